From an optimization exercise on the open Yosys and OpenROAD flow, aimed at small area, a short achievable clock period and few clock cycles per item; shortcuts taken in it are not production practice.
Function was checked by simulation only, so behaviour that the tests miss may differ from the original.
The runs stand in the order in which they began. Some may have run side by side, so a run need not build on the results above it, and the first need not be the original design.
The series may have gaps, and a smaller design here may also do less where the tests do not look.
Power and IR drop assume default switching activity.

[flow/design.v]
module em_div #(
    parameter NW = 32,
    parameter DW = 16
) (
    input  wire          clk,
    input  wire          start,
    input  wire [NW-1:0] num,
    input  wire [DW-1:0] den,
    output reg  [NW-1:0] quot,
    output reg           busy
);
    reg [DW-1:0]  rem;
    reg [NW-1:0]  nsh;
    reg [DW-1:0]  dreg;
    reg [7:0]     cnt;
    wire [DW:0]   trial = {rem, nsh[NW-1]};
    wire          ge    = trial >= {1'b0, dreg};
    wire [DW:0]   diff  = trial - {1'b0, dreg};
    always @(posedge clk) begin
        if (start) begin
            rem  <= {DW{1'b0}};
            nsh  <= num;
            dreg <= den;
            quot <= {NW{1'b0}};
            cnt  <= NW[7:0];
            busy <= 1'b1;
        end else if (busy) begin
            rem  <= ge ? diff[DW-1:0] : trial[DW-1:0];
            nsh  <= {nsh[NW-2:0], 1'b0};
            quot <= {quot[NW-2:0], ge};
            cnt  <= cnt - 8'd1;
            if (cnt == 8'd1)
                busy <= 1'b0;
        end
    end
endmodule
module em_isqrt #(
    parameter XW = 48
) (
    input  wire            clk,
    input  wire            start,
    input  wire [XW-1:0]   x,
    output reg  [XW/2-1:0] root,
    output reg             busy
);
    reg [XW-1:0]   xsh;
    reg [XW/2+1:0] rem;
    reg [7:0]      cnt;
    wire [XW/2+3:0] trial = {rem, xsh[XW-1:XW-2]};
    wire [XW/2+3:0] sub   = {2'b00, root, 2'b01};
    wire            ge    = trial >= sub;
    wire [XW/2+3:0] diff  = trial - sub;
    always @(posedge clk) begin
        if (start) begin
            xsh  <= x;
            rem  <= {(XW/2+2){1'b0}};
            root <= {(XW/2){1'b0}};
            cnt  <= XW/2;
            busy <= 1'b1;
        end else if (busy) begin
            rem  <= ge ? diff[XW/2+1:0] : trial[XW/2+1:0];
            root <= {root[XW/2-2:0], ge};
            xsh  <= {xsh[XW-3:0], 2'b00};
            cnt  <= cnt - 8'd1;
            if (cnt == 8'd1)
                busy <= 1'b0;
        end
    end
endmodule
module echo_measure (
    input  wire        clk,
    input  wire        rst,
    input  wire        in_valid,
    output wire        in_ready,
    input  wire [19:0] wstart,     
    input  wire [2:0]  width,      
    input  wire [10:0] idx,        
    input  wire [19:0] peak,       
    input  wire [19:0] left,       
    input  wire [19:0] right,      
    input  wire        left_bg,    
    input  wire        right_bg,   
    input  wire [23:0] b16,        
    input  wire [30:0] run_sum,    
    input  wire [11:0] run_len,    
    input  wire [19:0] shots,      
    output reg         out_valid,
    input  wire        out_ready,
    output reg  [19:0] range,
    output reg  [3:0]  frac,
    output reg  [19:0] amp,
    output reg  [7:0]  qual
);
    localparam S_IDLE = 3'd0, S_PREP = 3'd1, S_DIV = 3'd2, S_SQRT = 3'd3,
               S_FIN = 3'd4, S_OUT = 3'd5;
    reg [2:0] state;
    reg [19:0] r_wstart;
    reg [2:0]  r_width;
    reg [10:0] r_idx;
    reg [19:0] r_peak, r_left, r_right;
    reg        r_left_bg, r_right_bg;
    reg [23:0] r_b16;
    reg [30:0] r_sum;
    reg [11:0] r_len;
    reg [19:0] r_shots;
    assign in_ready = (state == S_IDLE);
    wire [24:0] a16 = r_left_bg  ? {1'b0, r_b16} : {1'b0, r_left, 4'b0};
    wire [24:0] c16 = r_right_bg ? {1'b0, r_b16} : {1'b0, r_right, 4'b0};
    wire [24:0] p16 = {1'b0, r_peak, 4'b0};
    wire        d_neg  = c16 < a16;
    wire [24:0] d_mag  = d_neg ? (a16 - c16) : (c16 - a16);
    wire [26:0] d_den  = {1'b0, p16, 1'b0} - {2'b0, a16} - {2'b0, c16};
    wire [33:0] d_num  = {9'b0, d_mag, 3'b0} << r_width;           
    wire [35:0] d_rnum = {1'b0, d_num, 1'b0} + {9'b0, d_den};      
    wire [27:0] d_rden = {d_den, 1'b0};                            
    wire [35:0] e16    = {r_sum, 4'b0} - r_len * r_b16;
    wire [40:0] a_rnum = {e16, 5'b0} + {21'b0, r_shots};           
    wire [20:0] a_rden = {r_shots, 1'b0};                          
    wire [24:0] q_x    = p16 - {1'b0, r_b16};
    wire [49:0] q_num  = q_x * q_x;
    wire [23:0] q_den  = (r_b16 < 24'd16) ? 24'd16 : r_b16;
    wire [35:0] d_quot;
    wire [40:0] a_quot;
    wire [47:0] q_quot;
    wire [23:0] q_root;
    wire        d_busy, a_busy, q_busy, s_busy;
    wire        div_start  = (state == S_PREP);
    reg         sqrt_start;
    em_div #(.NW(36), .DW(28)) u_div_delta (
        .clk(clk), .start(div_start), .num(d_rnum), .den(d_rden),
        .quot(d_quot), .busy(d_busy));
    em_div #(.NW(41), .DW(21)) u_div_amp (
        .clk(clk), .start(div_start), .num(a_rnum), .den(a_rden),
        .quot(a_quot), .busy(a_busy));
    em_div #(.NW(48), .DW(24)) u_div_qual (
        .clk(clk), .start(div_start), .num(q_num[47:0]), .den(q_den),
        .quot(q_quot), .busy(q_busy));
    em_isqrt #(.XW(48)) u_sqrt (
        .clk(clk), .start(sqrt_start), .x(q_quot),
        .root(q_root), .busy(s_busy));
    wire signed [27:0] rd    = d_neg ? -$signed({1'b0, d_quot[26:0]})
                                     :  $signed({1'b0, d_quot[26:0]});
    wire        [27:0] base  = {4'b0, r_wstart, 4'b0}
                             + ({13'b0, r_idx, 4'b0} << r_width)
                             + ({24'b0, 4'b1000} << r_width) - 28'd8;
    wire signed [27:0] r16   = $signed(base) + rd;
    always @(posedge clk) begin
        if (rst) begin
            state      <= S_IDLE;
            out_valid  <= 1'b0;
            sqrt_start <= 1'b0;
        end else begin
            sqrt_start <= 1'b0;
            case (state)
                S_IDLE: if (in_valid) begin
                    r_wstart   <= wstart;
                    r_width    <= width;
                    r_idx      <= idx;
                    r_peak     <= peak;
                    r_left     <= left;
                    r_right    <= right;
                    r_left_bg  <= left_bg;
                    r_right_bg <= right_bg;
                    r_b16      <= b16;
                    r_sum      <= run_sum;
                    r_len      <= run_len;
                    r_shots    <= shots;
                    state      <= S_PREP;
                end
                S_PREP: state <= S_DIV;
                S_DIV: if (!d_busy && !a_busy && !q_busy) begin
                    sqrt_start <= 1'b1;
                    state      <= S_SQRT;
                end
                S_SQRT: if (!sqrt_start && !s_busy)
                    state <= S_FIN;
                S_FIN: begin
                    if (r16 < 0) begin
                        range <= 20'd0;
                        frac  <= 4'd0;
                    end else if (r16 > 28'sd16777215) begin
                        range <= 20'hFFFFF;
                        frac  <= 4'd15;
                    end else begin
                        range <= r16[23:4];
                        frac  <= r16[3:0];
                    end
                    amp       <= (a_quot > 41'hFFFFF) ? 20'hFFFFF : a_quot[19:0];
                    qual      <= (q_root > 24'd255) ? 8'd255 : q_root[7:0];
                    out_valid <= 1'b1;
                    state     <= S_OUT;
                end
                S_OUT: if (out_ready) begin
                    out_valid <= 1'b0;
                    state     <= S_IDLE;
                end
                default: state <= S_IDLE;
            endcase
        end
    end
endmodule
[flow/run.sh]
#!/bin/bash
# synth_recipe.tcl (not shown) runs the flow's synth.tcl, then flattens the netlist and writes it again
# the make line also repeats each setting of config.mk as NAME=value (left out here)
make -C /OpenROAD-flow-scripts/flow DESIGN_CONFIG=/design/flow/config.mk WORK_HOME=/design/flow/orfs CLKGATE_MAP_FILE= SYNTH_SCRIPT=/design/flow/synth_recipe.tcl finish
[flow/config.mk]
export PLATFORM = sky130hd
export DESIGN_NAME = echo_measure
export DESIGN_NICKNAME = echo_measure
export VERILOG_FILES = /design/flow/design.v
export SDC_FILE = /design/flow/constraint.sdc
export NUM_CORES = 4
export LEC_CHECK = 0
export CAP_MARGIN = 20
export CORE_MARGIN = 2
export CORE_UTILIZATION = 40
export SLEW_MARGIN = 20
[flow/constraint.sdc]
create_clock -name core_clock -period 12.0 [get_ports {clk}]
set_input_delay 2.4000 -clock core_clock [delete_from_list [all_inputs] [get_ports {clk}]]
set_output_delay 2.4000 -clock core_clock [all_outputs]
set_load 0.01 [all_outputs]
==> flow_metrics.env, run 1 <==
export IMPL_met1_usage=0.279
export IMPL_start_util=0.403
export IMPL_path_class="flip-flop to flip-flop"
export IMPL_period_needed_ps=11140
export IMPL_htreeDepth=3
export IMPL_reg2reg_from="r_b16[6]"
export IMPL_grtUsageMet2=0.349
export IMPL_worstPathRequired_ps=12420
export IMPL_cpPeakStageDelay_ps=790
export IMPL_status="finished clean"
export IMPL_synth_edff_count=479
export IMPL_insertion_delay_ps=740
export IMPL_holdPathStages=0
export IMPL_final_cell_mix="inv_1 (1077), nand2_1 (778), fa_1 (760)"
export IMPL_crit_family="adder cells"
export IMPL_yosysSeqAreaShare=0.282
export IMPL_cts_sinks=759
export IMPL_syn2layout_area_growth_pct=11.6
export IMPL_hold_path_end="u_div_amp.dreg[5]"
export IMPL_drv_slew=0
export IMPL_post_route_drc_count=0
export IMPL_grt_first_pass_wirelength_um=302000
export IMPL_synth_top_cell_area_share=0.214
export IMPL_regArea_mm2=0.0200
export IMPL_grt_ovfl_total=0
export IMPL_slew_headroom=0.227
export IMPL_io_pins=241
export IMPL_die_h_um=425
export IMPL_holdBufCountCts=0
export IMPL_setup_viol=0
export IMPL_crit_slowest_cell="edfxtp_1"
export IMPL_worst_slew_pin_slew_ps=1160
export IMPL_rows=154
export IMPL_syn_nets=8946
export IMPL_timing_rr_end="u_div_qual.nsh[44]"
export IMPL_crit_top_cell="fa_1"
export IMPL_finalWorstSetupSlack_ps=863
export IMPL_synth_main_ff_cell="edfxtp_1"
export IMPL_timing_critical_path_buf_inv=8
export IMPL_post_place_ws_ps=928
export IMPL_drt_wl_total_um=193000
export IMPL_synth_seq_cells=759
export IMPL_fin_setup_tns_ps=0
export IMPL_fin_util=0.449
export IMPL_die_w_um=425
export IMPL_syn_area_per_cell_um2=9.55
export IMPL_async_reset_ff_frac=0
export IMPL_die_area_mm2=0.181
export IMPL_fmax_mhz=89.8
export IMPL_fin_area_mm2=0.0792
export IMPL_io_buffers=240
export IMPL_yosysUniqueCellTypes=95
export IMPL_syn_inst=7436
export IMPL_ys_top_cells_by_area="fa_1 (21%), edfxtp_1 (20%), ha_1 (9.9%)"
export IMPL_viasPerCell=5.28
export IMPL_numCtsBuffers=93
export IMPL_layout_commonest_cell="inv_1"
export IMPL_drive_above_1_share=0.0504
export IMPL_final_hold_viol_count=0
export IMPL_cts_buffer_depth=3
export IMPL_grt_util_all_layers=0.214
export IMPL_dpl_hpwl_um=148000
export IMPL_wl_per_cell_um=19.4
export IMPL_drtAntennaViolNets=0
export IMPL_postCtsSetupBuffers=0
export IMPL_cp_end_kind="flip-flop"
export IMPL_timing_final_crit_share=0.928
export IMPL_layout_nets=9071
export IMPL_top_usage_layer="met2"
export IMPL_worst_hold_path_type="flip-flop to flip-flop"
export IMPL_rsz0062_at_grt="false"
export IMPL_placed_area_mm2=0.0760
export IMPL_clockRootBuffer="clkbuf_16"
export IMPL_use_met3=0.0342
export IMPL_grt_max_degree=106
export IMPL_rrSetupSlack_ps=860
export IMPL_reg2regPathDepth=40
export IMPL_cp_max_fo=18
export IMPL_drv_cap=0
export IMPL_synth_largest_area_cell="fa_1"
export IMPL_cts_tree="built"
export IMPL_antenna_found_initial=6
export IMPL_netlist_area_mm2=0.0710
export IMPL_fillers=16900
export IMPL_clock_skew_ps=48.9
export IMPL_gp_congestion=0.927
export IMPL_cts_repair_resized=0
export IMPL_yosysWarnings=5
export IMPL_core_area_mm2=0.176
export IMPL_grt_pass1_vias=53500
export IMPL_path_clk_slew_ps=60
export IMPL_route_vias_total=52700
export IMPL_drt_iter0_markers=3608
export IMPL_dr_pass1_iters=6
export IMPL_min_from="r_shots[4]"
export IMPL_multi_input_area_mm2=0.0458
export IMPL_worstSetupStartpointType="flip-flop"
export IMPL_cp_arrival_ps=11560
cells by family (layout without fill, tap and decap cells):
logic type | Yosys count | in the layout | synth area share
other cells | 0 | 2 | 0
buf+inv | 1399 | 1603 | 0.0745
compound gates | 1261 | 1261 | 0.113
mux | 327 | 327 | 0.0476
simple gates | 2028 | 2028 | 0.128
fa+ha+maj | 1323 | 1323 | 0.314
xor+xnor | 339 | 339 | 0.0418
flops | 759 | 759 | 0.282
Yosys cell counts, types with 12 or more instances:
| cell | number |
|---|---|
| dfxtp_1 | 280 |
| fa_1 | 760 |
| a211o_1 | 15 |
| clkbuf_1 | 261 |
| o22ai_1 | 13 |
| o31ai_1 | 25 |
| nand2b_1 | 97 |
| o21a_1 | 51 |
| o211ai_1 | 24 |
| nor2_1 | 636 |
| mux2i_1 | 262 |
| a21boi_0 | 23 |
| nand2_1 | 779 |
| ha_1 | 563 |
| o21bai_1 | 36 |
| a31oi_1 | 36 |
| inv_1 | 1079 |
| and2_1 | 112 |
| a21oi_1 | 370 |
| or2_2 | 19 |
| a211oi_1 | 53 |
| xnor2_1 | 197 |
| mux2_2 | 63 |
| edfxtp_1 | 479 |
| a21o_1 | 133 |
| nor2b_1 | 49 |
| and3_1 | 36 |
| or3_1 | 27 |
| buf_2 | 12 |
| nand4_1 | 45 |
| nor4_1 | 37 |
| o21ai_0 | 320 |
| nand3_1 | 56 |
| buf_1 | 35 |
| a311oi_1 | 29 |
| o31a_1 | 14 |
| xor2_1 | 142 |
| nor3_1 | 76 |
stage by stage:
stage,hold slack (ps),instances
3_5_place_dp,455,9806
3_3_place_gp,447,9806
5_1_grt,489,9982
4_1_cts,460,9980
2_1_floorplan,418,7436
6_report,458,9982
worst max path at each step:
stage,start,end,slack [ps],cells after the start
2_1_floorplan,r_b16[5],u_div_qual.nsh[46],1920,41
3_3_place_gp,r_b16[6],u_div_qual.nsh[46],1110,40
3_5_place_dp,r_b16[6],u_div_qual.nsh[46],930,40
4_1_cts,r_b16[1],u_div_qual.nsh[46],870,40
5_1_grt,r_b16[4],u_div_qual.nsh[46],170,40
6_report,r_b16[6],u_div_qual.nsh[44],860,40
cell type report:
class,count,area share
multi-input combinational,5278,0.578
sequential,759,0.253
inverter,1085,0.0515
timing repair buffer,344,0.0402
tap,2340,0.0370
clock buffer,118,0.0329
clock inverter,56,0.00768
antenna,2,0.0000632
routing by layer:
metal  share of wire  up-vias
met5               0        -
met4           0.050        0
met3           0.056      345
met2            0.46     1477
met1            0.43    25900
li1                -    25000
flip-flops by register name (all words and copies together), names as in the netlist, 21 cells and up:
| name | count |
|---|---|
| u_div_amp.quot | 41 |
| u_div_amp.rem | 21 |
| u_div_qual.rem | 24 |
| u_div_qual.dreg | 24 |
| u_sqrt.xsh | 48 |
| u_div_amp.nsh | 41 |
| u_sqrt.root | 24 |
| u_sqrt.rem | 26 |
| u_div_qual.nsh | 48 |
| r_sum | 31 |
| u_div_qual.quot | 48 |
| u_div_delta.dreg | 27 |
| u_div_delta.nsh | 36 |
| u_div_delta.rem | 28 |
| u_div_delta.quot | 27 |
| r_b16 | 24 |
Testbench counts, summed over its fixed seeds: cycles 101,120, items 1,280.
Power of run 1 is not shown: default switching activity piles up to over one toggle a cycle in this logic, so the estimate is an artifact.
==> run 2: changes to the inputs <==
==> flow/design.v (replaced) <==
module echo_measure (
    input  wire        clk,
    input  wire        rst,
    input  wire        in_valid,
    output wire        in_ready,
    input  wire [19:0] wstart,     
    input  wire [2:0]  width,      
    input  wire [10:0] idx,        
    input  wire [19:0] peak,       
    input  wire [19:0] left,       
    input  wire [19:0] right,      
    input  wire        left_bg,    
    input  wire        right_bg,   
    input  wire [23:0] b16,        
    input  wire [30:0] run_sum,    
    input  wire [11:0] run_len,    
    input  wire [19:0] shots,      
    output reg         out_valid,
    input  wire        out_ready,
    output reg  [19:0] range,
    output reg  [3:0]  frac,
    output reg  [19:0] amp,
    output reg  [7:0]  qual
);
    reg  [3:0] cnt;
    wire idle = (cnt == 4'd0);
    wire last = (cnt == 4'd8);
    wire c1   = (cnt == 4'd1);
    wire c7   = (cnt == 4'd7);
    wire run  = !idle && !last;                  
    wire fire = last && (!out_valid || out_ready);
    assign in_ready = idle || (last && !out_valid);
    wire ld   = in_ready;                        
    wire take = in_valid && in_ready;
    always @(posedge clk) begin
        if (rst) begin
            cnt       <= 4'd0;
            out_valid <= 1'b0;
        end else begin
            if (take)
                cnt <= 4'd1;
            else if (run)
                cnt <= cnt + 4'd1;
            else if (fire)
                cnt <= 4'd0;
            if (fire)
                out_valid <= 1'b1;
            else if (out_ready)
                out_valid <= 1'b0;
        end
    end
    reg [19:0] r_ws;
    reg [10:0] r_idx;
    reg [2:0]  r_w;
    always @(posedge clk)
        if (ld) begin
            r_ws  <= wstart;
            r_idx <= idx;
            r_w   <= width;
        end
    reg signed [26:0] dS;
    reg [25:0] dDen;
    reg [10:0] dQ;
    reg        dNeg;
    reg [19:0] dP;
    wire [24:0] in_a16 = left_bg  ? {1'b0, b16} : {1'b0, left, 4'b0};
    wire [24:0] in_c16 = right_bg ? {1'b0, b16} : {1'b0, right, 4'b0};
    wire [24:0] p16   = {1'b0, dP, 4'b0};
    wire [24:0] du    = p16 - dS[24:0];          
    wire [24:0] dv    = p16 - dDen[24:0];        
    wire        dneg  = dv > du;                 
    wire [24:0] dmag  = dneg ? (dv - du) : (du - dv);
    wire [25:0] dden  = {1'b0, du} + {1'b0, dv};
    wire        dq10  = (dv == 25'd0);           
    wire signed [26:0] dt1 = {dS[25:0], 1'b0};
    wire signed [26:0] ds1 = dS[26] ? dt1 + $signed({1'b0, dDen}) : dt1 - $signed({1'b0, dDen});
    wire signed [26:0] dt2 = {ds1[25:0], 1'b0};
    wire signed [26:0] ds2 = ds1[26] ? dt2 + $signed({1'b0, dDen}) : dt2 - $signed({1'b0, dDen});
    wire [10:0] dQs   = dQ >> (3'd6 - r_w);
    wire [10:0] dm    = (dQs + 11'd1) >> 1;
    wire [26:0] base  = {3'b0, r_ws, 4'b0} + ({12'b0, r_idx, 4'b1000} << r_w) - 27'd8;
    always @(posedge clk) begin
        if (ld) begin
            dS   <= {2'b0, in_a16};
            dDen <= {1'b0, in_c16};
            dP   <= peak;
        end else if (c1) begin
            dS   <= dq10 ? 27'sd0 : $signed({2'b0, dmag});
            dDen <= dden;
            dQ   <= {10'b0, dq10};
            dNeg <= dneg;
        end else if (c7) begin
            dS   <= $signed(base);
            dDen <= {15'b0, dm};
        end else if (run) begin
            dS   <= ds2;
            dQ   <= {dQ[8:0], ~ds1[26], ~ds2[26]};
        end
    end
    wire signed [26:0] r16 = dNeg ? dS - $signed({1'b0, dDen}) : dS + $signed({1'b0, dDen});
    wire r_lo = r16[26];
    wire r_hi = !r16[26] && (r16[25:24] != 2'b00);
    reg signed [21:0] aS;
    reg [20:0] aF;
    reg [19:0] aN;
    reg [23:0] qB;
    wire [30:0] a_sum = {aS[21:0], aF[20:12]};
    wire [11:0] a_len = aF[11:0];
    wire [35:0] a_lb  = a_len * qB;
    wire [39:0] a_f   = {1'b0, a_sum, 8'b0} - {a_lb, 4'b0} + {21'b0, aN[19:1]};
    wire signed [21:0] aNs = $signed({2'b0, aN});
    wire signed [21:0] at1 = {aS[20:0], aF[20]};
    wire signed [21:0] as1 = aS[21]  ? at1 + aNs : at1 - aNs;
    wire signed [21:0] at2 = {as1[20:0], aF[19]};
    wire signed [21:0] as2 = as1[21] ? at2 + aNs : at2 - aNs;
    wire signed [21:0] at3 = {as2[20:0], aF[18]};
    wire signed [21:0] as3 = as2[21] ? at3 + aNs : at3 - aNs;
    always @(posedge clk) begin
        if (ld) begin
            aS <= run_sum[30:9];
            aF <= {run_sum[8:0], run_len};
            aN <= shots;
        end else if (c1) begin
            aS <= {3'b0, a_f[39:21]};
            aF <= a_f[20:0];
        end else if (run) begin
            aS <= as3;
            aF <= {aF[17:0], ~as1[21], ~as2[21], ~as3[21]};
        end
    end
    reg signed [25:0] qS;
    reg [17:0] qD;
    reg        qHi;
    reg [9:0]  iR;
    reg [7:0]  iRoot;
    wire [23:0] in_x = {peak, 4'b0} - b16;       
    wire [19:0] xq = qS[19:0];
    reg  [39:0] xsq;
    integer i;
    always @* begin
        xsq = 40'd0;
        for (i = 0; i < 20; i = i + 1)
            xsq[2*i] = xq[i];
        for (i = 0; i < 19; i = i + 1)
            xsq = xsq + ((xq[i] ? ({20'b0, xq} >> (i + 1)) : 40'd0) << (2 * i + 2));
    end
    wire signed [25:0] qBs = $signed({2'b0, qB});
    wire signed [25:0] qt1 = {qS[24:0], qD[17]};
    wire signed [25:0] qs1 = qS[25]  ? qt1 + qBs : qt1 - qBs;
    wire signed [25:0] qt2 = {qs1[24:0], qD[16]};
    wire signed [25:0] qs2 = qs1[25] ? qt2 + qBs : qt2 - qBs;
    wire signed [25:0] qt3 = {qs2[24:0], qD[15]};
    wire signed [25:0] qs3 = qs2[25] ? qt3 + qBs : qt3 - qBs;
    wire        odd   = cnt[0];
    wire [1:0]  pA    = {qD[3] & (cnt != 4'd3), qD[2]};
    wire [11:0] iTA   = {iR, pA};
    wire [9:0]  iSA   = {iRoot, 2'b01};
    wire        iGA   = iTA >= {2'b0, iSA};
    wire [9:0]  iRA   = iGA ? iTA - {2'b0, iSA} : iTA[9:0];
    wire [7:0]  iQA   = {iRoot[6:0], iGA};
    wire [9:0]  iR0   = odd ? iRA : iR;
    wire [7:0]  iQ0   = odd ? iQA : iRoot;
    wire [1:0]  pB    = odd ? qD[1:0] : qD[2:1];
    wire [11:0] iTB   = {iR0, pB};
    wire [9:0]  iSB   = {iQ0, 2'b01};
    wire        iGB   = iTB >= {2'b0, iSB};
    wire [9:0]  iRB   = iGB ? iTB - {2'b0, iSB} : iTB[9:0];
    wire [7:0]  iQB   = {iQ0[6:0], iGB};
    always @(posedge clk) begin
        if (ld) begin
            qS <= {2'b0, in_x};
            qB <= b16;
        end else if (c1) begin
            qHi <= |qS[23:20];
            qS  <= {3'b0, xsq[39:17]};
            qD  <= {xsq[16:0], 1'b0};
            qB  <= (qB[23:4] == 20'd0) ? 24'd16 : qB;
            iR    <= 10'd0;
            iRoot <= 8'd0;
        end else if (run) begin
            qS <= qs3;
            qD <= {qD[14:0], ~qs1[25], ~qs2[25], ~qs3[25]};
            if (cnt >= 4'd3) begin
                iR    <= iRB;
                iRoot <= iQB;
            end
        end
    end
    always @(posedge clk) begin
        if (fire) begin
            range <= r_lo ? 20'd0 : r_hi ? 20'hFFFFF : r16[23:4];
            frac  <= r_lo ? 4'd0  : r_hi ? 4'd15     : r16[3:0];
            amp   <= aF[17] ? 20'hFFFFF : {aF[16:0], ~as1[21], ~as2[21], ~as3[21]};
            qual  <= (qHi || qD[17]) ? 8'd255 : iQB;
        end
    end
endmodule
==> run 2 against run 1 <==
Against the previous run:
- clock skew fell by 8.0 ps
- sequential share of layout area fell by 9.7 points
- wire length rose by 0.78%
- via count fell by 6.2%
- register-to-register slack improved by 50 ps
- final area fell by 22%
- non-clock buffer count fell by 2
==> flow_metrics.env, run 2 <==
export IMPL_status="finished clean"
export IMPL_cts_sinks=326
export IMPL_postCtsSetupBuffers=0
export IMPL_start_util=0.403
export IMPL_async_reset_ff_frac=0
export IMPL_period_needed_ps=11090
export IMPL_synth_edff_count=316
export IMPL_yosysMostFrequentCell="ha_1"
export IMPL_worst_slew_pin_slew_ps=1180
export IMPL_yosysWarnings=1
export IMPL_route_vias_total=49500
export IMPL_post_route_drc_count=0
export IMPL_top_register="dS"
export IMPL_cp_end_kind="flip-flop"
export IMPL_synth_xor_area_share=0.0904
export IMPL_syn_inst=6686
export IMPL_core_area_mm2=0.139
export IMPL_gp_congestion=0.962
export IMPL_crit_slowest_cell="xor3_1"
export IMPL_fin_setup_tns_ps=0
export IMPL_synth_comb_area_leader="adder cells"
export IMPL_clockRootBuffer="clkbuf_16"
export IMPL_synth_fa_ha_area_frac=0.296
export IMPL_dpl_hpwl_um=157000
export IMPL_rsz0062_at_grt="false"
export IMPL_synth_simple_area_share=0.168
export IMPL_final_cell_mix="ha_1 (715), inv_1 (679), nand2_1 (620)"
export IMPL_die_w_um=378
export IMPL_die_area_mm2=0.143
export IMPL_grt_first_pass_wirelength_um=291000
export IMPL_timing_final_crit_share=0.924
export IMPL_regArea_mm2=0.00969
export IMPL_syn_nets=7970
export IMPL_die_h_um=378
export IMPL_yosysSeqAreaShare=0.173
export IMPL_setup_viol=0
export IMPL_wl_per_cell_um=22.4
export IMPL_rows=137
export IMPL_synth_top_cell_area_share=0.169
export IMPL_syn2layout_area_growth_pct=10.7
export IMPL_clock_skew_ps=40.9
export IMPL_numCtsBuffers=45
export IMPL_ys_top_cells_by_area="edfxtp_1 (17%), ha_1 (16%), fa_1 (14%)"
export IMPL_yosys_top_cells_count="ha_1 (715), inv_1 (680), nand2_1 (623)"
export IMPL_slew_headroom=0.213
export IMPL_yosysUniqueCellTypes=103
export IMPL_io_pins=241
export IMPL_worstPathRequired_ps=12340
export IMPL_largest_reg_flops=27
export IMPL_drtAntennaViolNets=0
export IMPL_antenna_found_initial=11
export IMPL_synthMuxAreaShare=0.0269
export IMPL_crit_family="compound AO/OA/AOI/OAI gates"
export IMPL_cts_buffer_depth=3
export IMPL_timing_critical_path_buf_inv=5
export IMPL_final_hold_viol_count=0
export IMPL_fillers=13800
export IMPL_dr_pass1_iters=6
export IMPL_insertion_delay_ps=640
export IMPL_layout_nets=8080
export IMPL_drive_above_1_share=0.0452
export IMPL_grt_util_all_layers=0.267
export IMPL_synth_main_ff_cell="edfxtp_1"
export IMPL_cts_tree="built"
export IMPL_netlist_area_mm2=0.0561
export IMPL_grt_pass1_vias=47500
export IMPL_synth_compound_area_frac=0.180
export IMPL_viasPerCell=5.68
export IMPL_multi_input_area_mm2=0.0429
export IMPL_drv_slew=0
export IMPL_path_clk_slew_ps=60
export IMPL_reg_top3="dS: 27 flops, dDen: 26 flops, qS: 26 flops"
export IMPL_io_buffers=240
export IMPL_synth_largest_area_cell="edfxtp_1"
export IMPL_drt_wl_total_um=195000
export IMPL_syn_area_per_cell_um2=8.39
export IMPL_synth_seq_cells=326
export IMPL_cpPeakStageDelay_ps=470
export IMPL_layout_commonest_cell="ha_1"
export IMPL_grt_ovfl_total=0
export IMPL_worst_hold_path_type="flip-flop to flip-flop"
export IMPL_fmax_mhz=90.2
export IMPL_htreeDepth=2
export IMPL_drt_iter0_markers=4577
export IMPL_cp_arrival_ps=11430
export IMPL_drv_cap=0
export IMPL_worstSetupStartpointType="flip-flop"
export IMPL_cp_max_fo=16
export IMPL_path_class="flip-flop to flip-flop"
export IMPL_grt_max_degree=68
[run 2: changes by cell type after synthesis, moves of 146 or more]
cell and change:
inv_1 -399, fa_1 -378, dfxtp_1 -270, a21oi_1 +182, edfxtp_1 -163, nand2_1 -156, ha_1 +152, mux2i_1 -147
xnor2_1 +146
[run 2: worst paths after layout]
kind	startpoint	end	slack (ps)	cells past startpoint
worst max register to register	qB[2]	qD[0]	910	48
worst min register to register	dS[26]	dS[26]	500	1
worst max-delay path	qB[2]	qD[0]	910	48
worst min-delay path	dS[26]	dS[26]	500	1
[run 2: through the flow]
stage / cells / instance area (µm²) / hold WS [ps] / util / worst slack (ps)
2_1_floorplan: 6686 / 56100 / 473 / - / 1570
3_3_place_gp: 8625 / 60600 / 483 / 0.435 / 590
3_5_place_dp: 8625 / 60600 / 490 / 0.435 / 569
4_1_cts: 8707 / 62000 / 504 / 0.445 / 490
5_1_grt: 8708 / 62100 / 545 / 0.445 / 80.1
6_report: 8712 / 62100 / 503 / 0.446 / 912
[run 2: worst reg2reg max path, delay by kind of cell, from the launching register on]
family | cells | cell delay, ps
buf+inv | 5 | 1040
fa+ha+maj | 3 | 1060
xor+xnor | 9 | 2180
simple gates | 15 | 2530
compound gates | 16 | 3590
flops | 1 | 400
[run 2: timing repair]
item / in CTS / in global routing
hold buffers: 0 / 0
resized for setup: 0 / 9
endpoints found under the setup margin: 0 / 9
[run 2: logic make-up after synthesis]
group / Yosys count
flip-flops: 326
multiplexers: 143
XOR/XNOR: 571
AO/OA/AOI/OAI: 1595
buffers and inverters: 966
adder cells (fa/ha/maj): 1097
AND/OR/NAND/NOR: 1988
[run 2: cell type report]
cell class / count / area share
multi-input combinational: 5394 / 0.690
sequential: 326 / 0.156
timing repair buffer: 342 / 0.0509
inverter: 687 / 0.0416
tap: 1876 / 0.0378
clock buffer: 50 / 0.0191
clock inverter: 32 / 0.00389
antenna: 5 / 0.000202
[run 2: per-layer routing]
layer / share of wire / wire [µm] / GRT usage / vias to the layer above
met1: 0.46 / 88800 / 0.387 / 23900
met5: 0.00012 / 23 / 0 / -
li1: - / - / - / 23300
met2: 0.42 / 82800 / 0.401 / 1971
met3: 0.083 / 16200 / 0.0384 / 272
met4: 0.036 / 7100 / 0.0931 / 4
Testbench counts for the RTL of run 2, summed over its fixed seeds: cycles 10,256, items 1,280.
Power of run 2 is left out for the same reason.
==> run 3: changes to the inputs <==
==> flow/design.v (replaced) <==
module em_r4 #(
    parameter W = 20         
) (
    input  wire [W-1:0] r,
    input  wire [1:0]   b,
    input  wire [W-1:0] d1,
    input  wire [W+1:0] d3,
    output wire [W-1:0] rn,
    output wire [1:0]   q
);
    wire [W+1:0] t  = {r, b};
    wire [W+2:0] s1 = {1'b0, t} - {3'b0, d1};
    wire [W+2:0] s2 = {1'b0, t} - {2'b0, d1, 1'b0};
    wire [W+2:0] s3 = {1'b0, t} - {1'b0, d3};
    assign q  = !s3[W+2] ? 2'd3 : !s2[W+2] ? 2'd2 : !s1[W+2] ? 2'd1 : 2'd0;
    assign rn = !s3[W+2] ? s3[W-1:0] : !s2[W+2] ? s2[W-1:0] : !s1[W+2] ? s1[W-1:0] : t[W-1:0];
endmodule
module em_sq (
    input  wire [9:0] r,
    input  wire [7:0] root,
    input  wire [1:0] b,
    output wire [9:0] rn,
    output wire [7:0] rootn
);
    wire [11:0] t  = {r, b};
    wire [12:0] s  = {1'b0, t} - {3'b0, root, 2'b01};
    assign rn    = s[12] ? t[9:0] : s[9:0];
    assign rootn = {root[6:0], !s[12]};
endmodule
module echo_measure (
    input  wire        clk,
    input  wire        rst,
    input  wire        in_valid,
    output wire        in_ready,
    input  wire [19:0] wstart,     
    input  wire [2:0]  width,      
    input  wire [10:0] idx,        
    input  wire [19:0] peak,       
    input  wire [19:0] left,       
    input  wire [19:0] right,      
    input  wire        left_bg,    
    input  wire        right_bg,   
    input  wire [23:0] b16,        
    input  wire [30:0] run_sum,    
    input  wire [11:0] run_len,    
    input  wire [19:0] shots,      
    output reg         out_valid,
    input  wire        out_ready,
    output reg  [19:0] range,
    output reg  [3:0]  frac,
    output reg  [19:0] amp,
    output reg  [7:0]  qual
);
    reg  [2:0] cnt;
    reg        fv;                               
    wire idle = (cnt == 3'd0);
    wire c1   = (cnt == 3'd1);
    wire c2   = (cnt == 3'd2);
    wire last = (cnt == 3'd6);
    wire run  = !idle && !last;                  
    wire free = !out_valid && !fv;
    wire fire = last && free;
    assign in_ready = idle || fire;
    wire ld   = in_ready;                        
    wire take = in_valid && in_ready;
    always @(posedge clk) begin
        if (rst) begin
            cnt       <= 3'd0;
            fv        <= 1'b0;
            out_valid <= 1'b0;
        end else begin
            if (take)
                cnt <= 3'd1;
            else if (run)
                cnt <= cnt + 3'd1;
            else if (fire)
                cnt <= 3'd0;
            fv <= fire;
            if (fv)
                out_valid <= 1'b1;
            else if (out_ready)
                out_valid <= 1'b0;
        end
    end
    reg [30:0] rB;           
    reg [2:0]  rW;
    wire [19:0] r_ws  = rB[30:11];
    wire [10:0] r_idx = rB[10:0];
    wire [26:0] base  = {3'b0, r_ws, 4'b0} + ({12'b0, r_idx, 4'b1000} << rW) - 27'd8;
    always @(posedge clk)
        if (ld) begin
            rB <= {wstart, idx};
            rW <= width;
        end else if (c1)
            rB <= {4'b0, base};
    reg [25:0] dS;           
    reg [25:0] dD;           
    reg [27:0] d3;           
    reg [7:0]  dQ;
    reg        dQ10, dNeg;
    wire [24:0] in_a16 = left_bg  ? {1'b0, b16} : {1'b0, left, 4'b0};
    wire [24:0] in_c16 = right_bg ? {1'b0, b16} : {1'b0, right, 4'b0};
    wire [24:0] pa16  = dS[24:0];
    wire [24:0] pc16  = dD[24:0];
    wire [24:0] pp16  = {1'b0, d3[19:0], 4'b0};
    wire [25:0] dca   = {1'b0, pc16} - {1'b0, pa16};
    wire [25:0] dac   = {1'b0, pa16} - {1'b0, pc16};
    wire        dneg  = dca[25];                  
    wire [25:0] dmag  = dneg ? dac : dca;
    wire [25:0] dden  = {pp16, 1'b0} - {1'b0, pa16} - {1'b0, pc16};
    wire [27:0] dden3 = {1'b0, pp16, 2'b0} + {2'b0, pp16, 1'b0}
                      - {2'b0, pa16, 1'b0} - {3'b0, pa16}
                      - {2'b0, pc16, 1'b0} - {3'b0, pc16};
    wire        dq10  = (pp16 == pc16);          
    wire [25:0] drn;
    wire [1:0]  dq;
    em_r4 #(.W(26)) u_dr4 (.r(dS), .b(2'b00), .d1(dD), .d3(d3), .rn(drn), .q(dq));
    always @(posedge clk) begin
        if (ld) begin
            dS <= {1'b0, in_a16};
            dD <= {1'b0, in_c16};
            d3 <= {8'b0, peak};
        end else if (c1) begin
            dS   <= dq10 ? 26'd0 : dmag;
            dD   <= dden;
            d3   <= dden3;
            dQ10 <= dq10;
            dNeg <= dneg;
        end else if (run) begin
            dS <= drn;
            dQ <= {dQ[5:0], dq};
        end
    end
    reg [26:0] fB;
    reg [2:0]  fW;
    reg [10:0] fQ;
    reg        fNeg;
    always @(posedge clk) begin
        fB   <= rB[26:0];
        fW   <= rW;
        fQ   <= {dQ10, dQ, dq};
        fNeg <= dNeg;
    end
    wire [10:0] fQs  = fQ >> (3'd6 - fW);
    wire [26:0] fmk  = {17'b0, fQs[10:1]};
    wire [26:0] r16  = fB + (fNeg ? ~fmk : fmk) + {26'b0, fNeg ^ fQs[0]};
    wire r_lo = r16[26];
    wire r_hi = !r16[26] && (r16[25:24] != 2'b00);
    reg [19:0] aS;
    reg [19:0] aF;
    reg [21:0] a3;
    reg [19:0] aN;
    reg        aSat;
    reg [23:0] qB;
    wire [30:0] a_sum = {aS, aF[19:9]};
    wire [11:0] a_len = {aF[8:0], a3[2:0]};
    reg  [39:0] a_f;
    integer j;
    always @* begin
        a_f = {1'b0, a_sum, 8'b0} + {21'b0, aN[19:1]};
        for (j = 0; j < 12; j = j + 1)
            a_f = a_f - ((a_len[j] ? {16'b0, qB} : 40'd0) << (j + 4));
    end
    wire [19:0] ar1, ar2;
    wire [1:0]  aq1, aq2;
    em_r4 #(.W(20)) u_ar4a (.r(aS),  .b(aF[19:18]), .d1(aN), .d3(a3), .rn(ar1), .q(aq1));
    em_r4 #(.W(20)) u_ar4b (.r(ar1), .b(aF[17:16]), .d1(aN), .d3(a3), .rn(ar2), .q(aq2));
    wire        a_sat = !(aS < aN);
    always @(posedge clk) begin
        if (ld) begin
            {aS, aF, a3[2:0]} <= {run_sum, run_len};
            aN <= shots;
        end else if (c1) begin
            aS <= a_f[39:20];
            aF <= a_f[19:0];
            a3 <= {2'b0, aN} + {1'b0, aN, 1'b0};
        end else if (run) begin
            aS <= ar2;
            aF <= {aF[15:0], aq1, aq2};
            if (c2)
                aSat <= a_sat;
        end
    end
    reg [23:0] qS;
    reg [15:0] qD;
    reg [25:0] q3;
    reg        qHi, qSat;
    reg [9:0]  iR;
    reg [7:0]  iRoot;
    wire [23:0] in_x = {peak, 4'b0} - b16;       
    wire [19:0] xq = qS[19:0];
    reg  [39:0] xsq;
    integer i;
    always @* begin
        xsq = 40'd0;
        for (i = 0; i < 20; i = i + 1)
            xsq[2*i] = xq[i];
        for (i = 0; i < 19; i = i + 1)
            xsq = xsq + ((xq[i] ? ({20'b0, xq} >> (i + 1)) : 40'd0) << (2 * i + 2));
    end
    wire [23:0] qBm = (qB[23:4] == 20'd0) ? 24'd16 : qB;
    wire [23:0] qr1, qr2;
    wire [1:0]  qq1, qq2;
    em_r4 #(.W(24)) u_qr4a (.r(qS),  .b(qD[15:14]), .d1(qB), .d3(q3), .rn(qr1), .q(qq1));
    em_r4 #(.W(24)) u_qr4b (.r(qr1), .b(qD[13:12]), .d1(qB), .d3(q3), .rn(qr2), .q(qq2));
    wire        q_sat = !(qS < qB);
    wire [9:0] iR1, iR2;
    wire [7:0] iQ1, iQ2;
    em_sq u_sqa (.r(iR),  .root(iRoot), .b(qD[3:2]), .rn(iR1), .rootn(iQ1));
    em_sq u_sqb (.r(iR1), .root(iQ1),   .b(qD[1:0]), .rn(iR2), .rootn(iQ2));
    always @(posedge clk) begin
        if (ld) begin
            qS <= in_x;
            qB <= b16;
        end else if (c1) begin
            qHi <= |qS[23:20];
            qS  <= xsq[39:16];
            qD  <= xsq[15:0];
            qB  <= qBm;
            q3  <= {2'b0, qBm} + {1'b0, qBm, 1'b0};
        end else if (run) begin
            qS <= qr2;
            qD <= {qD[11:0], qq1, qq2};
            if (c2) begin
                qSat  <= q_sat;
                iR    <= 10'd0;
                iRoot <= 8'd0;
            end else begin
                iR    <= iR2;
                iRoot <= iQ2;
            end
        end
    end
    always @(posedge clk) begin
        if (fire) begin
            amp  <= aSat ? 20'hFFFFF : {aF[15:0], aq1, aq2};
            qual <= (qHi || qSat) ? 8'd255 : iQ2;
        end
        if (fv) begin
            range <= r_lo ? 20'd0 : r_hi ? 20'hFFFFF : r16[23:4];
            frac  <= r_lo ? 4'd0  : r_hi ? 4'd15     : r16[3:0];
        end
    end
endmodule
==> run 3 against run 2 <==
Against the previous run:
- cell count rose by 16%
- hold slack worse by 160 ps
- register-to-register slack better by 1400 ps
- synthesized cell count rose by 16%
- critical endpoint is now aS[6]
- highest routed layer unchanged
==> flow_metrics.env, run 3 <==
export IMPL_htreeDepth=2
export IMPL_numCtsBuffers=54
export IMPL_ys_top_cells_by_area="ha_1 (17%), edfxtp_1 (16%), fa_1 (16%)"
export IMPL_timing_critical_path_buf_inv=2
export IMPL_die_w_um=413
export IMPL_antenna_found_initial=12
export IMPL_yosysUniqueCellTypes=91
export IMPL_dpl_hpwl_um=181000
export IMPL_yosysWarnings=1
export IMPL_largest_reg_flops=31
export IMPL_fillers=16300
export IMPL_fin_setup_tns_ps=0
export IMPL_timing_rr_end="aS[6]"
export IMPL_final_hold_viol_count=0
export IMPL_synth_simple_area_share=0.155
export IMPL_rows=150
export IMPL_path_clk_slew_ps=70
export IMPL_cp_depth=25
export IMPL_synth_compound_area_frac=0.188
export IMPL_insertion_delay_ps=700
export IMPL_cts_tree="built"
export IMPL_instances_no_fill=10100
export IMPL_synth_main_ff_cell="edfxtp_1"
export IMPL_async_reset_ff_frac=0
export IMPL_gp_congestion=0.965
export IMPL_start_util=0.401
export IMPL_setup_viol=0
export IMPL_drive_above_1_share=0.0383
export IMPL_reg_top3="rB: 31 flops, d3: 28 flops, fB: 27 flops"
export IMPL_cp_max_fo=23
export IMPL_worstPathRequired_ps=12510
export IMPL_clockRootBuffer="clkbuf_16"
export IMPL_status="finished clean"
export IMPL_drv_cap=0
export IMPL_cts_buffer_depth=3
export IMPL_wl_per_cell_um=22.2
export IMPL_crit_slowest_cell="edfxtp_1"
export IMPL_syn_inst=7732
export IMPL_netlist_area_mm2=0.0668
export IMPL_worst_slew_pin_slew_ps=1070
export IMPL_viasPerCell=5.70
export IMPL_syn_nets=9341
export IMPL_grt_util_all_layers=0.259
export IMPL_endpoint="aS[6]"
export IMPL_drv_slew=0
export IMPL_period_needed_ps=9640
export IMPL_postCtsSetupBuffers=0
export IMPL_crit_family="compound AO/OA/AOI/OAI gates"
export IMPL_layout_nets=9470
export IMPL_yosys_top_cells_count="ha_1 (891), inv_1 (844), nand2_1 (739)"
export IMPL_cp_end_kind="flip-flop"
export IMPL_fmax_mhz=104
export IMPL_clock_skew_ps=63.8
export IMPL_path_class="flip-flop to flip-flop"
export IMPL_grt_first_pass_wirelength_um=341000
export IMPL_slew_headroom=0.279
export IMPL_dr_pass1_iters=6
export IMPL_final_cell_mix="ha_1 (891), inv_1 (839), nand2_1 (739)"
export IMPL_dp_cells=10000
export IMPL_synth_edff_count=359
export IMPL_worstSetupStartpointType="flip-flop"
export IMPL_synth_fa_ha_area_frac=0.326
export IMPL_layout_commonest_cell="ha_1"
export IMPL_cp_arrival_ps=10150
export IMPL_syn_area_per_cell_um2=8.64
export IMPL_cts_repair_resized=0
export IMPL_rsz0062_at_grt="false"
export IMPL_yosysMostFrequentCell="ha_1"
export IMPL_core_area_mm2=0.166
export IMPL_synth_top_cell_area_share=0.167
export IMPL_grt_max_degree=142
export IMPL_worst_hold_path_type="flip-flop to flip-flop"
export IMPL_fin_util=0.443
export IMPL_multi_input_area_mm2=0.0508
export IMPL_cts_sinks=416
export IMPL_reg2reg_from="a3[1]"
export IMPL_regArea_mm2=0.0119
export IMPL_holdPathStages=0
export IMPL_synth_largest_area_cell="ha_1"
export IMPL_die_area_mm2=0.170
export IMPL_holdBufCountCts=0
export IMPL_grt_ovfl_total=0
export IMPL_yosysSeqAreaShare=0.178
export IMPL_post_route_drc_count=0
export IMPL_route_vias_total=57600
export IMPL_io_buffers=240
export IMPL_timing_final_crit_share=0.803
export IMPL_top_register="rB"
export IMPL_drt_iter0_markers=4435
export IMPL_rrSetupSlack_ps=2360
export IMPL_io_pins=241
export IMPL_grt_pass1_vias=56700
export IMPL_synth_seq_cells=416
export IMPL_synth_comb_area_leader="adder cells"
export IMPL_synth_xor_area_share=0.0664
export IMPL_reg2regPathDepth=25
export IMPL_syn2layout_area_growth_pct=10.3
export IMPL_synthMuxAreaShare=0.0237
export IMPL_startpoint="a3[1]"
export IMPL_cpPeakStageDelay_ps=950
export IMPL_drt_wl_total_um=225000
export IMPL_drtAntennaViolNets=0
export IMPL_die_h_um=413
[run 3: cell types whose count changed after synthesis, moves of 47 or more]
cell | previous run | this run
dfxtp_1 | 10 | 57
fa_1 | 382 | 531
o21a_1 | 53 | 108
and2_1 | 196 | 246
o21ai_0 | 286 | 463
inv_1 | 680 | 844
nand3_1 | 80 | 128
nor2_1 | 562 | 471
nand2_1 | 623 | 739
ha_1 | 715 | 891
[run 3: worst min path at each step]
| stage | start | end |
|---|---|---|
| 3_5_place_dp | dQ[6] | fQ[8] |
| 2_1_floorplan | dNeg | fNeg |
| 3_3_place_gp | dQ[6] | fQ[8] |
| 5_1_grt | dQ[6] | fQ[8] |
| 6_report | dQ[6] | fQ[8] |
| 4_1_cts | dQ[6] | fQ[8] |
[run 3: area by class of cell]
class / instances / share of cell area
inverter: 845 / 0.0433
sequential: 416 / 0.162
clock inverter: 32 / 0.00516
antenna: 6 / 0.000204
multi-input combinational: 6214 / 0.690
timing repair buffer: 330 / 0.0421
tap: 2204 / 0.0374
clock buffer: 68 / 0.0201
[run 3: cells by family after synthesis]
group | Yosys count
flip-flops | 416
multiplexers | 148
buffers and inverters | 1102
AND/OR/NAND/NOR | 2176
adder cells (fa/ha/maj) | 1422
XOR/XNOR | 507
AO/OA/AOI/OAI | 1961
[run 3: per-layer routing]
metal / GRT usage / vias to the layer above / routed length [µm]
met4: 0.0851 / 8 / 8100
met3: 0.0321 / 366 / 14600
li1: - / 27200 / -
met5: 0 / - / 57
met2: 0.430 / 1905 / 104000
met1: 0.348 / 28100 / 98200
[run 3: per-stage QoR]
| stage | worst slack [ps] | hold WS, ps | area (µm²) |
|---|---|---|---|
| 2_1_floorplan | 4660 | 323 | 66800 |
| 3_3_place_gp | 2970 | 324 | 71800 |
| 3_5_place_dp | 2670 | 328 | 71800 |
| 4_1_cts | 2630 | 342 | 73600 |
| 5_1_grt | 1770 | 353 | 73700 |
| 6_report | 2360 | 340 | 73700 |
Testbench counts for the RTL of run 3, summed over its fixed seeds: cycles 7,704, items 1,280.
Power of run 3 is left out for the same reason.
--- run 4: outline of the changes from run 3 ---
flow/design.v: 244 -> 1616 lines; modules unchanged: 0
  em_r4: edited, 17 -> 17 lines
  em_dstage: new, 29 lines
  em_sstage: new, 20 lines
  echo_measure: edited, 215 -> 267 lines
  em_ampcs: new, 845 lines, shown in part
  em_sqcs: new, 438 lines, not shown
  removed: em_sq
==> module em_r4, changes in run 4 <==
@@ -1,3 +1,3 @@
 module em_r4 #(
-    parameter W = 20         
+    parameter W = 20
 ) (
==> module em_dstage as of run 4 <==
module em_dstage #(
    parameter W  = 20,       
    parameter FW = 20        
) (
    input  wire          clk,
    input  wire          en,
    input  wire [W-1:0]  r,
    input  wire [FW-1:0] f,
    input  wire [W-1:0]  d,
    input  wire [W+1:0]  d3,
    input  wire          flag,
    output reg  [W-1:0]  ro,
    output reg  [FW-1:0] fo,
    output reg  [W-1:0]  dout,
    output reg  [W+1:0]  d3o,
    output reg           flago
);
    wire [W-1:0] rn;
    wire [1:0]   q;
    em_r4 #(.W(W)) u_r4 (.r(r), .b(f[FW-1:FW-2]), .d1(d), .d3(d3), .rn(rn), .q(q));
    always @(posedge clk)
        if (en) begin
            ro    <= rn;
            fo    <= {f[FW-3:0], q};
            dout  <= d;
            d3o   <= d3;
            flago <= flag;
        end
endmodule
==> module em_sstage as of run 4 <==
module em_sstage (
    input  wire       clk,
    input  wire       en,
    input  wire [9:0] r,
    input  wire [7:0] root,
    input  wire [1:0] b,
    input  wire       flag,
    output reg  [9:0] ro,
    output reg  [7:0] rooto,
    output reg        flago
);
    wire [11:0] t = {r, b};
    wire [12:0] s = {1'b0, t} - {3'b0, root, 2'b01};
    always @(posedge clk)
        if (en) begin
            ro    <= s[12] ? t[9:0] : s[9:0];
            rooto <= {root[6:0], !s[12]};
            flago <= flag;
        end
endmodule
==> module echo_measure as of run 4 <==
module echo_measure (
    input  wire        clk,
    input  wire        rst,
    input  wire        in_valid,
    output wire        in_ready,
    input  wire [19:0] wstart,     
    input  wire [2:0]  width,      
    input  wire [10:0] idx,        
    input  wire [19:0] peak,       
    input  wire [19:0] left,       
    input  wire [19:0] right,      
    input  wire        left_bg,    
    input  wire        right_bg,   
    input  wire [23:0] b16,        
    input  wire [30:0] run_sum,    
    input  wire [11:0] run_len,    
    input  wire [19:0] shots,      
    output reg         out_valid,
    input  wire        out_ready,
    output reg  [19:0] range,
    output reg  [3:0]  frac,
    output reg  [19:0] amp,
    output reg  [7:0]  qual
);
    reg  [1:0]  bcnt;
    reg  [51:0] skid;
    reg  [12:0] v;                               
    wire adv = !bcnt[1];
    assign in_ready = adv;
    wire [51:0] res;                             
    wire push = adv && v[12];
    wire pop  = out_valid && out_ready;
    always @(posedge clk) begin
        if (rst) begin
            v         <= 13'd0;
            bcnt      <= 2'd0;
            out_valid <= 1'b0;
        end else begin
            if (adv)
                v <= {v[11:0], in_valid};
            case (bcnt)
                2'd0: if (push) begin bcnt <= 2'd1; out_valid <= 1'b1; end
                2'd1: if (push && !pop) bcnt <= 2'd2;
                      else if (!push && pop) begin bcnt <= 2'd0; out_valid <= 1'b0; end
                default: if (pop) bcnt <= 2'd1;
            endcase
        end
    end
    always @(posedge clk) begin
        if ((bcnt == 2'd0 && push) || (bcnt == 2'd1 && push && pop))
            {range, frac, amp, qual} <= res;
        else if (bcnt == 2'd2 && pop)
            {range, frac, amp, qual} <= skid;
        if (bcnt == 2'd1 && push && !pop)
            skid <= res;
    end
    reg [30:0] s0_sum;
    reg [11:0] s0_len;
    reg [19:0] s0_n;
    reg [23:0] s0_b16;
    reg [23:0] s0_x;
    reg [24:0] s0_a16, s0_c16;
    reg [19:0] s0_p;
    reg [19:0] s0_ws;
    reg [10:0] s0_idx;
    reg [2:0]  s0_w;
    always @(posedge clk)
        if (adv) begin
            s0_sum <= run_sum;
            s0_len <= run_len;
            s0_n   <= shots;
            s0_b16 <= b16;
            s0_x   <= {peak, 4'b0} - b16;                        
            s0_a16 <= left_bg  ? {1'b0, b16} : {1'b0, left, 4'b0};
            s0_c16 <= right_bg ? {1'b0, b16} : {1'b0, right, 4'b0};
            s0_p   <= peak;
            s0_ws  <= wstart;
            s0_idx <= idx;
            s0_w   <= width;
        end
    wire [39:0] ac0, ac1, ac2;
    em_ampcs u_ampcs (.S(s0_sum), .n(s0_n), .L(s0_len), .b(s0_b16), .r0(ac0), .r1(ac1), .r2(ac2));
    reg [39:0] s1_ac0, s1_ac1, s1_ac2;
    reg [19:0] s1_n;
    reg [39:0] s2_f;
    reg [19:0] s2_n;
    reg [21:0] s2_n3;
    always @(posedge clk)
        if (adv) begin
            s1_ac0 <= ac0;
            s1_ac1 <= ac1;
            s1_ac2 <= ac2;
            s1_n   <= s0_n;
            s2_f   <= s1_ac0 + s1_ac1 + s1_ac2;                  
            s2_n   <= s1_n;
            s2_n3  <= {2'b0, s1_n} + {1'b0, s1_n, 1'b0};
        end
    wire [19:0] ar [2:12];
    wire [19:0] af [2:12];
    wire [19:0] an [2:12];
    wire [21:0] an3 [2:12];
    wire        asat [2:12];
    assign ar[2]   = s2_f[39:20];
    assign af[2]   = s2_f[19:0];
    assign an[2]   = s2_n;
    assign an3[2]  = s2_n3;
    assign asat[2] = !(s2_f[39:20] < s2_n);      
    genvar k;
    generate
        for (k = 3; k <= 12; k = k + 1) begin : g_amp
            em_dstage #(.W(20), .FW(20)) u_st (
                .clk(clk), .en(adv),
                .r(ar[k-1]), .f(af[k-1]), .d(an[k-1]), .d3(an3[k-1]), .flag(asat[k-1]),
                .ro(ar[k]), .fo(af[k]), .dout(an[k]), .d3o(an3[k]), .flago(asat[k]));
        end
    endgenerate
    wire [19:0] amp_res = asat[12] ? 20'hFFFFF : af[12];
    wire [39:0] qc0, qc1, qc2;
    em_sqcs u_sqcs (.x(s0_x[19:0]), .r0(qc0), .r1(qc1), .r2(qc2));
    wire [23:0] s0_bm = (s0_b16[23:4] == 20'd0) ? 24'd16 : s0_b16;
    reg [39:0] s1_qc0, s1_qc1, s1_qc2;
    reg [23:0] s1_bm;
    reg [25:0] s1_bm3;
    reg        s1_hi;
    reg [39:0] s2_xx;
    reg [23:0] s2_bm;
    reg [25:0] s2_bm3;
    reg        s2_hi;
    always @(posedge clk)
        if (adv) begin
            s1_qc0 <= qc0;
            s1_qc1 <= qc1;
            s1_qc2 <= qc2;
            s1_bm  <= s0_bm;
            s1_bm3 <= {2'b0, s0_bm} + {1'b0, s0_bm, 1'b0};
            s1_hi  <= |s0_x[23:20];                               
            s2_xx  <= s1_qc0 + s1_qc1 + s1_qc2;
            s2_bm  <= s1_bm;
            s2_bm3 <= s1_bm3;
            s2_hi  <= s1_hi;
        end
    wire [23:0] qr [2:10];
    wire [15:0] qf [2:10];
    wire [23:0] qb [2:10];
    wire [25:0] qb3 [2:10];
    wire        qsat [2:10];
    assign qr[2]   = s2_xx[39:16];
    assign qf[2]   = s2_xx[15:0];
    assign qb[2]   = s2_bm;
    assign qb3[2]  = s2_bm3;
    assign qsat[2] = s2_hi || !(s2_xx[39:16] < s2_bm);   
    generate
        for (k = 3; k <= 10; k = k + 1) begin : g_qual
            em_dstage #(.W(24), .FW(16)) u_st (
                .clk(clk), .en(adv),
                .r(qr[k-1]), .f(qf[k-1]), .d(qb[k-1]), .d3(qb3[k-1]), .flag(qsat[k-1]),
                .ro(qr[k]), .fo(qf[k]), .dout(qb[k]), .d3o(qb3[k]), .flago(qsat[k]));
        end
    endgenerate
    wire [9:0] sr [3:11];
    wire [7:0] sq [3:11];
    wire       ssat [3:11];
    assign sr[3]   = 10'd0;
    assign sq[3]   = 8'd0;
    assign ssat[3] = 1'b0;
    generate
        for (k = 4; k <= 11; k = k + 1) begin : g_sqrt
            em_sstage u_st (
                .clk(clk), .en(adv),
                .r(sr[k-1]), .root(sq[k-1]), .b(qf[k-1][1:0]),
                .flag(k == 11 ? qsat[10] : ssat[k-1]),
                .ro(sr[k]), .rooto(sq[k]), .flago(ssat[k]));
        end
    endgenerate
    reg [7:0] s12_qual;
    always @(posedge clk)
        if (adv)
            s12_qual <= ssat[11] ? 8'd255 : sq[11];
    wire [24:0] p16   = {1'b0, s0_p, 4'b0};
    wire [25:0] dca   = {1'b0, s0_c16} - {1'b0, s0_a16};
    wire [25:0] dac   = {1'b0, s0_a16} - {1'b0, s0_c16};
    wire        dneg  = dca[25];                             
    wire        dq10  = (p16 == s0_c16);                     
    reg  [25:0] s1_mag, s1_d;
    reg         s1_neg, s1_q10;
    reg  [20:0] s1_sh;
    reg  [19:0] s1_ws;
    reg  [2:0]  s1_w;
    reg  [25:0] s2_mag, s2_d;
    reg  [27:0] s2_d3;
    reg         s2_neg, s2_q10;
    reg  [26:0] s2_base;
    reg  [2:0]  s2_w;
    always @(posedge clk)
        if (adv) begin
            s1_mag  <= dq10 ? 26'd0 : dneg ? dac : dca;
            s1_d    <= {p16, 1'b0} - {1'b0, s0_a16} - {1'b0, s0_c16};
            s1_neg  <= dneg;
            s1_q10  <= dq10;
            s1_sh   <= {6'b0, s0_idx, 4'b1000} << s0_w;          
            s1_ws   <= s0_ws;
            s1_w    <= s0_w;
            s2_mag  <= s1_mag;
            s2_d    <= s1_d;
            s2_d3   <= {2'b0, s1_d} + {1'b0, s1_d, 1'b0};
            s2_neg  <= s1_neg;
            s2_q10  <= s1_q10;
            s2_base <= {3'b0, s1_ws, 4'b0} + {6'b0, s1_sh} - 27'd8;
            s2_w    <= s1_w;
        end
    wire [25:0] dr [2:7];
    wire [9:0]  dq [2:7];
    wire [25:0] dd [2:7];
    wire [27:0] dd3 [2:7];
    wire        dng [2:7];
    assign dr[2]  = s2_mag;
    assign dq[2]  = 10'd0;
    assign dd[2]  = s2_d;
    assign dd3[2] = s2_d3;
    assign dng[2] = s2_neg;
    generate
        for (k = 3; k <= 7; k = k + 1) begin : g_delta
            em_dstage #(.W(26), .FW(10)) u_st (
                .clk(clk), .en(adv),
                .r(dr[k-1]), .f(dq[k-1]), .d(dd[k-1]), .d3(dd3[k-1]), .flag(dng[k-1]),
                .ro(dr[k]), .fo(dq[k]), .dout(dd[k]), .d3o(dd3[k]), .flago(dng[k]));
        end
    endgenerate
    reg [26:0] rb [3:8];
    reg [2:0]  rw [3:8];
    reg        rq [3:7];
    integer m;
    always @(posedge clk)
        if (adv) begin
            rb[3] <= s2_base;
            rw[3] <= s2_w;
            rq[3] <= s2_q10;
            for (m = 4; m <= 8; m = m + 1) begin
                rb[m] <= rb[m-1];
                rw[m] <= rw[m-1];
            end
            for (m = 4; m <= 7; m = m + 1)
                rq[m] <= rq[m-1];
        end
    wire [10:0] q10v = {rq[7], dq[7]};
    wire [10:0] qs   = q10v >> (3'd6 - rw[7]);
    reg  [9:0]  s8_mk;
    reg         s8_neg, s8_cin;
    reg  [26:0] s9_r16;
    always @(posedge clk)
        if (adv) begin
            s8_mk  <= qs[10:1];
            s8_neg <= dng[7];
            s8_cin <= dng[7] ^ qs[0];
            s9_r16 <= rb[8] + (s8_neg ? ~{17'b0, s8_mk} : {17'b0, s8_mk}) + {26'b0, s8_cin};
        end
    wire        r_lo = s9_r16[26];
    wire        r_hi = !s9_r16[26] && (s9_r16[25:24] != 2'b00);
    reg  [23:0] rr [10:12];
    always @(posedge clk)
        if (adv) begin
            rr[10] <= r_lo ? 24'd0 : r_hi ? 24'hFFFFFF : s9_r16[23:0];
            rr[11] <= rr[10];
            rr[12] <= rr[11];
        end
    assign res = {rr[12], amp_res, s12_qual};
endmodule
==> module em_ampcs as of run 4, first 52 of 845 lines <==
module em_ampcs (
    input  wire [30:0] S,
    input  wire [19:0] n,
    input  wire [11:0] L,
    input  wire [23:0] b,
    output wire [39:0] r0, r1, r2
);
    wire amp_0_0 = ~(L[0] & b[0]);
    wire amp_0_1 = ~(L[0] & b[1]);
    wire amp_0_2 = ~(L[0] & b[2]);
    wire amp_0_3 = ~(L[0] & b[3]);
    wire amp_0_4 = ~(L[0] & b[4]);
    wire amp_0_5 = ~(L[0] & b[5]);
    wire amp_0_6 = ~(L[0] & b[6]);
    wire amp_0_7 = ~(L[0] & b[7]);
    wire amp_0_8 = ~(L[0] & b[8]);
    wire amp_0_9 = ~(L[0] & b[9]);
    wire amp_0_10 = ~(L[0] & b[10]);
    wire amp_0_11 = ~(L[0] & b[11]);
    wire amp_0_12 = ~(L[0] & b[12]);
    wire amp_0_13 = ~(L[0] & b[13]);
    wire amp_0_14 = ~(L[0] & b[14]);
    wire amp_0_15 = ~(L[0] & b[15]);
    wire amp_0_16 = ~(L[0] & b[16]);
    wire amp_0_17 = ~(L[0] & b[17]);
    wire amp_0_18 = ~(L[0] & b[18]);
    wire amp_0_19 = ~(L[0] & b[19]);
    wire amp_0_20 = ~(L[0] & b[20]);
    wire amp_0_21 = ~(L[0] & b[21]);
    wire amp_0_22 = ~(L[0] & b[22]);
    wire amp_0_23 = ~(L[0] & b[23]);
    wire amp_1_0 = ~(L[1] & b[0]);
    wire amp_1_1 = ~(L[1] & b[1]);
    wire amp_1_2 = ~(L[1] & b[2]);
    wire amp_1_3 = ~(L[1] & b[3]);
    wire amp_1_4 = ~(L[1] & b[4]);
    wire amp_1_5 = ~(L[1] & b[5]);
    wire amp_1_6 = ~(L[1] & b[6]);
    wire amp_1_7 = ~(L[1] & b[7]);
    wire amp_1_8 = ~(L[1] & b[8]);
    wire amp_1_9 = ~(L[1] & b[9]);
    wire amp_1_10 = ~(L[1] & b[10]);
    wire amp_1_11 = ~(L[1] & b[11]);
    wire amp_1_12 = ~(L[1] & b[12]);
    wire amp_1_13 = ~(L[1] & b[13]);
    wire amp_1_14 = ~(L[1] & b[14]);
    wire amp_1_15 = ~(L[1] & b[15]);
    wire amp_1_16 = ~(L[1] & b[16]);
    wire amp_1_17 = ~(L[1] & b[17]);
    wire amp_1_18 = ~(L[1] & b[18]);
    wire amp_1_19 = ~(L[1] & b[19]);
    wire amp_1_20 = ~(L[1] & b[20]);
==> run 4 against run 3 <==
Against the previous run:
- highest routed layer unchanged
- wire length up 110%
- critical path depth decreased by 19
- synthesized area rose to 3.1 times the previous value
- clock skew rose by 1.1 ps
- largest cell class unchanged
==> flow_metrics.env, run 4 <==
export IMPL_dp_cells=25700
export IMPL_grt_max_degree=180
export IMPL_layout_commonest_cell="edfxtp_1"
export IMPL_layout_nets=22000
export IMPL_placed_area_mm2=0.215
export IMPL_fin_area_mm2=0.226
export IMPL_start_util=0.401
export IMPL_synth_seq_cells=3013
export IMPL_reg_top3="g_amp.u_st.d3o: 198 flops, g_qual.u_st.d3o: 182 flops, g_amp.u_st.ro: 180 flops"
export IMPL_antenna_found_initial=9
export IMPL_grt_ovfl_total=0
export IMPL_wl_per_cell_um=17.6
export IMPL_drive_above_1_share=0.0553
export IMPL_fillers=46900
export IMPL_post_route_drc_count=0
export IMPL_slew_headroom=0.220
export IMPL_numCtsBuffers=333
export IMPL_instances_no_fill=26300
export IMPL_path_clk_slew_ps=60
export IMPL_wl_met1_um=222000
export IMPL_grt_util_all_layers=0.175
export IMPL_syn_nets=21700
export IMPL_grt_pass1_vias=136000
export IMPL_async_reset_ff_frac=0
export IMPL_status="finished clean"
export IMPL_cts_tree="built"
export IMPL_clockRootBuffer="clkbuf_16"
export IMPL_die_w_um=718
export IMPL_yosysMostFrequentCell="edfxtp_1"
export IMPL_regArea_mm2=0.0903
export IMPL_drt_iter0_markers=8498
export IMPL_yosys_top_cells_count="edfxtp_1 (2997), inv_1 (2053), ha_1 (2043)"
export IMPL_path_class="flip-flop to flip-flop"
export IMPL_multi_input_area_mm2=0.105
export IMPL_synth_main_ff_cell="edfxtp_1"
export IMPL_cp_max_fo=176
export IMPL_io_pins=241
export IMPL_holdBufCountCts=0
export IMPL_ys_top_cells_by_area="edfxtp_1 (44%), ha_1 (13%), fa_1 (4.6%)"
export IMPL_die_h_um=718
export IMPL_io_buffers=240
export IMPL_gp_congestion=0.894
export IMPL_final_cell_mix="edfxtp_1 (2997), inv_1 (2052), ha_1 (2042)"
export IMPL_syn2layout_area_growth_pct=10.6
export IMPL_core_area_mm2=0.508
export IMPL_htreeDepth=5
export IMPL_worst_hold_path_type="flip-flop to flip-flop"
export IMPL_fmax_mhz=185
export IMPL_dpl_hpwl_um=362000
export IMPL_cts_sinks=3013
export IMPL_met3WireLength_um=17300
export IMPL_period_needed_ps=5390
export IMPL_top_register="g_amp.u_st.d3o"
export IMPL_synth_largest_area_cell="edfxtp_1"
export IMPL_worst_slew_pin_slew_ps=1170
export IMPL_cp_end_kind="flip-flop"
export IMPL_syn_area_per_cell_um2=10.7
export IMPL_clock_skew_ps=64.9
export IMPL_netlist_area_mm2=0.204
export IMPL_grt_first_pass_wirelength_um=736000
export IMPL_rsz0062_at_grt="false"
export IMPL_drt_wl_total_um=464000
export IMPL_top_layer="met5"
export IMPL_cts_buffer_depth=4
export IMPL_dr_pass1_iters=6
export IMPL_rows=262
export IMPL_setup_viol=0
export IMPL_final_hold_viol_count=0
export IMPL_wl_met2_um=212000
export IMPL_largest_reg_flops=198
export IMPL_postCtsSetupBuffers=0
export IMPL_insertion_delay_ps=980
export IMPL_cp_arrival_ps=5960
export IMPL_fin_setup_tns_ps=0
export IMPL_cts_repair_resized=0
export IMPL_drtAntennaViolNets=0
export IMPL_worstPathRequired_ps=12570
export IMPL_yosysWarnings=13
export IMPL_die_area_mm2=0.516
export IMPL_timing_final_crit_share=0.449
export IMPL_drv_cap=0
export IMPL_yosysUniqueCellTypes=102
export IMPL_worstSetupStartpointType="flip-flop"
export IMPL_syn_inst=19000
export IMPL_viasPerCell=5.24
export IMPL_synth_top_cell_area_share=0.441
export IMPL_synth_edff_count=2997
export IMPL_route_vias_total=138000
export IMPL_drv_slew=0
export IMPL_yosysSeqAreaShare=0.443
## run 4: cell count changes after synthesis, moves of 321 or more
cell / before / now
edfxtp_1: 359 / 2997
inv_1: 844 / 2053
ha_1: 891 / 2043
nor2_1: 471 / 1229
a21oi_1: 542 / 1235
xnor2_1: 328 / 853
o21ai_0: 463 / 970
a21o_1: 177 / 593
nand2_1: 739 / 1060
## run 4: cell type report
class	instances	share of cell area
flip-flops and latches	3013	0.400
clock inverters	224	0.00976
repair buffers	374	0.0156
well taps	6732	0.0373
diodes	2	0.0000222
clock buffers	382	0.0383
inverters	2055	0.0342
multi-input cells	13500	0.464
## run 4: path summary, 6_finish.rpt
path / startpoint / endpoint / slack, ps / cells past startpoint
max: bcnt[1] / s0_sum[30] / 6610 / 6
min: rb[7][3] / rb[8][3] / 380 / 0
max reg2reg: bcnt[1] / s0_sum[30] / 6610 / 6
min reg2reg: rb[7][3] / rb[8][3] / 380 / 0
## run 4: per-layer routing
| metal | track usage | up-vias |
|---|---|---|
| li1 | - | 69500 |
| met5 | 0 | - |
| met2 | 0.288 | 2373 |
| met4 | 0.0457 | 2 |
| met1 | 0.246 | 65400 |
| met3 | 0.0183 | 613 |
## run 4: critical path, cell delays in order, from the launching register on
cell and delay, ps:
dfxtp_1 610, clkinvlp_4 250, buf_12 620, buf_4 830
buf_12 650, buf_12 580, buf_12 570
## run 4: cells by family after synthesis
kind of cell	count (synthesis)	synth area share
buffers and inverters	2441	0.0454
flip-flops	3013	0.443
XOR/XNOR	1296	0.0556
adder cells (fa/ha/maj)	2513	0.171
AND/OR/NAND/NOR	4494	0.107
multiplexers	522	0.0271
AO/OA/AOI/OAI	4715	0.150
other	1	0.0000184
## run 4: through the flow
stage                     setup WS, ps  hold slack, ps   util
after floorplan                 -33850             400      -
after global placement            6030             400  0.422
after detailed placement          6170             405  0.422
after CTS                         6520             380  0.444
after global routing              6130             387  0.444
final                             6610             377  0.444
Testbench counts for the RTL of run 4, summed over its fixed seeds: cycles 1,392, items 1,280.
Power of run 4 is not shown: the default activity estimate is doubtful for this run.
==> run 5: changes to the inputs <==
--- a/flow/design.v
+++ b/flow/design.v
@@ -93,2 +93,3 @@
     reg  [12:0] v;                               
+    reg  [12:0] en;                              
     wire adv = !bcnt[1];
@@ -98,2 +99,14 @@
     wire pop  = out_valid && out_ready;
+    reg  [1:0]  bcnt_n;
+    always @* begin
+        bcnt_n = bcnt;
+        case (bcnt)
+            2'd0: if (push) bcnt_n = 2'd1;
+            2'd1: if (push && !pop) bcnt_n = 2'd2;
+                  else if (!push && pop) bcnt_n = 2'd0;
+            default: if (pop) bcnt_n = 2'd1;
+        endcase
+    end
+    wire [12:0] v_n   = adv ? {v[11:0], in_valid} : v;
+    wire        adv_n = !bcnt_n[1];
     always @(posedge clk) begin
@@ -103,11 +116,8 @@
             out_valid <= 1'b0;
+            en        <= 13'd1;
         end else begin
-            if (adv)
-                v <= {v[11:0], in_valid};
-            case (bcnt)
-                2'd0: if (push) begin bcnt <= 2'd1; out_valid <= 1'b1; end
-                2'd1: if (push && !pop) bcnt <= 2'd2;
-                      else if (!push && pop) begin bcnt <= 2'd0; out_valid <= 1'b0; end
-                default: if (pop) bcnt <= 2'd1;
-            endcase
+            v         <= v_n;
+            bcnt      <= bcnt_n;
+            out_valid <= (bcnt_n != 2'd0);
+            en        <= {v_n[11:0] & {12{adv_n}}, adv_n};
         end
@@ -126,3 +136,2 @@
     reg [23:0] s0_b16;
-    reg [23:0] s0_x;
     reg [24:0] s0_a16, s0_c16;
@@ -133,3 +142,3 @@
     always @(posedge clk)
-        if (adv) begin
+        if (en[0]) begin
             s0_sum <= run_sum;
@@ -138,3 +147,2 @@
             s0_b16 <= b16;
-            s0_x   <= {peak, 4'b0} - b16;                        
             s0_a16 <= left_bg  ? {1'b0, b16} : {1'b0, left, 4'b0};
@@ -153,4 +161,4 @@
     reg [21:0] s2_n3;
-    always @(posedge clk)
-        if (adv) begin
+    always @(posedge clk) begin
+        if (en[1]) begin
             s1_ac0 <= ac0;
@@ -159,2 +167,4 @@
             s1_n   <= s0_n;
+        end
+        if (en[2]) begin
             s2_f   <= s1_ac0 + s1_ac1 + s1_ac2;                  
@@ -163,2 +173,3 @@
         end
+    end
     wire [19:0] ar [2:12];
@@ -177,3 +188,3 @@
             em_dstage #(.W(20), .FW(20)) u_st (
-                .clk(clk), .en(adv),
+                .clk(clk), .en(en[k]),
                 .r(ar[k-1]), .f(af[k-1]), .d(an[k-1]), .d3(an3[k-1]), .flag(asat[k-1]),
@@ -183,40 +194,52 @@
     wire [19:0] amp_res = asat[12] ? 20'hFFFFF : af[12];
-    wire [39:0] qc0, qc1, qc2;
-    em_sqcs u_sqcs (.x(s0_x[19:0]), .r0(qc0), .r1(qc1), .r2(qc2));
     wire [23:0] s0_bm = (s0_b16[23:4] == 20'd0) ? 24'd16 : s0_b16;
-    reg [39:0] s1_qc0, s1_qc1, s1_qc2;
+    reg [23:0] s1_x;
     reg [23:0] s1_bm;
     reg [25:0] s1_bm3;
-    reg        s1_hi;
-    reg [39:0] s2_xx;
-    reg [23:0] s2_bm;
-    reg [25:0] s2_bm3;
-    reg        s2_hi;
     always @(posedge clk)
-        if (adv) begin
-            s1_qc0 <= qc0;
-            s1_qc1 <= qc1;
-            s1_qc2 <= qc2;
+        if (en[1]) begin
+            s1_x   <= {s0_p, 4'b0} - s0_b16;                      
             s1_bm  <= s0_bm;
             s1_bm3 <= {2'b0, s0_bm} + {1'b0, s0_bm, 1'b0};
-            s1_hi  <= |s0_x[23:20];                               
-            s2_xx  <= s1_qc0 + s1_qc1 + s1_qc2;
+        end
+    wire [39:0] qc0, qc1, qc2;
+    em_sqcs u_sqcs (.x(s1_x[19:0]), .r0(qc0), .r1(qc1), .r2(qc2));
+    reg [39:0] s2_qc0, s2_qc1, s2_qc2;
+    reg [23:0] s2_bm;
+    reg [25:0] s2_bm3;
+    reg        s2_hi;
+    reg [39:0] s3_xx;
+    reg [23:0] s3_bm;
+    reg [25:0] s3_bm3;
+    reg        s3_hi;
+    always @(posedge clk) begin
+        if (en[2]) begin
+            s2_qc0 <= qc0;
+            s2_qc1 <= qc1;
+            s2_qc2 <= qc2;
             s2_bm  <= s1_bm;
             s2_bm3 <= s1_bm3;
-            s2_hi  <= s1_hi;
+            s2_hi  <= |s1_x[23:20];                               
         end
-    wire [23:0] qr [2:10];
-    wire [15:0] qf [2:10];
-    wire [23:0] qb [2:10];
-    wire [25:0] qb3 [2:10];
-    wire        qsat [2:10];
-    assign qr[2]   = s2_xx[39:16];
-    assign qf[2]   = s2_xx[15:0];
-    assign qb[2]   = s2_bm;
-    assign qb3[2]  = s2_bm3;
-    assign qsat[2] = s2_hi || !(s2_xx[39:16] < s2_bm);   
+        if (en[3]) begin
+            s3_xx  <= s2_qc0 + s2_qc1 + s2_qc2;
+            s3_bm  <= s2_bm;
+            s3_bm3 <= s2_bm3;
+            s3_hi  <= s2_hi;
+        end
+    end
+    wire [23:0] qr [3:11];
+    wire [15:0] qf [3:11];
+    wire [23:0] qb [3:11];
+    wire [25:0] qb3 [3:11];
+    wire        qsat [3:11];
+    assign qr[3]   = s3_xx[39:16];
+    assign qf[3]   = s3_xx[15:0];
+    assign qb[3]   = s3_bm;
+    assign qb3[3]  = s3_bm3;
+    assign qsat[3] = s3_hi || !(s3_xx[39:16] < s3_bm);   
     generate
-        for (k = 3; k <= 10; k = k + 1) begin : g_qual
+        for (k = 4; k <= 11; k = k + 1) begin : g_qual
             em_dstage #(.W(24), .FW(16)) u_st (
-                .clk(clk), .en(adv),
+                .clk(clk), .en(en[k]),
                 .r(qr[k-1]), .f(qf[k-1]), .d(qb[k-1]), .d3(qb3[k-1]), .flag(qsat[k-1]),
@@ -225,14 +248,14 @@
     endgenerate
-    wire [9:0] sr [3:11];
-    wire [7:0] sq [3:11];
-    wire       ssat [3:11];
-    assign sr[3]   = 10'd0;
-    assign sq[3]   = 8'd0;
-    assign ssat[3] = 1'b0;
+    wire [9:0] sr [4:12];
+    wire [7:0] sq [4:12];
+    wire       ssat [4:12];
+    assign sr[4]   = 10'd0;
+    assign sq[4]   = 8'd0;
+    assign ssat[4] = 1'b0;
     generate
-        for (k = 4; k <= 11; k = k + 1) begin : g_sqrt
+        for (k = 5; k <= 12; k = k + 1) begin : g_sqrt
             em_sstage u_st (
-                .clk(clk), .en(adv),
+                .clk(clk), .en(en[k]),
                 .r(sr[k-1]), .root(sq[k-1]), .b(qf[k-1][1:0]),
-                .flag(k == 11 ? qsat[10] : ssat[k-1]),
+                .flag(k == 12 ? qsat[11] : ssat[k-1]),
                 .ro(sr[k]), .rooto(sq[k]), .flago(ssat[k]));
@@ -240,6 +263,3 @@
     endgenerate
-    reg [7:0] s12_qual;
-    always @(posedge clk)
-        if (adv)
-            s12_qual <= ssat[11] ? 8'd255 : sq[11];
+    wire [7:0] s12_qual = ssat[12] ? 8'd255 : sq[12];
     wire [24:0] p16   = {1'b0, s0_p, 4'b0};
@@ -259,4 +279,4 @@
     reg  [2:0]  s2_w;
-    always @(posedge clk)
-        if (adv) begin
+    always @(posedge clk) begin
+        if (en[1]) begin
             s1_mag  <= dq10 ? 26'd0 : dneg ? dac : dca;
@@ -268,2 +288,4 @@
             s1_w    <= s0_w;
+        end
+        if (en[2]) begin
             s2_mag  <= s1_mag;
@@ -276,2 +298,3 @@
         end
+    end
     wire [25:0] dr [2:7];
@@ -289,3 +312,3 @@
             em_dstage #(.W(26), .FW(10)) u_st (
-                .clk(clk), .en(adv),
+                .clk(clk), .en(en[k]),
                 .r(dr[k-1]), .f(dq[k-1]), .d(dd[k-1]), .d3(dd3[k-1]), .flag(dng[k-1]),
@@ -294,18 +317,24 @@
     endgenerate
-    reg [26:0] rb [3:8];
-    reg [2:0]  rw [3:8];
-    reg        rq [3:7];
-    integer m;
-    always @(posedge clk)
-        if (adv) begin
-            rb[3] <= s2_base;
-            rw[3] <= s2_w;
-            rq[3] <= s2_q10;
-            for (m = 4; m <= 8; m = m + 1) begin
-                rb[m] <= rb[m-1];
-                rw[m] <= rw[m-1];
-            end
-            for (m = 4; m <= 7; m = m + 1)
-                rq[m] <= rq[m-1];
+    wire [26:0] rb [2:8];
+    wire [2:0]  rw [2:8];
+    wire        rq [2:8];
+    assign rb[2] = s2_base;
+    assign rw[2] = s2_w;
+    assign rq[2] = s2_q10;
+    generate
+        for (k = 3; k <= 8; k = k + 1) begin : g_rng
+            reg [26:0] b;
+            reg [2:0]  w;
+            reg        q;
+            always @(posedge clk)
+                if (en[k]) begin
+                    b <= rb[k-1];
+                    w <= rw[k-1];
+                    q <= rq[k-1];
+                end
+            assign rb[k] = b;
+            assign rw[k] = w;
+            assign rq[k] = q;
         end
+    endgenerate
     wire [10:0] q10v = {rq[7], dq[7]};
@@ -315,4 +344,4 @@
     reg  [26:0] s9_r16;
-    always @(posedge clk)
-        if (adv) begin
+    always @(posedge clk) begin
+        if (en[8]) begin
             s8_mk  <= qs[10:1];
@@ -320,14 +349,18 @@
             s8_cin <= dng[7] ^ qs[0];
-            s9_r16 <= rb[8] + (s8_neg ? ~{17'b0, s8_mk} : {17'b0, s8_mk}) + {26'b0, s8_cin};
         end
+        if (en[9])
+            s9_r16 <= rb[8] + (s8_neg ? ~{17'b0, s8_mk} : {17'b0, s8_mk}) + {26'b0, s8_cin};
+    end
     wire        r_lo = s9_r16[26];
     wire        r_hi = !s9_r16[26] && (s9_r16[25:24] != 2'b00);
-    reg  [23:0] rr [10:12];
-    always @(posedge clk)
-        if (adv) begin
-            rr[10] <= r_lo ? 24'd0 : r_hi ? 24'hFFFFFF : s9_r16[23:0];
-            rr[11] <= rr[10];
-            rr[12] <= rr[11];
-        end
-    assign res = {rr[12], amp_res, s12_qual};
+    reg  [23:0] s10_rr, s11_rr, s12_rr;
+    always @(posedge clk) begin
+        if (en[10])
+            s10_rr <= r_lo ? 24'd0 : r_hi ? 24'hFFFFFF : s9_r16[23:0];
+        if (en[11])
+            s11_rr <= s10_rr;
+        if (en[12])
+            s12_rr <= s11_rr;
+    end
+    assign res = {s12_rr, amp_res, s12_qual};
 endmodule
==> run 5 against run 4 <==
Against the previous run:
- critical endpoint is now s1_bm3[24]
- clock skew fell by 24 ps
- utilization rose by 0.094 points
- register-to-register slack got worse by 120 ps
- sequential cell count up 55
- highest routed layer is now met4
- non-clock buffer count shrank 17
- count of clock-buffer cells in the layout up 31
- fmax shrank 2.2%
- cell count decreased by 0.17%
- die area about the same
- via count up 0.37%
- synthesized cell count barely moved
- synthesized area is essentially flat
==> flow_metrics.env, run 5 <==
export IMPL_reg_top3="g_amp.u_st.d3o: 198 flops, g_qual.u_st.d3o: 182 flops, g_amp.u_st.ro: 180 flops"
export IMPL_cpPeakStageDelay_ps=910
export IMPL_cp_cell_sequence="nor4_1 -> nand2_1 -> nor3_1 -> nor2_1 -> ha_1 -> a21oi_1 -> a21boi_0 -> o31a_1 -> o211ai_1 -> o211ai_1 -> a31oi_1 -> o21ai_0 -> a41oi_1 -> a21boi_0 -> o2111ai_1 -> o211ai_1"
export IMPL_synth_edff_count=3039
export IMPL_dpl_hpwl_um=378000
export IMPL_async_reset_ff_frac=0
export IMPL_yosysSeqAreaShare=0.450
export IMPL_grt_max_degree=142
export IMPL_fmax_mhz=181
export IMPL_drv_slew=0
export IMPL_die_area_mm2=0.516
export IMPL_core_area_mm2=0.509
export IMPL_cp_max_fo=19
export IMPL_clockRootBuffer="clkbuf_16"
export IMPL_start_util=0.401
export IMPL_wl_per_cell_um=18.2
export IMPL_cts_sinks=3068
export IMPL_status="finished clean"
export IMPL_path_class="flip-flop to flip-flop"
export IMPL_synth_main_ff_cell="edfxtp_1"
export IMPL_fin_setup_tns_ps=0
export IMPL_htreeDepth=5
export IMPL_insertion_delay_ps=970
export IMPL_fillers=47400
export IMPL_crit_top_cell="o211ai_1"
export IMPL_instances_no_fill=26300
export IMPL_worstPathRequired_ps=12700
export IMPL_worst_hold_path_type="flip-flop to flip-flop"
export IMPL_p_leak_nw=91.9
export IMPL_period_needed_ps=5510
export IMPL_regArea_mm2=0.0919
export IMPL_cts_tree="built"
export IMPL_die_h_um=718
export IMPL_grt_util_all_layers=0.181
export IMPL_multi_input_area_mm2=0.103
export IMPL_netlist_area_mm2=0.204
export IMPL_rsz0062_at_grt="false"
export IMPL_setup_viol=0
export IMPL_syn2layout_area_growth_pct=10.8
export IMPL_syn_nets=21700
export IMPL_drive_above_1_share=0.0513
export IMPL_cts_buffer_depth=4
export IMPL_drtAntennaViolNets=0
export IMPL_ys_top_cells_by_area="edfxtp_1 (45%), ha_1 (12%), fa_1 (4.6%)"
export IMPL_grt_ovfl_total=0
export IMPL_dp_cells=25600
export IMPL_yosysMostFrequentCell="edfxtp_1"
export IMPL_cp_end_kind="flip-flop"
export IMPL_io_buffers=240
export IMPL_dr_pass1_iters=6
export IMPL_io_pins=241
export IMPL_powerDensity_mw_per_mm2=124
export IMPL_synth_top_cell_area_share=0.447
export IMPL_cts_repair_resized=0
export IMPL_final_hold_viol_count=0
export IMPL_timing_final_crit_share=0.459
export IMPL_die_w_um=718
export IMPL_post_route_drc_count=0
export IMPL_syn_area_per_cell_um2=10.8
export IMPL_holdBufCountCts=0
export IMPL_slew_headroom=0.254
export IMPL_antenna_found_initial=6
export IMPL_rows=262
export IMPL_grt_pass1_vias=136000
export IMPL_postCtsSetupBuffers=0
export IMPL_route_vias_total=138000
export IMPL_layout_commonest_cell="edfxtp_1"
export IMPL_yosys_top_cells_count="edfxtp_1 (3039), ha_1 (2038), inv_1 (1993)"
export IMPL_largest_reg_flops=198
export IMPL_top_register="g_amp.u_st.d3o"
export IMPL_worstSetupStartpointType="flip-flop"
export IMPL_drt_wl_total_um=479000
export IMPL_yosysWarnings=5
export IMPL_crit_slowest_cell="nor3_1"
export IMPL_viasPerCell=5.27
export IMPL_layout_nets=22000
export IMPL_syn_inst=19000
export IMPL_path_clk_slew_ps=60
export IMPL_drt_iter0_markers=8783
export IMPL_final_cell_mix="edfxtp_1 (3039), ha_1 (2038), inv_1 (1993)"
export IMPL_vdd_drop_max_mv=0.117
export IMPL_cp_arrival_ps=6220
export IMPL_grt_first_pass_wirelength_um=755000
export IMPL_worst_slew_pin_slew_ps=1110
export IMPL_numCtsBuffers=347
export IMPL_synth_seq_cells=3068
export IMPL_yosysUniqueCellTypes=103
export IMPL_drv_cap=0
export IMPL_synth_largest_area_cell="edfxtp_1"
export IMPL_gp_congestion=0.906
export IMPL_clock_skew_ps=40.8
[run 5: cell count changes after synthesis, sizes merged, moves of 32 or more]
cell | before | now
nand3 | 270 | 229
mux2 | 209 | 137
mux2i | 309 | 201
xor2 | 443 | 523
nor3 | 347 | 265
o21ai | 998 | 1141
clkbuf | 319 | 355
xnor2 | 853 | 797
or3 | 149 | 117
inv | 2054 | 1994
edfxtp | 2997 | 3039
nand2 | 1060 | 1144
nor2 | 1230 | 1149
a21oi | 1236 | 1420
[run 5: final cells by class]
class,instances,area share
antenna,3,0.0000332
sequential,3068,0.406
tap,6732,0.0372
clock inverter,212,0.0108
multi-input combinational,13500,0.457
clock buffer,413,0.0404
timing repair buffer,357,0.0148
inverter,1999,0.0332
[run 5: metrics by stage]
stage | utilization | total power [mW] | instance area (µm²) | setup WS (ps) | hold WS, ps
after floorplan | - | 16.1 | 204000 | 3560 | 400
after global placement | 0.422 | 17.4 | 215000 | 6470 | 401
after detailed placement | 0.422 | 17.5 | 215000 | 6640 | 405
after CTS | 0.444 | 28.4 | 226000 | 6610 | 391
after global routing | 0.444 | 29.4 | 226000 | 6140 | 397
final | 0.444 | 28.0 | 226000 | 6490 | 399
[run 5: path summary, 6_finish.rpt]
| kind | cells past startpoint | slack, ps | startpoint | endpoint |
|---|---|---|---|---|
| min reg2reg | 0 | 400 | s3_xx[10] | g_qual[4].u_st.fo[12] |
| max | 16 | 6490 | s0_b16[8] | s1_bm3[24] |
| min | 0 | 400 | s3_xx[10] | g_qual[4].u_st.fo[12] |
| max reg2reg | 16 | 6490 | s0_b16[8] | s1_bm3[24] |
[run 5: power by group]
part | total [mW] | switching [mW] | internal [mW]
logic | 4.63 | 2.66 | 1.96
clock network | 10.8 | 4.43 | 6.36
registers | 12.6 | 0.338 | 12.3
[run 5: kinds of logic (layout without fill, tap and decap cells)]
| kind of cell | Yosys count | in the layout | share of synthesized area |
|---|---|---|---|
| XOR/XNOR | 1320 | 1320 | 0.0567 |
| buffers and inverters | 2422 | 2981 | 0.0450 |
| other | 1 | 4 | 0.0000184 |
| AO/OA/AOI/OAI | 5011 | 5011 | 0.157 |
| flip-flops | 3068 | 3068 | 0.450 |
| adder cells (fa/ha/maj) | 2508 | 2508 | 0.171 |
| multiplexers | 342 | 342 | 0.0179 |
| AND/OR/NAND/NOR | 4311 | 4311 | 0.102 |
[run 5: worst max-delay path: cells and delay by family, from the launching register on]
| kind | cells | cell delay, ps |
|---|---|---|
| compound gates | 11 | 2280 |
| fa+ha+maj | 1 | 390 |
| flops | 1 | 720 |
| simple gates | 4 | 1840 |
[run 5: metal layers]
metal / GRT usage / wire [µm] / up-vias / share of wire
met1: 0.249 / 226000 / 66200 / 0.47
met3: 0.0181 / 16800 / 581 / 0.035
li1: - / - / 69300 / -
met2: 0.306 / 225000 / 2355 / 0.47
met4: 0.0425 / 11500 / 0 / 0.024
met5: 0 / 0 / - / 0
Testbench counts for the RTL of run 5, summed over its fixed seeds: cycles 1,392, items 1,280.
==> run 6: changes to the inputs <==
==> flow/flow/run.sh (new file) <==
#!/bin/bash
set -euo pipefail
MARGIN=${MARGIN:-7.5}
cp config.mk config_margin.mk
echo "export SETUP_SLACK_MARGIN = $MARGIN" >> config_margin.mk
sed "s#config.mk#config_margin.mk#g" standard.sh > standard_margin.sh
bash standard_margin.sh > flow_make.log 2>&1
==> flow/standard.sh (new file) <==
#!/bin/bash
# synth_recipe.tcl (not shown) runs the flow's synth.tcl, then flattens the netlist and writes it again
# the make line also repeats each setting of config.mk as NAME=value (left out here)
make -C /OpenROAD-flow-scripts/flow DESIGN_CONFIG=/design/flow/config.mk WORK_HOME=/design/flow/orfs CLKGATE_MAP_FILE= SYNTH_SCRIPT=/design/flow/synth_recipe.tcl "${@:-finish}"
removed: flow/run.sh
==> run 6 against run 5 <==
Against the previous run:
- cell count is 0.21% higher
- count of clock-buffer cells in the layout is 3 higher
- synthesized cell count stayed put
- non-clock buffer count is 36 higher
- largest cell class unchanged
- largest power group unchanged
==> flow_metrics.env, run 6 <==
export IMPL_path_clk_slew_ps=60
export IMPL_rsz0062_at_grt="true"
export IMPL_io_buffers=240
export IMPL_top_register="g_amp.u_st.d3o"
export IMPL_fin_setup_tns_ps=0
export IMPL_largest_reg_flops=198
export IMPL_grt_pass1_vias=137000
export IMPL_p_leak_nw=92.2
export IMPL_synth_simple_area_share=0.102
export IMPL_synth_largest_area_cell="edfxtp_1"
export IMPL_drtAntennaViolNets=0
export IMPL_crit_slowest_cell="clkdlybuf4s50_1"
export IMPL_cp_end_kind="primary output"
export IMPL_timing_critical_path_buf_inv=1
export IMPL_post_place_ws_ps=6220
export IMPL_yosysSeqAreaShare=0.450
export IMPL_ys_top_cells_by_area="edfxtp_1 (45%), ha_1 (12%), fa_1 (4.6%)"
export IMPL_core_area_mm2=0.509
export IMPL_reg2regPathDepth=16
export IMPL_powerDensity_mw_per_mm2=123
export IMPL_post_route_drc_count=0
export IMPL_cts_buffer_depth=4
export IMPL_drv_slew=0
export IMPL_wl_per_cell_um=18.3
export IMPL_fin_util=0.446
export IMPL_worst_slew_pin_slew_ps=1150
export IMPL_setup_viol=0
export IMPL_synth_xor_area_share=0.0567
export IMPL_yosysUniqueCellTypes=103
export IMPL_route_vias_total=138000
export IMPL_rows=262
export IMPL_period_needed_ps=4360
export IMPL_cpPeakStageDelay_ps=570
export IMPL_layout_commonest_cell="edfxtp_1"
export IMPL_syn_inst=19000
export IMPL_yosys_top_cells_count="edfxtp_1 (3039), ha_1 (2038), inv_1 (1993)"
export IMPL_cts_tree="built"
export IMPL_drt_iter0_markers=8583
export IMPL_cp_arrival_ps=1960
export IMPL_synth_edff_count=3039
export IMPL_cts_sinks=3068
export IMPL_grt_max_degree=149
export IMPL_start_util=0.401
export IMPL_netlist_area_mm2=0.204
export IMPL_insertion_delay_ps=980
export IMPL_final_hold_viol_count=0
export IMPL_holdBufCountCts=0
export IMPL_finalWorstSetupSlack_ps=7640
export IMPL_synth_seq_cells=3068
export IMPL_synth_fa_ha_area_frac=0.171
export IMPL_worst_hold_path_type="flip-flop to flip-flop"
export IMPL_clock_skew_ps=45.7
export IMPL_viasPerCell=5.26
export IMPL_grt_first_pass_wirelength_um=759000
export IMPL_worstSetupStartpointType="flip-flop"
export IMPL_vdd_drop_max_mv=0.135
export IMPL_holdPathStages=0
export IMPL_drive_above_1_share=0.0566
export IMPL_drt_wl_total_um=482000
export IMPL_final_cell_mix="edfxtp_1 (3039), ha_1 (2038), inv_1 (1991)"
export IMPL_path_class="flip-flop to primary output"
export IMPL_die_w_um=718
export IMPL_grt_ovfl_total=0
export IMPL_yosysWarnings=5
export IMPL_synth_main_ff_cell="edfxtp_1"
export IMPL_gp_congestion=0.902
export IMPL_syn_nets=21700
export IMPL_fin_area_mm2=0.227
export IMPL_synth_top_cell_area_share=0.447
export IMPL_worstPathRequired_ps=9600
export IMPL_async_reset_ff_frac=0
export IMPL_crit_family="buffers and inverters"
export IMPL_drv_cap=0
export IMPL_io_pins=241
export IMPL_status="finished clean"
export IMPL_syn_area_per_cell_um2=10.8
export IMPL_synth_comb_area_leader="adder cells"
export IMPL_fmax_mhz=229
export IMPL_dpl_hpwl_um=378000
export IMPL_cp_cell_sequence="clkdlybuf4s50_1"
export IMPL_cp_max_fo=1
export IMPL_reg_top3="g_amp.u_st.d3o: 198 flops, g_qual.u_st.d3o: 182 flops, g_amp.u_st.ro: 180 flops"
export IMPL_syn2layout_area_growth_pct=11.2
export IMPL_die_area_mm2=0.516
export IMPL_synth_compound_area_frac=0.157
export IMPL_grt_util_all_layers=0.182
export IMPL_antenna_found_initial=9
export IMPL_layout_nets=22000
export IMPL_clockRootBuffer="clkbuf_16"
export IMPL_synthMuxAreaShare=0.0179
export IMPL_cp_depth=1
export IMPL_dr_pass1_iters=6
export IMPL_numCtsBuffers=346
export IMPL_placed_area_mm2=0.215
export IMPL_slew_headroom=0.228
export IMPL_htreeDepth=5
export IMPL_die_h_um=718
export IMPL_yosysMostFrequentCell="edfxtp_1"
export IMPL_timing_final_crit_share=0.364
==> run 6: changes by cell type in the layout (fill, tap and decap cells not counted), sizes merged <==
cell / change
o21ai: +1
dlygate4sd2: +12
clkinvlp: +4
a21oi: +1
dlymetal6s2s: +2
bufinv: -5
clkdlybuf4s50: -12
clkbuf: +5
buf: +32
clkinv: -3
diode: +6
inv: +13
==> run 6: area by class of cell <==
cell class	count	area, µm²
timing repair buffer	393	3720
clock inverter	221	2420
antenna	9	22.5
tap	6732	8420
inverter	1999	7510
clock buffer	416	9100
fill	47200	282000
sequential	3068	91900
multi-input combinational	13500	104000
==> run 6: power by group <==
part	switching [mW]	total, mW	internal, mW
Clock	4.48	10.7	6.26
Combinational	2.68	4.66	1.98
Sequential	0.328	12.6	12.3
==> run 6: layer usage <==
layer,global-route usage,up-vias,wire [µm]
met5,0,-,0
met4,0.0438,0,12000
met3,0.0196,630,18100
met2,0.308,2401,227000
met1,0.250,66000,225000
li1,-,69400,-
==> run 6: timing repair <==
item	CTS	global route
setup endpoints to repair	142	229
pin swaps	1	13
gates cloned	0	2
gates resized for setup	36	83
setup buffers	27	10
==> run 6: stage by stage <==
step | power, mW | cells | hold slack [ps]
after floorplan | 16.1 | 19000 | 400
after global placement | 17.4 | 25600 | 401
after detailed placement | 17.5 | 25600 | 405
after CTS | 28.4 | 26300 | 396
after global routing | 29.4 | 26300 | 392
final | 28.0 | 26300 | 399
==> run 6: kinds of logic (layout without fill, tap and decap cells) <==
family | count (synthesis) | count (layout)
AO/OA/AOI/OAI | 5011 | 5013
flip-flops | 3068 | 3068
AND/OR/NAND/NOR | 4311 | 4311
other | 1 | 10
buffers and inverters | 2422 | 3029
XOR/XNOR | 1320 | 1320
multiplexers | 342 | 342
adder cells (fa/ha/maj) | 2508 | 2508
==> run 6: worst paths after layout <==
kind	from	end	slack, ps
max	amp[14]	amp[14]	7640
min	g_rng[4].b[9]	g_rng[5].b[9]	400
max reg2reg	g_qual[7].u_st.fo[14]	g_qual[8].u_st.ro[0]	7670
min reg2reg	g_rng[4].b[9]	g_rng[5].b[9]	400
==> run 7: changes to the inputs <==
--- a/flow/design.v
+++ b/flow/design.v
@@ -1,21 +1,26 @@
-module em_r4 #(
-    parameter W = 20
+module em_srt1 #(
+    parameter NB = 20                    
 ) (
-    input  wire [W-1:0] r,
-    input  wire [1:0]   b,
-    input  wire [W-1:0] d1,
-    input  wire [W+1:0] d3,
-    output wire [W-1:0] rn,
-    output wire [1:0]   q
+    input  wire [NB+2:0] ws,
+    input  wire [NB+2:0] wc,
+    input  wire          b,
+    input  wire [NB-1:0] d,
+    output wire [NB+2:0] so,
+    output wire [NB+2:0] co,
+    output wire          qp,             
+    output wire          qn              
 );
-    wire [W+1:0] t  = {r, b};
-    wire [W+2:0] s1 = {1'b0, t} - {3'b0, d1};
-    wire [W+2:0] s2 = {1'b0, t} - {2'b0, d1, 1'b0};
-    wire [W+2:0] s3 = {1'b0, t} - {1'b0, d3};
-    assign q  = !s3[W+2] ? 2'd3 : !s2[W+2] ? 2'd2 : !s1[W+2] ? 2'd1 : 2'd0;
-    assign rn = !s3[W+2] ? s3[W-1:0] : !s2[W+2] ? s2[W-1:0] : !s1[W+2] ? s1[W-1:0] : t[W-1:0];
+    wire [NB+2:0] vs = {ws[NB+1:0], b};
+    wire [NB+2:0] vc = {wc[NB+1:0], 1'b0};
+    wire [3:0]    e  = vs[NB+2:NB-1] + vc[NB+2:NB-1];    
+    assign qp = !e[3];
+    assign qn = e[3] && (e != 4'hF);
+    wire [NB+2:0] y  = qp ? ~{3'b000, d} : qn ? {3'b000, d} : {(NB+3){1'b0}};
+    wire [NB+2:0] mj = (vs & vc) | (vs & y) | (vc & y);
+    assign so = vs ^ vc ^ y;
+    assign co = {mj[NB+1:0], qp};
 endmodule
-module em_dstage #(
-    parameter W  = 20,       
-    parameter FW = 20        
+module em_srt2 #(
+    parameter NB = 20,
+    parameter FW = 20
 ) (
@@ -23,22 +28,26 @@
     input  wire          en,
-    input  wire [W-1:0]  r,
+    input  wire [NB+2:0] ws,
+    input  wire [NB+2:0] wc,
     input  wire [FW-1:0] f,
-    input  wire [W-1:0]  d,
-    input  wire [W+1:0]  d3,
+    input  wire [FW-1:0] g,
+    input  wire [NB-1:0] d,
     input  wire          flag,
-    output reg  [W-1:0]  ro,
+    output reg  [NB+2:0] wso,
+    output reg  [NB+2:0] wco,
     output reg  [FW-1:0] fo,
-    output reg  [W-1:0]  dout,
-    output reg  [W+1:0]  d3o,
+    output reg  [FW-1:0] go,
+    output reg  [NB-1:0] dout,
     output reg           flago
 );
-    wire [W-1:0] rn;
-    wire [1:0]   q;
-    em_r4 #(.W(W)) u_r4 (.r(r), .b(f[FW-1:FW-2]), .d1(d), .d3(d3), .rn(rn), .q(q));
+    wire [NB+2:0] s1, c1, s2, c2;
+    wire          p1, n1, p2, n2;
+    em_srt1 #(.NB(NB)) u_a (.ws(ws), .wc(wc), .b(f[FW-1]), .d(d), .so(s1), .co(c1), .qp(p1), .qn(n1));
+    em_srt1 #(.NB(NB)) u_b (.ws(s1), .wc(c1), .b(f[FW-2]), .d(d), .so(s2), .co(c2), .qp(p2), .qn(n2));
     always @(posedge clk)
         if (en) begin
-            ro    <= rn;
-            fo    <= {f[FW-3:0], q};
+            wso   <= s2;
+            wco   <= c2;
+            fo    <= {f[FW-3:0], p1, p2};
+            go    <= {g[FW-3:0], n1, n2};
             dout  <= d;
-            d3o   <= d3;
             flago <= flag;
@@ -46,5 +55,18 @@
 endmodule
-module em_sstage (
-    input  wire       clk,
-    input  wire       en,
+module em_srtq #(
+    parameter NB = 20,
+    parameter FW = 20
+) (
+    input  wire [NB+2:0] ws,
+    input  wire [NB+2:0] wc,
+    input  wire [FW-1:0] p,
+    input  wire [FW-1:0] n,
+    output wire [FW-1:0] q
+);
+    wire [NB+2:0] r  = ws + wc;
+    wire [FW-1:0] q0 = p - n;
+    wire [FW-1:0] q1 = p + ~n;
+    assign q = r[NB+2] ? q1 : q0;
+endmodule
+module em_isq (
     input  wire [9:0] r,
@@ -52,6 +74,4 @@
     input  wire [1:0] b,
-    input  wire       flag,
-    output reg  [9:0] ro,
-    output reg  [7:0] rooto,
-    output reg        flago
+    output wire [9:0] ro,
+    output wire [7:0] rooto
 );
@@ -59,8 +79,4 @@
     wire [12:0] s = {1'b0, t} - {3'b0, root, 2'b01};
-    always @(posedge clk)
-        if (en) begin
-            ro    <= s[12] ? t[9:0] : s[9:0];
-            rooto <= {root[6:0], !s[12]};
-            flago <= flag;
-        end
+    assign ro    = s[12] ? t[9:0] : s[9:0];
+    assign rooto = {root[6:0], !s[12]};
 endmodule
@@ -70,3 +86,3 @@
     input  wire        in_valid,
-    output wire        in_ready,
+    output reg         in_ready,
     input  wire [19:0] wstart,     
@@ -90,10 +106,11 @@
 );
-    reg  [1:0]  bcnt;
-    reg  [51:0] skid;
-    reg  [12:0] v;                               
-    reg  [12:0] en;                              
+    localparam LAST = 13;
+    genvar k;
+    reg  [1:0]      bcnt;
+    reg  [51:0]     skid;
+    reg  [LAST:0]   v;                           
+    reg  [LAST:0]   en;                          
     wire adv = !bcnt[1];
-    assign in_ready = adv;
     wire [51:0] res;                             
-    wire push = adv && v[12];
+    wire push = adv && v[LAST];
     wire pop  = out_valid && out_ready;
@@ -109,10 +126,11 @@
     end
-    wire [12:0] v_n   = adv ? {v[11:0], in_valid} : v;
-    wire        adv_n = !bcnt_n[1];
+    wire [LAST:0] v_n   = adv ? {v[LAST-1:0], in_valid && in_ready} : v;
+    wire          adv_n = !bcnt_n[1];
     always @(posedge clk) begin
         if (rst) begin
-            v         <= 13'd0;
+            v         <= {(LAST+1){1'b0}};
             bcnt      <= 2'd0;
             out_valid <= 1'b0;
-            en        <= 13'd1;
+            in_ready  <= 1'b1;
+            en        <= {{LAST{1'b0}}, 1'b1};
         end else begin
@@ -121,3 +139,4 @@
             out_valid <= (bcnt_n != 2'd0);
-            en        <= {v_n[11:0] & {12{adv_n}}, adv_n};
+            in_ready  <= adv_n;
+            en        <= {v_n[LAST-1:0] & {LAST{adv_n}}, adv_n};
         end
@@ -132,2 +151,11 @@
     end
+    wire [23:0] in_bm = (b16[23:4] == 20'd0) ? 24'd16 : b16;
+    reg  [4:0]  in_blz;
+    integer m;
+    always @* begin
+        in_blz = 5'd0;
+        for (m = 0; m < 24; m = m + 1)
+            if (in_bm[m])
+                in_blz = 5'd23 - m;
+    end
     reg [30:0] s0_sum;
@@ -136,2 +164,5 @@
     reg [23:0] s0_b16;
+    reg [23:0] s0_x;
+    reg [23:0] s0_bm;
+    reg [4:0]  s0_blz;
     reg [24:0] s0_a16, s0_c16;
@@ -147,2 +178,5 @@
             s0_b16 <= b16;
+            s0_x   <= {peak, 4'b0} - b16;                        
+            s0_bm  <= in_bm;                                     
+            s0_blz <= in_blz;
             s0_a16 <= left_bg  ? {1'b0, b16} : {1'b0, left, 4'b0};
@@ -154,2 +188,9 @@
         end
+    reg [4:0] s0_nlz;
+    always @* begin
+        s0_nlz = 5'd0;
+        for (m = 0; m < 20; m = m + 1)
+            if (s0_n[m])
+                s0_nlz = 5'd19 - m;
+    end
     wire [39:0] ac0, ac1, ac2;
@@ -158,5 +199,9 @@
     reg [19:0] s1_n;
+    reg [4:0]  s1_lz;
     reg [39:0] s2_f;
-    reg [19:0] s2_n;
-    reg [21:0] s2_n3;
+    reg [19:0] s2_n, s2_nn;
+    reg [4:0]  s2_lz;
+    reg [39:0] s3_fn;
+    reg [19:0] s3_nn;
+    reg        s3_sat;
     always @(posedge clk) begin
@@ -167,2 +212,3 @@
             s1_n   <= s0_n;
+            s1_lz  <= s0_nlz;
         end
@@ -171,95 +217,129 @@
             s2_n   <= s1_n;
-            s2_n3  <= {2'b0, s1_n} + {1'b0, s1_n, 1'b0};
+            s2_nn  <= s1_n << s1_lz;
+            s2_lz  <= s1_lz;
+        end
+        if (en[3]) begin
+            s3_fn  <= s2_f << s2_lz;
+            s3_nn  <= s2_nn;
+            s3_sat <= !(s2_f[39:20] < s2_n);                     
         end
     end
-    wire [19:0] ar [2:12];
-    wire [19:0] af [2:12];
-    wire [19:0] an [2:12];
-    wire [21:0] an3 [2:12];
-    wire        asat [2:12];
-    assign ar[2]   = s2_f[39:20];
-    assign af[2]   = s2_f[19:0];
-    assign an[2]   = s2_n;
-    assign an3[2]  = s2_n3;
-    assign asat[2] = !(s2_f[39:20] < s2_n);      
-    genvar k;
+    wire [22:0] aws [3:LAST];
+    wire [22:0] awc [3:LAST];
+    wire [19:0] af  [3:LAST];
+    wire [19:0] ag  [3:LAST];
+    wire [19:0] ad  [3:LAST];
+    wire        asat [3:LAST];
+    assign aws[3]  = {3'b0, s3_fn[39:20]};
+    assign awc[3]  = 23'd0;
+    assign af[3]   = s3_fn[19:0];
+    assign ag[3]   = 20'd0;
+    assign ad[3]   = s3_nn;
+    assign asat[3] = s3_sat;
     generate
-        for (k = 3; k <= 12; k = k + 1) begin : g_amp
-            em_dstage #(.W(20), .FW(20)) u_st (
+        for (k = 4; k <= LAST; k = k + 1) begin : g_amp
+            em_srt2 #(.NB(20), .FW(20)) u_st (
                 .clk(clk), .en(en[k]),
-                .r(ar[k-1]), .f(af[k-1]), .d(an[k-1]), .d3(an3[k-1]), .flag(asat[k-1]),
-                .ro(ar[k]), .fo(af[k]), .dout(an[k]), .d3o(an3[k]), .flago(asat[k]));
+                .ws(aws[k-1]), .wc(awc[k-1]), .f(af[k-1]), .g(ag[k-1]), .d(ad[k-1]), .flag(asat[k-1]),
+                .wso(aws[k]), .wco(awc[k]), .fo(af[k]), .go(ag[k]), .dout(ad[k]), .flago(asat[k]));
         end
     endgenerate
-    wire [19:0] amp_res = asat[12] ? 20'hFFFFF : af[12];
-    wire [23:0] s0_bm = (s0_b16[23:4] == 20'd0) ? 24'd16 : s0_b16;
-    reg [23:0] s1_x;
-    reg [23:0] s1_bm;
-    reg [25:0] s1_bm3;
-    always @(posedge clk)
-        if (en[1]) begin
-            s1_x   <= {s0_p, 4'b0} - s0_b16;                      
-            s1_bm  <= s0_bm;
-            s1_bm3 <= {2'b0, s0_bm} + {1'b0, s0_bm, 1'b0};
-        end
+    wire [19:0] amp_q;
+    em_srtq #(.NB(20), .FW(20)) u_aq (.ws(aws[LAST]), .wc(awc[LAST]), .p(af[LAST]), .n(ag[LAST]), .q(amp_q));
+    wire [19:0] amp_res = asat[LAST] ? 20'hFFFFF : amp_q;
     wire [39:0] qc0, qc1, qc2;
-    em_sqcs u_sqcs (.x(s1_x[19:0]), .r0(qc0), .r1(qc1), .r2(qc2));
-    reg [39:0] s2_qc0, s2_qc1, s2_qc2;
-    reg [23:0] s2_bm;
-    reg [25:0] s2_bm3;
+    em_sqcs u_sqcs (.x(s0_x[19:0]), .r0(qc0), .r1(qc1), .r2(qc2));
+    reg [39:0] s1_qc0, s1_qc1, s1_qc2;
+    reg [23:0] s1_bm, s1_bn;
+    reg [4:0]  s1_blz;
+    reg        s1_hi;
+    reg [39:0] s2_xx;
+    reg [23:0] s2_bm, s2_bn;
+    reg [4:0]  s2_blz;
     reg        s2_hi;
-    reg [39:0] s3_xx;
-    reg [23:0] s3_bm;
-    reg [25:0] s3_bm3;
-    reg        s3_hi;
+    reg [39:0] s3_xn;
+    reg [23:0] s3_bn;
+    reg        s3_qsat;
     always @(posedge clk) begin
+        if (en[1]) begin
+            s1_qc0 <= qc0;
+            s1_qc1 <= qc1;
+            s1_qc2 <= qc2;
+            s1_bm  <= s0_bm;
+            s1_bn  <= s0_bm << s0_blz;
+            s1_blz <= s0_blz;
+            s1_hi  <= |s0_x[23:20];                               
+        end
         if (en[2]) begin
-            s2_qc0 <= qc0;
-            s2_qc1 <= qc1;
-            s2_qc2 <= qc2;
+            s2_xx  <= s1_qc0 + s1_qc1 + s1_qc2;
             s2_bm  <= s1_bm;
-            s2_bm3 <= s1_bm3;
-            s2_hi  <= |s1_x[23:20];                               
+            s2_bn  <= s1_bn;
+            s2_blz <= s1_blz;
+            s2_hi  <= s1_hi;
         end
         if (en[3]) begin
-            s3_xx  <= s2_qc0 + s2_qc1 + s2_qc2;
-            s3_bm  <= s2_bm;
-            s3_bm3 <= s2_bm3;
-            s3_hi  <= s2_hi;
+            s3_xn   <= s2_xx << s2_blz;
+            s3_bn   <= s2_bn;
+            s3_qsat <= s2_hi || !(s2_xx[39:16] < s2_bm);         
         end
     end
-    wire [23:0] qr [3:11];
-    wire [15:0] qf [3:11];
-    wire [23:0] qb [3:11];
-    wire [25:0] qb3 [3:11];
+    wire [26:0] qws [3:11];
+    wire [26:0] qwc [3:11];
+    wire [15:0] qf  [3:11];
+    wire [15:0] qg  [3:11];
+    wire [23:0] qd  [3:11];
     wire        qsat [3:11];
-    assign qr[3]   = s3_xx[39:16];
-    assign qf[3]   = s3_xx[15:0];
-    assign qb[3]   = s3_bm;
-    assign qb3[3]  = s3_bm3;
-    assign qsat[3] = s3_hi || !(s3_xx[39:16] < s3_bm);   
+    assign qws[3]  = {3'b0, s3_xn[39:16]};
+    assign qwc[3]  = 27'd0;
+    assign qf[3]   = s3_xn[15:0];
+    assign qg[3]   = 16'd0;
+    assign qd[3]   = s3_bn;
+    assign qsat[3] = s3_qsat;
     generate
         for (k = 4; k <= 11; k = k + 1) begin : g_qual
-            em_dstage #(.W(24), .FW(16)) u_st (
+            em_srt2 #(.NB(24), .FW(16)) u_st (
                 .clk(clk), .en(en[k]),
-                .r(qr[k-1]), .f(qf[k-1]), .d(qb[k-1]), .d3(qb3[k-1]), .flag(qsat[k-1]),
-                .ro(qr[k]), .fo(qf[k]), .dout(qb[k]), .d3o(qb3[k]), .flago(qsat[k]));
+                .ws(qws[k-1]), .wc(qwc[k-1]), .f(qf[k-1]), .g(qg[k-1]), .d(qd[k-1]), .flag(qsat[k-1]),
+                .wso(qws[k]), .wco(qwc[k]), .fo(qf[k]), .go(qg[k]), .dout(qd[k]), .flago(qsat[k]));
         end
     endgenerate
-    wire [9:0] sr [4:12];
-    wire [7:0] sq [4:12];
-    wire       ssat [4:12];
-    assign sr[4]   = 10'd0;
-    assign sq[4]   = 8'd0;
-    assign ssat[4] = 1'b0;
-    generate
-        for (k = 5; k <= 12; k = k + 1) begin : g_sqrt
-            em_sstage u_st (
-                .clk(clk), .en(en[k]),
-                .r(sr[k-1]), .root(sq[k-1]), .b(qf[k-1][1:0]),
-                .flag(k == 12 ? qsat[11] : ssat[k-1]),
-                .ro(sr[k]), .rooto(sq[k]), .flago(ssat[k]));
-        end
-    endgenerate
-    wire [7:0] s12_qual = ssat[12] ? 8'd255 : sq[12];
+    wire [15:0] qu;
+    em_srtq #(.NB(24), .FW(16)) u_qq (.ws(qws[11]), .wc(qwc[11]), .p(qf[11]), .n(qg[11]), .q(qu));
+    wire [9:0] i7r, i6r;
+    wire [7:0] i7q, i6q;
+    em_isq u_i7 (.r(10'd0), .root(8'd0), .b(qu[15:14]), .ro(i7r), .rooto(i7q));
+    em_isq u_i6 (.r(i7r),   .root(i7q),  .b(qu[13:12]), .ro(i6r), .rooto(i6q));
+    reg [9:0]  s12_ir;
+    reg [7:0]  s12_iq;
+    reg [11:0] s12_u;
+    reg        s12_sat;
+    always @(posedge clk)
+        if (en[12]) begin
+            s12_ir  <= i6r;
+            s12_iq  <= i6q;
+            s12_u   <= qu[11:0];
+            s12_sat <= qsat[11];
+        end
+    wire [9:0] i5r, i4r, i3r;
+    wire [7:0] i5q, i4q, i3q;
+    em_isq u_i5 (.r(s12_ir), .root(s12_iq), .b(s12_u[11:10]), .ro(i5r), .rooto(i5q));
+    em_isq u_i4 (.r(i5r),    .root(i5q),    .b(s12_u[9:8]),   .ro(i4r), .rooto(i4q));
+    em_isq u_i3 (.r(i4r),    .root(i4q),    .b(s12_u[7:6]),   .ro(i3r), .rooto(i3q));
+    reg [9:0] s13_ir;
+    reg [7:0] s13_iq;
+    reg [5:0] s13_u;
+    reg       s13_sat;
+    always @(posedge clk)
+        if (en[13]) begin
+            s13_ir  <= i3r;
+            s13_iq  <= i3q;
+            s13_u   <= s12_u[5:0];
+            s13_sat <= s12_sat;
+        end
+    wire [9:0] i2r, i1r, i0r;
+    wire [7:0] i2q, i1q, i0q;
+    em_isq u_i2 (.r(s13_ir), .root(s13_iq), .b(s13_u[5:4]), .ro(i2r), .rooto(i2q));
+    em_isq u_i1 (.r(i2r),    .root(i2q),    .b(s13_u[3:2]), .ro(i1r), .rooto(i1q));
+    em_isq u_i0 (.r(i1r),    .root(i1q),    .b(s13_u[1:0]), .ro(i0r), .rooto(i0q));
+    wire [7:0] qual_res = s13_sat ? 8'd255 : i0q;
     wire [24:0] p16   = {1'b0, s0_p, 4'b0};
@@ -269,3 +349,3 @@
     wire        dq10  = (p16 == s0_c16);                     
-    reg  [25:0] s1_mag, s1_d;
+    reg  [24:0] s1_mag, s1_d;
     reg         s1_neg, s1_q10;
@@ -274,4 +354,10 @@
     reg  [2:0]  s1_w;
-    reg  [25:0] s2_mag, s2_d;
-    reg  [27:0] s2_d3;
+    reg  [4:0]  s1_dlz;
+    always @* begin
+        s1_dlz = 5'd0;
+        for (m = 0; m < 25; m = m + 1)
+            if (s1_d[m])
+                s1_dlz = 5'd24 - m;
+    end
+    reg  [24:0] s2_mn, s2_dn;
     reg         s2_neg, s2_q10;
@@ -281,4 +367,4 @@
         if (en[1]) begin
-            s1_mag  <= dq10 ? 26'd0 : dneg ? dac : dca;
-            s1_d    <= {p16, 1'b0} - {1'b0, s0_a16} - {1'b0, s0_c16};
+            s1_mag  <= dq10 ? 25'd0 : dneg ? dac[24:0] : dca[24:0];
+            s1_d    <= {p16[23:0], 1'b0} - s0_a16 - s0_c16;      
             s1_neg  <= dneg;
@@ -290,5 +376,4 @@
         if (en[2]) begin
-            s2_mag  <= s1_mag;
-            s2_d    <= s1_d;
-            s2_d3   <= {2'b0, s1_d} + {1'b0, s1_d, 1'b0};
+            s2_mn   <= s1_mag << s1_dlz;
+            s2_dn   <= s1_d << s1_dlz;
             s2_neg  <= s1_neg;
@@ -299,11 +384,13 @@
     end
-    wire [25:0] dr [2:7];
-    wire [9:0]  dq [2:7];
-    wire [25:0] dd [2:7];
-    wire [27:0] dd3 [2:7];
+    wire [27:0] dws [2:7];
+    wire [27:0] dwc [2:7];
+    wire [9:0]  df  [2:7];
+    wire [9:0]  dg  [2:7];
+    wire [24:0] dd  [2:7];
     wire        dng [2:7];
-    assign dr[2]  = s2_mag;
-    assign dq[2]  = 10'd0;
-    assign dd[2]  = s2_d;
-    assign dd3[2] = s2_d3;
+    assign dws[2] = {3'b0, s2_mn};
+    assign dwc[2] = 28'd0;
+    assign df[2]  = 10'd0;
+    assign dg[2]  = 10'd0;
+    assign dd[2]  = s2_dn;
     assign dng[2] = s2_neg;
@@ -311,11 +398,11 @@
         for (k = 3; k <= 7; k = k + 1) begin : g_delta
-            em_dstage #(.W(26), .FW(10)) u_st (
+            em_srt2 #(.NB(25), .FW(10)) u_st (
                 .clk(clk), .en(en[k]),
-                .r(dr[k-1]), .f(dq[k-1]), .d(dd[k-1]), .d3(dd3[k-1]), .flag(dng[k-1]),
-                .ro(dr[k]), .fo(dq[k]), .dout(dd[k]), .d3o(dd3[k]), .flago(dng[k]));
+                .ws(dws[k-1]), .wc(dwc[k-1]), .f(df[k-1]), .g(dg[k-1]), .d(dd[k-1]), .flag(dng[k-1]),
+                .wso(dws[k]), .wco(dwc[k]), .fo(df[k]), .go(dg[k]), .dout(dd[k]), .flago(dng[k]));
         end
     endgenerate
-    wire [26:0] rb [2:8];
-    wire [2:0]  rw [2:8];
-    wire        rq [2:8];
+    wire [26:0] rb [2:7];
+    wire [2:0]  rw [2:7];
+    wire        rq [2:7];
     assign rb[2] = s2_base;
@@ -324,3 +411,3 @@
     generate
-        for (k = 3; k <= 8; k = k + 1) begin : g_rng
+        for (k = 3; k <= 7; k = k + 1) begin : g_rng
             reg [26:0] b;
@@ -339,3 +426,5 @@
     endgenerate
-    wire [10:0] q10v = {rq[7], dq[7]};
+    wire [9:0]  dfr;
+    em_srtq #(.NB(25), .FW(10)) u_dq (.ws(dws[7]), .wc(dwc[7]), .p(df[7]), .n(dg[7]), .q(dfr));
+    wire [10:0] q10v = {rq[7], dfr};
     wire [10:0] qs   = q10v >> (3'd6 - rw[7]);
@@ -343,2 +432,3 @@
     reg         s8_neg, s8_cin;
+    reg  [26:0] s8_b;
     reg  [26:0] s9_r16;
@@ -349,5 +439,6 @@
             s8_cin <= dng[7] ^ qs[0];
+            s8_b   <= rb[7];
         end
         if (en[9])
-            s9_r16 <= rb[8] + (s8_neg ? ~{17'b0, s8_mk} : {17'b0, s8_mk}) + {26'b0, s8_cin};
+            s9_r16 <= s8_b + (s8_neg ? ~{17'b0, s8_mk} : {17'b0, s8_mk}) + {26'b0, s8_cin};
     end
@@ -355,12 +446,14 @@
     wire        r_hi = !s9_r16[26] && (s9_r16[25:24] != 2'b00);
-    reg  [23:0] s10_rr, s11_rr, s12_rr;
-    always @(posedge clk) begin
-        if (en[10])
-            s10_rr <= r_lo ? 24'd0 : r_hi ? 24'hFFFFFF : s9_r16[23:0];
-        if (en[11])
-            s11_rr <= s10_rr;
-        if (en[12])
-            s12_rr <= s11_rr;
-    end
-    assign res = {s12_rr, amp_res, s12_qual};
+    wire [23:0] rr [9:LAST];
+    assign rr[9] = r_lo ? 24'd0 : r_hi ? 24'hFFFFFF : s9_r16[23:0];
+    generate
+        for (k = 10; k <= LAST; k = k + 1) begin : g_rr
+            reg [23:0] r;
+            always @(posedge clk)
+                if (en[k])
+                    r <= rr[k-1];
+            assign rr[k] = r;
+        end
+    endgenerate
+    assign res = {rr[LAST], amp_res, qual_res};
 endmodule
==> flow/run.sh (new file) <==
#!/bin/bash
# synth_recipe.tcl (not shown) runs the flow's synth.tcl, then flattens the netlist and writes it again
# the make line also repeats each setting of config.mk as NAME=value (left out here)
make -C /OpenROAD-flow-scripts/flow DESIGN_CONFIG=/design/flow/config.mk WORK_HOME=/design/flow/orfs CLKGATE_MAP_FILE= SYNTH_SCRIPT=/design/flow/synth_recipe.tcl finish
removed: flow/flow/run.sh
removed: flow/standard.sh
==> run 7 against run 6 <==
Against the previous run:
- combinational power grew 23%
- sequential power is 18% higher
- largest cell class is now sequential cells
- critical path type is now flip-flop to flip-flop
- critical endpoint is now g_amp[9].u_st.wso[7]
- synthesized cell count down 30%
- total power increased by 15%
- register-to-register slack lost 2100 ps
- count of clock-buffer cells in the layout rose by 28
- synthesized area down 8.9%
==> flow_metrics.env, run 7 <==
export IMPL_yosysMostFrequentCell="edfxtp_1"
export IMPL_io_buffers=240
export IMPL_path_clk_slew_ps=60
export IMPL_die_w_um=686
export IMPL_grt_util_all_layers=0.164
export IMPL_setup_viol=0
export IMPL_path_class="flip-flop to flip-flop"
export IMPL_drt_iter0_markers=7767
export IMPL_worst_slew_pin_slew_ps=1250
export IMPL_yosysSeqAreaShare=0.575
export IMPL_synth_edff_count=3537
export IMPL_rows=250
export IMPL_p_int_mw=23.6
export IMPL_fin_setup_tns_ps=0
export IMPL_fin_util=0.450
export IMPL_timing_final_crit_share=0.538
export IMPL_worstPathRequired_ps=12700
export IMPL_gp_congestion=0.851
export IMPL_drtAntennaViolNets=0
export IMPL_clockRootBuffer="clkbuf_16"
export IMPL_cp_arrival_ps=7150
export IMPL_synth_seq_cells=3568
export IMPL_drv_cap=0
export IMPL_viasPerCell=4.99
export IMPL_cts_tree="built"
export IMPL_worst_hold_path_type="flip-flop to flip-flop"
export IMPL_cpPeakStageDelay_ps=800
export IMPL_rsz0062_at_grt="false"
export IMPL_p_leak_nw=75.8
export IMPL_final_cell_mix="edfxtp_1 (3537), fa_1 (1413), nand2_1 (1117)"
export IMPL_syn_area_per_cell_um2=14.0
export IMPL_yosysWarnings=4
export IMPL_power_frac_seq=0.462
export IMPL_pwr_share_clk=0.360
export IMPL_swShare=0.270
export IMPL_die_area_mm2=0.470
export IMPL_numCtsBuffers=380
export IMPL_vdd_drop_max_mv=0.125
export IMPL_reg2reg_from="g_amp[8].u_st.wso[19]"
export IMPL_core_area_mm2=0.463
export IMPL_yosysUniqueCellTypes=111
export IMPL_syn2layout_area_growth_pct=12.1
export IMPL_wl_per_cell_um=19.3
export IMPL_drv_slew=0
export IMPL_min_from="g_amp[10].u_st.go[3]"
export IMPL_htreeDepth=5
export IMPL_cp_cell_sequence="ha_1 -> a21o_1 -> a21oi_1 -> xnor2_1 -> buf_4 -> inv_1 -> a31oi_2 -> nand2_1 -> o21ai_0 -> fa_1 -> ha_1 -> a21o_1 -> a21oi_1 -> xnor2_1 -> xnor2_4 -> inv_1 -> nand2_1 -> a21oi_1 -> fa_1"
export IMPL_grt_first_pass_wirelength_um=616000
export IMPL_route_vias_total=100000
export IMPL_layout_nets=16000
export IMPL_total_power_mw=32.3
export IMPL_reg_top3="g_amp.u_st.wco: 221 flops, g_amp.u_st.wso: 221 flops"
export IMPL_instances_no_fill=20100
export IMPL_grt_pass1_vias=103000
export IMPL_crit_top_cell="a21oi_1"
export IMPL_io_pins=241
export IMPL_postCtsSetupBuffers=0
export IMPL_status="finished clean"
export IMPL_ys_top_cells_by_area="edfxtp_1 (57%), fa_1 (15%), ha_1 (5.1%)"
export IMPL_period_needed_ps=6460
export IMPL_fmax_mhz=155
export IMPL_cts_sinks=3568
export IMPL_worstSetupStartpointType="flip-flop"
export IMPL_netlist_area_mm2=0.186
export IMPL_holdBufCountCts=0
export IMPL_insertion_delay_ps=970
export IMPL_final_hold_viol_count=0
export IMPL_post_route_drc_count=0
export IMPL_startpoint="g_amp[8].u_st.wso[19]"
export IMPL_dpl_hpwl_um=287000
export IMPL_powerDensity_mw_per_mm2=155
export IMPL_dr_pass1_iters=5
export IMPL_async_reset_ff_frac=0
export IMPL_syn_nets=15600
export IMPL_cp_end_kind="flip-flop"
export IMPL_slew_headroom=0.167
export IMPL_comb_power_share=0.177
export IMPL_synth_top_cell_area_share=0.571
export IMPL_antenna_found_initial=8
export IMPL_syn_inst=13300
export IMPL_start_util=0.401
export IMPL_drive_above_1_share=0.0724
export IMPL_synth_main_ff_cell="edfxtp_1"
export IMPL_yosys_top_cells_count="edfxtp_1 (3537), fa_1 (1413), nand2_1 (1118)"
export IMPL_cp_max_fo=23
export IMPL_cts_buffer_depth=4
export IMPL_layout_commonest_cell="edfxtp_1"
export IMPL_drt_wl_total_um=387000
export IMPL_synth_largest_area_cell="edfxtp_1"
export IMPL_dp_cells=19400
export IMPL_grt_ovfl_total=0
export IMPL_grt_max_degree=160
export IMPL_die_h_um=686
export IMPL_clock_skew_ps=56.3
export IMPL_crit_slowest_cell="a31oi_2"
export IMPL_cts_repair_resized=0
export IMPL_p_switching_mw=8.72
==> run 7: cells by family (layout without fill, tap and decap cells) <==
kind of cell	Yosys count	after routing	share of synthesized area
flip-flops	3568	3568	0.575
AND/OR/NAND/NOR	3016	3016	0.0738
AO/OA/AOI/OAI	2320	2320	0.0739
adder cells (fa/ha/maj)	2170	2170	0.203
buffers and inverters	1360	1985	0.0277
XOR/XNOR	450	450	0.0212
multiplexers	398	398	0.0257
other	1	4	0.0000202
==> run 7: final timing paths <==
kind,to,slack (ps),cells after the start
setup / recovery,g_amp[9].u_st.wso[7],5540,19
hold / removal,g_amp[11].u_st.go[5],400,0
setup reg to reg,g_amp[9].u_st.wso[7],5540,19
hold reg to reg,g_amp[11].u_st.go[5],400,0
==> run 7: power groups by stage <==
stage | Combinational, mW | Sequential [mW] | Clock, mW
global placement | 5.59 | 15.2 | 0
global route | 6.53 | 15.0 | 12.4
finish | 5.72 | 14.9 | 11.6
CTS | 5.75 | 14.9 | 12.0
detailed placement | 5.72 | 15.2 | 0
floorplan | 4.16 | 15.0 | 0
==> run 7: layout make-up <==
cell class / instances / area (µm²)
fill: 40800 / 255000
sequential: 3568 / 107000
multi-input combinational: 8355 / 74400
clock buffer: 444 / 9770
tap: 6174 / 7720
timing repair buffer: 384 / 3620
inverter: 914 / 3430
clock inverter: 243 / 2600
antenna: 3 / 7.51
==> run 7: per-stage QoR <==
| stage | area (µm²) | setup slack [ps] | hold slack [ps] |
|---|---|---|---|
| finish | 208000 | 5540 | 402 |
| global route | 208000 | 4980 | 406 |
| CTS | 208000 | 5130 | 394 |
| detailed placement | 196000 | 5180 | 405 |
| global placement | 196000 | 5210 | 400 |
| floorplan | 186000 | 2660 | 400 |
==> run 7: worst max-delay path: cells and delay by family (launching register included) <==
family                   cells  cell delay [ps]
AND/OR/NAND/NOR              2              750
AO/OA/AOI/OAI                7             1780
adder cells (fa/ha/maj)      4             1600
buffers and inverters        3              660
flip-flops                   1              460
XOR/XNOR                     3              900
==> run 7: routing by layer <==
metal	vias up	part of all wire	global-route usage
li1	48100	-	-
met1	49600	0.47	0.240
met2	1975	0.46	0.263
met3	560	0.039	0.0192
met4	2	0.025	0.0424
met5	-	0.000028	0
Testbench counts for the RTL of run 7, summed over its fixed seeds: cycles 1,400, items 1,280.
==> run 8: changes to the inputs <==
--- a/flow/design.v
+++ b/flow/design.v
@@ -106,3 +106,3 @@
 );
-    localparam LAST = 13;
+    localparam LAST = 12;
     genvar k;
@@ -198,10 +198,8 @@
     reg [39:0] s1_ac0, s1_ac1, s1_ac2;
-    reg [19:0] s1_n;
+    reg [19:0] s1_n, s1_nn;
     reg [4:0]  s1_lz;
-    reg [39:0] s2_f;
-    reg [19:0] s2_n, s2_nn;
-    reg [4:0]  s2_lz;
-    reg [39:0] s3_fn;
-    reg [19:0] s3_nn;
-    reg        s3_sat;
+    wire [39:0] s1_f = s1_ac0 + s1_ac1 + s1_ac2;                
+    reg [39:0] s2_fn;
+    reg [19:0] s2_nn;
+    reg        s2_sat;
     always @(posedge clk) begin
@@ -212,2 +210,3 @@
             s1_n   <= s0_n;
+            s1_nn  <= s0_n << s0_nlz;
             s1_lz  <= s0_nlz;
@@ -215,27 +214,21 @@
         if (en[2]) begin
-            s2_f   <= s1_ac0 + s1_ac1 + s1_ac2;                  
-            s2_n   <= s1_n;
-            s2_nn  <= s1_n << s1_lz;
-            s2_lz  <= s1_lz;
-        end
-        if (en[3]) begin
-            s3_fn  <= s2_f << s2_lz;
-            s3_nn  <= s2_nn;
-            s3_sat <= !(s2_f[39:20] < s2_n);                     
-        end
-    end
-    wire [22:0] aws [3:LAST];
-    wire [22:0] awc [3:LAST];
-    wire [19:0] af  [3:LAST];
-    wire [19:0] ag  [3:LAST];
-    wire [19:0] ad  [3:LAST];
-    wire        asat [3:LAST];
-    assign aws[3]  = {3'b0, s3_fn[39:20]};
-    assign awc[3]  = 23'd0;
-    assign af[3]   = s3_fn[19:0];
-    assign ag[3]   = 20'd0;
-    assign ad[3]   = s3_nn;
-    assign asat[3] = s3_sat;
+            s2_fn  <= s1_f << s1_lz;
+            s2_nn  <= s1_nn;
+            s2_sat <= !(s1_f[39:20] < s1_n);                     
+        end
+    end
+    wire [22:0] aws [2:LAST];
+    wire [22:0] awc [2:LAST];
+    wire [19:0] af  [2:LAST];
+    wire [19:0] ag  [2:LAST];
+    wire [19:0] ad  [2:LAST];
+    wire        asat [2:LAST];
+    assign aws[2]  = {3'b0, s2_fn[39:20]};
+    assign awc[2]  = 23'd0;
+    assign af[2]   = s2_fn[19:0];
+    assign ag[2]   = 20'd0;
+    assign ad[2]   = s2_nn;
+    assign asat[2] = s2_sat;
     generate
-        for (k = 4; k <= LAST; k = k + 1) begin : g_amp
+        for (k = 3; k <= LAST; k = k + 1) begin : g_amp
             em_srt2 #(.NB(20), .FW(20)) u_st (
@@ -255,9 +248,6 @@
     reg        s1_hi;
-    reg [39:0] s2_xx;
-    reg [23:0] s2_bm, s2_bn;
-    reg [4:0]  s2_blz;
-    reg        s2_hi;
-    reg [39:0] s3_xn;
-    reg [23:0] s3_bn;
-    reg        s3_qsat;
+    wire [39:0] s1_xx = s1_qc0 + s1_qc1 + s1_qc2;
+    reg [39:0] s2_xn;
+    reg [23:0] s2_bn;
+    reg        s2_qsat;
     always @(posedge clk) begin
@@ -273,28 +263,21 @@
         if (en[2]) begin
-            s2_xx  <= s1_qc0 + s1_qc1 + s1_qc2;
-            s2_bm  <= s1_bm;
-            s2_bn  <= s1_bn;
-            s2_blz <= s1_blz;
-            s2_hi  <= s1_hi;
-        end
-        if (en[3]) begin
-            s3_xn   <= s2_xx << s2_blz;
-            s3_bn   <= s2_bn;
-            s3_qsat <= s2_hi || !(s2_xx[39:16] < s2_bm);         
-        end
-    end
-    wire [26:0] qws [3:11];
-    wire [26:0] qwc [3:11];
-    wire [15:0] qf  [3:11];
-    wire [15:0] qg  [3:11];
-    wire [23:0] qd  [3:11];
-    wire        qsat [3:11];
-    assign qws[3]  = {3'b0, s3_xn[39:16]};
-    assign qwc[3]  = 27'd0;
-    assign qf[3]   = s3_xn[15:0];
-    assign qg[3]   = 16'd0;
-    assign qd[3]   = s3_bn;
-    assign qsat[3] = s3_qsat;
+            s2_xn   <= s1_xx << s1_blz;
+            s2_bn   <= s1_bn;
+            s2_qsat <= s1_hi || !(s1_xx[39:16] < s1_bm);         
+        end
+    end
+    wire [26:0] qws [2:10];
+    wire [26:0] qwc [2:10];
+    wire [15:0] qf  [2:10];
+    wire [15:0] qg  [2:10];
+    wire [23:0] qd  [2:10];
+    wire        qsat [2:10];
+    assign qws[2]  = {3'b0, s2_xn[39:16]};
+    assign qwc[2]  = 27'd0;
+    assign qf[2]   = s2_xn[15:0];
+    assign qg[2]   = 16'd0;
+    assign qd[2]   = s2_bn;
+    assign qsat[2] = s2_qsat;
     generate
-        for (k = 4; k <= 11; k = k + 1) begin : g_qual
+        for (k = 3; k <= 10; k = k + 1) begin : g_qual
             em_srt2 #(.NB(24), .FW(16)) u_st (
@@ -306,3 +289,3 @@
     wire [15:0] qu;
-    em_srtq #(.NB(24), .FW(16)) u_qq (.ws(qws[11]), .wc(qwc[11]), .p(qf[11]), .n(qg[11]), .q(qu));
+    em_srtq #(.NB(24), .FW(16)) u_qq (.ws(qws[10]), .wc(qwc[10]), .p(qf[10]), .n(qg[10]), .q(qu));
     wire [9:0] i7r, i6r;
@@ -311,12 +294,12 @@
     em_isq u_i6 (.r(i7r),   .root(i7q),  .b(qu[13:12]), .ro(i6r), .rooto(i6q));
-    reg [9:0]  s12_ir;
-    reg [7:0]  s12_iq;
-    reg [11:0] s12_u;
-    reg        s12_sat;
+    reg [9:0]  s11_ir;
+    reg [7:0]  s11_iq;
+    reg [11:0] s11_u;
+    reg        s11_sat;
     always @(posedge clk)
-        if (en[12]) begin
-            s12_ir  <= i6r;
-            s12_iq  <= i6q;
-            s12_u   <= qu[11:0];
-            s12_sat <= qsat[11];
+        if (en[11]) begin
+            s11_ir  <= i6r;
+            s11_iq  <= i6q;
+            s11_u   <= qu[11:0];
+            s11_sat <= qsat[10];
         end
@@ -324,15 +307,15 @@
     wire [7:0] i5q, i4q, i3q;
-    em_isq u_i5 (.r(s12_ir), .root(s12_iq), .b(s12_u[11:10]), .ro(i5r), .rooto(i5q));
-    em_isq u_i4 (.r(i5r),    .root(i5q),    .b(s12_u[9:8]),   .ro(i4r), .rooto(i4q));
-    em_isq u_i3 (.r(i4r),    .root(i4q),    .b(s12_u[7:6]),   .ro(i3r), .rooto(i3q));
-    reg [9:0] s13_ir;
-    reg [7:0] s13_iq;
-    reg [5:0] s13_u;
-    reg       s13_sat;
+    em_isq u_i5 (.r(s11_ir), .root(s11_iq), .b(s11_u[11:10]), .ro(i5r), .rooto(i5q));
+    em_isq u_i4 (.r(i5r),    .root(i5q),    .b(s11_u[9:8]),   .ro(i4r), .rooto(i4q));
+    em_isq u_i3 (.r(i4r),    .root(i4q),    .b(s11_u[7:6]),   .ro(i3r), .rooto(i3q));
+    reg [9:0] s12_ir;
+    reg [7:0] s12_iq;
+    reg [5:0] s12_u;
+    reg       s12_sat;
     always @(posedge clk)
-        if (en[13]) begin
-            s13_ir  <= i3r;
-            s13_iq  <= i3q;
-            s13_u   <= s12_u[5:0];
-            s13_sat <= s12_sat;
+        if (en[12]) begin
+            s12_ir  <= i3r;
+            s12_iq  <= i3q;
+            s12_u   <= s11_u[5:0];
+            s12_sat <= s11_sat;
         end
@@ -340,6 +323,6 @@
     wire [7:0] i2q, i1q, i0q;
-    em_isq u_i2 (.r(s13_ir), .root(s13_iq), .b(s13_u[5:4]), .ro(i2r), .rooto(i2q));
-    em_isq u_i1 (.r(i2r),    .root(i2q),    .b(s13_u[3:2]), .ro(i1r), .rooto(i1q));
-    em_isq u_i0 (.r(i1r),    .root(i1q),    .b(s13_u[1:0]), .ro(i0r), .rooto(i0q));
-    wire [7:0] qual_res = s13_sat ? 8'd255 : i0q;
+    em_isq u_i2 (.r(s12_ir), .root(s12_iq), .b(s12_u[5:4]), .ro(i2r), .rooto(i2q));
+    em_isq u_i1 (.r(i2r),    .root(i2q),    .b(s12_u[3:2]), .ro(i1r), .rooto(i1q));
+    em_isq u_i0 (.r(i1r),    .root(i1q),    .b(s12_u[1:0]), .ro(i0r), .rooto(i0q));
+    wire [7:0] qual_res = s12_sat ? 8'd255 : i0q;
     wire [24:0] p16   = {1'b0, s0_p, 4'b0};
==> flow/flow/run.sh (new file) <==
#!/bin/bash
# Layout flow: the standard flow (standard.sh), with the standard
# synthesis unchanged. From floorplan on, two knobs differ:
#  - the timing repair steps are asked for a larger setup slack margin, so
#    they also size up paths that already meet the clock period;
set -euo pipefail
MARGIN=${MARGIN:-8.0}
cp config.mk config_pnr.mk
cat >> config_pnr.mk <<EOC
export SETUP_SLACK_MARGIN = $MARGIN
export BUFFER_PORTS_ARGS = -buffer_cell sky130_fd_sc_hd__buf_4
EOC
sed "s#config.mk#config_pnr.mk#g" standard.sh > standard_pnr.sh
bash standard.sh synth > flow_synth.log 2>&1
bash standard_pnr.sh > flow_pnr.log 2>&1
==> flow/standard.sh (new file) <==
#!/bin/bash
# synth_recipe.tcl (not shown) runs the flow's synth.tcl, then flattens the netlist and writes it again
# the make line also repeats each setting of config.mk as NAME=value (left out here)
make -C /OpenROAD-flow-scripts/flow DESIGN_CONFIG=/design/flow/config.mk WORK_HOME=/design/flow/orfs CLKGATE_MAP_FILE= SYNTH_SCRIPT=/design/flow/synth_recipe.tcl "${@:-finish}"
--- a/flow/config.mk
+++ b/flow/config.mk
@@ -9,3 +9,3 @@
 export CORE_MARGIN = 2
-export CORE_UTILIZATION = 40
+export CORE_UTILIZATION = 55
 export SLEW_MARGIN = 20
removed: flow/run.sh
==> run 8 against run 7 <==
Against the previous run:
- count of clock-buffer cells in the layout down 10
- final area up 8.5%
- register-to-register slack better by 1300 ps
- synthesized cell count down 2.3%
- via count up 6.9%
- combinational power rose to 2.6 times the previous value
- first-iteration DRC count up 5.5%
- cell count down 6.0%
- non-clock buffer count up 875
==> flow_metrics.env, run 8 <==
export IMPL_fmax_mhz=192
export IMPL_reg_top3="g_amp.u_st.wco: 221 flops, g_amp.u_st.wso: 221 flops"
export IMPL_rsz0062_at_grt="true"
export IMPL_path_clk_slew_ps=60
export IMPL_worstPathRequired_ps=12760
export IMPL_holdPathStages=0
export IMPL_gp_congestion=0.893
export IMPL_synth_compound_area_frac=0.0727
export IMPL_dpl_hpwl_um=289000
export IMPL_yosysMostFrequentCell="edfxtp_1"
export IMPL_die_w_um=576
export IMPL_layout_nets=16600
export IMPL_yosys_top_cells_count="edfxtp_1 (3359), fa_1 (1413), nand2_1 (1005)"
export IMPL_synth_edff_count=3359
export IMPL_async_reset_ff_frac=0
export IMPL_antenna_found_initial=11
export IMPL_wl_per_cell_um=23.5
export IMPL_synth_comb_area_leader="adder cells"
export IMPL_yosysSeqAreaShare=0.564
export IMPL_netlist_area_mm2=0.180
export IMPL_start_util=0.551
export IMPL_drive_above_1_share=0.300
export IMPL_grt_max_degree=163
export IMPL_yosysUniqueCellTypes=92
export IMPL_drt_iter0_markers=8192
export IMPL_ys_top_cells_by_area="edfxtp_1 (56%), fa_1 (16%), ha_1 (5.3%)"
export IMPL_rows=210
export IMPL_htreeDepth=5
export IMPL_pwr_share_clk=0.279
export IMPL_syn_nets=15300
export IMPL_finalWorstSetupSlack_ps=6790
export IMPL_worstSetupStartpointType="flip-flop"
export IMPL_clockRootBuffer="clkbuf_16"
export IMPL_whs_ps=367
export IMPL_cp_max_fo=7
export IMPL_p_leak_nw=82.0
export IMPL_timing_rr_end="s11_ir[1]"
export IMPL_power_frac_seq=0.354
export IMPL_period_needed_ps=5210
export IMPL_synth_xor_area_share=0.0235
export IMPL_worst_hold_path_type="flip-flop to flip-flop"
export IMPL_core_area_mm2=0.327
export IMPL_fin_area_mm2=0.226
export IMPL_synth_largest_area_cell="edfxtp_1"
export IMPL_route_vias_total=107000
export IMPL_setup_viol=0
export IMPL_cp_end_kind="flip-flop"
export IMPL_synth_top_cell_area_share=0.560
export IMPL_io_buffers=240
export IMPL_drtAntennaViolNets=0
export IMPL_grt_ovfl_total=0
export IMPL_layout_commonest_cell="edfxtp_1"
export IMPL_holdBufCountCts=0
export IMPL_numCtsBuffers=365
export IMPL_final_cell_mix="edfxtp_1 (3359), nand2_1 (937), fa_1 (926)"
export IMPL_fin_setup_tns_ps=0
export IMPL_post_route_drc_count=0
export IMPL_grt_util_all_layers=0.266
export IMPL_vdd_drop_max_mv=0.283
export IMPL_reg2reg_from="g_qual[10].u_st.wso[19]"
export IMPL_die_h_um=576
export IMPL_synth_main_ff_cell="edfxtp_1"
export IMPL_syn_area_per_cell_um2=13.9
export IMPL_slew_headroom=0.204
export IMPL_syn2layout_area_growth_pct=25.6
export IMPL_io_pins=241
export IMPL_synth_fa_ha_area_frac=0.210
export IMPL_p_int_mw=27.2
export IMPL_insertion_delay_ps=940
export IMPL_syn_inst=13000
export IMPL_grt_first_pass_wirelength_um=679000
export IMPL_timing_final_crit_share=0.434
export IMPL_post_place_ws_ps=5610
export IMPL_die_area_mm2=0.332
export IMPL_dr_pass1_iters=6
export IMPL_min_from="g_amp[8].u_st.fo[14]"
export IMPL_rrSetupSlack_ps=6790
export IMPL_drv_cap=0
export IMPL_hold_path_end="g_amp[9].u_st.fo[16]"
export IMPL_synthMuxAreaShare=0.0295
export IMPL_powerDensity_mw_per_mm2=178
export IMPL_grt_pass1_vias=112000
export IMPL_p_switching_mw=13.0
export IMPL_cp_arrival_ps=5960
export IMPL_reg2regPathDepth=26
export IMPL_drt_wl_total_um=444000
export IMPL_cts_tree="built"
export IMPL_status="finished clean"
export IMPL_final_hold_viol_count=0
export IMPL_worst_slew_pin_slew_ps=1190
export IMPL_synth_seq_cells=3388
export IMPL_cts_sinks=3388
export IMPL_clock_skew_ps=53.4
export IMPL_drv_slew=0
export IMPL_swShare=0.324
export IMPL_synth_simple_area_share=0.0720
export IMPL_comb_power_share=0.366
export IMPL_path_class="flip-flop to flip-flop"
export IMPL_placed_area_mm2=0.194
export IMPL_cts_buffer_depth=4
export IMPL_yosysWarnings=4
export IMPL_viasPerCell=5.67
## run 8: how the worst max path moves through the flow
| stage | start | end | slack (ps) | depth (start not counted) |
|---|---|---|---|---|
| finish | g_qual[10].u_st.wso[19] | s11_ir[1] | 6790 | 26 |
| global route | g_amp[12].u_st.wso[1] | amp[19] | 6570 | 24 |
| CTS | g_qual[10].u_st.wso[1] | s11_ir[1] | 6770 | 26 |
| detailed placement | g_amp[3].u_st.wso[19] | g_amp[4].u_st.wso[2] | 5610 | 18 |
| global placement | g_amp[3].u_st.wso[19] | g_amp[4].u_st.wso[1] | 5740 | 18 |
| floorplan | g_amp[12].u_st.wco[1] | amp[17] | 7100 | 23 |
## run 8: power groups by stage
stage | clock, mW | sequential [mW] | combinational (mW)
4_1_cts | 11.4 | 14.2 | 13.4
3_5_place_dp | 0 | 14.5 | 10.2
3_3_place_gp | 0 | 14.5 | 9.88
5_1_grt | 11.9 | 14.3 | 15.9
2_1_floorplan | 0 | 14.3 | 7.53
6_report | 11.2 | 14.2 | 14.7
## run 8: per-layer routing
metal	part of all wire	vias to the layer above	global-route usage
met5	0.000029	-	0
met4	0.037	2	0.0834
met3	0.043	826	0.0313
met2	0.51	2932	0.463
met1	0.41	54500	0.352
li1	-	48900	-
## run 8: timing repair
| item | in CTS | in global routing |
|---|---|---|
| setup endpoints to repair | 1169 | 1163 |
| pin swaps | 688 | 592 |
| gates cloned | 145 | 4 |
| setup buffers | 658 | 189 |
| resized for setup | 1841 | 573 |
## run 8: area by class of cell
class / count / area, µm²
multi-input combinational: 8282 / 90100
timing repair buffer: 1259 / 13200
tap: 4346 / 5440
inverter: 940 / 4030
sequential: 3388 / 101000
fill: 21700 / 100000
clock inverter: 224 / 2300
antenna: 5 / 12.5
clock buffer: 434 / 9600
## run 8: worst max-delay path, stage by stage, from the launching register on
cell and delay [ps]:
edfxtp_1 420, ha_4 270, a21o_1 170, a21o_1 170, a21o_1 180, a21o_1 190
a21oi_2 130, a2bb2oi_2 160, nand3_2 130, xnor2_4 170, buf_12 180, nand2_4 70
o21ai_4 50, ha_1 280, a21o_1 190, a21oi_2 200, o21ai_2 90, a21oi_2 190
nand2b_4 160, a21boi_2 60, a22o_1 250, o41a_1 410, a31oi_4 190, xnor2_2 90
buf_4 160, mux2i_4 230, mux2i_1 240
## run 8: through the flow
stage / power, mW / utilization / cells
floorplan: 21.9 / - / 13000
global placement: 24.4 / 0.593 / 17200
detailed placement: 24.7 / 0.594 / 17200
CTS: 39.1 / 0.679 / 18700
global route: 42.1 / 0.692 / 18900
finish: 40.2 / 0.692 / 18900
## run 8: cell families after synthesis
| group | after synthesis |
|---|---|
| other | 1 |
| adders and majority gates | 2169 |
| and+or+nand+nor | 2876 |
| muxes | 422 |
| AOI/OAI and AO/OA | 2246 |
| buffers and inverters | 1398 |
| DFF | 3388 |
| xor gates and xnor gates | 483 |
Testbench counts for the RTL of run 8, summed over its fixed seeds: cycles 1,392, items 1,280.
==> run 9: changes to the inputs <==
--- a/flow/design.v
+++ b/flow/design.v
@@ -1,26 +1,21 @@
-module em_srt1 #(
-    parameter NB = 20                    
+module em_r4 #(
+    parameter W = 20
 ) (
-    input  wire [NB+2:0] ws,
-    input  wire [NB+2:0] wc,
-    input  wire          b,
-    input  wire [NB-1:0] d,
-    output wire [NB+2:0] so,
-    output wire [NB+2:0] co,
-    output wire          qp,             
-    output wire          qn              
+    input  wire [W-1:0] r,
+    input  wire [1:0]   b,
+    input  wire [W-1:0] d1,
+    input  wire [W+1:0] d3,
+    output wire [W-1:0] rn,
+    output wire [1:0]   q
 );
-    wire [NB+2:0] vs = {ws[NB+1:0], b};
-    wire [NB+2:0] vc = {wc[NB+1:0], 1'b0};
-    wire [3:0]    e  = vs[NB+2:NB-1] + vc[NB+2:NB-1];    
-    assign qp = !e[3];
-    assign qn = e[3] && (e != 4'hF);
-    wire [NB+2:0] y  = qp ? ~{3'b000, d} : qn ? {3'b000, d} : {(NB+3){1'b0}};
-    wire [NB+2:0] mj = (vs & vc) | (vs & y) | (vc & y);
-    assign so = vs ^ vc ^ y;
-    assign co = {mj[NB+1:0], qp};
+    wire [W+1:0] t  = {r, b};
+    wire [W+2:0] s1 = {1'b0, t} - {3'b0, d1};
+    wire [W+2:0] s2 = {1'b0, t} - {2'b0, d1, 1'b0};
+    wire [W+2:0] s3 = {1'b0, t} - {1'b0, d3};
+    assign q  = !s3[W+2] ? 2'd3 : !s2[W+2] ? 2'd2 : !s1[W+2] ? 2'd1 : 2'd0;
+    assign rn = !s3[W+2] ? s3[W-1:0] : !s2[W+2] ? s2[W-1:0] : !s1[W+2] ? s1[W-1:0] : t[W-1:0];
 endmodule
-module em_srt2 #(
-    parameter NB = 20,
-    parameter FW = 20
+module em_dstage #(
+    parameter W  = 20,       
+    parameter FW = 20        
 ) (
@@ -28,26 +23,22 @@
     input  wire          en,
-    input  wire [NB+2:0] ws,
-    input  wire [NB+2:0] wc,
+    input  wire [W-1:0]  r,
     input  wire [FW-1:0] f,
-    input  wire [FW-1:0] g,
-    input  wire [NB-1:0] d,
+    input  wire [W-1:0]  d,
+    input  wire [W+1:0]  d3,
     input  wire          flag,
-    output reg  [NB+2:0] wso,
-    output reg  [NB+2:0] wco,
+    output reg  [W-1:0]  ro,
     output reg  [FW-1:0] fo,
-    output reg  [FW-1:0] go,
-    output reg  [NB-1:0] dout,
+    output reg  [W-1:0]  dout,
+    output reg  [W+1:0]  d3o,
     output reg           flago
 );
-    wire [NB+2:0] s1, c1, s2, c2;
-    wire          p1, n1, p2, n2;
-    em_srt1 #(.NB(NB)) u_a (.ws(ws), .wc(wc), .b(f[FW-1]), .d(d), .so(s1), .co(c1), .qp(p1), .qn(n1));
-    em_srt1 #(.NB(NB)) u_b (.ws(s1), .wc(c1), .b(f[FW-2]), .d(d), .so(s2), .co(c2), .qp(p2), .qn(n2));
+    wire [W-1:0] rn;
+    wire [1:0]   q;
+    em_r4 #(.W(W)) u_r4 (.r(r), .b(f[FW-1:FW-2]), .d1(d), .d3(d3), .rn(rn), .q(q));
     always @(posedge clk)
         if (en) begin
-            wso   <= s2;
-            wco   <= c2;
-            fo    <= {f[FW-3:0], p1, p2};
-            go    <= {g[FW-3:0], n1, n2};
+            ro    <= rn;
+            fo    <= {f[FW-3:0], q};
             dout  <= d;
+            d3o   <= d3;
             flago <= flag;
@@ -55,18 +46,5 @@
 endmodule
-module em_srtq #(
-    parameter NB = 20,
-    parameter FW = 20
-) (
-    input  wire [NB+2:0] ws,
-    input  wire [NB+2:0] wc,
-    input  wire [FW-1:0] p,
-    input  wire [FW-1:0] n,
-    output wire [FW-1:0] q
-);
-    wire [NB+2:0] r  = ws + wc;
-    wire [FW-1:0] q0 = p - n;
-    wire [FW-1:0] q1 = p + ~n;
-    assign q = r[NB+2] ? q1 : q0;
-endmodule
-module em_isq (
+module em_sstage (
+    input  wire       clk,
+    input  wire       en,
     input  wire [9:0] r,
@@ -74,4 +52,6 @@
     input  wire [1:0] b,
-    output wire [9:0] ro,
-    output wire [7:0] rooto
+    input  wire       flag,
+    output reg  [9:0] ro,
+    output reg  [7:0] rooto,
+    output reg        flago
 );
@@ -79,4 +59,8 @@
     wire [12:0] s = {1'b0, t} - {3'b0, root, 2'b01};
-    assign ro    = s[12] ? t[9:0] : s[9:0];
-    assign rooto = {root[6:0], !s[12]};
+    always @(posedge clk)
+        if (en) begin
+            ro    <= s[12] ? t[9:0] : s[9:0];
+            rooto <= {root[6:0], !s[12]};
+            flago <= flag;
+        end
 endmodule
@@ -106,11 +90,9 @@
 );
-    localparam LAST = 12;
-    genvar k;
-    reg  [1:0]      bcnt;
-    reg  [51:0]     skid;
-    reg  [LAST:0]   v;                           
-    reg  [LAST:0]   en;                          
+    reg  [1:0]  bcnt;
+    reg  [51:0] skid;
+    reg  [12:0] v;                               
+    reg  [12:0] en;                              
     wire adv = !bcnt[1];
     wire [51:0] res;                             
-    wire push = adv && v[LAST];
+    wire push = adv && v[12];
     wire pop  = out_valid && out_ready;
@@ -126,11 +108,11 @@
     end
-    wire [LAST:0] v_n   = adv ? {v[LAST-1:0], in_valid && in_ready} : v;
-    wire          adv_n = !bcnt_n[1];
+    wire [12:0] v_n   = adv ? {v[11:0], in_valid} : v;
+    wire        adv_n = !bcnt_n[1];
     always @(posedge clk) begin
         if (rst) begin
-            v         <= {(LAST+1){1'b0}};
+            v         <= 13'd0;
             bcnt      <= 2'd0;
             out_valid <= 1'b0;
+            en        <= 13'd1;
             in_ready  <= 1'b1;
-            en        <= {{LAST{1'b0}}, 1'b1};
         end else begin
@@ -139,4 +121,4 @@
             out_valid <= (bcnt_n != 2'd0);
+            en        <= {v_n[11:0] & {12{adv_n}}, adv_n};
             in_ready  <= adv_n;
-            en        <= {v_n[LAST-1:0] & {LAST{adv_n}}, adv_n};
         end
@@ -151,11 +133,2 @@
     end
-    wire [23:0] in_bm = (b16[23:4] == 20'd0) ? 24'd16 : b16;
-    reg  [4:0]  in_blz;
-    integer m;
-    always @* begin
-        in_blz = 5'd0;
-        for (m = 0; m < 24; m = m + 1)
-            if (in_bm[m])
-                in_blz = 5'd23 - m;
-    end
     reg [30:0] s0_sum;
@@ -164,5 +137,2 @@
     reg [23:0] s0_b16;
-    reg [23:0] s0_x;
-    reg [23:0] s0_bm;
-    reg [4:0]  s0_blz;
     reg [24:0] s0_a16, s0_c16;
@@ -178,5 +148,2 @@
             s0_b16 <= b16;
-            s0_x   <= {peak, 4'b0} - b16;                        
-            s0_bm  <= in_bm;                                     
-            s0_blz <= in_blz;
             s0_a16 <= left_bg  ? {1'b0, b16} : {1'b0, left, 4'b0};
@@ -188,9 +155,2 @@
         end
-    reg [4:0] s0_nlz;
-    always @* begin
-        s0_nlz = 5'd0;
-        for (m = 0; m < 20; m = m + 1)
-            if (s0_n[m])
-                s0_nlz = 5'd19 - m;
-    end
     wire [39:0] ac0, ac1, ac2;
@@ -198,8 +158,6 @@
     reg [39:0] s1_ac0, s1_ac1, s1_ac2;
-    reg [19:0] s1_n, s1_nn;
-    reg [4:0]  s1_lz;
-    wire [39:0] s1_f = s1_ac0 + s1_ac1 + s1_ac2;                
-    reg [39:0] s2_fn;
-    reg [19:0] s2_nn;
-    reg        s2_sat;
+    reg [19:0] s1_n;
+    reg [39:0] s2_f;
+    reg [19:0] s2_n;
+    reg [21:0] s2_n3;
     always @(posedge clk) begin
@@ -210,119 +168,99 @@
             s1_n   <= s0_n;
-            s1_nn  <= s0_n << s0_nlz;
-            s1_lz  <= s0_nlz;
         end
         if (en[2]) begin
-            s2_fn  <= s1_f << s1_lz;
-            s2_nn  <= s1_nn;
-            s2_sat <= !(s1_f[39:20] < s1_n);                     
+            s2_f   <= s1_ac0 + s1_ac1 + s1_ac2;                  
+            s2_n   <= s1_n;
+            s2_n3  <= {2'b0, s1_n} + {1'b0, s1_n, 1'b0};
         end
     end
-    wire [22:0] aws [2:LAST];
-    wire [22:0] awc [2:LAST];
-    wire [19:0] af  [2:LAST];
-    wire [19:0] ag  [2:LAST];
-    wire [19:0] ad  [2:LAST];
-    wire        asat [2:LAST];
-    assign aws[2]  = {3'b0, s2_fn[39:20]};
-    assign awc[2]  = 23'd0;
-    assign af[2]   = s2_fn[19:0];
-    assign ag[2]   = 20'd0;
-    assign ad[2]   = s2_nn;
-    assign asat[2] = s2_sat;
+    wire [19:0] ar [2:12];
+    wire [19:0] af [2:12];
+    wire [19:0] an [2:12];
+    wire [21:0] an3 [2:12];
+    wire        asat [2:12];
+    assign ar[2]   = s2_f[39:20];
+    assign af[2]   = s2_f[19:0];
+    assign an[2]   = s2_n;
+    assign an3[2]  = s2_n3;
+    assign asat[2] = !(s2_f[39:20] < s2_n);      
+    genvar k;
     generate
-        for (k = 3; k <= LAST; k = k + 1) begin : g_amp
-            em_srt2 #(.NB(20), .FW(20)) u_st (
+        for (k = 3; k <= 12; k = k + 1) begin : g_amp
+            em_dstage #(.W(20), .FW(20)) u_st (
                 .clk(clk), .en(en[k]),
-                .ws(aws[k-1]), .wc(awc[k-1]), .f(af[k-1]), .g(ag[k-1]), .d(ad[k-1]), .flag(asat[k-1]),
-                .wso(aws[k]), .wco(awc[k]), .fo(af[k]), .go(ag[k]), .dout(ad[k]), .flago(asat[k]));
+                .r(ar[k-1]), .f(af[k-1]), .d(an[k-1]), .d3(an3[k-1]), .flag(asat[k-1]),
+                .ro(ar[k]), .fo(af[k]), .dout(an[k]), .d3o(an3[k]), .flago(asat[k]));
         end
     endgenerate
-    wire [19:0] amp_q;
-    em_srtq #(.NB(20), .FW(20)) u_aq (.ws(aws[LAST]), .wc(awc[LAST]), .p(af[LAST]), .n(ag[LAST]), .q(amp_q));
-    wire [19:0] amp_res = asat[LAST] ? 20'hFFFFF : amp_q;
-    wire [39:0] qc0, qc1, qc2;
-    em_sqcs u_sqcs (.x(s0_x[19:0]), .r0(qc0), .r1(qc1), .r2(qc2));
-    reg [39:0] s1_qc0, s1_qc1, s1_qc2;
-    reg [23:0] s1_bm, s1_bn;
-    reg [4:0]  s1_blz;
-    reg        s1_hi;
-    wire [39:0] s1_xx = s1_qc0 + s1_qc1 + s1_qc2;
-    reg [39:0] s2_xn;
-    reg [23:0] s2_bn;
-    reg        s2_qsat;
-    always @(posedge clk) begin
+    wire [19:0] amp_res = asat[12] ? 20'hFFFFF : af[12];
+    wire [23:0] s0_bm = (s0_b16[23:4] == 20'd0) ? 24'd16 : s0_b16;
+    reg [23:0] s1_x;
+    reg [23:0] s1_bm;
+    reg [25:0] s1_bm3;
+    always @(posedge clk)
         if (en[1]) begin
-            s1_qc0 <= qc0;
-            s1_qc1 <= qc1;
-            s1_qc2 <= qc2;
+            s1_x   <= {s0_p, 4'b0} - s0_b16;                      
             s1_bm  <= s0_bm;
-            s1_bn  <= s0_bm << s0_blz;
-            s1_blz <= s0_blz;
-            s1_hi  <= |s0_x[23:20];                               
+            s1_bm3 <= {2'b0, s0_bm} + {1'b0, s0_bm, 1'b0};
         end
+    wire [39:0] qc0, qc1, qc2;
+    em_sqcs u_sqcs (.x(s1_x[19:0]), .r0(qc0), .r1(qc1), .r2(qc2));
+    reg [39:0] s2_qc0, s2_qc1, s2_qc2;
+    reg [23:0] s2_bm;
+    reg [25:0] s2_bm3;
+    reg        s2_hi;
+    reg [39:0] s3_xx;
+    reg [23:0] s3_bm;
+    reg [25:0] s3_bm3;
+    reg        s3_hi;
+    always @(posedge clk) begin
         if (en[2]) begin
-            s2_xn   <= s1_xx << s1_blz;
-            s2_bn   <= s1_bn;
-            s2_qsat <= s1_hi || !(s1_xx[39:16] < s1_bm);         
+            s2_qc0 <= qc0;
+            s2_qc1 <= qc1;
+            s2_qc2 <= qc2;
+            s2_bm  <= s1_bm;
+            s2_bm3 <= s1_bm3;
+            s2_hi  <= |s1_x[23:20];                               
+        end
+        if (en[3]) begin
+            s3_xx  <= s2_qc0 + s2_qc1 + s2_qc2;
+            s3_bm  <= s2_bm;
+            s3_bm3 <= s2_bm3;
+            s3_hi  <= s2_hi;
         end
     end
-    wire [26:0] qws [2:10];
-    wire [26:0] qwc [2:10];
-    wire [15:0] qf  [2:10];
-    wire [15:0] qg  [2:10];
-    wire [23:0] qd  [2:10];
-    wire        qsat [2:10];
-    assign qws[2]  = {3'b0, s2_xn[39:16]};
-    assign qwc[2]  = 27'd0;
-    assign qf[2]   = s2_xn[15:0];
-    assign qg[2]   = 16'd0;
-    assign qd[2]   = s2_bn;
-    assign qsat[2] = s2_qsat;
+    wire [23:0] qr [3:11];
+    wire [15:0] qf [3:11];
+    wire [23:0] qb [3:11];
+    wire [25:0] qb3 [3:11];
+    wire        qsat [3:11];
+    assign qr[3]   = s3_xx[39:16];
+    assign qf[3]   = s3_xx[15:0];
+    assign qb[3]   = s3_bm;
+    assign qb3[3]  = s3_bm3;
+    assign qsat[3] = s3_hi || !(s3_xx[39:16] < s3_bm);   
     generate
-        for (k = 3; k <= 10; k = k + 1) begin : g_qual
-            em_srt2 #(.NB(24), .FW(16)) u_st (
+        for (k = 4; k <= 11; k = k + 1) begin : g_qual
+            em_dstage #(.W(24), .FW(16)) u_st (
                 .clk(clk), .en(en[k]),
-                .ws(qws[k-1]), .wc(qwc[k-1]), .f(qf[k-1]), .g(qg[k-1]), .d(qd[k-1]), .flag(qsat[k-1]),
-                .wso(qws[k]), .wco(qwc[k]), .fo(qf[k]), .go(qg[k]), .dout(qd[k]), .flago(qsat[k]));
+                .r(qr[k-1]), .f(qf[k-1]), .d(qb[k-1]), .d3(qb3[k-1]), .flag(qsat[k-1]),
+                .ro(qr[k]), .fo(qf[k]), .dout(qb[k]), .d3o(qb3[k]), .flago(qsat[k]));
         end
     endgenerate
-    wire [15:0] qu;
-    em_srtq #(.NB(24), .FW(16)) u_qq (.ws(qws[10]), .wc(qwc[10]), .p(qf[10]), .n(qg[10]), .q(qu));
-    wire [9:0] i7r, i6r;
-    wire [7:0] i7q, i6q;
-    em_isq u_i7 (.r(10'd0), .root(8'd0), .b(qu[15:14]), .ro(i7r), .rooto(i7q));
-    em_isq u_i6 (.r(i7r),   .root(i7q),  .b(qu[13:12]), .ro(i6r), .rooto(i6q));
-    reg [9:0]  s11_ir;
-    reg [7:0]  s11_iq;
-    reg [11:0] s11_u;
-    reg        s11_sat;
-    always @(posedge clk)
-        if (en[11]) begin
-            s11_ir  <= i6r;
-            s11_iq  <= i6q;
-            s11_u   <= qu[11:0];
-            s11_sat <= qsat[10];
-        end
-    wire [9:0] i5r, i4r, i3r;
-    wire [7:0] i5q, i4q, i3q;
-    em_isq u_i5 (.r(s11_ir), .root(s11_iq), .b(s11_u[11:10]), .ro(i5r), .rooto(i5q));
-    em_isq u_i4 (.r(i5r),    .root(i5q),    .b(s11_u[9:8]),   .ro(i4r), .rooto(i4q));
-    em_isq u_i3 (.r(i4r),    .root(i4q),    .b(s11_u[7:6]),   .ro(i3r), .rooto(i3q));
-    reg [9:0] s12_ir;
-    reg [7:0] s12_iq;
-    reg [5:0] s12_u;
-    reg       s12_sat;
-    always @(posedge clk)
-        if (en[12]) begin
-            s12_ir  <= i3r;
-            s12_iq  <= i3q;
-            s12_u   <= s11_u[5:0];
-            s12_sat <= s11_sat;
-        end
-    wire [9:0] i2r, i1r, i0r;
-    wire [7:0] i2q, i1q, i0q;
-    em_isq u_i2 (.r(s12_ir), .root(s12_iq), .b(s12_u[5:4]), .ro(i2r), .rooto(i2q));
-    em_isq u_i1 (.r(i2r),    .root(i2q),    .b(s12_u[3:2]), .ro(i1r), .rooto(i1q));
-    em_isq u_i0 (.r(i1r),    .root(i1q),    .b(s12_u[1:0]), .ro(i0r), .rooto(i0q));
-    wire [7:0] qual_res = s12_sat ? 8'd255 : i0q;
+    wire [9:0] sr [4:12];
+    wire [7:0] sq [4:12];
+    wire       ssat [4:12];
+    assign sr[4]   = 10'd0;
+    assign sq[4]   = 8'd0;
+    assign ssat[4] = 1'b0;
+    generate
+        for (k = 5; k <= 12; k = k + 1) begin : g_sqrt
+            em_sstage u_st (
+                .clk(clk), .en(en[k]),
+                .r(sr[k-1]), .root(sq[k-1]), .b(qf[k-1][1:0]),
+                .flag(k == 12 ? qsat[11] : ssat[k-1]),
+                .ro(sr[k]), .rooto(sq[k]), .flago(ssat[k]));
+        end
+    endgenerate
+    wire [7:0] s12_qual = ssat[12] ? 8'd255 : sq[12];
     wire [24:0] p16   = {1'b0, s0_p, 4'b0};
@@ -332,3 +270,3 @@
     wire        dq10  = (p16 == s0_c16);                     
-    reg  [24:0] s1_mag, s1_d;
+    reg  [25:0] s1_mag, s1_d;
     reg         s1_neg, s1_q10;
@@ -337,10 +275,4 @@
     reg  [2:0]  s1_w;
-    reg  [4:0]  s1_dlz;
-    always @* begin
-        s1_dlz = 5'd0;
-        for (m = 0; m < 25; m = m + 1)
-            if (s1_d[m])
-                s1_dlz = 5'd24 - m;
-    end
-    reg  [24:0] s2_mn, s2_dn;
+    reg  [25:0] s2_mag, s2_d;
+    reg  [27:0] s2_d3;
     reg         s2_neg, s2_q10;
@@ -350,4 +282,4 @@
         if (en[1]) begin
-            s1_mag  <= dq10 ? 25'd0 : dneg ? dac[24:0] : dca[24:0];
-            s1_d    <= {p16[23:0], 1'b0} - s0_a16 - s0_c16;      
+            s1_mag  <= dq10 ? 26'd0 : dneg ? dac : dca;
+            s1_d    <= {p16, 1'b0} - {1'b0, s0_a16} - {1'b0, s0_c16};
             s1_neg  <= dneg;
@@ -359,4 +291,5 @@
         if (en[2]) begin
-            s2_mn   <= s1_mag << s1_dlz;
-            s2_dn   <= s1_d << s1_dlz;
+            s2_mag  <= s1_mag;
+            s2_d    <= s1_d;
+            s2_d3   <= {2'b0, s1_d} + {1'b0, s1_d, 1'b0};
             s2_neg  <= s1_neg;
@@ -367,13 +300,11 @@
     end
-    wire [27:0] dws [2:7];
-    wire [27:0] dwc [2:7];
-    wire [9:0]  df  [2:7];
-    wire [9:0]  dg  [2:7];
-    wire [24:0] dd  [2:7];
+    wire [25:0] dr [2:7];
+    wire [9:0]  dq [2:7];
+    wire [25:0] dd [2:7];
+    wire [27:0] dd3 [2:7];
     wire        dng [2:7];
-    assign dws[2] = {3'b0, s2_mn};
-    assign dwc[2] = 28'd0;
-    assign df[2]  = 10'd0;
-    assign dg[2]  = 10'd0;
-    assign dd[2]  = s2_dn;
+    assign dr[2]  = s2_mag;
+    assign dq[2]  = 10'd0;
+    assign dd[2]  = s2_d;
+    assign dd3[2] = s2_d3;
     assign dng[2] = s2_neg;
@@ -381,11 +312,11 @@
         for (k = 3; k <= 7; k = k + 1) begin : g_delta
-            em_srt2 #(.NB(25), .FW(10)) u_st (
+            em_dstage #(.W(26), .FW(10)) u_st (
                 .clk(clk), .en(en[k]),
-                .ws(dws[k-1]), .wc(dwc[k-1]), .f(df[k-1]), .g(dg[k-1]), .d(dd[k-1]), .flag(dng[k-1]),
-                .wso(dws[k]), .wco(dwc[k]), .fo(df[k]), .go(dg[k]), .dout(dd[k]), .flago(dng[k]));
+                .r(dr[k-1]), .f(dq[k-1]), .d(dd[k-1]), .d3(dd3[k-1]), .flag(dng[k-1]),
+                .ro(dr[k]), .fo(dq[k]), .dout(dd[k]), .d3o(dd3[k]), .flago(dng[k]));
         end
     endgenerate
-    wire [26:0] rb [2:7];
-    wire [2:0]  rw [2:7];
-    wire        rq [2:7];
+    wire [26:0] rb [2:8];
+    wire [2:0]  rw [2:8];
+    wire        rq [2:8];
     assign rb[2] = s2_base;
@@ -394,3 +325,3 @@
     generate
-        for (k = 3; k <= 7; k = k + 1) begin : g_rng
+        for (k = 3; k <= 8; k = k + 1) begin : g_rng
             reg [26:0] b;
@@ -409,5 +340,3 @@
     endgenerate
-    wire [9:0]  dfr;
-    em_srtq #(.NB(25), .FW(10)) u_dq (.ws(dws[7]), .wc(dwc[7]), .p(df[7]), .n(dg[7]), .q(dfr));
-    wire [10:0] q10v = {rq[7], dfr};
+    wire [10:0] q10v = {rq[7], dq[7]};
     wire [10:0] qs   = q10v >> (3'd6 - rw[7]);
@@ -415,3 +344,2 @@
     reg         s8_neg, s8_cin;
-    reg  [26:0] s8_b;
     reg  [26:0] s9_r16;
@@ -422,6 +350,5 @@
             s8_cin <= dng[7] ^ qs[0];
-            s8_b   <= rb[7];
         end
         if (en[9])
-            s9_r16 <= s8_b + (s8_neg ? ~{17'b0, s8_mk} : {17'b0, s8_mk}) + {26'b0, s8_cin};
+            s9_r16 <= rb[8] + (s8_neg ? ~{17'b0, s8_mk} : {17'b0, s8_mk}) + {26'b0, s8_cin};
     end
@@ -429,14 +356,12 @@
     wire        r_hi = !s9_r16[26] && (s9_r16[25:24] != 2'b00);
-    wire [23:0] rr [9:LAST];
-    assign rr[9] = r_lo ? 24'd0 : r_hi ? 24'hFFFFFF : s9_r16[23:0];
-    generate
-        for (k = 10; k <= LAST; k = k + 1) begin : g_rr
-            reg [23:0] r;
-            always @(posedge clk)
-                if (en[k])
-                    r <= rr[k-1];
-            assign rr[k] = r;
-        end
-    endgenerate
-    assign res = {rr[LAST], amp_res, qual_res};
+    reg  [23:0] s10_rr, s11_rr, s12_rr;
+    always @(posedge clk) begin
+        if (en[10])
+            s10_rr <= r_lo ? 24'd0 : r_hi ? 24'hFFFFFF : s9_r16[23:0];
+        if (en[11])
+            s11_rr <= s10_rr;
+        if (en[12])
+            s12_rr <= s11_rr;
+    end
+    assign res = {s12_rr, amp_res, s12_qual};
 endmodule
==> run 9 against run 8 <==
Against the previous run:
- clock power decreased by 4%
- highest routed layer unchanged
- sequential share of layout area decreased by 4.8 points
- largest power group is now sequential cells
- total power decreased by 29%
- hold slack improved by 13 ps
- clock skew increased by 25 ps
- critical endpoint is now in_ready
- fmax increased by 26%
- synthesized area increased by 15%
- wire length increased by 17%
- largest cell class is now multi-input gates
- first-iteration DRC count increased by 30%
- synthesized cell count increased by 49%
==> flow_metrics.env, run 9 <==
export IMPL_status="finished clean"
export IMPL_path_clk_slew_ps=60
export IMPL_synth_comb_area_leader="adder cells"
export IMPL_drv_slew=0
export IMPL_cts_tree="built"
export IMPL_cp_max_fo=2
export IMPL_synth_seq_cells=3068
export IMPL_clock_skew_ps=78.4
export IMPL_drtAntennaViolNets=0
export IMPL_fin_setup_tns_ps=0
export IMPL_dpl_hpwl_um=402000
export IMPL_holdBufCountCts=0
export IMPL_slew_headroom=0.170
export IMPL_fmax_mhz=242
export IMPL_yosysMostFrequentCell="edfxtp_1"
export IMPL_route_vias_total=145000
export IMPL_dr_pass1_iters=6
export IMPL_worstPathRequired_ps=9600
export IMPL_rsz0062_at_grt="true"
export IMPL_worstSetupStartpointType="flip-flop"
export IMPL_async_reset_ff_frac=0
export IMPL_placed_area_mm2=0.215
export IMPL_synth_fa_ha_area_frac=0.168
export IMPL_drt_iter0_markers=10600
export IMPL_setup_viol=0
export IMPL_cp_end_kind="primary output"
export IMPL_synth_largest_area_cell="edfxtp_1"
export IMPL_layout_nets=22400
export IMPL_cp_arrival_ps=1730
export IMPL_timing_final_crit_share=0.344
export IMPL_gp_congestion=0.916
export IMPL_layout_commonest_cell="edfxtp_1"
export IMPL_grt_ovfl_total=0
export IMPL_grt_util_all_layers=0.265
export IMPL_die_h_um=618
export IMPL_drt_wl_total_um=517000
export IMPL_numCtsBuffers=338
export IMPL_insertion_delay_ps=980
export IMPL_fin_area_mm2=0.229
export IMPL_wl_per_cell_um=20.7
export IMPL_reg2reg_from="s0_b16[21]"
export IMPL_antenna_found_initial=12
export IMPL_top_register="g_amp.u_st.d3o"
export IMPL_ys_top_cells_by_area="edfxtp_1 (44%), ha_1 (12%), fa_1 (4.5%)"
export IMPL_cts_buffer_depth=4
export IMPL_worst_slew_pin_slew_ps=1240
export IMPL_reg2regPathDepth=17
export IMPL_vdd_drop_max_mv=0.140
export IMPL_worst_hold_path_type="flip-flop to flip-flop"
export IMPL_rrSetupSlack_ps=8040
export IMPL_post_route_drc_count=0
export IMPL_drv_cap=0
export IMPL_grt_first_pass_wirelength_um=796000
export IMPL_final_hold_viol_count=0
export IMPL_start_util=0.552
export IMPL_grt_max_degree=150
export IMPL_synthMuxAreaShare=0.0247
export IMPL_timing_rr_end="s1_bm3[24]"
export IMPL_rows=225
export IMPL_syn2layout_area_growth_pct=10.7
export IMPL_core_area_mm2=0.376
export IMPL_drive_above_1_share=0.0853
export IMPL_holdPathStages=0
export IMPL_synth_edff_count=3039
export IMPL_synth_xor_area_share=0.0540
export IMPL_synth_main_ff_cell="edfxtp_1"
export IMPL_p_leak_nw=94.8
export IMPL_viasPerCell=5.78
export IMPL_path_class="flip-flop to primary output"
export IMPL_yosysUniqueCellTypes=121
export IMPL_period_needed_ps=4130
export IMPL_yosys_top_cells_count="edfxtp_1 (3039), inv_1 (2057), ha_1 (2037)"
export IMPL_reg_top3="g_amp.u_st.d3o: 198 flops, g_qual.u_st.d3o: 182 flops, g_amp.u_st.ro: 180 flops"
export IMPL_htreeDepth=5
export IMPL_syn_area_per_cell_um2=10.7
export IMPL_largest_reg_flops=198
export IMPL_hold_path_end="g_rng[4].w[1]"
export IMPL_cts_sinks=3068
export IMPL_io_buffers=240
export IMPL_final_cell_mix="edfxtp_1 (3039), inv_1 (2051), ha_1 (2029)"
export IMPL_grt_pass1_vias=140000
export IMPL_syn_inst=19300
export IMPL_clockRootBuffer="clkbuf_16"
export IMPL_yosysWarnings=5
export IMPL_synth_compound_area_frac=0.157
export IMPL_syn_nets=22000
export IMPL_die_area_mm2=0.382
export IMPL_synth_simple_area_share=0.108
export IMPL_min_from="g_rng[3].w[1]"
export IMPL_powerDensity_mw_per_mm2=124
export IMPL_netlist_area_mm2=0.207
export IMPL_die_w_um=618
export IMPL_yosysSeqAreaShare=0.443
export IMPL_synth_top_cell_area_share=0.440
export IMPL_io_pins=241
-- run 9: worst max-delay path: stages, from the launching register on --
cell,delay (ps)
dfxtp_4,340
buf_12,160
buf_16,160
buf_6,120
-- run 9: where the power goes --
group	leakage, nW	total (mW)	switching (mW)	internal (mW)
clock network	5.58	10.8	4.45	6.33
logic	61.1	5.02	2.93	2.09
registers	28.1	12.6	0.305	12.3
-- run 9: layout make-up --
type | instances | area [µm²]
Clock buffer | 384 | 8680
Inverter | 2067 | 7780
Tap cell | 4994 | 6250
Fill cell | 31200 | 146000
Timing Repair Buffer | 496 | 4290
Antenna cell | 6 | 15.0
Timing Repair inverter | 1 | 7.51
Sequential cell | 3068 | 91900
Multi-Input combinational cell | 13800 | 108000
Clock inverter | 239 | 2940
-- run 9: through the flow --
step / power [mW] / worst slack, ps / util / cells / hold WS (ps)
after global placement: 17.7 / 7130 / 0.573 / 24300 / 400
after detailed placement: 17.7 / 7100 / 0.573 / 24300 / 405
after global routing: 29.7 / 7810 / 0.611 / 25000 / 376
after floorplan: 16.2 / 7400 / - / 19300 / 400
after CTS: 28.6 / 7750 / 0.606 / 24900 / 360
final: 28.4 / 7870 / 0.611 / 25000 / 380
-- run 9: layer usage --
layer | global-route usage | share of wire
met5 | 0 | 0.000052
met4 | 0.0786 | 0.033
met3 | 0.0270 | 0.044
met2 | 0.420 | 0.45
met1 | 0.385 | 0.47
-- run 9: how the worst max path moves through the flow --
stage               slack (ps)      start         end  cells after the start
detailed placement        7100  s0_b16[8]  s1_bm3[22]                     15
global route              7810      en[0]    in_ready                      3
floorplan                 7400  out_ready   out_valid                      7
global placement          7130  s0_b16[6]  s1_bm3[24]                     15
finish                    7870      en[0]    in_ready                      3
CTS                       7750      en[0]    in_ready                      3
-- run 9: cells by family after synthesis --
group,after synthesis
compound gates,4942
buf+inv,2474
simple gates,4554
flops,3068
mux,476
other cells,1
fa+ha+maj,2507
xor+xnor,1277
-- run 9: timing repair --
item                                    4_1_cts  5_1_grt
gates resized for setup                     137      204
pin swaps                                    12       52
gates cloned                                  3        8
endpoints found under the setup margin      353      429
setup buffers                                36       70
Testbench counts for the RTL of run 9, summed over its fixed seeds: cycles 1,392, items 1,280.
==> run 10: changes to the inputs <==
--- a/flow/design.v
+++ b/flow/design.v
@@ -122,3 +122,3 @@
             en        <= {v_n[11:0] & {12{adv_n}}, adv_n};
-            in_ready  <= adv_n;
+            in_ready  <= (bcnt_n != 2'd2);           
         end
@@ -270,3 +270,3 @@
     wire        dq10  = (p16 == s0_c16);                     
-    reg  [25:0] s1_mag, s1_d;
+    reg  [24:0] s1_mag, s1_d;
     reg         s1_neg, s1_q10;
@@ -275,4 +275,4 @@
     reg  [2:0]  s1_w;
-    reg  [25:0] s2_mag, s2_d;
-    reg  [27:0] s2_d3;
+    reg  [24:0] s2_mag, s2_d;
+    reg  [26:0] s2_d3;
     reg         s2_neg, s2_q10;
@@ -282,4 +282,4 @@
         if (en[1]) begin
-            s1_mag  <= dq10 ? 26'd0 : dneg ? dac : dca;
-            s1_d    <= {p16, 1'b0} - {1'b0, s0_a16} - {1'b0, s0_c16};
+            s1_mag  <= dq10 ? 25'd0 : dneg ? dac[24:0] : dca[24:0];
+            s1_d    <= {p16[23:0], 1'b0} - s0_a16 - s0_c16;      
             s1_neg  <= dneg;
@@ -300,6 +300,6 @@
     end
-    wire [25:0] dr [2:7];
+    wire [24:0] dr [2:7];
     wire [9:0]  dq [2:7];
-    wire [25:0] dd [2:7];
-    wire [27:0] dd3 [2:7];
+    wire [24:0] dd [2:7];
+    wire [26:0] dd3 [2:7];
     wire        dng [2:7];
@@ -312,3 +312,3 @@
         for (k = 3; k <= 7; k = k + 1) begin : g_delta
-            em_dstage #(.W(26), .FW(10)) u_st (
+            em_dstage #(.W(25), .FW(10)) u_st (
                 .clk(clk), .en(en[k]),
--- a/flow/config.mk
+++ b/flow/config.mk
@@ -9,3 +9,4 @@
 export CORE_MARGIN = 2
-export CORE_UTILIZATION = 55
+export CORE_UTILIZATION = 65
+export PLACE_DENSITY = 0.72
 export SLEW_MARGIN = 20
==> run 10 against run 9 <==
Against the previous run:
- sequential share of layout area rose by 0.95 points
- fmax rose by 4.7%
- via count fell by 2.9%
- register-to-register slack improved by 40 ps
- largest power group unchanged
- count of clock-buffer cells in the layout rose by 2
- global-route usage rose by 2.2 points
- critical path depth fell by 2
- clock skew fell by 1.7 ps
==> flow_metrics.env, run 10 <==
export IMPL_placed_area_mm2=0.209
export IMPL_syn_inst=18800
export IMPL_grt_util_all_layers=0.287
export IMPL_grt_pass1_vias=137000
export IMPL_drv_slew=0
export IMPL_period_needed_ps=3950
export IMPL_fin_setup_tns_ps=0
export IMPL_die_h_um=563
export IMPL_synth_seq_cells=3052
export IMPL_largest_reg_flops=198
export IMPL_drt_iter0_markers=10400
export IMPL_viasPerCell=5.95
export IMPL_post_route_drc_count=0
export IMPL_path_class="flip-flop to primary output"
export IMPL_synth_main_ff_cell="edfxtp_1"
export IMPL_grtUsageMet2=0.482
export IMPL_drtAntennaViolNets=0
export IMPL_yosysWarnings=5
export IMPL_cp_end_kind="primary output"
export IMPL_fin_area_mm2=0.223
export IMPL_core_area_mm2=0.311
export IMPL_synth_top_cell_area_share=0.447
export IMPL_worstPathRequired_ps=9600
export IMPL_use_met3=0.0304
export IMPL_top_usage_layer="met2"
export IMPL_cts_tree="built"
export IMPL_crit_slowest_cell="edfxtp_1"
export IMPL_vdd_drop_max_mv=0.185
export IMPL_grt_max_degree=163
export IMPL_ys_top_cells_by_area="edfxtp_1 (45%), ha_1 (12%), fa_1 (4.6%)"
export IMPL_io_pins=241
export IMPL_htreeDepth=5
export IMPL_met1_usage=0.390
export IMPL_worstSetupStartpointType="flip-flop"
export IMPL_route_vias_total=140000
export IMPL_gp_congestion=0.943
export IMPL_insertion_delay_ps=970
export IMPL_layout_nets=21900
export IMPL_multi_input_area_mm2=0.104
export IMPL_cts_sinks=3052
export IMPL_fmax_mhz=253
export IMPL_grt_ovfl_total=0
export IMPL_final_cell_mix="edfxtp_1 (3022), ha_1 (2000), inv_1 (1957)"
export IMPL_dpl_hpwl_um=355000
export IMPL_io_buffers=240
export IMPL_dr_pass1_iters=6
export IMPL_synth_edff_count=3022
export IMPL_status="finished clean"
export IMPL_powerDensity_mw_per_mm2=121
export IMPL_cp_max_fo=1
export IMPL_timing_final_crit_share=0.329
export IMPL_start_util=0.652
export IMPL_syn_nets=21500
export IMPL_synth_largest_area_cell="edfxtp_1"
export IMPL_antenna_found_initial=14
export IMPL_cp_arrival_ps=1550
export IMPL_timing_critical_path_buf_inv=1
export IMPL_layout_commonest_cell="edfxtp_1"
export IMPL_yosysUniqueCellTypes=111
export IMPL_holdBufCountCts=0
export IMPL_crit_family="flip-flops"
export IMPL_grt_first_pass_wirelength_um=727000
export IMPL_yosysSeqAreaShare=0.450
export IMPL_clockRootBuffer="clkbuf_16"
export IMPL_die_w_um=563
export IMPL_final_hold_viol_count=0
export IMPL_netlist_area_mm2=0.203
export IMPL_rrSetupSlack_ps=8080
export IMPL_top_register="g_amp.u_st.d3o"
export IMPL_async_reset_ff_frac=0
export IMPL_wl_per_cell_um=19.7
export IMPL_drv_cap=0
export IMPL_slew_headroom=0.235
export IMPL_yosys_top_cells_count="edfxtp_1 (3022), ha_1 (2021), inv_1 (1969)"
export IMPL_numCtsBuffers=322
export IMPL_clock_skew_ps=76.8
export IMPL_syn_area_per_cell_um2=10.8
export IMPL_path_clk_slew_ps=60
export IMPL_drt_wl_total_um=466000
export IMPL_fillers=22400
export IMPL_regArea_mm2=0.0914
export IMPL_reg_top3="g_amp.u_st.d3o: 198 flops, g_qual.u_st.d3o: 182 flops, g_amp.u_st.ro: 180 flops"
export IMPL_worst_hold_path_type="flip-flop to flip-flop"
export IMPL_die_area_mm2=0.317
export IMPL_yosysMostFrequentCell="edfxtp_1"
export IMPL_p_leak_nw=92.3
export IMPL_cpPeakStageDelay_ps=440
export IMPL_rsz0062_at_grt="true"
export IMPL_worst_slew_pin_slew_ps=1120
export IMPL_cts_buffer_depth=4
export IMPL_cp_cell_sequence="buf_6"
export IMPL_setup_viol=0
export IMPL_drive_above_1_share=0.0812
export IMPL_syn2layout_area_growth_pct=9.86
export IMPL_rows=205
## run 10: cell count changes after synthesis, moves of 48 or more
cell / delta
a21o_1: -51
a31oi_1: -56
inv_1: -88
mux2_2: -72
nand3_1: -95
nor2_1: +56
nor3_1: -82
o21ai_0: +133
or3_1: -48
## run 10: cell families (layout without fill, tap and decap cells)
| family | count (synthesis) | after routing | share of synthesized area |
|---|---|---|---|
| AO/OA/AOI/OAI | 4842 | 4853 | 0.153 |
| XOR/XNOR | 1330 | 1330 | 0.0574 |
| adder cells (fa/ha/maj) | 2491 | 2491 | 0.171 |
| buffers and inverters | 2364 | 3025 | 0.0445 |
| flip-flops | 3052 | 3052 | 0.450 |
| multiplexers | 398 | 398 | 0.0209 |
| other | 1 | 5 | 0.0000185 |
| AND/OR/NAND/NOR | 4326 | 4326 | 0.103 |
## run 10: final cells by class
type,instances,share of cell area
Clock buffer,386,0.0376
Antenna cell,4,0.0000449
Tap cell,4140,0.0232
Timing Repair inverter,2,0.0000674
Timing Repair Buffer,472,0.0193
Clock inverter,193,0.00804
Sequential cell,3052,0.410
Inverter,1972,0.0333
Multi-Input combinational cell,13400,0.468
## run 10: path summary, 6_finish.rpt
| kind | start | endpoint | cells past startpoint |
|---|---|---|---|
| worst max-delay path | range[0] | range[0] | 1 |
| worst min-delay path | s3_xx[11] | g_qual[4].u_st.fo[13] | 0 |
| worst max register to register | s0_c16[16] | s1_mag[22] | 15 |
| worst min register to register | s3_xx[11] | g_qual[4].u_st.fo[13] | 0 |
## run 10: metal layers
metal  up-vias  wire length, µm
met5         -               40
met4         6            17600
met3       881            21900
met2      3451           222000
met1     67200           205000
li1      68900                -
## run 10: where the power goes
part           total [mW]  switching [mW]  internal [mW]
sequential           12.5           0.318           12.2
combinational        4.92            2.82           2.10
clock                9.61            4.14           5.47
total                27.1            7.28           19.8
## run 10: what timing repair did
item / CTS / global route
pin swaps: 28 / 81
setup buffers: 35 / 72
setup endpoints to repair: 443 / 458
resized for setup: 178 / 299
gates cloned: 7 / 20
## run 10: metrics by stage
stage                     hold WS (ps)  std cells  power [mW]  utilization  worst slack [ps]
final                              360      23600        27.1        0.716              8050
after CTS                          357      23500        27.1        0.709              7960
after global routing               369      23600        28.2        0.716              7860
after global placement             400      22900        17.3        0.673              7060
after detailed placement           405      22900        17.4        0.673              7120
after floorplan                    400      18800        16.0            -              8000
Testbench counts for the RTL of run 10, summed over its fixed seeds: cycles 1,392, items 1,280.
==> run 11: changes to the inputs <==
--- a/flow/config.mk
+++ b/flow/config.mk
@@ -9,4 +9,4 @@
 export CORE_MARGIN = 2
-export CORE_UTILIZATION = 65
-export PLACE_DENSITY = 0.72
+export CORE_UTILIZATION = 75
+export PLACE_DENSITY = 0.82
 export SLEW_MARGIN = 20
==> run 11 against run 10 <==
Against the previous run:
- critical path type unchanged
- clock skew down 3.0 ps
- cell count is 2.5% lower
- combinational power down 0.8%
- non-clock buffer count increased by 3
- critical endpoint is now qual[1]
- register-to-register slack worse by 130 ps
- total power grew 0.95%
- global-route usage grew 5.6 points
- largest power group unchanged
- fmax decreased by 3.1%
- wire length grew 4.0%
==> flow_metrics.env, run 11 <==
export IMPL_die_w_um=524
export IMPL_path_clk_slew_ps=80
export IMPL_drive_above_1_share=0.0804
export IMPL_cp_cell_sequence="buf_6"
export IMPL_yosysUniqueCellTypes=111
export IMPL_layout_commonest_cell="edfxtp_1"
export IMPL_timing_final_crit_share=0.340
export IMPL_finalWorstSetupSlack_ps=7920
export IMPL_synth_main_ff_cell="edfxtp_1"
export IMPL_fin_area_mm2=0.222
export IMPL_timing_critical_path_buf_inv=1
export IMPL_grt_util_all_layers=0.342
export IMPL_async_reset_ff_frac=0
export IMPL_cpPeakStageDelay_ps=530
export IMPL_antenna_found_initial=18
export IMPL_clock_skew_ps=73.8
export IMPL_top_register="g_amp.u_st.d3o"
export IMPL_netlist_area_mm2=0.203
export IMPL_crit_slowest_cell="edfxtp_1"
export IMPL_dr_pass1_iters=6
export IMPL_multi_input_area_mm2=0.104
export IMPL_ys_top_cells_by_area="edfxtp_1 (45%), ha_1 (12%), fa_1 (4.6%)"
export IMPL_synth_top_cell_area_share=0.447
export IMPL_layout_nets=21900
export IMPL_largest_reg_flops=198
export IMPL_period_needed_ps=4080
export IMPL_synth_compound_area_frac=0.153
export IMPL_setup_viol=0
export IMPL_p_leak_nw=92.2
export IMPL_yosysMostFrequentCell="edfxtp_1"
export IMPL_gp_congestion=0.944
export IMPL_worst_hold_path_type="flip-flop to flip-flop"
export IMPL_rsz0062_at_grt="true"
export IMPL_fin_util=0.827
export IMPL_cp_arrival_ps=1680
export IMPL_cts_buffer_depth=4
export IMPL_grt_max_degree=160
export IMPL_io_buffers=240
export IMPL_synth_seq_cells=3052
export IMPL_synthMuxAreaShare=0.0209
export IMPL_drv_cap=0
export IMPL_grt_first_pass_wirelength_um=750000
export IMPL_final_hold_viol_count=0
export IMPL_worst_slew_pin_slew_ps=1100
export IMPL_insertion_delay_ps=950
export IMPL_total_power_mw=27.3
export IMPL_cp_max_fo=1
export IMPL_rows=190
export IMPL_post_place_ws_ps=7170
export IMPL_synth_largest_area_cell="edfxtp_1"
export IMPL_cp_end_kind="primary output"
export IMPL_vdd_drop_max_mv=0.156
export IMPL_crit_family="flip-flops"
export IMPL_syn_nets=21500
export IMPL_status="finished clean"
export IMPL_drv_slew=0
export IMPL_dpl_hpwl_um=348000
export IMPL_worstSetupStartpointType="flip-flop"
export IMPL_yosysSeqAreaShare=0.450
export IMPL_yosysWarnings=5
export IMPL_numCtsBuffers=314
export IMPL_grt_ovfl_total=0
export IMPL_slew_headroom=0.266
export IMPL_synth_fa_ha_area_frac=0.171
export IMPL_drt_iter0_markers=14500
export IMPL_start_util=0.755
export IMPL_reg_top3="g_amp.u_st.d3o: 198 flops, g_qual.u_st.d3o: 182 flops, g_amp.u_st.ro: 180 flops"
export IMPL_syn2layout_area_growth_pct=9.45
export IMPL_synth_edff_count=3022
export IMPL_die_h_um=524
export IMPL_viasPerCell=6.35
export IMPL_regArea_mm2=0.0914
export IMPL_core_area_mm2=0.269
export IMPL_powerDensity_mw_per_mm2=123
export IMPL_fillers=15100
export IMPL_fmax_mhz=245
export IMPL_final_cell_mix="edfxtp_1 (3022), ha_1 (2002), inv_1 (1958)"
export IMPL_htreeDepth=5
export IMPL_synth_simple_area_share=0.103
export IMPL_syn_area_per_cell_um2=10.8
export IMPL_clockRootBuffer="clkbuf_16"
export IMPL_cts_tree="built"
export IMPL_placed_area_mm2=0.209
export IMPL_die_area_mm2=0.275
export IMPL_grt_pass1_vias=142000
export IMPL_worstPathRequired_ps=9600
export IMPL_wl_per_cell_um=21.1
export IMPL_post_route_drc_count=0
export IMPL_synth_comb_area_leader="adder cells"
export IMPL_syn_inst=18800
export IMPL_fin_setup_tns_ps=0
export IMPL_drt_wl_total_um=485000
export IMPL_cts_sinks=3052
export IMPL_synth_xor_area_share=0.0574
export IMPL_route_vias_total=146000
export IMPL_path_class="flip-flop to primary output"
export IMPL_drtAntennaViolNets=0
export IMPL_holdBufCountCts=0
export IMPL_io_pins=241
export IMPL_yosys_top_cells_count="edfxtp_1 (3022), ha_1 (2021), inv_1 (1969)"
==> run 11: through the flow <==
stage,cells,hold slack [ps]
after floorplan,18800,400
after global placement,22300,400
after detailed placement,22300,405
after CTS,22900,405
after global routing,23000,412
final,23000,398
==> run 11: final timing paths <==
| kind | to | from | slack [ps] | depth (start not counted) |
|---|---|---|---|---|
| setup reg to reg | s1_bm3[24] | s0_b16[9] | 7950 | 19 |
| setup / recovery | qual[1] | qual[1] | 7920 | 1 |
| hold / removal | g_qual[9].u_st.fo[12] | g_qual[8].u_st.fo[10] | 400 | 0 |
| hold reg to reg | g_qual[9].u_st.fo[12] | g_qual[8].u_st.fo[10] | 400 | 0 |
==> run 11: routing by layer <==
metal	wire, µm	track usage
met1	197000	0.453
met2	233000	0.577
met3	33600	0.0413
met4	22000	0.138
met5	93	0
==> run 11: report_power, final <==
| group | switching, mW | total, mW | internal (mW) |
|---|---|---|---|
| combinational | 2.79 | 4.88 | 2.09 |
| clock | 4.20 | 9.89 | 5.70 |
| sequential | 0.331 | 12.6 | 12.2 |
==> run 11: cells by family (layout without fill, tap and decap cells) <==
| group | count (synthesis) | in the layout |
|---|---|---|
| AO/OA/AOI/OAI | 4842 | 4853 |
| AND/OR/NAND/NOR | 4326 | 4326 |
| flip-flops | 3052 | 3052 |
| adder cells (fa/ha/maj) | 2491 | 2491 |
| buffers and inverters | 2364 | 3008 |
| XOR/XNOR | 1330 | 1330 |
| multiplexers | 398 | 398 |
| other | 1 | 13 |
==> run 11: what timing repair did <==
action | CTS | global route
gates cloned | 8 | 16
hold endpoints to repair | 0 | 0
setup buffers | 42 | 77
setup endpoints to repair | 417 | 470
pin swaps | 23 | 78
gates resized for setup | 143 | 285
==> run 11: cell type report <==
class / count / share of cell area
repair inverters: 1 / 0.0000338
inverters: 1972 / 0.0334
multi-input cells: 13400 / 0.470
well taps: 3552 / 0.0200
diodes: 12 / 0.000135
flip-flops and latches: 3052 / 0.412
repair buffers: 475 / 0.0188
clock buffers: 373 / 0.0369
clock inverters: 187 / 0.00961
==> run 12: changes to the inputs <==
--- a/flow/flow/run.sh
+++ b/flow/flow/run.sh
@@ -6,3 +6,3 @@
 set -euo pipefail
-MARGIN=${MARGIN:-8.0}
+MARGIN=${MARGIN:-8.3}
 cp config.mk config_pnr.mk
--- a/flow/config.mk
+++ b/flow/config.mk
@@ -9,4 +9,4 @@
 export CORE_MARGIN = 2
-export CORE_UTILIZATION = 75
-export PLACE_DENSITY = 0.82
+export CORE_UTILIZATION = 65
+export PLACE_DENSITY = 0.72
 export SLEW_MARGIN = 20
==> run 12 against run 11 <==
Against the previous run:
- still clean
- fmax increased by 4.1%
- clock skew decreased by 8.1 ps
- clock power increased by 0.6%
- total power increased by 1.6%
- cell count increased by 4.3%
- utilization decreased by 8.6 points
- sequential cell count unchanged
- final area increased by 3.7%
- non-clock buffer count increased by 352
==> flow_metrics.env, run 12 <==
export IMPL_layout_nets=22300
export IMPL_slew_headroom=0.0641
export IMPL_dp_cells=22900
export IMPL_reg2reg_from="s0_b16[20]"
export IMPL_synth_main_ff_cell="edfxtp_1"
export IMPL_wl_per_cell_um=20.5
export IMPL_cts_buffer_depth=4
export IMPL_syn_inst=18800
export IMPL_powerDensity_mw_per_mm2=121
export IMPL_synthMuxAreaShare=0.0209
export IMPL_cp_cell_sequence="buf_6"
export IMPL_htreeDepth=5
export IMPL_async_reset_ff_frac=0
export IMPL_insertion_delay_ps=950
export IMPL_cts_sinks=3052
export IMPL_drt_iter0_markers=11600
export IMPL_period_needed_ps=3910
export IMPL_post_route_drc_count=0
export IMPL_synth_compound_area_frac=0.153
export IMPL_worst_slew_pin_slew_ps=1400
export IMPL_route_vias_total=144000
export IMPL_grt_pass1_vias=137000
export IMPL_synth_comb_area_leader="adder cells"
export IMPL_synth_top_cell_area_share=0.447
export IMPL_grt_first_pass_wirelength_um=743000
export IMPL_grt_max_degree=165
export IMPL_timing_critical_path_buf_inv=1
export IMPL_crit_slowest_cell="edfxtp_1"
export IMPL_gp_congestion=0.930
export IMPL_power_frac_seq=0.451
export IMPL_p_leak_nw=95.1
export IMPL_crit_family="flip-flops"
export IMPL_start_util=0.652
export IMPL_yosysUniqueCellTypes=111
export IMPL_pwr_share_clk=0.358
export IMPL_fillers=21700
export IMPL_holdPathStages=0
export IMPL_placed_area_mm2=0.209
export IMPL_min_from="g_qual[4].u_st.fo[13]"
export IMPL_io_buffers=240
export IMPL_drtAntennaViolNets=0
export IMPL_yosys_top_cells_count="edfxtp_1 (3022), ha_1 (2021), inv_1 (1969)"
export IMPL_die_w_um=563
export IMPL_cp_max_fo=1
export IMPL_yosysMostFrequentCell="edfxtp_1"
export IMPL_status="finished clean"
export IMPL_antenna_found_initial=18
export IMPL_hold_path_end="g_qual[5].u_st.fo[15]"
export IMPL_worstPathRequired_ps=9600
export IMPL_holdBufCountCts=0
export IMPL_fin_util=0.741
export IMPL_instances_no_fill=24000
export IMPL_timing_rr_end="s1_bm3[24]"
export IMPL_synth_largest_area_cell="edfxtp_1"
export IMPL_worstSetupStartpointType="flip-flop"
export IMPL_syn_nets=21500
export IMPL_worst_hold_path_type="flip-flop to flip-flop"
export IMPL_yosysSeqAreaShare=0.450
export IMPL_syn2layout_area_growth_pct=13.5
export IMPL_top_register="g_amp.u_st.d3o"
export IMPL_cp_arrival_ps=1510
export IMPL_grt_ovfl_total=0
export IMPL_vdd_drop_max_mv=0.167
export IMPL_grt_util_all_layers=0.295
export IMPL_drv_cap=0
export IMPL_largest_reg_flops=198
export IMPL_ys_top_cells_by_area="edfxtp_1 (45%), ha_1 (12%), fa_1 (4.6%)"
export IMPL_drive_above_1_share=0.119
export IMPL_layout_commonest_cell="edfxtp_1"
export IMPL_fmax_mhz=255
export IMPL_path_class="flip-flop to primary output"
export IMPL_rrSetupSlack_ps=8160
export IMPL_synth_simple_area_share=0.103
export IMPL_drv_slew=0
export IMPL_rows=205
export IMPL_final_hold_viol_count=0
export IMPL_viasPerCell=5.99
export IMPL_drt_wl_total_um=492000
export IMPL_reg2regPathDepth=20
export IMPL_fin_area_mm2=0.230
export IMPL_cp_end_kind="primary output"
export IMPL_p_switching_mw=7.52
export IMPL_die_h_um=563
export IMPL_die_area_mm2=0.317
export IMPL_final_cell_mix="edfxtp_1 (3022), ha_1 (1955), inv_1 (1933)"
export IMPL_timing_final_crit_share=0.326
export IMPL_numCtsBuffers=321
export IMPL_clockRootBuffer="clkbuf_16"
export IMPL_synth_seq_cells=3052
export IMPL_swShare=0.271
export IMPL_fin_setup_tns_ps=0
export IMPL_clock_skew_ps=65.7
export IMPL_comb_power_share=0.190
export IMPL_synth_edff_count=3022
export IMPL_cts_tree="built"
export IMPL_rsz0062_at_grt="true"
export IMPL_netlist_area_mm2=0.203
export IMPL_synth_xor_area_share=0.0574
export IMPL_reg_top3="g_amp.u_st.d3o: 198 flops, g_qual.u_st.d3o: 182 flops, g_amp.u_st.ro: 180 flops"
export IMPL_yosysWarnings=5
export IMPL_syn_area_per_cell_um2=10.8
export IMPL_cpPeakStageDelay_ps=420
export IMPL_dr_pass1_iters=6
export IMPL_p_int_mw=20.2
export IMPL_core_area_mm2=0.311
export IMPL_synth_fa_ha_area_frac=0.171
export IMPL_path_clk_slew_ps=60
export IMPL_io_pins=241
export IMPL_setup_viol=0
export IMPL_dpl_hpwl_um=354000
-- run 12: changes by cell type in the layout (fill, tap and decap cells not counted), moves of 33 or more --
cell / before / now
buf_12: 20 / 62
a21oi_1: 1298 / 1252
o21ai_0: 1020 / 937
o21ai_2: 18 / 57
buf_4: 407 / 608
o21ai_1: 56 / 89
ha_1: 2002 / 1955
a21oi_2: 41 / 83
buf_6: 23 / 96
-- run 12: kinds of logic after synthesis --
family	Yosys count
simple gates	4326
buf+inv	2364
compound gates	4842
flops	3052
other cells	1
xor+xnor	1330
mux	398
fa+ha+maj	2491
-- run 12: power by group through the flow --
stage	Sequential (mW)	Combinational, mW	Clock [mW]
floorplan	12.6	3.42	0
global placement	12.8	4.66	0
detailed placement	12.8	4.73	0
CTS	12.5	4.99	10.1
global route	12.6	5.81	10.5
finish	12.5	5.28	9.95
-- run 12: area by class of cell --
type / count / area, µm² / share of cell area
multi-input cells: 13400 / 107000 / 0.466
flip-flops and latches: 3052 / 91400 / 0.397
clock buffers: 392 / 8420 / 0.0366
repair buffers: 827 / 8330 / 0.0361
inverters: 1972 / 7430 / 0.0322
well taps: 4140 / 5180 / 0.0225
clock inverters: 194 / 2170 / 0.00943
diodes: 10 / 25.0 / 0.000109
repair inverters: 2 / 15.0 / 0.0000652
-- run 12: through the flow --
stage	setup slack (ps)	power (mW)	hold slack, ps
floorplan	8220	16.0	400
global placement	7340	17.4	400
detailed placement	7290	17.5	405
CTS	7990	27.6	380
global route	8010	28.9	404
finish	8090	27.8	384
-- run 12: worst max-delay path by stage --
stage	cells after the start	slack, ps	start	endpoint
after floorplan	19	8220	s0_b16[23]	s1_bm3[24]
after global placement	6	7340	out_ready	range[17]
after detailed placement	6	7290	out_ready	range[16]
after CTS	1	7990	range[9]	range[9]
after global routing	1	8010	range[9]	range[9]
final	1	8090	range[9]	range[9]
-- run 12: layer usage --
layer / global-route usage / vias up / wire, µm
li1: - / 69800 / -
met1: 0.417 / 68900 / 216000
met2: 0.480 / 4319 / 230000
met3: 0.0331 / 916 / 28600
met4: 0.0911 / 2 / 17900
met5: 0 / - / 20
-- run 12: repair_timing --
action                     CTS  global route
cloned                      46            43
setup buffers              166           265
pin swaps                  141           358
setup endpoints to repair  615           665
gates resized for setup    513           706

-- re-timing with driven ports --
The results above use ideal ports. As a check the final layouts listed here were re-extracted and re-timed, cells and wires unchanged.
Step 1, drivers: a clkbuf_16 drives clk and a buf_2 each remaining input, both assumed.
Step 2 also shifts input and output timing later by t, the mid clock arrival at the registers, as if the neighbouring blocks saw the same clock.
Three values: ideal, step 1, step 2; two values: the first two.
run	shift t [ns]	slack for setup (ns)	worst hold slack (ns)	slew at the worst register clock pin (ns)	cell pins on the clock port's net
run 1	0.809	0.863 / 0.863 / 0.863	0.458 / 0.458 / 0.458	0.07 / 0.07	1
run 2	0.694	0.912 / 0.912 / 0.912	0.503 / 0.503 / 0.503	0.08 / 0.08	1
run 3	0.740	2.359 / 2.359 / 2.359	0.340 / 0.340 / 0.340	0.07 / 0.07	1
run 4	1.074	6.606 / 6.606 / 6.184	0.377 / 0.377 / 0.377	0.07 / 0.07	1
run 5	1.081	6.487 / 6.487 / 6.487	0.399 / 0.399 / 0.399	0.07 / 0.07	1
run 6	1.085	7.635 / 7.509 / 6.776	0.399 / 0.399 / 0.399	0.07 / 0.07	1
run 7	1.075	5.541 / 5.541 / 5.541	0.402 / 0.402 / 0.402	0.07 / 0.07	1
run 8	1.020	6.794 / 6.794 / 6.794	0.367 / 0.367 / 0.367	0.07 / 0.07	1
run 9	1.065	7.867 / 7.743 / 7.501	0.380 / 0.380 / 0.380	0.07 / 0.07	1
run 10	1.043	8.053 / 7.936 / 7.675	0.360 / 0.360 / 0.360	0.07 / 0.07	1
run 11	1.038	7.925 / 7.808 / 7.531	0.398 / 0.398 / 0.398	0.08 / 0.08	1
run 12	1.033	8.086 / 7.973 / 7.483	0.384 / 0.384 / 0.384	0.07 / 0.07	1
After both steps every run listed still meets setup and hold. The setup slack of run 6, which loses most, moves by -0.126 ns with the drivers and by -0.859 ns with both steps.
